Source: an optimization exercise on an open RTL-to-GDS flow (aim: small area, a short achievable clock period and few clock cycles per item). Production flows keep margins and buffers that such runs may drop.
Where RTL was checked, it was by simulation tests only, not by an equivalence proof against the original.
The runs stand in the order in which they began. Some may have run side by side, so a run need not build on the results above it, and the first need not be the original design.
The series may have gaps, and a smaller design here may also do less where the tests do not look.
Function not checked in runs 2, 6, 7, 17 and 18: the RTL went through the layout flow alone.

==> flow/design.v <==
module sha256_core (
    input  wire         clk,
    input  wire         rst,         
    input  wire         in_valid,
    output wire         in_ready,
    input  wire         first,       
    input  wire [511:0] block,
    output reg          out_valid,
    output wire [255:0] digest
);
    localparam [255:0] IV = {32'h6a09e667, 32'hbb67ae85, 32'h3c6ef372, 32'ha54ff53a,
                             32'h510e527f, 32'h9b05688c, 32'h1f83d9ab, 32'h5be0cd19};
    localparam S_IDLE  = 2'd0;
    localparam S_ROUND = 2'd1;
    localparam S_FINAL = 2'd2;
    reg  [1:0]  state;
    reg  [5:0]  round;
    reg  [31:0] a, b, c, d, e, f, g, h;
    reg  [31:0] w [0:15];        
    reg  [255:0] hv;             
    assign in_ready = (state == S_IDLE);
    assign digest   = hv;
    reg [31:0] k_round;
    always @(*) begin
        case (round)
            6'd0: k_round = 32'h428a2f98;
            6'd1: k_round = 32'h71374491;
            6'd2: k_round = 32'hb5c0fbcf;
            6'd3: k_round = 32'he9b5dba5;
            6'd4: k_round = 32'h3956c25b;
            6'd5: k_round = 32'h59f111f1;
            6'd6: k_round = 32'h923f82a4;
            6'd7: k_round = 32'hab1c5ed5;
            6'd8: k_round = 32'hd807aa98;
            6'd9: k_round = 32'h12835b01;
            6'd10: k_round = 32'h243185be;
            6'd11: k_round = 32'h550c7dc3;
            6'd12: k_round = 32'h72be5d74;
            6'd13: k_round = 32'h80deb1fe;
            6'd14: k_round = 32'h9bdc06a7;
            6'd15: k_round = 32'hc19bf174;
            6'd16: k_round = 32'he49b69c1;
            6'd17: k_round = 32'hefbe4786;
            6'd18: k_round = 32'h0fc19dc6;
            6'd19: k_round = 32'h240ca1cc;
            6'd20: k_round = 32'h2de92c6f;
            6'd21: k_round = 32'h4a7484aa;
            6'd22: k_round = 32'h5cb0a9dc;
            6'd23: k_round = 32'h76f988da;
            6'd24: k_round = 32'h983e5152;
            6'd25: k_round = 32'ha831c66d;
            6'd26: k_round = 32'hb00327c8;
            6'd27: k_round = 32'hbf597fc7;
            6'd28: k_round = 32'hc6e00bf3;
            6'd29: k_round = 32'hd5a79147;
            6'd30: k_round = 32'h06ca6351;
            6'd31: k_round = 32'h14292967;
            6'd32: k_round = 32'h27b70a85;
            6'd33: k_round = 32'h2e1b2138;
            6'd34: k_round = 32'h4d2c6dfc;
            6'd35: k_round = 32'h53380d13;
            6'd36: k_round = 32'h650a7354;
            6'd37: k_round = 32'h766a0abb;
            6'd38: k_round = 32'h81c2c92e;
            6'd39: k_round = 32'h92722c85;
            6'd40: k_round = 32'ha2bfe8a1;
            6'd41: k_round = 32'ha81a664b;
            6'd42: k_round = 32'hc24b8b70;
            6'd43: k_round = 32'hc76c51a3;
            6'd44: k_round = 32'hd192e819;
            6'd45: k_round = 32'hd6990624;
            6'd46: k_round = 32'hf40e3585;
            6'd47: k_round = 32'h106aa070;
            6'd48: k_round = 32'h19a4c116;
            6'd49: k_round = 32'h1e376c08;
            6'd50: k_round = 32'h2748774c;
            6'd51: k_round = 32'h34b0bcb5;
            6'd52: k_round = 32'h391c0cb3;
            6'd53: k_round = 32'h4ed8aa4a;
            6'd54: k_round = 32'h5b9cca4f;
            6'd55: k_round = 32'h682e6ff3;
            6'd56: k_round = 32'h748f82ee;
            6'd57: k_round = 32'h78a5636f;
            6'd58: k_round = 32'h84c87814;
            6'd59: k_round = 32'h8cc70208;
            6'd60: k_round = 32'h90befffa;
            6'd61: k_round = 32'ha4506ceb;
            6'd62: k_round = 32'hbef9a3f7;
            6'd63: k_round = 32'hc67178f2;
            default: k_round = 32'h0;
        endcase
    end
    wire [31:0] big_s0 = {a[1:0], a[31:2]} ^ {a[12:0], a[31:13]} ^ {a[21:0], a[31:22]};
    wire [31:0] big_s1 = {e[5:0], e[31:6]} ^ {e[10:0], e[31:11]} ^ {e[24:0], e[31:25]};
    wire [31:0] ch     = (e & f) ^ (~e & g);
    wire [31:0] maj    = (a & b) ^ (a & c) ^ (b & c);
    wire [31:0] t1     = h + big_s1 + ch + k_round + w[0];
    wire [31:0] t2     = big_s0 + maj;
    wire [31:0] sm_s0  = {w[1][6:0], w[1][31:7]} ^ {w[1][17:0], w[1][31:18]} ^ (w[1] >> 3);
    wire [31:0] sm_s1  = {w[14][16:0], w[14][31:17]} ^ {w[14][18:0], w[14][31:19]} ^ (w[14] >> 10);
    wire [31:0] w_new  = sm_s1 + w[9] + sm_s0 + w[0];
    integer i;
    always @(posedge clk) begin
        if (rst) begin
            state     <= S_IDLE;
            out_valid <= 1'b0;
        end else begin
            out_valid <= 1'b0;
            case (state)
                S_IDLE: begin
                    if (in_valid) begin
                        state <= S_ROUND;
                    end
                end
                S_ROUND: begin
                    if (round == 6'd63)
                        state <= S_FINAL;
                end
                S_FINAL: begin
                    state     <= S_IDLE;
                    out_valid <= 1'b1;
                end
                default: state <= S_IDLE;
        endcase
        end
    end
    always @(posedge clk) begin
        case (state)
            S_IDLE: begin
                if (in_valid) begin
                    for (i = 0; i < 16; i = i + 1)
                        w[i] <= block[511-32*i -: 32];
                    if (first) begin
                        hv <= IV;
                        {a, b, c, d, e, f, g, h} <= IV;
                    end else begin
                        {a, b, c, d, e, f, g, h} <= hv;
                    end
                    round <= 6'd0;
                end
            end
            S_ROUND: begin
                h <= g;
                g <= f;
                f <= e;
                e <= d + t1;
                d <= c;
                c <= b;
                b <= a;
                a <= t1 + t2;
                for (i = 0; i < 15; i = i + 1)
                    w[i] <= w[i+1];
                w[15] <= w_new;
                round <= round + 6'd1;
            end
            S_FINAL: begin
                hv <= {hv[255:224] + a, hv[223:192] + b, hv[191:160] + c, hv[159:128] + d,
                       hv[127:96]  + e, hv[95:64]    + f, hv[63:32]    + g, hv[31:0]     + h};
            end
            default: ;
        endcase
    end
endmodule
==> flow/run.sh <==
#!/bin/bash
# synth_recipe.tcl (not shown) runs the flow's synth.tcl, then flattens the netlist and writes it again
# the make line also repeats each setting of config.mk as NAME=value (left out here)
make -C /OpenROAD-flow-scripts/flow DESIGN_CONFIG=/design/flow/config.mk WORK_HOME=/design/flow/orfs CLKGATE_MAP_FILE= SYNTH_SCRIPT=/design/flow/synth_recipe.tcl finish
==> flow/config.mk <==
export PLATFORM = sky130hd
export DESIGN_NAME = sha256_core
export DESIGN_NICKNAME = sha256_core
export VERILOG_FILES = /design/flow/design.v
export SDC_FILE = /design/flow/constraint.sdc
export NUM_CORES = 4
export LEC_CHECK = 0
export CAP_MARGIN = 20
export CORE_MARGIN = 2
export CORE_UTILIZATION = 40
export PLACE_DENSITY = 0.6
export SLEW_MARGIN = 20
==> flow/constraint.sdc <==
create_clock -name core_clock -period 9.0 [get_ports {clk}]
set_input_delay 1.8000 -clock core_clock [delete_from_list [all_inputs] [get_ports {clk}]]
set_output_delay 1.8000 -clock core_clock [all_outputs]
set_load 0.01 [all_outputs]
==> results of run 1 <==
-- routing by layer --
metal	routed length, um	track usage	share of wire
met2	132000	0.496	0.47
met3	19300	0.0500	0.068
met4	17000	0.167	0.060
met1	115000	0.393	0.41
met5	131	0	0.00046
-- metrics by stage --
step                hold WS (ns)  setup slack [ns]  area, sq um  setup TNS [ns]
floorplan                  0.484             -5.30        70900        -5448.84
global placement           0.489              1.03        80700               0
detailed placement         0.491             0.971        80700               0
CTS                        0.503             0.970        84800               0
global route               0.516             0.567        84800               0
finish                     0.503             0.900        84800               0
-- flip-flops by register name, summed over array words and instances, names as in the netlist --
register	cells
b	32
e	32
h	32
d	32
a	32
f	32
round	6
g	32
out_valid	1
hv	256
c	32
w	512
state	2
k_round	32
-- cells in the final DEF, fill, tap and decap left out, drive strengths merged, types with 59 or more instances in the layout --
cell type	instances
inv	355
clkbuf	165
nor3	97
nand3b	123
buf	60
xnor2	374
edfxtp	1030
nand2	2172
ha	389
a21oi	342
o21a	59
nand3	72
fa	195
a21o	179
nand2b	69
xor2	180
o21ai	449
nor2	293
clkdlybuf4s50	772
-- tightest hold or removal path: cells and delay by family, from the launching register on --
| family | cells | cell delay (ns) |
|---|---|---|
| DFF | 1 | 0.32 |
| and+or+nand+nor | 2 | 0.09 |
-- layout make-up --
| cell class | count | share of cell area |
|---|---|---|
| multi-input combinational | 5697 | 0.430 |
| timing repair buffer | 832 | 0.0977 |
| clock inverter | 69 | 0.00798 |
| inverter | 349 | 0.0155 |
| clock buffer | 165 | 0.0409 |
| sequential | 1065 | 0.373 |
| tap | 2340 | 0.0345 |
| antenna | 9 | 0.000265 |
-- worst paths after layout --
kind | from | endpoint | cells after the start
max | e[12]$_DFFE_PP_ | a[28]$_DFFE_PP_ | 30
min | w[4][17]$_DFFE_PP_ | w[3][17]$_DFFE_PP_ | 2
max reg2reg | e[12]$_DFFE_PP_ | a[28]$_DFFE_PP_ | 30
min reg2reg | w[4][17]$_DFFE_PP_ | w[3][17]$_DFFE_PP_ | 2
-- kinds of logic after synthesis --
kind of cell,Yosys count,share of synthesized area
flip-flops,1065,0.447
XOR/XNOR,554,0.0686
AND/OR/NAND/NOR,3046,0.183
adder cells (fa/ha/maj),607,0.127
multiplexers,39,0.00619
buffers and inverters,725,0.0386
AO/OA/AOI/OAI,1451,0.129
==> flow_summary.ini, run 1 <==
[status]
status = no timing/DRC/antenna violations

[critical_path]
cp-start-kind = flop
rrSetupSlack_ns = 0.90
cpMostUsedCell = fa_1
crit_buf_inv = 2
worst_path_max_delay_cell = edfxtp_1
path_class = flop to flop
end_kind = flop
worstPathRequired_ns = 9.54
critPathTopFamily = adder cells
cp_max_fo = 6
cp_slowest_stage_delay_ns = 0.53
crit_arrival_ns = 8.64

[timing]
period_share = 0.900
max_freq_ghz = 0.123
tightest_slew_ns = 1.11
setup_viol_count_final = 0
period_needed_ns = 8.10
clock_skew_ns = 0.0394
grt_setup_unrepaired = false
slew_viol_final = 0
hold_viol_final = 0
slew-limit-headroom = 0.258

[clock_tree]
hold_buffers = 0
clock-root-buffer = clkbuf_16
clock_path_buffers = 3
cts_buffers = 131
cts_tree = built
cts.sink_count = 1065
postCtsSetupRepairBufs = 0
ctsResizeCount = 0
cts_max_level = 4
clk_pin_slew_ns = 0.06
clkLatencyLatePin_ns = 0.82

[synth]
yosysUniqueCellTypes = 86
synth_area_leaders = edfxtp_1 (44%), nand2_1 (12%), ha_1 (6.9%)
synth_fp_nets = 8587
yosysSeqAreaShare = 0.447
synth-main-ff-cell = edfxtp_1
netlist_area_sq_mm = 0.0707
avgSynthCellArea_sq_um = 9.44
async_flop_share = 0
netlist_instances = 7487
synth_warnings = 2
yosys-top-cells-count = nand2_1 (2,172), edfxtp_1 (1,030), o21ai_0 (446)
yosys.area.top_type_share = 0.437
ys_ff_latch = 1065
yosys.area.top_type = edfxtp_1
yosysMostFrequentCell = nand2_1
synth_edf_count = 1030

[routing]
routed_wirelength_um = 284000
drtIter0Drc = 5997
ant_nets = 0
dr.pass1.iters = 7
drc = 0
wire_per_inst_um = 27.0
via_per_inst = 5.60
vias = 59000

[final_layout]
multi_input_area_sq_mm = 0.0365
utilization = 0.482
synthToLayoutAreaGrowth_pct = 20.0
final_nets = 9176
fillers = 16700
ff_latch_area_sq_mm = 0.0316
layout-drive-gt1-share = 0.0407
final_cells = 10500

[global_route]
grt-ovfl-total = 0
grt_antenna_before_repair = 21
grt_start_max_net_pins = 219
grt_first_pass_wirelength_um = 401000
grt_pass1_vias = 57200
track_usage = 0.307

[place]
dp_hpwl_um = 218000
port_buffers = 773
dp.cells = 10300
place_congestion = 0.972

[job]
maxCapViolCount = 0

[floorplan]
num_rows = 154
ios = 774
die_area_sq_mm = 0.180
die_y_um = 424
die_w_um = 424
initial_core_util = 0.402
fp.coreArea_sq_mm = 0.176

[hold_path]
hold_path_class = flop to flop
Testbench counts, summed over its fixed seeds: cycles 84,488, items 1,280.
Power of run 1 is not shown: default switching activity piles up to over one toggle a cycle in this logic, so the estimate is an artifact.
==> run 2, diff against run 1 <==
==> flow/design.v (replaced) <==
module sha256_core (
    input  wire         clk,
    input  wire         rst,         
    input  wire         in_valid,
    output wire         in_ready,
    input  wire         first,       
    input  wire [511:0] block,
    output reg          out_valid,
    output wire [255:0] digest
);
    localparam [31:0] IV0 = 32'h6a09e667, IV1 = 32'hbb67ae85, IV2 = 32'h3c6ef372, IV3 = 32'ha54ff53a,
                      IV4 = 32'h510e527f, IV5 = 32'h9b05688c, IV6 = 32'h1f83d9ab, IV7 = 32'h5be0cd19;
    reg        busy;
    reg  [5:0] c;
    reg        cur_valid;    
    reg        pend;         
    reg        fill_ok;      
    reg        fr;           
    reg        frn;          
    reg        r0;           
    wire c_is0  = (c == 6'd0);
    wire c_is62 = (c == 6'd62);
    wire c_is63 = (c == 6'd63);
    wire fill   = (c[5:4] == 2'b11);
    assign in_ready = busy & c_is63 & fill_ok;
    wire   acc      = in_valid & in_ready & ~rst;
    always @(posedge clk) begin
        if (rst) begin
            busy      <= 1'b0;
            c         <= 6'd48;
            cur_valid <= 1'b0;
            pend      <= 1'b0;
            r0        <= 1'b0;
            out_valid <= 1'b0;
        end else begin
            out_valid <= busy & c_is0 & cur_valid;
            r0        <= busy & c_is0 & pend;
            if (!busy) begin
                c <= 6'd48;
                if (in_valid) begin
                    busy      <= 1'b1;
                    c         <= 6'd49;
                    cur_valid <= 1'b0;
                    pend      <= 1'b0;
                end
            end else begin
                c <= c + 6'd1;
                if (c_is63)
                    pend <= in_valid & fill_ok;
                if (c_is0) begin
                    cur_valid <= pend;
                    pend      <= 1'b0;
                    if (!pend) begin
                        busy <= 1'b0;
                        c    <= 6'd48;
                    end
                end
            end
        end
    end
    always @(posedge clk) begin
        if (c == 6'd48)
            fill_ok <= in_valid;
        else
            fill_ok <= fill_ok & in_valid;
        if (acc)
            frn <= first;
        if (busy & c_is0)
            fr <= frn;
    end
    reg [31:0] k_c;
    always @(*) begin
        case (c)
            6'd0: k_c = 32'h428a2f98;
            6'd1: k_c = 32'h71374491;
            6'd2: k_c = 32'hb5c0fbcf;
            6'd3: k_c = 32'he9b5dba5;
            6'd4: k_c = 32'h3956c25b;
            6'd5: k_c = 32'h59f111f1;
            6'd6: k_c = 32'h923f82a4;
            6'd7: k_c = 32'hab1c5ed5;
            6'd8: k_c = 32'hd807aa98;
            6'd9: k_c = 32'h12835b01;
            6'd10: k_c = 32'h243185be;
            6'd11: k_c = 32'h550c7dc3;
            6'd12: k_c = 32'h72be5d74;
            6'd13: k_c = 32'h80deb1fe;
            6'd14: k_c = 32'h9bdc06a7;
            6'd15: k_c = 32'hc19bf174;
            6'd16: k_c = 32'he49b69c1;
            6'd17: k_c = 32'hefbe4786;
            6'd18: k_c = 32'h0fc19dc6;
            6'd19: k_c = 32'h240ca1cc;
            6'd20: k_c = 32'h2de92c6f;
            6'd21: k_c = 32'h4a7484aa;
            6'd22: k_c = 32'h5cb0a9dc;
            6'd23: k_c = 32'h76f988da;
            6'd24: k_c = 32'h983e5152;
            6'd25: k_c = 32'ha831c66d;
            6'd26: k_c = 32'hb00327c8;
            6'd27: k_c = 32'hbf597fc7;
            6'd28: k_c = 32'hc6e00bf3;
            6'd29: k_c = 32'hd5a79147;
            6'd30: k_c = 32'h06ca6351;
            6'd31: k_c = 32'h14292967;
            6'd32: k_c = 32'h27b70a85;
            6'd33: k_c = 32'h2e1b2138;
            6'd34: k_c = 32'h4d2c6dfc;
            6'd35: k_c = 32'h53380d13;
            6'd36: k_c = 32'h650a7354;
            6'd37: k_c = 32'h766a0abb;
            6'd38: k_c = 32'h81c2c92e;
            6'd39: k_c = 32'h92722c85;
            6'd40: k_c = 32'ha2bfe8a1;
            6'd41: k_c = 32'ha81a664b;
            6'd42: k_c = 32'hc24b8b70;
            6'd43: k_c = 32'hc76c51a3;
            6'd44: k_c = 32'hd192e819;
            6'd45: k_c = 32'hd6990624;
            6'd46: k_c = 32'hf40e3585;
            6'd47: k_c = 32'h106aa070;
            6'd48: k_c = 32'h19a4c116;
            6'd49: k_c = 32'h1e376c08;
            6'd50: k_c = 32'h2748774c;
            6'd51: k_c = 32'h34b0bcb5;
            6'd52: k_c = 32'h391c0cb3;
            6'd53: k_c = 32'h4ed8aa4a;
            6'd54: k_c = 32'h5b9cca4f;
            6'd55: k_c = 32'h682e6ff3;
            6'd56: k_c = 32'h748f82ee;
            6'd57: k_c = 32'h78a5636f;
            6'd58: k_c = 32'h84c87814;
            6'd59: k_c = 32'h8cc70208;
            6'd60: k_c = 32'h90befffa;
            6'd61: k_c = 32'ha4506ceb;
            6'd62: k_c = 32'hbef9a3f7;
            6'd63: k_c = 32'hc67178f2;
            default: k_c = 32'h0;
        endcase
    end
    reg  [31:0] w [0:15];
    reg  [31:0] blk_word;
    always @(*) begin
        case (c[3:0])
            4'd0:  blk_word = block[511:480];
            4'd1:  blk_word = block[479:448];
            4'd2:  blk_word = block[447:416];
            4'd3:  blk_word = block[415:384];
            4'd4:  blk_word = block[383:352];
            4'd5:  blk_word = block[351:320];
            4'd6:  blk_word = block[319:288];
            4'd7:  blk_word = block[287:256];
            4'd8:  blk_word = block[255:224];
            4'd9:  blk_word = block[223:192];
            4'd10: blk_word = block[191:160];
            4'd11: blk_word = block[159:128];
            4'd12: blk_word = block[127:96];
            4'd13: blk_word = block[95:64];
            4'd14: blk_word = block[63:32];
            default: blk_word = block[31:0];
        endcase
    end
    wire [31:0] ws0   = {w[1][6:0], w[1][31:7]} ^ {w[1][17:0], w[1][31:18]} ^ (w[1] >> 3);
    wire [31:0] ws1   = {w[14][16:0], w[14][31:17]} ^ {w[14][18:0], w[14][31:19]} ^ (w[14] >> 10);
    wire [31:0] w_new = ws1 + w[9] + ws0 + w[0];
    integer i;
    always @(posedge clk) begin
        for (i = 0; i < 15; i = i + 1)
            w[i] <= w[i+1];
        w[15] <= fill ? blk_word : w_new;
    end
    reg [31:0] hv0, hv1, hv2, hv3, hv4, hv5, hv6, hv7;
    assign digest = {hv0, hv1, hv2, hv3, hv4, hv5, hv6, hv7};
    wire [31:0] hi0 = fr ? IV0 : hv0;
    wire [31:0] hi1 = fr ? IV1 : hv1;
    wire [31:0] hi2 = fr ? IV2 : hv2;
    wire [31:0] hi3 = fr ? IV3 : hv3;
    wire [31:0] hi4 = fr ? IV4 : hv4;
    wire [31:0] hi5 = fr ? IV5 : hv5;
    wire [31:0] hi6 = fr ? IV6 : hv6;
    wire [31:0] hi7 = fr ? IV7 : hv7;
    reg [31:0] a, b, cc, e, f, g, p, q;
    wire [31:0] a_in = r0 ? hi0 : a;
    wire [31:0] b_in = r0 ? hi1 : b;
    wire [31:0] c_in = r0 ? hi2 : cc;
    wire [31:0] e_in = r0 ? hi4 : e;
    wire [31:0] f_in = r0 ? hi5 : f;
    wire [31:0] g_in = r0 ? hi6 : g;
    wire [31:0] big_s0 = {a_in[1:0], a_in[31:2]} ^ {a_in[12:0], a_in[31:13]} ^ {a_in[21:0], a_in[31:22]};
    wire [31:0] big_s1 = {e_in[5:0], e_in[31:6]} ^ {e_in[10:0], e_in[31:11]} ^ {e_in[24:0], e_in[31:25]};
    wire [31:0] ch     = (e_in & f_in) ^ (~e_in & g_in);
    wire [31:0] maj    = (a_in & b_in) | (c_in & (a_in | b_in));
    wire [31:0] xe_s = q ^ big_s1 ^ ch;
    wire [31:0] xe_c = ((q & big_s1) | (q & ch) | (big_s1 & ch)) << 1;
    wire [31:0] e_new = xe_s + xe_c;
    wire [31:0] x1_s = p ^ big_s1 ^ ch;
    wire [31:0] x1_c = ((p & big_s1) | (p & ch) | (big_s1 & ch)) << 1;
    wire [31:0] x2_s = big_s0 ^ maj ^ x1_s;
    wire [31:0] x2_c = ((big_s0 & maj) | (big_s0 & x1_s) | (maj & x1_s)) << 1;
    wire [31:0] x3_s = x1_c ^ x2_s ^ x2_c;
    wire [31:0] x3_c = ((x1_c & x2_s) | (x1_c & x2_c) | (x2_s & x2_c)) << 1;
    wire [31:0] a_new = x3_s + x3_c;
    wire [31:0] hn  = c_is0 ? (frn ? IV7 : hv7) : g_in;
    wire [31:0] dn  = c_is0 ? (frn ? IV3 : hv3) : c_in;
    wire [31:0] ij0 = c_is63 ? hi0 : 32'd0;
    wire [31:0] ij4 = c_is63 ? hi4 : 32'd0;
    wire [31:0] kw  = k_c + w[0];
    always @(posedge clk) begin
        a  <= a_new;
        b  <= a_in;
        cc <= b_in;
        e  <= e_new;
        f  <= e_in;
        g  <= f_in;
        p  <= hn + kw + ij0;
        q  <= dn + hn + kw + ij4;
    end
    wire [31:0] fa_h = c_is62 ? hi3 : c_is63 ? hi2 : hi1;
    wire [31:0] fe_h = c_is62 ? hi7 : c_is63 ? hi6 : hi5;
    wire [31:0] fa_s = fa_h + a;
    wire [31:0] fe_s = fe_h + e;
    wire        upd  = busy & cur_valid;
    always @(posedge clk) begin
        if (upd & c_is62) begin hv3 <= fa_s; hv7 <= fe_s; end
        if (upd & c_is63) begin hv2 <= fa_s; hv6 <= fe_s; end
        if (upd & c_is0)  begin hv1 <= fa_s; hv5 <= fe_s; hv0 <= a_new; hv4 <= e_new; end
    end
endmodule
==> flow_summary.ini, run 2 <==
[status]
status = no timing/DRC/antenna violations

[final_layout]
final_cell_mix = dfxtp_1 (775), clkdlybuf4s50_1 (773), inv_1 (433)
final_common_cell = dfxtp_1
synthToLayoutAreaGrowth_pct = 25.8
largest_register_ffs = 512
fillers = 12600
final_nets = 7360
largest_register = w
layout-drive-gt1-share = 0.0674
final_cells = 8280

[critical_path]
end_kind = flop
crit_arrival_ns = 8.65
cp-start-kind = flop
path_class = flop to flop
worstPathRequired_ns = 9.60
cp_max_fo = 18
r2r_start = c[1]$_SDFF_PP0_
worst_r2r_path_depth = 31
worst_path_max_delay_cell = ha_1
cpMostUsedCell = a21oi_1
rrSetupSlack_ns = 0.94
cp_slowest_stage_delay_ns = 0.65
reg2reg_to = q[29]$_DFF_P_

[global_route]
grt-ovfl-total = 0
grt_first_pass_wirelength_um = 377000
grt_antenna_before_repair = 21
track_usage = 0.386
grt_pass1_vias = 46300
grt_start_max_net_pins = 93

[clock_tree]
cts_tree = built
clock-root-buffer = clkbuf_16
cts.sink_count = 1038
hold_buffers = 0
cts_buffers = 109
clkLatencyLatePin_ns = 0.78
postCtsSetupRepairBufs = 0
ctsResizeCount = 0
cts_max_level = 3
clock_path_buffers = 3
clk_pin_slew_ns = 0.07

[routing]
drc = 0
routed_wirelength_um = 280000
vias = 48000
drtIter0Drc = 5762
wire_per_inst_um = 33.8
via_per_inst = 5.80
dr.pass1.iters = 6
ant_nets = 0

[place]
place_congestion = 1.06
port_buffers = 773
dp_hpwl_um = 231000
dp.cells = 8063

[synth]
synth-main-ff-cell = dfxtp_1
synth_warnings = 2
yosysSeqAreaShare = 0.419
async_flop_share = 0
yosys.area.top_type_share = 0.280
yosysUniqueCellTypes = 90
yosysMostFrequentCell = dfxtp_1
ys_ff_latch = 1038
synth_fp_nets = 6572
netlist_instances = 5510
yosys.area.top_type = dfxtp_1
synth_area_leaders = dfxtp_1 (28%), edfxtp_1 (14%), fa_1 (10%)
synth_edf_count = 258
netlist_area_sq_mm = 0.0558
yosys-top-cells-count = dfxtp_1 (780), inv_1 (433), xnor2_1 (389)
avgSynthCellArea_sq_um = 10.1

[timing]
period_needed_ns = 8.06
setup_viol_count_final = 0
period_share = 0.895
slew_viol_final = 0
slew-limit-headroom = 0.0646
max_freq_ghz = 0.124
tns_ns = 0
grt_setup_unrepaired = false
hold_viol_final = 0
tightest_slew_ns = 1.40
clock_skew_ns = 0.0692

[hold_path]
min_delay_worst_endpoint = w[11][1]$_DFF_P_
hold_path_class = flop to flop
min_from = w[12][1]$_DFF_P_
whs_path_depth = 0

[floorplan]
die_area_sq_mm = 0.142
ios = 774
fp.coreArea_sq_mm = 0.139
num_rows = 137
initial_core_util = 0.401
die_w_um = 377
die_y_um = 377

[job]
maxCapViolCount = 0
## run 2: changes by cell type after synthesis, moves of 89 or more
cell,change
clkbuf_1,-149
nand3b_1,-114
xor2_1,-101
ha_1,-127
fa_1,+89
o21ai_0,-165
edfxtp_1,-772
nand2_1,-1820
dfxtp_1,+745
## run 2: logic make-up after synthesis
logic type	synth area share
compound gates	0.176
mux	0.0172
buf+inv	0.0458
fa+ha+maj	0.166
xor+xnor	0.0744
simple gates	0.101
flops	0.419
## run 2: cell type report
cell class | count | area (sq um) | share of cell area
repair buffers | 916 | 8870 | 0.126
multi-input cells | 3797 | 30000 | 0.427
diodes | 9 | 22.5 | 0.000321
clock inverters | 54 | 762 | 0.0109
flip-flops and latches | 1038 | 23400 | 0.333
well taps | 1876 | 2350 | 0.0334
inverters | 436 | 1640 | 0.0233
clock buffers | 154 | 3170 | 0.0452
## run 2: through the flow
step	hold WS, ns	utilization	cell area (sq um)	setup WS (ns)
2_1_floorplan	0.310	-	55800	0.894
3_3_place_gp	0.310	0.476	66200	1.23
3_5_place_dp	0.312	0.476	66200	1.11
4_1_cts	0.267	0.505	70100	1.08
5_1_grt	0.261	0.505	70200	0.326
6_report	0.272	0.505	70200	0.942
## run 2: worst max path at each step
stage	start	end	slack, ns	cells after the start
floorplan	c[1]$_SDFF_PP0_	hv0[0]$_DFFE_PP_	0.89	9
global placement	c[1]$_SDFF_PP0_	p[31]$_DFF_P_	1.23	32
detailed placement	c[1]$_SDFF_PP0_	q[29]$_DFF_P_	1.11	30
CTS	c[1]$_SDFF_PP0_	q[29]$_DFF_P_	1.08	30
global route	c[1]$_SDFF_PP0_	q[29]$_DFF_P_	0.33	33
finish	c[1]$_SDFF_PP0_	q[29]$_DFF_P_	0.94	31
## run 2: layer usage
metal,global-route usage,share of wire,up-vias
met1,0.483,0.39,23800
met4,0.280,0.085,14
met3,0.0949,0.093,557
li1,-,-,21000
met5,0,0.00032,-
met2,0.580,0.43,2621
## run 2: critical path: cells and delay by family, from the launching register on
| kind | cells | cell delay (ns) |
|---|---|---|
| and+or+nand+nor | 4 | 0.92 |
| xor gates and xnor gates | 2 | 0.50 |
| adders and majority gates | 5 | 2.20 |
| AOI/OAI and AO/OA | 17 | 3.45 |
| buffers and inverters | 3 | 0.52 |
| DFF | 1 | 0.33 |
Power of run 2 is left out for the same reason.
==> run 3, diff against run 2 <==
==> flow/design.v (replaced) <==
module sha256_core (
    input  wire         clk,
    input  wire         rst,         
    input  wire         in_valid,
    output wire         in_ready,
    input  wire         first,       
    input  wire [511:0] block,
    output reg          out_valid,
    output wire [255:0] digest
);
    localparam [31:0] IV0 = 32'h6a09e667, IV1 = 32'hbb67ae85, IV2 = 32'h3c6ef372, IV3 = 32'ha54ff53a,
                      IV4 = 32'h510e527f, IV5 = 32'h9b05688c, IV6 = 32'h1f83d9ab, IV7 = 32'h5be0cd19;
    reg        busy;
    reg  [5:0] c;
    reg        cur_valid;    
    reg        pend;         
    reg        fill_ok;      
    reg        fr;           
    reg        frn;          
    reg        z0;           
    wire c_is62 = (c == 6'd62);
    wire c_is63 = (c == 6'd63);
    wire fill   = (c[5:4] == 2'b11);
    assign in_ready = busy & c_is63 & fill_ok;
    wire   acc      = in_valid & in_ready & ~rst;
    always @(posedge clk) begin
        if (rst) begin
            busy      <= 1'b0;
            c         <= 6'd48;
            cur_valid <= 1'b0;
            pend      <= 1'b0;
            fr        <= 1'b0;
            z0        <= 1'b0;
            out_valid <= 1'b0;
        end else begin
            out_valid <= z0 & cur_valid;
            z0        <= busy & c_is63;
            if (!busy) begin
                c <= 6'd48;
                if (in_valid) begin
                    busy      <= 1'b1;
                    c         <= 6'd49;
                    cur_valid <= 1'b0;
                    pend      <= 1'b0;
                end
            end else begin
                c <= c + 6'd1;
                if (c_is63)
                    pend <= in_valid & fill_ok;
                if (z0) begin
                    cur_valid <= pend;
                    fr        <= pend & frn;
                    pend      <= 1'b0;
                    if (!pend) begin
                        busy <= 1'b0;
                        c    <= 6'd48;
                    end
                end
            end
        end
    end
    always @(posedge clk) begin
        if (c == 6'd48)
            fill_ok <= in_valid;
        else
            fill_ok <= fill_ok & in_valid;
        if (acc)
            frn <= first;
    end
    reg [31:0] k_next;
    always @(*) begin
        case (c)
            6'd0: k_next = 32'h71374491;
            6'd1: k_next = 32'hb5c0fbcf;
            6'd2: k_next = 32'he9b5dba5;
            6'd3: k_next = 32'h3956c25b;
            6'd4: k_next = 32'h59f111f1;
            6'd5: k_next = 32'h923f82a4;
            6'd6: k_next = 32'hab1c5ed5;
            6'd7: k_next = 32'hd807aa98;
            6'd8: k_next = 32'h12835b01;
            6'd9: k_next = 32'h243185be;
            6'd10: k_next = 32'h550c7dc3;
            6'd11: k_next = 32'h72be5d74;
            6'd12: k_next = 32'h80deb1fe;
            6'd13: k_next = 32'h9bdc06a7;
            6'd14: k_next = 32'hc19bf174;
            6'd15: k_next = 32'he49b69c1;
            6'd16: k_next = 32'hefbe4786;
            6'd17: k_next = 32'h0fc19dc6;
            6'd18: k_next = 32'h240ca1cc;
            6'd19: k_next = 32'h2de92c6f;
            6'd20: k_next = 32'h4a7484aa;
            6'd21: k_next = 32'h5cb0a9dc;
            6'd22: k_next = 32'h76f988da;
            6'd23: k_next = 32'h983e5152;
            6'd24: k_next = 32'ha831c66d;
            6'd25: k_next = 32'hb00327c8;
            6'd26: k_next = 32'hbf597fc7;
            6'd27: k_next = 32'hc6e00bf3;
            6'd28: k_next = 32'hd5a79147;
            6'd29: k_next = 32'h06ca6351;
            6'd30: k_next = 32'h14292967;
            6'd31: k_next = 32'h27b70a85;
            6'd32: k_next = 32'h2e1b2138;
            6'd33: k_next = 32'h4d2c6dfc;
            6'd34: k_next = 32'h53380d13;
            6'd35: k_next = 32'h650a7354;
            6'd36: k_next = 32'h766a0abb;
            6'd37: k_next = 32'h81c2c92e;
            6'd38: k_next = 32'h92722c85;
            6'd39: k_next = 32'ha2bfe8a1;
            6'd40: k_next = 32'ha81a664b;
            6'd41: k_next = 32'hc24b8b70;
            6'd42: k_next = 32'hc76c51a3;
            6'd43: k_next = 32'hd192e819;
            6'd44: k_next = 32'hd6990624;
            6'd45: k_next = 32'hf40e3585;
            6'd46: k_next = 32'h106aa070;
            6'd47: k_next = 32'h19a4c116;
            6'd48: k_next = 32'h1e376c08;
            6'd49: k_next = 32'h2748774c;
            6'd50: k_next = 32'h34b0bcb5;
            6'd51: k_next = 32'h391c0cb3;
            6'd52: k_next = 32'h4ed8aa4a;
            6'd53: k_next = 32'h5b9cca4f;
            6'd54: k_next = 32'h682e6ff3;
            6'd55: k_next = 32'h748f82ee;
            6'd56: k_next = 32'h78a5636f;
            6'd57: k_next = 32'h84c87814;
            6'd58: k_next = 32'h8cc70208;
            6'd59: k_next = 32'h90befffa;
            6'd60: k_next = 32'ha4506ceb;
            6'd61: k_next = 32'hbef9a3f7;
            6'd62: k_next = 32'hc67178f2;
            6'd63: k_next = 32'h428a2f98;
            default: k_next = 32'h0;
        endcase
    end
    reg [31:0] kr;
    always @(posedge clk)
        kr <= k_next;
    reg  [31:0] w [0:15];
    reg  [31:0] blk_word;
    always @(*) begin
        case (c[3:0])
            4'd0:  blk_word = block[511:480];
            4'd1:  blk_word = block[479:448];
            4'd2:  blk_word = block[447:416];
            4'd3:  blk_word = block[415:384];
            4'd4:  blk_word = block[383:352];
            4'd5:  blk_word = block[351:320];
            4'd6:  blk_word = block[319:288];
            4'd7:  blk_word = block[287:256];
            4'd8:  blk_word = block[255:224];
            4'd9:  blk_word = block[223:192];
            4'd10: blk_word = block[191:160];
            4'd11: blk_word = block[159:128];
            4'd12: blk_word = block[127:96];
            4'd13: blk_word = block[95:64];
            4'd14: blk_word = block[63:32];
            default: blk_word = block[31:0];
        endcase
    end
    wire [31:0] ws0   = {w[1][6:0], w[1][31:7]} ^ {w[1][17:0], w[1][31:18]} ^ (w[1] >> 3);
    wire [31:0] ws1   = {w[14][16:0], w[14][31:17]} ^ {w[14][18:0], w[14][31:19]} ^ (w[14] >> 10);
    wire [31:0] w_new = ws1 + w[9] + ws0 + w[0];
    integer i;
    always @(posedge clk) begin
        for (i = 0; i < 15; i = i + 1)
            w[i] <= w[i+1];
        w[15] <= fill ? blk_word : w_new;
    end
    reg [31:0] hv0, hv1, hv2, hv3, hv4, hv5, hv6, hv7;
    assign digest = {hv0, hv1, hv2, hv3, hv4, hv5, hv6, hv7};
    wire [31:0] hi0 = fr ? IV0 : hv0;
    wire [31:0] hi1 = fr ? IV1 : hv1;
    wire [31:0] hi2 = fr ? IV2 : hv2;
    wire [31:0] hi3 = fr ? IV3 : hv3;
    wire [31:0] hi4 = fr ? IV4 : hv4;
    wire [31:0] hi5 = fr ? IV5 : hv5;
    wire [31:0] hi6 = fr ? IV6 : hv6;
    wire [31:0] hi7 = fr ? IV7 : hv7;
    reg [31:0] a, b, cc, e, f, g, p, q;
    wire [31:0] big_s0 = {a[1:0], a[31:2]} ^ {a[12:0], a[31:13]} ^ {a[21:0], a[31:22]};
    wire [31:0] big_s1 = {e[5:0], e[31:6]} ^ {e[10:0], e[31:11]} ^ {e[24:0], e[31:25]};
    wire [31:0] ch     = (e & f) ^ (~e & g);
    wire [31:0] maj    = (a & b) | (cc & (a | b));
    wire [31:0] xe_s = q ^ big_s1 ^ ch;
    wire [31:0] xe_c = ((q & big_s1) | (q & ch) | (big_s1 & ch)) << 1;
    wire [31:0] e_new = xe_s + xe_c;
    wire [31:0] x1_s = p ^ big_s1 ^ ch;
    wire [31:0] x1_c = ((p & big_s1) | (p & ch) | (big_s1 & ch)) << 1;
    wire [31:0] x2_s = big_s0 ^ maj ^ x1_s;
    wire [31:0] x2_c = ((big_s0 & maj) | (big_s0 & x1_s) | (maj & x1_s)) << 1;
    wire [31:0] x3_s = x1_c ^ x2_s ^ x2_c;
    wire [31:0] x3_c = ((x1_c & x2_s) | (x1_c & x2_c) | (x2_s & x2_c)) << 1;
    wire [31:0] a_new = x3_s + x3_c;
    wire [31:0] fa_h = c_is62 ? hi3 : c_is63 ? hi2 : hi1;
    wire [31:0] fe_h = c_is62 ? hi7 : c_is63 ? hi6 : hi5;
    wire [31:0] fa_s = fa_h + (cur_valid ? a : 32'd0);
    wire [31:0] fe_s = fe_h + (cur_valid ? e : 32'd0);
    wire [31:0] n0 = frn ? IV0 : (cur_valid ? a_new : hv0);
    wire [31:0] n1 = frn ? IV1 : fa_s;
    wire [31:0] n2 = frn ? IV2 : hv2;
    wire [31:0] n3 = frn ? IV3 : hv3;
    wire [31:0] n4 = frn ? IV4 : (cur_valid ? e_new : hv4);
    wire [31:0] n5 = frn ? IV5 : fe_s;
    wire [31:0] n6 = frn ? IV6 : hv6;
    wire [31:0] n7 = frn ? IV7 : hv7;
    wire [31:0] hn  = z0 ? n7 : g;
    wire [31:0] dn  = z0 ? n3 : cc;
    wire [31:0] ij0 = c_is63 ? hi0 : 32'd0;
    wire [31:0] ij4 = c_is63 ? hi4 : 32'd0;
    wire [31:0] y1_s = hn ^ kr ^ w[0];
    wire [31:0] y1_c = ((hn & kr) | (hn & w[0]) | (kr & w[0])) << 1;
    wire [31:0] yp_s = y1_s ^ y1_c ^ ij0;
    wire [31:0] yp_c = ((y1_s & y1_c) | (y1_s & ij0) | (y1_c & ij0)) << 1;
    wire [31:0] y2_s = y1_s ^ y1_c ^ dn;
    wire [31:0] y2_c = ((y1_s & y1_c) | (y1_s & dn) | (y1_c & dn)) << 1;
    wire [31:0] yq_s = y2_s ^ y2_c ^ ij4;
    wire [31:0] yq_c = ((y2_s & y2_c) | (y2_s & ij4) | (y2_c & ij4)) << 1;
    always @(posedge clk) begin
        a  <= z0 ? n0 : a_new;
        b  <= z0 ? n1 : a;
        cc <= z0 ? n2 : b;
        e  <= z0 ? n4 : e_new;
        f  <= z0 ? n5 : e;
        g  <= z0 ? n6 : f;
        p  <= yp_s + yp_c;
        q  <= yq_s + yq_c;
    end
    wire upd = busy & cur_valid;
    always @(posedge clk) begin
        if (upd & c_is62) begin hv3 <= fa_s; hv7 <= fe_s; end
        if (upd & c_is63) begin hv2 <= fa_s; hv6 <= fe_s; end
        if (upd & z0)     begin hv1 <= fa_s; hv5 <= fe_s; hv0 <= a_new; hv4 <= e_new; end
    end
endmodule
--- a/flow/config.mk
+++ b/flow/config.mk
@@ -11,2 +11,3 @@
 export PLACE_DENSITY = 0.6
+export SETUP_SLACK_MARGIN = 5
 export SLEW_MARGIN = 20
==> flow_summary.ini, run 3 <==
[clock_tree]
clock_path_buffers = 3
cts_tree = built
clk_pin_slew_ns = 0.06
hold_buffers = 0
cts_buffers = 112
cts.sink_count = 1070
cts_max_level = 3
clock-root-buffer = clkbuf_16
clkLatencyLatePin_ns = 0.79

[routing]
drtIter0Drc = 7195
drc = 0
via_per_inst = 6.05
routed_wirelength_um = 322000
vias = 53100
ant_nets = 0
wire_per_inst_um = 36.6
dr.pass1.iters = 11

[global_route]
busiest_layer = met2
grt_pass1_vias = 50700
grt.met1_usage = 0.532
grt-ovfl-total = 0
use_met2 = 0.632
grtUsageMet3 = 0.114
track_usage = 0.427
grt_antenna_before_repair = 73
grt_start_max_net_pins = 80
grt_first_pass_wirelength_um = 426000

[timing]
grt_setup_unrepaired = true
period_share = 0.579
setup_viol_count_final = 0
tightest_slew_ns = 1.19
tns_ns = 0
hold_viol_final = 0
slew-limit-headroom = 0.205
period_needed_ns = 5.21
max_freq_ghz = 0.192
clock_skew_ns = 0.0799
slew_viol_final = 0

[final_layout]
layout-drive-gt1-share = 0.228
final_common_cell = clkdlybuf4s50_1
fin_area_sq_mm = 0.0807
largest_register = w
largest_register_ffs = 512
synthToLayoutAreaGrowth_pct = 41.8
final_nets = 7797
final_cell_mix = clkdlybuf4s50_1 (772), dfxtp_1 (736), inv_1 (547)

[critical_path]
cp-start-kind = flop
path_class = flop to flop
end_kind = flop
crit_arrival_ns = 5.86
cp_max_fo = 5
worstPathRequired_ns = 9.65

[place]
port_buffers = 773
place_congestion = 1.07
dp_hpwl_um = 244000
postPlaceCellArea_sq_mm = 0.0674

[synth]
synth_edf_count = 257
synth_area_leaders = dfxtp_1 (29%), edfxtp_1 (14%), fa_1 (11%)
synth_fp_nets = 6716
ys_ff_latch = 1070
yosysUniqueCellTypes = 81
netlist_area_sq_mm = 0.0569
synth_warnings = 2
async_flop_share = 0
yosysSeqAreaShare = 0.422
netlist_instances = 5653
yosys.area.top_type_share = 0.286
yosys-top-cells-count = dfxtp_1 (813), inv_1 (604), nand2_1 (360)
avgSynthCellArea_sq_um = 10.1
yosys.area.top_type = dfxtp_1
synth-main-ff-cell = dfxtp_1
yosysMostFrequentCell = dfxtp_1

[floorplan]
fp.coreArea_sq_mm = 0.141
initial_core_util = 0.402
num_rows = 138
die_y_um = 381
die_area_sq_mm = 0.145
ios = 774
die_w_um = 381

[job]
maxCapViolCount = 0

[status]
status = no timing/DRC/antenna violations

[hold_path]
hold_path_class = flop to flop
-- run 3: cell count changes in the layout (fill, tap and decap cells not counted), moves of 56 or more --
| cell | delta |
|---|---|
| nor2_1 | -73 |
| xnor2_1 | -181 |
| buf_6 | +116 |
| buf_4 | +187 |
| o21ai_0 | -87 |
| a21oi_1 | -137 |
| ha_1 | -107 |
| nor2b_1 | -81 |
| xnor2_2 | +81 |
| inv_1 | +114 |
| a21oi_2 | +56 |
-- run 3: what timing repair did --
| item | CTS | global route |
|---|---|---|
| pin swaps | 321 | 283 |
| setup endpoints to repair | 488 | 340 |
| gates cloned | 16 | 1 |
| resized for setup | 817 | 328 |
| setup buffers | 314 | 104 |
-- run 3: routing by layer --
metal,up-vias,part of all wire
met5,-,0.00061
met4,30,0.094
li1,22000,-
met2,3618,0.43
met3,929,0.11
met1,26600,0.37
-- run 3: kinds of logic after synthesis --
family | after synthesis | share of synthesized area
muxes | 61 | 0.0123
buffers and inverters | 921 | 0.0608
and+or+nand+nor | 1073 | 0.0885
AOI/OAI and AO/OA | 1532 | 0.186
adders and majority gates | 555 | 0.163
DFF | 1070 | 0.422
xor gates and xnor gates | 441 | 0.0679
-- run 3: cell type report --
type | count | area [sq um]
antenna | 58 | 145
clock buffer | 152 | 3210
clock inverter | 62 | 818
fill | 12200 | 60700
inverter | 607 | 2340
multi-input combinational | 3667 | 34800
sequential | 1070 | 24200
tap | 1890 | 2360
timing repair buffer | 1274 | 12800
timing repair inverter | 2 | 17.5
-- run 3: path summary, 6_finish.rpt --
check	from	cells after the start	end	slack, ns
max	frn$_DFFE_PP_	20	q[30]$_DFF_P_	3.79
min reg2reg	w[6][27]$_DFF_P_	0	w[5][27]$_DFF_P_	0.28
min	w[6][27]$_DFF_P_	0	w[5][27]$_DFF_P_	0.28
max reg2reg	frn$_DFFE_PP_	20	q[30]$_DFF_P_	3.79
-- run 3: metrics by stage --
stage          worst slack [ns]  instances   util  hold WS (ns)
6_report                   3.79       8782  0.571         0.283
3_3_place_gp               2.45       8074  0.476         0.310
5_1_grt                    3.70       8769  0.570         0.300
2_1_floorplan              4.27       5653      -         0.310
3_5_place_dp               2.53       8075  0.477         0.312
4_1_cts                    3.79       8619  0.552         0.296
-- run 3: worst max-delay path, stage by stage (launching register included) --
cell	delay, ns
edfxtp_1	0.38
buf_12	0.15
nor2_4	0.06
buf_6	0.12
a22oi_2	0.56
fa_1	0.58
inv_2	0.10
fa_1	0.42
inv_2	0.06
fa_1	0.41
inv_2	0.08
ha_4	0.19
or3_4	0.39
a21oi_4	0.19
a2111oi_4	0.05
or3_4	0.39
o211ai_1	0.33
a31oi_1	0.17
o21a_1	0.21
nor2_2	0.09
xnor2_1	0.12
Testbench counts for the RTL of run 3, summed over its fixed seeds: cycles 82,064, items 1,280.
Power of run 3 is left out for the same reason.
==> run 4, diff against run 3 <==
--- a/flow/config.mk
+++ b/flow/config.mk
@@ -9,5 +9,5 @@
 export CORE_MARGIN = 2
-export CORE_UTILIZATION = 40
-export PLACE_DENSITY = 0.6
-export SETUP_SLACK_MARGIN = 5
+export CORE_UTILIZATION = 60
+export PLACE_DENSITY = 0.75
+export SETUP_SLACK_MARGIN = 4
 export SLEW_MARGIN = 20
==> flow_summary.ini, run 4 <==
[synth]
yosys.area.top_type = dfxtp_1
netlist_instances = 5653
synth_warnings = 2
yosysSeqAreaShare = 0.422
synth-main-ff-cell = dfxtp_1
synth_edf_count = 257
netlist_area_sq_mm = 0.0569
synth_area_leaders = dfxtp_1 (29%), edfxtp_1 (14%), fa_1 (11%)
yosysUniqueCellTypes = 81
avgSynthCellArea_sq_um = 10.1
yosys-top-cells-count = dfxtp_1 (813), inv_1 (604), nand2_1 (360)
yosysMostFrequentCell = dfxtp_1
yosys.area.top_type_share = 0.286
ys_ff_latch = 1070
async_flop_share = 0
synth_fp_nets = 6716

[clock_tree]
hold_buffers = 0
cts_buffers = 105
cts_max_level = 3
cts.sink_count = 1070
clock-root-buffer = clkbuf_16
clock_path_buffers = 3

[global_route]
track_usage = 0.708
grt_start_max_net_pins = 71
grt-ovfl-total = 84

[timing]
worst-ep-kind = sequential cell input
crit_endpoint = q[24]$_DFF_P_/D

[status]
lastStage = 5_1_grt
status = aborted with a tool error
first-error = [ERROR GRT-0232] Routing congestion too high. Check the congestion heatmap in the GUI.

[place]
port_buffers = 773
dp_hpwl_um = 226000
place_congestion = 1.19

[floorplan]
initial_core_util = 0.608
die_y_um = 312
die_w_um = 312
num_rows = 112
ios = 774
==> run 4: worst max path at each step <==
stage                     to
2_1_floorplan  q[24]$_DFF_P_
3_3_place_gp   p[30]$_DFF_P_
3_5_place_dp   b[26]$_DFF_P_
4_1_cts        q[31]$_DFF_P_
==> run 4: layer usage <==
layer / global-route usage / GRT overflow
met1: 0.750 / 0
met2: 0.874 / 43
met3: 0.551 / 0
met4: 0.605 / 41
met5: 0.253 / 0
==> run 4: logic make-up after synthesis <==
kind of cell	Yosys count	share of synthesized area
AOI/OAI and AO/OA	1532	0.186
muxes	61	0.0123
xor gates and xnor gates	441	0.0679
adders and majority gates	555	0.163
buffers and inverters	921	0.0608
and+or+nand+nor	1073	0.0885
DFF	1070	0.422
==> run 4: metrics by stage <==
stage / hold slack (ns) / cell area (sq um) / setup slack, ns / utilization / instances
after CTS: 0.283 / 71400 / 3.88 / 0.763 / 7709
after global placement: 0.309 / 65900 / 2.82 / 0.704 / 7455
after detailed placement: 0.312 / 65900 / 2.71 / 0.704 / 7456
after floorplan: 0.310 / 56900 / 4.00 / - / 5653
==> run 4: timing repair <==
action / 4_1_cts
cloned: 6
pin swaps: 55
endpoints found under the setup margin: 339
gates resized for setup: 280
setup buffers: 50
==> run 5, diff against run 4 <==
--- a/flow/config.mk
+++ b/flow/config.mk
@@ -9,4 +9,4 @@
 export CORE_MARGIN = 2
-export CORE_UTILIZATION = 60
-export PLACE_DENSITY = 0.75
+export CORE_UTILIZATION = 40
+export PLACE_DENSITY = 0.6
 export SETUP_SLACK_MARGIN = 4
==> flow_summary.ini, run 5 <==
[synth]
yosysSeqAreaShare = 0.422
netlist_area_sq_mm = 0.0569
yosys.area.top_type_share = 0.286
synth_fp_nets = 6716
avgSynthCellArea_sq_um = 10.1
yosys.area.top_type = dfxtp_1
synth_warnings = 2
yosys-top-cells-count = dfxtp_1 (813), inv_1 (604), nand2_1 (360)
synth-main-ff-cell = dfxtp_1
async_flop_share = 0
netlist_instances = 5653
synth_area_leaders = dfxtp_1 (29%), edfxtp_1 (14%), fa_1 (11%)
yosysUniqueCellTypes = 81
yosysMostFrequentCell = dfxtp_1
ys_ff_latch = 1070
synth_edf_count = 257

[global_route]
grt_antenna_before_repair = 85
grt_first_pass_wirelength_um = 418000
grt-ovfl-total = 0
grt_start_max_net_pins = 75
grt_pass1_vias = 48900
track_usage = 0.420

[clock_tree]
cts_max_level = 3
clk_pin_slew_ns = 0.07
cts.sink_count = 1070
clock-root-buffer = clkbuf_16
cts_tree = built
hold_buffers = 0
clkLatencyLatePin_ns = 0.81
cts_buffers = 113
clock_path_buffers = 3

[critical_path]
crit_buf_inv = 7
end_kind = flop
critPathTopFamily = compound AO/OA/AOI/OAI gates
worstPathRequired_ns = 9.61
cp-start-kind = flop
path_class = flop to flop
worst_path_max_delay_cell = fa_1
cp_max_fo = 27
crit_arrival_ns = 5.83
cp_slowest_stage_delay_ns = 0.45
worstPathCellList = buf_6 > clkinvlp_4 > nand2_8 > buf_4 > buf_4 > o22a_1 > fa_1 > inv_1 > fa_1 > inv_1 > ha_2 > inv_2 > fa_2 > nor2b_4 > o31ai_4 > a21oi_2 > o21ai_2 > a31o_4 > o211a_4 > a21oi_4 > a211oi_2 > a311oi_1

[timing]
tns_ns = 0
slew-limit-headroom = 0.152
slew_viol_final = 0
grt_setup_unrepaired = true
hold_viol_final = 0
tightest_slew_ns = 1.26
setup_viol_count_final = 0
max_freq_ghz = 0.191
period_needed_ns = 5.22
timing.hold.ws_ns = 0.268
period_share = 0.580
clock_skew_ns = 0.113

[final_layout]
final_common_cell = clkdlybuf4s50_1
final_cell_mix = clkdlybuf4s50_1 (773), dfxtp_1 (771), inv_1 (587)
final_nets = 7546
largest_register = w
ff_latch_area_sq_mm = 0.0241
synthToLayoutAreaGrowth_pct = 30.5
largest_register_ffs = 512
layout-drive-gt1-share = 0.120
fin_area_sq_mm = 0.0743
multi_input_area_sq_mm = 0.0313
final_cells = 8526
fillers = 12800

[place]
postPlaceCellArea_sq_mm = 0.0669
dp_hpwl_um = 251000
port_buffers = 773
place_congestion = 1.06
dp.cells = 8114

[routing]
drtIter0Drc = 7070
vias = 51100
drc = 0
ant_nets = 0
dr.pass1.iters = 8
wire_per_inst_um = 37.0
routed_wirelength_um = 315000
via_per_inst = 6.00

[floorplan]
die_w_um = 381
ios = 774
fp.coreArea_sq_mm = 0.141
initial_core_util = 0.402
num_rows = 138
die_y_um = 381
die_area_sq_mm = 0.145

[job]
maxCapViolCount = 0

[status]
status = no timing/DRC/antenna violations

[hold_path]
hold_path_class = flop to flop
-- run 5: worst paths after layout --
check | startpoint | endpoint | slack, ns | depth (start not counted)
worst max-delay path | frn$_DFFE_PP_ | q[31]$_DFF_P_ | 3.78 | 22
worst min register to register | w[12][28]$_DFF_P_ | w[11][28]$_DFF_P_ | 0.27 | 0
worst min-delay path | w[12][28]$_DFF_P_ | w[11][28]$_DFF_P_ | 0.27 | 0
worst max register to register | frn$_DFFE_PP_ | q[31]$_DFF_P_ | 3.78 | 22
-- run 5: metrics by stage --
stage	utilization	worst slack (ns)
2_1_floorplan	-	4.00
3_3_place_gp	0.473	2.06
3_5_place_dp	0.473	2.32
4_1_cts	0.514	3.91
5_1_grt	0.525	3.61
6_report	0.525	3.78
-- run 5: metal layers --
layer / vias up / part of all wire / global-route usage
li1: 21500 / - / -
met1: 25500 / 0.38 / 0.529
met2: 3437 / 0.43 / 0.623
met3: 778 / 0.11 / 0.118
met4: 28 / 0.084 / 0.291
met5: - / 0.00060 / 0
-- run 5: kinds of logic (layout without fill, tap and decap cells) --
logic type	Yosys count	in the layout	share of synthesized area
AOI/OAI and AO/OA	1532	1532	0.186
and+or+nand+nor	1073	1074	0.0885
DFF	1070	1070	0.422
buffers and inverters	921	1849	0.0608
adders and majority gates	555	555	0.163
xor gates and xnor gates	441	441	0.0679
muxes	61	61	0.0123
other	0	54	0
-- run 5: timing repair --
item	in CTS	in global routing
setup buffers	79	58
gates resized for setup	255	192
pin swaps	47	87
cloned	4	2
endpoints found under the setup margin	345	152
hold endpoints to repair	0	0
-- run 5: layout make-up --
| type | count | share of cell area |
|---|---|---|
| Multi-Input combinational cell | 3663 | 0.421 |
| Sequential cell | 1070 | 0.324 |
| Timing Repair Buffer | 1027 | 0.137 |
| Clock buffer | 150 | 0.0426 |
| Tap cell | 1890 | 0.0318 |
| Inverter | 607 | 0.0310 |
| Clock inverter | 64 | 0.00971 |
| Antenna cell | 54 | 0.00182 |
| Timing Repair inverter | 1 | 0.000118 |
Power of run 5 is left out for the same reason.
==> run 6, diff against run 5 <==
--- a/flow/design.v
+++ b/flow/design.v
@@ -183,3 +183,3 @@
     wire [31:0] hi7 = fr ? IV7 : hv7;
-    reg [31:0] a, b, cc, e, f, g, p, q;
+    reg [31:0] a, b, cc, e, f, g, ps, pc, qs, qc;
     wire [31:0] big_s0 = {a[1:0], a[31:2]} ^ {a[12:0], a[31:13]} ^ {a[21:0], a[31:22]};
@@ -188,12 +188,16 @@
     wire [31:0] maj    = (a & b) | (cc & (a | b));
-    wire [31:0] xe_s = q ^ big_s1 ^ ch;
-    wire [31:0] xe_c = ((q & big_s1) | (q & ch) | (big_s1 & ch)) << 1;
-    wire [31:0] e_new = xe_s + xe_c;
-    wire [31:0] x1_s = p ^ big_s1 ^ ch;
-    wire [31:0] x1_c = ((p & big_s1) | (p & ch) | (big_s1 & ch)) << 1;
-    wire [31:0] x2_s = big_s0 ^ maj ^ x1_s;
-    wire [31:0] x2_c = ((big_s0 & maj) | (big_s0 & x1_s) | (maj & x1_s)) << 1;
-    wire [31:0] x3_s = x1_c ^ x2_s ^ x2_c;
-    wire [31:0] x3_c = ((x1_c & x2_s) | (x1_c & x2_c) | (x2_s & x2_c)) << 1;
-    wire [31:0] a_new = x3_s + x3_c;
+    wire [31:0] xe1_s = qs ^ qc ^ ch;
+    wire [31:0] xe1_c = ((qs & qc) | (qs & ch) | (qc & ch)) << 1;
+    wire [31:0] xe2_s = xe1_s ^ xe1_c ^ big_s1;
+    wire [31:0] xe2_c = ((xe1_s & xe1_c) | (xe1_s & big_s1) | (xe1_c & big_s1)) << 1;
+    wire [31:0] e_new = xe2_s + xe2_c;
+    wire [31:0] x1_s = ps ^ pc ^ ch;
+    wire [31:0] x1_c = ((ps & pc) | (ps & ch) | (pc & ch)) << 1;
+    wire [31:0] x2_s = big_s1 ^ big_s0 ^ maj;
+    wire [31:0] x2_c = ((big_s1 & big_s0) | (big_s1 & maj) | (big_s0 & maj)) << 1;
+    wire [31:0] x3_s = x1_s ^ x1_c ^ x2_s;
+    wire [31:0] x3_c = ((x1_s & x1_c) | (x1_s & x2_s) | (x1_c & x2_s)) << 1;
+    wire [31:0] x4_s = x3_s ^ x3_c ^ x2_c;
+    wire [31:0] x4_c = ((x3_s & x3_c) | (x3_s & x2_c) | (x3_c & x2_c)) << 1;
+    wire [31:0] a_new = x4_s + x4_c;
     wire [31:0] fa_h = c_is62 ? hi3 : c_is63 ? hi2 : hi1;
@@ -202,3 +206,4 @@
     wire [31:0] fe_s = fe_h + (cur_valid ? e : 32'd0);
-    wire [31:0] n0 = frn ? IV0 : (cur_valid ? a_new : hv0);
+    wire        ld_a = frn | ~cur_valid;      
+    wire [31:0] n0 = frn ? IV0 : hv0;
     wire [31:0] n1 = frn ? IV1 : fa_s;
@@ -206,3 +211,3 @@
     wire [31:0] n3 = frn ? IV3 : hv3;
-    wire [31:0] n4 = frn ? IV4 : (cur_valid ? e_new : hv4);
+    wire [31:0] n4 = frn ? IV4 : hv4;
     wire [31:0] n5 = frn ? IV5 : fe_s;
@@ -223,10 +228,12 @@
     always @(posedge clk) begin
-        a  <= z0 ? n0 : a_new;
+        a  <= (z0 & ld_a) ? n0 : a_new;
         b  <= z0 ? n1 : a;
         cc <= z0 ? n2 : b;
-        e  <= z0 ? n4 : e_new;
+        e  <= (z0 & ld_a) ? n4 : e_new;
         f  <= z0 ? n5 : e;
         g  <= z0 ? n6 : f;
-        p  <= yp_s + yp_c;
-        q  <= yq_s + yq_c;
+        ps <= yp_s;
+        pc <= yp_c;
+        qs <= yq_s;
+        qc <= yq_c;
     end
--- a/flow/config.mk
+++ b/flow/config.mk
@@ -9,4 +9,4 @@
 export CORE_MARGIN = 2
-export CORE_UTILIZATION = 40
-export PLACE_DENSITY = 0.6
+export CORE_UTILIZATION = 60
+export PLACE_DENSITY = 0.75
 export SETUP_SLACK_MARGIN = 4
==> flow_summary.ini, run 6 <==
[status]
status = aborted with a tool error
lastStage = 5_1_grt
first-error = [ERROR GRT-0232] Routing congestion too high. Check the congestion heatmap in the GUI.

[synth]
synth-main-ff-cell = dfxtp_1
yosys-top-cells-count = dfxtp_1 (875), inv_1 (524), fa_1 (368)
netlist_area_sq_mm = 0.0565
yosys.area.top_type_share = 0.310
synth_fp_nets = 6491
ys_ff_latch = 1132
yosysMostFrequentCell = dfxtp_1
synth_warnings = 2
netlist_instances = 5428
yosys.area.top_type = dfxtp_1
yosysSeqAreaShare = 0.446
synth_area_leaders = dfxtp_1 (31%), edfxtp_1 (14%), fa_1 (13%)
avgSynthCellArea_sq_um = 10.4
yosysUniqueCellTypes = 87
synth_edf_count = 257
async_flop_share = 0

[clock_tree]
cts.sink_count = 1132
cts_buffers = 108
cts_max_level = 3
clock-root-buffer = clkbuf_16
clock_path_buffers = 3

[global_route]
track_usage = 0.748
grt_start_max_net_pins = 184
grt-ovfl-total = 250

[floorplan]
ios = 774
die_w_um = 311
num_rows = 112
die_y_um = 311
initial_core_util = 0.606

[place]
dp_hpwl_um = 217000
port_buffers = 773
place_congestion = 1.18
postPlaceCellArea_sq_mm = 0.0653
-- run 6: changes by cell type after synthesis, moves of 24 or more --
| cell | previous run | this run |
|---|---|---|
| o2bb2ai_1 | 8 | 44 |
| ha_1 | 235 | 179 |
| nand3_1 | 102 | 67 |
| nand2_1 | 360 | 294 |
| fa_1 | 312 | 368 |
| a21oi_1 | 311 | 336 |
| mux2i_1 | 52 | 23 |
| dfxtp_1 | 813 | 875 |
| mux2_2 | 2 | 29 |
| nor2_1 | 253 | 362 |
| inv_1 | 604 | 524 |
| xnor2_1 | 312 | 280 |
| o22a_1 | 84 | 60 |
-- run 6: worst max-delay path by stage --
stage | startpoint | end | slack, ns | cells after the start
CTS | e[23]$_DFF_P_ | hv0[24]$_DFFE_PP_ | 3.73 | 16
detailed placement | c[0]$_SDFF_PP0_ | b[30]$_DFF_P_ | 2.50 | 20
global placement | c[0]$_SDFF_PP0_ | b[30]$_DFF_P_ | 2.70 | 20
floorplan | e[27]$_DFF_P_ | hv0[30]$_DFFE_PP_ | 4.03 | 22
-- run 6: stage by stage --
step	setup WS, ns	util	std cells	hold slack, ns
after CTS	3.73	0.754	7458	0.266
after global placement	2.70	0.699	7203	0.310
after floorplan	4.03	-	5428	0.310
after detailed placement	2.50	0.699	7203	0.312
-- run 6: metal layers --
layer / global-route usage / overflow
met1: 0.779 / 24
met4: 0.658 / 89
met5: 0.340 / 1
met3: 0.615 / 21
met2: 0.895 / 115
-- run 6: cells by family after synthesis --
kind of cell	after synthesis	synth area share
compound gates	1404	0.168
flops	1132	0.446
simple gates	1044	0.0850
buf+inv	845	0.0562
fa+ha+maj	548	0.170
xor+xnor	397	0.0615
mux	58	0.0122
-- run 6: repair_timing --
action / in CTS
setup buffers: 53
setup endpoints to repair: 296
resized for setup: 231
gates cloned: 1
hold buffers: 0
pin swaps: 40
==> run 7, diff against run 6 <==
--- a/flow/config.mk
+++ b/flow/config.mk
@@ -9,4 +9,4 @@
 export CORE_MARGIN = 2
-export CORE_UTILIZATION = 60
-export PLACE_DENSITY = 0.75
+export CORE_UTILIZATION = 45
+export PLACE_DENSITY = 0.65
 export SETUP_SLACK_MARGIN = 4
==> flow_summary.ini, run 7 <==
[synth]
yosys-top-cells-count = dfxtp_1 (875), inv_1 (524), fa_1 (368)
synth_edf_count = 257
ys_ff_latch = 1132
yosysMostFrequentCell = dfxtp_1
yosysSeqAreaShare = 0.446
synth-main-ff-cell = dfxtp_1
yosysUniqueCellTypes = 87
netlist_area_sq_mm = 0.0565
netlist_instances = 5428
yosys.area.top_type_share = 0.310
synth_area_leaders = dfxtp_1 (31%), edfxtp_1 (14%), fa_1 (13%)
yosys.area.top_type = dfxtp_1
synth_warnings = 2
synth_fp_nets = 6491
avgSynthCellArea_sq_um = 10.4
async_flop_share = 0

[place]
place_congestion = 1.05
port_buffers = 773
dp.cells = 7610
dp_hpwl_um = 216000

[global_route]
track_usage = 0.420
grt_pass1_vias = 45400
grt-ovfl-total = 0
grt_start_max_net_pins = 129
grt_first_pass_wirelength_um = 369000
grt_antenna_before_repair = 47

[timing]
slew_viol_final = 0
setup_viol_count_final = 0
period_needed_ns = 5.14
max_freq_ghz = 0.195
tns_ns = 0
hold_viol_final = 0
period_share = 0.571
slew-limit-headroom = 0.0519
grt_setup_unrepaired = true
clock_skew_ns = 0.0582
tightest_slew_ns = 1.42

[critical_path]
crit_start = e[27]$_DFF_P_
r2r_start = e[27]$_DFF_P_
reg2reg_to = hv0[30]$_DFFE_PP_
cp-start-kind = flop
end_kind = flop
worst_r2r_path_depth = 21
crit_arrival_ns = 5.64
cp_max_fo = 4
rrSetupSlack_ns = 3.86
cp-endpoint = hv0[30]$_DFFE_PP_
path_class = flop to flop
worstPathRequired_ns = 9.51

[clock_tree]
cts_buffers = 113
clock_path_buffers = 3
clock-root-buffer = clkbuf_16
cts.sink_count = 1132
cts_max_level = 3
clk_pin_slew_ns = 0.06
cts_tree = built
clkLatencyLatePin_ns = 0.78

[status]
status = no timing/DRC/antenna violations

[routing]
wire_per_inst_um = 34.8
drtIter0Drc = 6525
via_per_inst = 6.00
ant_nets = 0
vias = 47300
routed_wirelength_um = 275000
dr.pass1.iters = 10
drc = 0

[floorplan]
die_w_um = 358
die_y_um = 358
fp.coreArea_sq_mm = 0.125
ios = 774
die_area_sq_mm = 0.128
num_rows = 130
initial_core_util = 0.452

[final_layout]
synthToLayoutAreaGrowth_pct = 25.6
final_cell_mix = dfxtp_1 (814), clkdlybuf4s50_1 (773), inv_1 (519)
largest_register_ffs = 512
final_common_cell = dfxtp_1
fillers = 10800
layout-drive-gt1-share = 0.0835
final_nets = 7168
ff_latch_area_sq_mm = 0.0254
multi_input_area_sq_mm = 0.0289
final_cells = 7891
largest_register = w

[job]
maxCapViolCount = 0

[hold_path]
hold_path_class = flop to flop
run 7: cell counts after synthesis:
No cell type changed its count.
run 7: area by class of cell:
| cell class | instances | share of cell area |
|---|---|---|
| clock inverters | 74 | 0.0123 |
| multi-input cells | 3451 | 0.406 |
| inverters | 528 | 0.0280 |
| diodes | 37 | 0.00130 |
| flip-flops and latches | 1132 | 0.357 |
| repair buffers | 879 | 0.123 |
| clock buffers | 140 | 0.0424 |
| well taps | 1650 | 0.0291 |
run 7: per-layer routing:
| layer | share of wire | GRT usage | vias up |
|---|---|---|---|
| li1 | - | - | 20100 |
| met1 | 0.36 | 0.512 | 23400 |
| met2 | 0.43 | 0.617 | 3095 |
| met3 | 0.11 | 0.127 | 735 |
| met4 | 0.095 | 0.332 | 22 |
| met5 | 0.0015 | 0.0156 | - |
run 7: cells by family after synthesis:
group	after synthesis	synth area share
AOI/OAI and AO/OA	1404	0.168
xor gates and xnor gates	397	0.0615
buffers and inverters	845	0.0562
muxes	58	0.0122
and+or+nand+nor	1044	0.0850
adders and majority gates	548	0.170
DFF	1132	0.446
run 7: what timing repair did:
action	in CTS	in global routing
endpoints found under the setup margin	228	146
pin swaps	26	19
resized for setup	148	59
hold buffers	0	0
setup buffers	19	10
run 7: stage by stage:
stage / instance area (sq um) / hold slack, ns / utilization / setup WS [ns]
floorplan: 56500 / 0.310 / - / 4.03
global placement: 65900 / 0.310 / 0.527 / 3.02
detailed placement: 65900 / 0.312 / 0.527 / 2.83
CTS: 70500 / 0.285 / 0.564 / 3.88
global route: 70900 / 0.305 / 0.567 / 3.68
finish: 71000 / 0.298 / 0.567 / 3.86
run 7: critical path, cell delays in order, from the launching register on:
cell and delay [ns]:
dfxtp_4 0.38, xnor2_2 0.16, xnor2_2 0.23, inv_1 0.10, fa_1 0.53, inv_1 0.05, fa_1 0.47, inv_1 0.05
fa_1 0.42, inv_1 0.07, ha_2 0.17, inv_2 0.04, fa_2 0.36, nor2b_2 0.14, o31a_1 0.23, o21ai_4 0.11
a211oi_4 0.36, o2111ai_4 0.18, a211oi_4 0.37, nor2_2 0.08, a31o_2 0.26, xnor2_1 0.12
run 7: how the worst min path moves through the flow:
stage	end	cells past startpoint	startpoint
finish	w[1][12]$_DFF_P_	0	w[2][12]$_DFF_P_
global route	w[1][12]$_DFF_P_	0	w[2][12]$_DFF_P_
CTS	w[1][12]$_DFF_P_	0	w[2][12]$_DFF_P_
detailed placement	w[10][27]$_DFF_P_	0	w[11][27]$_DFF_P_
global placement	w[4][22]$_DFF_P_	0	w[5][22]$_DFF_P_
floorplan	w[10][0]$_DFF_P_	0	w[11][0]$_DFF_P_
Power of run 7 is left out for the same reason.
==> run 8, diff against run 7 <==
--- a/flow/design.v
+++ b/flow/design.v
@@ -69,75 +69,72 @@
     end
-    reg [31:0] k_next;
+    reg [31:0] kr;
     always @(*) begin
         case (c)
-            6'd0: k_next = 32'h71374491;
-            6'd1: k_next = 32'hb5c0fbcf;
-            6'd2: k_next = 32'he9b5dba5;
-            6'd3: k_next = 32'h3956c25b;
-            6'd4: k_next = 32'h59f111f1;
-            6'd5: k_next = 32'h923f82a4;
-            6'd6: k_next = 32'hab1c5ed5;
-            6'd7: k_next = 32'hd807aa98;
-            6'd8: k_next = 32'h12835b01;
-            6'd9: k_next = 32'h243185be;
-            6'd10: k_next = 32'h550c7dc3;
-            6'd11: k_next = 32'h72be5d74;
-            6'd12: k_next = 32'h80deb1fe;
-            6'd13: k_next = 32'h9bdc06a7;
-            6'd14: k_next = 32'hc19bf174;
-            6'd15: k_next = 32'he49b69c1;
-            6'd16: k_next = 32'hefbe4786;
-            6'd17: k_next = 32'h0fc19dc6;
-            6'd18: k_next = 32'h240ca1cc;
-            6'd19: k_next = 32'h2de92c6f;
-            6'd20: k_next = 32'h4a7484aa;
-            6'd21: k_next = 32'h5cb0a9dc;
-            6'd22: k_next = 32'h76f988da;
-            6'd23: k_next = 32'h983e5152;
-            6'd24: k_next = 32'ha831c66d;
-            6'd25: k_next = 32'hb00327c8;
-            6'd26: k_next = 32'hbf597fc7;
-            6'd27: k_next = 32'hc6e00bf3;
-            6'd28: k_next = 32'hd5a79147;
-            6'd29: k_next = 32'h06ca6351;
-            6'd30: k_next = 32'h14292967;
-            6'd31: k_next = 32'h27b70a85;
-            6'd32: k_next = 32'h2e1b2138;
-            6'd33: k_next = 32'h4d2c6dfc;
-            6'd34: k_next = 32'h53380d13;
-            6'd35: k_next = 32'h650a7354;
-            6'd36: k_next = 32'h766a0abb;
-            6'd37: k_next = 32'h81c2c92e;
-            6'd38: k_next = 32'h92722c85;
-            6'd39: k_next = 32'ha2bfe8a1;
-            6'd40: k_next = 32'ha81a664b;
-            6'd41: k_next = 32'hc24b8b70;
-            6'd42: k_next = 32'hc76c51a3;
-            6'd43: k_next = 32'hd192e819;
-            6'd44: k_next = 32'hd6990624;
-            6'd45: k_next = 32'hf40e3585;
-            6'd46: k_next = 32'h106aa070;
-            6'd47: k_next = 32'h19a4c116;
-            6'd48: k_next = 32'h1e376c08;
-            6'd49: k_next = 32'h2748774c;
-            6'd50: k_next = 32'h34b0bcb5;
-            6'd51: k_next = 32'h391c0cb3;
-            6'd52: k_next = 32'h4ed8aa4a;
-            6'd53: k_next = 32'h5b9cca4f;
-            6'd54: k_next = 32'h682e6ff3;
-            6'd55: k_next = 32'h748f82ee;
-            6'd56: k_next = 32'h78a5636f;
-            6'd57: k_next = 32'h84c87814;
-            6'd58: k_next = 32'h8cc70208;
-            6'd59: k_next = 32'h90befffa;
-            6'd60: k_next = 32'ha4506ceb;
-            6'd61: k_next = 32'hbef9a3f7;
-            6'd62: k_next = 32'hc67178f2;
-            6'd63: k_next = 32'h428a2f98;
-            default: k_next = 32'h0;
+            6'd0: kr = 32'h428a2f98;
+            6'd1: kr = 32'h71374491;
+            6'd2: kr = 32'hb5c0fbcf;
+            6'd3: kr = 32'he9b5dba5;
+            6'd4: kr = 32'h3956c25b;
+            6'd5: kr = 32'h59f111f1;
+            6'd6: kr = 32'h923f82a4;
+            6'd7: kr = 32'hab1c5ed5;
+            6'd8: kr = 32'hd807aa98;
+            6'd9: kr = 32'h12835b01;
+            6'd10: kr = 32'h243185be;
+            6'd11: kr = 32'h550c7dc3;
+            6'd12: kr = 32'h72be5d74;
+            6'd13: kr = 32'h80deb1fe;
+            6'd14: kr = 32'h9bdc06a7;
+            6'd15: kr = 32'hc19bf174;
+            6'd16: kr = 32'he49b69c1;
+            6'd17: kr = 32'hefbe4786;
+            6'd18: kr = 32'h0fc19dc6;
+            6'd19: kr = 32'h240ca1cc;
+            6'd20: kr = 32'h2de92c6f;
+            6'd21: kr = 32'h4a7484aa;
+            6'd22: kr = 32'h5cb0a9dc;
+            6'd23: kr = 32'h76f988da;
+            6'd24: kr = 32'h983e5152;
+            6'd25: kr = 32'ha831c66d;
+            6'd26: kr = 32'hb00327c8;
+            6'd27: kr = 32'hbf597fc7;
+            6'd28: kr = 32'hc6e00bf3;
+            6'd29: kr = 32'hd5a79147;
+            6'd30: kr = 32'h06ca6351;
+            6'd31: kr = 32'h14292967;
+            6'd32: kr = 32'h27b70a85;
+            6'd33: kr = 32'h2e1b2138;
+            6'd34: kr = 32'h4d2c6dfc;
+            6'd35: kr = 32'h53380d13;
+            6'd36: kr = 32'h650a7354;
+            6'd37: kr = 32'h766a0abb;
+            6'd38: kr = 32'h81c2c92e;
+            6'd39: kr = 32'h92722c85;
+            6'd40: kr = 32'ha2bfe8a1;
+            6'd41: kr = 32'ha81a664b;
+            6'd42: kr = 32'hc24b8b70;
+            6'd43: kr = 32'hc76c51a3;
+            6'd44: kr = 32'hd192e819;
+            6'd45: kr = 32'hd6990624;
+            6'd46: kr = 32'hf40e3585;
+            6'd47: kr = 32'h106aa070;
+            6'd48: kr = 32'h19a4c116;
+            6'd49: kr = 32'h1e376c08;
+            6'd50: kr = 32'h2748774c;
+            6'd51: kr = 32'h34b0bcb5;
+            6'd52: kr = 32'h391c0cb3;
+            6'd53: kr = 32'h4ed8aa4a;
+            6'd54: kr = 32'h5b9cca4f;
+            6'd55: kr = 32'h682e6ff3;
+            6'd56: kr = 32'h748f82ee;
+            6'd57: kr = 32'h78a5636f;
+            6'd58: kr = 32'h84c87814;
+            6'd59: kr = 32'h8cc70208;
+            6'd60: kr = 32'h90befffa;
+            6'd61: kr = 32'ha4506ceb;
+            6'd62: kr = 32'hbef9a3f7;
+            6'd63: kr = 32'hc67178f2;
+            default: kr = 32'h0;
         endcase
     end
-    reg [31:0] kr;
-    always @(posedge clk)
-        kr <= k_next;
     reg  [31:0] w [0:15];
==> flow/flow/run.sh (new file) <==
#!/bin/bash
set -e
export BUFFER_PORTS_ARGS="-buffer_cell sky130_fd_sc_hd__buf_1"
bash standard.sh > standard.log 2>&1
==> flow/standard.sh (new file) <==
#!/bin/bash
# synth_recipe.tcl (not shown) runs the flow's synth.tcl, then flattens the netlist and writes it again
# the make line also repeats each setting of config.mk as NAME=value (left out here)
make -C /OpenROAD-flow-scripts/flow DESIGN_CONFIG=/design/flow/config.mk WORK_HOME=/design/flow/orfs CLKGATE_MAP_FILE= SYNTH_SCRIPT=/design/flow/synth_recipe.tcl "${@:-finish}"
--- a/flow/config.mk
+++ b/flow/config.mk
@@ -10,2 +10,3 @@
 export CORE_UTILIZATION = 45
+export CTS_BUF_LIST = sky130_fd_sc_hd__clkbuf_8
 export PLACE_DENSITY = 0.65
removed: flow/run.sh
==> flow_summary.ini, run 8 <==
[routing]
wire_per_inst_um = 35.3
ant_nets = 0
routed_wirelength_um = 277000
drtIter0Drc = 6460
dr.pass1.iters = 9
vias = 47500
drc = 0
via_per_inst = 6.06

[synth]
yosys.area.top_type = dfxtp_1
avgSynthCellArea_sq_um = 10.5
synth_comb_area_leader = compound AO/OA/AOI/OAI gates
synth_fa_ha_area_frac = 0.172
synth-xor-area-share = 0.0631
yosysMostFrequentCell = dfxtp_1
async_flop_share = 0
synthSimpleGateAreaFrac = 0.0860
yosys.area.top_type_share = 0.303
synth_compound_gate_area_share = 0.173
netlist_area_sq_mm = 0.0556
synth_edf_count = 257
synth-main-ff-cell = dfxtp_1
netlist_instances = 5292
yosys-top-cells-count = dfxtp_1 (843), inv_1 (456), fa_1 (368)
ys_ff_latch = 1100
yosysSeqAreaShare = 0.442
synth.area.mux_share = 0.0103
synth_fp_nets = 6353
synth_warnings = 2
yosysUniqueCellTypes = 94
synth_area_leaders = dfxtp_1 (30%), edfxtp_1 (14%), fa_1 (13%)

[timing]
grt_setup_unrepaired = true
slew_viol_final = 0
tns_ns = 0
max_freq_ghz = 0.199
period_share = 0.557
slew-limit-headroom = 0.137
tightest_slew_ns = 1.29
final.setup.worst_slack_ns = 3.98
hold_viol_final = 0
period_needed_ns = 5.02
setup_viol_count_final = 0
clock_skew_ns = 0.0577

[critical_path]
cp_slowest_stage_delay_ns = 0.71
worst_path_max_delay_cell = ha_1
cpMostUsedCell = fa_1
crit_arrival_ns = 5.84
crit_buf_inv = 3
path_class = flop to flop
cp_max_fo = 14
worstPathRequired_ns = 9.82
critPathTopFamily = adder cells
end_kind = flop
cp-start-kind = flop
worstPathCellList = clkinv_1 > ha_1 > a21oi_1 > o311ai_0 > o21ai_0 > o22ai_1 > a21oi_1 > fa_1 > inv_1 > fa_1 > fa_1 > inv_1

[clock_tree]
clock_path_buffers = 3
clk_pin_slew_ns = 0.06
cts_buffers = 174
cts.sink_count = 1100
cts_tree = built
clock-root-buffer = clkbuf_8
cts_max_level = 4
clkLatencyLatePin_ns = 0.96

[floorplan]
initial_core_util = 0.455
die_w_um = 356
die_area_sq_mm = 0.126
ios = 774
fp.coreArea_sq_mm = 0.122
die_y_um = 356
num_rows = 128

[place]
dp.cells = 7447
place_congestion = 1.06
port_buffers = 773
dp_hpwl_um = 218000
pre_cts_slack_ns = 3.01

[job]
maxCapViolCount = 0

[status]
status = no timing/DRC/antenna violations

[final_layout]
final_common_cell = dfxtp_1
final_cell_mix = dfxtp_1 (805), buf_1 (773), inv_1 (507)
largest_register_ffs = 512
layout-drive-gt1-share = 0.0977
largest_register = w
final_nets = 7098
synthToLayoutAreaGrowth_pct = 17.4
utilization = 0.534
final_cells = 7847

[global_route]
grt_first_pass_wirelength_um = 371000
grt-ovfl-total = 0
grt_pass1_vias = 45500
grt_start_max_net_pins = 129
track_usage = 0.429
grt_antenna_before_repair = 60

[hold_path]
hold_path_class = flop to flop
==> run 8: layout make-up <==
class	count	area [sq um]
fillers	11000	56900
multi-input cells	3408	28900
flip-flops and latches	1100	24700
repair buffers	894	4040
clock buffers	205	2820
well taps	1625	2030
inverters	459	1730
clock inverters	119	1040
diodes	37	92.6
==> run 8: path summary, 6_finish.rpt <==
kind / start / to / slack, ns / cells after the start
hold reg to reg: w[7][22]$_DFF_P_ / w[6][22]$_DFF_P_ / 0.31 / 0
hold / removal: w[7][22]$_DFF_P_ / w[6][22]$_DFF_P_ / 0.31 / 0
setup / recovery: c[1]$_SDFF_PP0_ / qs[16]$_DFF_P_ / 3.98 / 12
setup reg to reg: c[1]$_SDFF_PP0_ / qs[16]$_DFF_P_ / 3.98 / 12
==> run 8: kinds of logic after synthesis <==
logic type / count (synthesis)
buf+inv: 784
simple gates: 1024
compound gates: 1387
mux: 50
fa+ha+maj: 546
flops: 1100
xor+xnor: 401
==> run 8: metrics by stage <==
step | area (sq um) | hold slack [ns]
2_1_floorplan | 55600 | 0.310
3_3_place_gp | 60100 | 0.309
3_5_place_dp | 60100 | 0.312
4_1_cts | 64600 | 0.294
5_1_grt | 65200 | 0.293
6_report | 65300 | 0.311
==> run 8: layer usage <==
metal	GRT usage	vias up	routed length (um)
met4	0.340	6	25500
met2	0.632	3231	120000
met5	0	-	37
li1	-	20000	-
met3	0.118	734	30300
met1	0.529	23600	101000
==> run 8: repair_timing <==
action | in CTS | in global routing
endpoints found under the setup margin | 294 | 146
hold buffers | 0 | 0
setup buffers | 14 | 21
gates resized for setup | 91 | 85
cloned | 1 | 1
endpoints found under the hold margin | 0 | 0
pin swaps | 8 | 23
Testbench counts for the RTL of run 8, summed over its fixed seeds: cycles 82,064, items 1,280.
Power of run 8 is left out for the same reason.
==> run 9, diff against run 8 <==
==> flow/run.sh (new file) <==
#!/bin/bash
# synth_recipe.tcl (not shown) runs the flow's synth.tcl, then flattens the netlist and writes it again
# the make line also repeats each setting of config.mk as NAME=value (left out here)
make -C /OpenROAD-flow-scripts/flow DESIGN_CONFIG=/design/flow/config.mk WORK_HOME=/design/flow/orfs CLKGATE_MAP_FILE= SYNTH_SCRIPT=/design/flow/synth_recipe.tcl finish
--- a/flow/config.mk
+++ b/flow/config.mk
@@ -10,3 +10,2 @@
 export CORE_UTILIZATION = 45
-export CTS_BUF_LIST = sky130_fd_sc_hd__clkbuf_8
 export PLACE_DENSITY = 0.65
removed: flow/flow/run.sh
removed: flow/standard.sh
==> flow_summary.ini, run 9 <==
[timing]
setup_viol_count_final = 0
slew_viol_final = 0
timing.hold.ws_ns = 0.299
clock_skew_ns = 0.0661
period_needed_ns = 4.95
slew-limit-headroom = 0.112
period_share = 0.550
max_freq_ghz = 0.202
tns_ns = 0
grt_setup_unrepaired = true
tightest_slew_ns = 1.33
hold_viol_final = 0

[clock_tree]
cts_buffers = 111
cts.sink_count = 1100
clkLatencyLatePin_ns = 0.78
cts_tree = built
clk_pin_slew_ns = 0.07
clock_path_buffers = 3
cts_max_level = 3
clock-root-buffer = clkbuf_16

[synth]
yosysSeqAreaShare = 0.442
yosysMostFrequentCell = dfxtp_1
netlist_area_sq_mm = 0.0556
async_flop_share = 0
netlist_instances = 5292
synth_area_leaders = dfxtp_1 (30%), edfxtp_1 (14%), fa_1 (13%)
yosysUniqueCellTypes = 94
ys_ff_latch = 1100
avgSynthCellArea_sq_um = 10.5
yosys.area.top_type = dfxtp_1
yosys.area.top_type_share = 0.303
yosys-top-cells-count = dfxtp_1 (843), inv_1 (456), fa_1 (368)
synth_edf_count = 257
synth_fp_nets = 6353
synth-main-ff-cell = dfxtp_1
synth_warnings = 2

[routing]
ant_nets = 0
routed_wirelength_um = 270000
drc = 0
dr.pass1.iters = 10
wire_per_inst_um = 35.0
via_per_inst = 6.12
drtIter0Drc = 6352
vias = 47200

[floorplan]
die_y_um = 356
initial_core_util = 0.455
die_area_sq_mm = 0.126
num_rows = 128
die_w_um = 356
ios = 774
fp.coreArea_sq_mm = 0.122

[job]
maxCapViolCount = 0

[critical_path]
rrSetupSlack_ns = 4.05
cp-endpoint = e[30]$_DFF_P_
cp_max_fo = 7
r2r_start = e[6]$_DFF_P_
worst_r2r_path_depth = 16
crit_arrival_ns = 5.63
reg2reg_to = e[30]$_DFF_P_
worstPathRequired_ns = 9.68
end_kind = flop
path_class = flop to flop
crit_start = e[6]$_DFF_P_
cp-start-kind = flop

[global_route]
grt_start_max_net_pins = 176
grt_first_pass_wirelength_um = 366000
track_usage = 0.420
grt_antenna_before_repair = 59
grt_pass1_vias = 45100
grt-ovfl-total = 0

[final_layout]
multi_input_area_sq_mm = 0.0287
largest_register_ffs = 512
synthToLayoutAreaGrowth_pct = 25.4
final_cell_mix = dfxtp_1 (795), clkdlybuf4s50_1 (773), inv_1 (454)
layout-drive-gt1-share = 0.0833
final_common_cell = dfxtp_1
ff_latch_area_sq_mm = 0.0247
fillers = 10500
largest_register = w
final_nets = 7017

[status]
status = no timing/DRC/antenna violations

[place]
place_congestion = 1.06
port_buffers = 773
dp_hpwl_um = 213000

[hold_path]
hold_path_class = flop to flop
run 9: cell counts after synthesis:
Identical to the previous run, type by type.
run 9: critical path, cell delays in order, from the launching register on:
cell and delay (ns):
dfxtp_1 0.31, buf_4 0.23, mux2_2 0.50, fa_1 0.52, inv_1 0.06, fa_1 0.50, inv_1 0.05, ha_1 0.42
a31oi_1 0.12, o21a_1 0.18, o221ai_2 0.29, a31oi_4 0.20, o211ai_1 0.47, a31oi_2 0.27, o21ai_0 0.31, xor2_1 0.23
o22a_1 0.15
run 9: worst min path at each step:
stage          cells past startpoint  slack [ns]         startpoint                end
2_1_floorplan                      0        0.31   w[11][0]$_DFF_P_   w[10][0]$_DFF_P_
3_3_place_gp                       0        0.31   w[5][11]$_DFF_P_   w[4][11]$_DFF_P_
3_5_place_dp                       0        0.31  w[11][18]$_DFF_P_  w[10][18]$_DFF_P_
4_1_cts                            0        0.31   w[7][13]$_DFF_P_   w[6][13]$_DFF_P_
5_1_grt                            0        0.31   w[11][8]$_DFF_P_   w[10][8]$_DFF_P_
6_report                           0        0.30   w[8][14]$_DFF_P_   w[7][14]$_DFF_P_
run 9: cell families (layout without fill, tap and decap cells):
group | Yosys count | in the layout | synth area share
multiplexers | 50 | 50 | 0.0103
XOR/XNOR | 401 | 401 | 0.0631
AO/OA/AOI/OAI | 1387 | 1387 | 0.173
other | 0 | 34 | 0
AND/OR/NAND/NOR | 1024 | 1024 | 0.0860
flip-flops | 1100 | 1100 | 0.442
buffers and inverters | 784 | 1544 | 0.0532
adder cells (fa/ha/maj) | 546 | 546 | 0.172
run 9: per-layer routing:
layer  wire, um  track usage
met1      97600        0.514
met5        211            0
met3      30800        0.126
met2     116000        0.615
met4      25600        0.334
run 9: through the flow:
stage,instance area [sq um],util,std cells,worst slack (ns)
floorplan,55600,-,5292,4.06
global placement,64900,0.531,7440,3.17
detailed placement,64900,0.531,7442,2.95
CTS,69100,0.566,7660,4.01
global route,69700,0.571,7706,3.95
finish,69700,0.571,7711,4.05
run 9: what timing repair did:
action                     4_1_cts  5_1_grt
resized for setup               84       75
pin swaps                        8       15
setup buffers                    9       14
hold buffers                     0        0
setup endpoints to repair      255      147
run 9: layout make-up:
| cell class | count | share of cell area |
|---|---|---|
| clock inverter | 50 | 0.00852 |
| inverter | 459 | 0.0249 |
| sequential | 1100 | 0.354 |
| multi-input combinational | 3408 | 0.412 |
| antenna | 34 | 0.00122 |
| tap | 1625 | 0.0292 |
| timing repair buffer | 876 | 0.124 |
| clock buffer | 159 | 0.0462 |
Power of run 9 is left out for the same reason.
==> run 10, diff against run 9 <==
==> flow/flow/run.sh (new file) <==
#!/bin/bash
set -e
export BUFFER_PORTS_ARGS="-buffer_cell sky130_fd_sc_hd__buf_1"
bash standard.sh MATCH_CELL_FOOTPRINT=0 finish > standard.log 2>&1
==> flow/standard.sh (new file) <==
#!/bin/bash
# synth_recipe.tcl (not shown) runs the flow's synth.tcl, then flattens the netlist and writes it again
# the make line also repeats each setting of config.mk as NAME=value (left out here)
make -C /OpenROAD-flow-scripts/flow DESIGN_CONFIG=/design/flow/config.mk WORK_HOME=/design/flow/orfs CLKGATE_MAP_FILE= SYNTH_SCRIPT=/design/flow/synth_recipe.tcl "${@:-finish}"
--- a/flow/config.mk
+++ b/flow/config.mk
@@ -10,2 +10,3 @@
 export CORE_UTILIZATION = 45
+export CTS_BUF_LIST = sky130_fd_sc_hd__clkbuf_8
 export PLACE_DENSITY = 0.65
removed: flow/run.sh
==> flow_summary.ini, run 10 <==
[routing]
dr.pass1.iters = 7
drtIter0Drc = 6166
ant_nets = 0
drc = 0
via_per_inst = 6.03
routed_wirelength_um = 272000
wire_per_inst_um = 34.7
vias = 47200

[clock_tree]
cts_max_level = 4
cts.sink_count = 1100
cts_tree = built
clock-root-buffer = clkbuf_8
clkLatencyLatePin_ns = 0.94
clk_pin_slew_ns = 0.07
clock_path_buffers = 3
cts_buffers = 177

[timing]
setup_viol_count_final = 0
period_needed_ns = 5.00
clock_skew_ns = 0.0606
timing.hold.ws_ns = 0.282
tns_ns = 0
hold_viol_final = 0
period_share = 0.556
tightest_slew_ns = 1.29
slew-limit-headroom = 0.130
slew_viol_final = 0
max_freq_ghz = 0.200
grt_setup_unrepaired = true

[critical_path]
worst_r2r_path_depth = 10
cp-endpoint = qs[17]$_DFF_P_
cp_max_fo = 30
end_kind = flop
crit_start = c[1]$_SDFF_PP0_
critical_path_depth = 10
worstPathRequired_ns = 9.77
crit_buf_inv = 2
worstPathCellList = clkinv_1 > ha_2 > nand2_1 > nor2_4 > buf_4 > nor4_1 > nor3_1 > fa_1 > fa_1 > fa_1
critPathTopFamily = adder cells
path_class = flop to flop
crit_arrival_ns = 5.77
worst_path_max_delay_cell = nor3_1
cp-start-kind = flop
cp_slowest_stage_delay_ns = 0.73
rrSetupSlack_ns = 4.00
r2r_start = c[1]$_SDFF_PP0_
cpMostUsedCell = fa_1
reg2reg_to = qs[17]$_DFF_P_

[floorplan]
fp.coreArea_sq_mm = 0.122
num_rows = 128
initial_core_util = 0.455
die_w_um = 356
die_y_um = 356
die_area_sq_mm = 0.126
ios = 774

[job]
maxCapViolCount = 0

[final_layout]
utilization = 0.531
largest_register = w
synthToLayoutAreaGrowth_pct = 16.6
final_common_cell = dfxtp_1
layout-drive-gt1-share = 0.0944
final_nets = 7096
largest_register_ffs = 512
final_cell_mix = dfxtp_1 (799), buf_1 (773), inv_1 (516)

[synth]
synth_area_leaders = dfxtp_1 (30%), edfxtp_1 (14%), fa_1 (13%)
async_flop_share = 0
synth_warnings = 2
ys_ff_latch = 1100
netlist_instances = 5292
yosysSeqAreaShare = 0.442
netlist_area_sq_mm = 0.0556
synth_edf_count = 257
yosys.area.top_type_share = 0.303
avgSynthCellArea_sq_um = 10.5
yosysUniqueCellTypes = 94
synth_fp_nets = 6353
yosys.area.top_type = dfxtp_1
yosysMostFrequentCell = dfxtp_1
synth-main-ff-cell = dfxtp_1
yosys-top-cells-count = dfxtp_1 (843), inv_1 (456), fa_1 (368)

[global_route]
grt_first_pass_wirelength_um = 365000
grt_start_max_net_pins = 127
track_usage = 0.421
grt_antenna_before_repair = 70
grt_pass1_vias = 45300
grt-ovfl-total = 0

[place]
place_congestion = 1.09
port_buffers = 773
dp_hpwl_um = 213000

[hold_path]
whs_path_depth = 0
hold_path_class = flop to flop

[status]
status = no timing/DRC/antenna violations
==> run 10: cell counts after synthesis <==
No cell type changed its count.
==> run 10: cells by family (layout without fill, tap and decap cells) <==
kind of cell | after synthesis | after routing | share of synthesized area
xor gates and xnor gates | 401 | 401 | 0.0631
buffers and inverters | 784 | 1667 | 0.0532
muxes | 50 | 50 | 0.0103
and+or+nand+nor | 1024 | 1024 | 0.0860
adders and majority gates | 546 | 546 | 0.172
other | 0 | 37 | 0
AOI/OAI and AO/OA | 1387 | 1387 | 0.173
DFF | 1100 | 1100 | 0.442
==> run 10: per-stage QoR <==
step,instances,area [sq um],setup WS (ns)
2_1_floorplan,5292,55600,4.11
3_3_place_gp,7441,60100,3.03
3_5_place_dp,7442,60100,2.90
4_1_cts,7768,64100,3.74
5_1_grt,7825,64800,3.87
6_report,7837,64900,4.00
==> run 10: area by class of cell <==
class                   count  area (sq um)
repair buffers            889          3920
diodes                     37          92.6
well taps                1625          2030
multi-input cells        3408         28800
flip-flops and latches   1100         24700
clock buffers             211          2900
clock inverters           108           749
fillers                 11200         57300
inverters                 459          1730
==> run 10: worst min path at each step <==
| stage | from | endpoint | slack (ns) |
|---|---|---|---|
| finish | w[12][16]$_DFF_P_ | w[11][16]$_DFF_P_ | 0.28 |
| global route | w[13][7]$_DFF_P_ | w[12][7]$_DFF_P_ | 0.29 |
| CTS | w[13][7]$_DFF_P_ | w[12][7]$_DFF_P_ | 0.28 |
| detailed placement | w[2][11]$_DFF_P_ | w[1][11]$_DFF_P_ | 0.31 |
| global placement | w[10][0]$_DFF_P_ | w[9][0]$_DFF_P_ | 0.31 |
| floorplan | w[11][0]$_DFF_P_ | w[10][0]$_DFF_P_ | 0.31 |
==> run 10: per-layer routing <==
layer	routed length (um)	track usage	share of wire
met5	250	0	0.00092
met4	26800	0.354	0.099
met3	31200	0.133	0.11
met2	116000	0.611	0.43
met1	97700	0.508	0.36
==> run 10: what timing repair did <==
action | 4_1_cts | 5_1_grt
endpoints found under the setup margin | 283 | 165
hold buffers | 0 | 0
gates resized for setup | 80 | 81
setup buffers | 7 | 29
pin swaps | 6 | 19
cloned | 0 | 1
Power of run 10 is left out for the same reason.
==> run 11, diff against run 10 <==
--- a/flow/config.mk
+++ b/flow/config.mk
@@ -12,3 +12,3 @@
 export PLACE_DENSITY = 0.65
-export SETUP_SLACK_MARGIN = 4
+export SETUP_SLACK_MARGIN = 4.5
 export SLEW_MARGIN = 20
==> flow_summary.ini, run 11 <==
[status]
status = no timing/DRC/antenna violations

[routing]
ant_nets = 0
drtIter0Drc = 6532
routed_wirelength_um = 289000
dr.pass1.iters = 7
vias = 48600
drc = 0
wire_per_inst_um = 36.4
via_per_inst = 6.11

[timing]
period_needed_ns = 4.87
tns_ns = 0
tightest_slew_ns = 1.32
slew-limit-headroom = 0.103
clock_skew_ns = 0.0636
slew_viol_final = 0
grt_setup_unrepaired = true
max_freq_ghz = 0.205
hold_viol_final = 0
period_share = 0.541
setup_viol_count_final = 0

[global_route]
grt-ovfl-total = 0
grt_pass1_vias = 46600
grt_start_max_net_pins = 106
grt_first_pass_wirelength_um = 385000
busiest_layer = met2
use_met2 = 0.654
grt_antenna_before_repair = 56
track_usage = 0.446
grt.met1_usage = 0.534
grtUsageMet3 = 0.135

[hold_path]
hold_path_class = flop to flop

[final_layout]
final_common_cell = buf_1
largest_register = w
final_nets = 7198
fillers = 10700
layout-drive-gt1-share = 0.152
largest_register_ffs = 512
final_cell_mix = buf_1 (773), dfxtp_1 (744), inv_1 (493)
synthToLayoutAreaGrowth_pct = 22.6

[critical_path]
crit_arrival_ns = 5.70
path_class = flop to flop
cp_max_fo = 4
cp-start-kind = flop
worstPathRequired_ns = 9.83
end_kind = flop

[synth]
yosys.area.top_type_share = 0.303
ys_ff_latch = 1100
netlist_area_sq_mm = 0.0556
synth_edf_count = 257
yosysUniqueCellTypes = 94
synth-main-ff-cell = dfxtp_1
netlist_instances = 5292
synth_warnings = 2
yosysMostFrequentCell = dfxtp_1
synth_fp_nets = 6353
yosysSeqAreaShare = 0.442
yosys-top-cells-count = dfxtp_1 (843), inv_1 (456), fa_1 (368)
async_flop_share = 0
avgSynthCellArea_sq_um = 10.5
synth_area_leaders = dfxtp_1 (30%), edfxtp_1 (14%), fa_1 (13%)
yosys.area.top_type = dfxtp_1

[floorplan]
die_w_um = 356
initial_core_util = 0.455
die_area_sq_mm = 0.126
die_y_um = 356
ios = 774
num_rows = 128
fp.coreArea_sq_mm = 0.122

[clock_tree]
cts_buffers = 174
clkLatencyLatePin_ns = 0.97
clk_pin_slew_ns = 0.07
cts.sink_count = 1100
clock_path_buffers = 3
hold_buffers = 0
clock-root-buffer = clkbuf_8
cts_tree = built
cts_max_level = 4

[place]
dp_hpwl_um = 221000
place_congestion = 1.05
port_buffers = 773

[job]
maxCapViolCount = 0
[run 11: cell counts after synthesis]
Identical to the previous run, type by type.
[run 11: what timing repair did]
item,CTS,global route
resized for setup,363,220
setup buffers,79,45
cloned,10,4
setup endpoints to repair,398,218
pin swaps,59,94
[run 11: metrics by stage]
stage	area (sq um)	std cells	hold slack, ns	utilization	worst slack (ns)
6_report	68200	7951	0.310	0.558	4.13
5_1_grt	68100	7935	0.309	0.558	4.09
4_1_cts	66600	7862	0.305	0.545	4.21
3_5_place_dp	60200	7447	0.312	0.492	2.95
3_3_place_gp	60100	7445	0.309	0.492	3.08
2_1_floorplan	55700	5292	0.310	-	4.23
[run 11: kinds of logic after synthesis]
logic type               after synthesis  synth area share
AO/OA/AOI/OAI                       1387             0.173
XOR/XNOR                             401            0.0631
adder cells (fa/ha/maj)              546             0.172
buffers and inverters                784            0.0532
flip-flops                          1100             0.442
multiplexers                          50            0.0103
AND/OR/NAND/NOR                     1024            0.0860
[run 11: path summary, 6_finish.rpt]
check / start / to / slack [ns] / cells past startpoint
hold / removal: w[13][8]$_DFF_P_ / w[12][8]$_DFF_P_ / 0.31 / 0
setup / recovery: e[8]$_DFF_P_ / a[30]$_DFF_P_ / 4.13 / 22
setup reg to reg: e[8]$_DFF_P_ / a[30]$_DFF_P_ / 4.13 / 22
hold reg to reg: w[13][8]$_DFF_P_ / w[12][8]$_DFF_P_ / 0.31 / 0
[run 11: area by class of cell]
cell class / instances / area, sq um / share of cell area
Clock inverter: 117 / 1260 / 0.0186
Tap cell: 1625 / 2030 / 0.0298
Antenna cell: 39 / 97.6 / 0.00143
Multi-Input combinational cell: 3409 / 30200 / 0.443
Clock buffer: 209 / 2880 / 0.0422
Timing Repair Buffer: 993 / 5100 / 0.0749
Inverter: 459 / 1740 / 0.0255
Sequential cell: 1100 / 24900 / 0.365
[run 11: metal layers]
layer	routed length, um	up-vias	part of all wire
met2	124000	3452	0.43
met5	138	-	0.00048
met4	29100	20	0.10
met3	34100	819	0.12
li1	-	20200	-
met1	101000	24100	0.35
[run 11: critical path, stage by stage, from the launching register on]
cell and delay, ns:
dfxtp_4 0.36, xnor2_2 0.15, xnor2_2 0.28, inv_1 0.10
fa_1 0.50, inv_2 0.04, fa_1 0.44, inv_2 0.07
fa_2 0.43, inv_2 0.08, ha_4 0.13, inv_2 0.03
fa_2 0.36, nor2b_2 0.16, o21bai_1 0.11, a21o_1 0.22
a21o_1 0.23, buf_6 0.14, o21ai_4 0.28, a211oi_4 0.14
o21ai_2 0.19, xnor2_2 0.10, o22a_1 0.16
Power of run 11 is left out for the same reason.
==> run 12, diff against run 11 <==
--- a/flow/config.mk
+++ b/flow/config.mk
@@ -12,3 +12,3 @@
 export PLACE_DENSITY = 0.65
-export SETUP_SLACK_MARGIN = 4.5
+export SETUP_SLACK_MARGIN = 3.5
 export SLEW_MARGIN = 20
==> flow_summary.ini, run 12 <==
[floorplan]
num_rows = 128
die_area_sq_mm = 0.126
initial_core_util = 0.455
die_y_um = 356
die_w_um = 356
ios = 774
fp.coreArea_sq_mm = 0.122

[routing]
dr.pass1.iters = 9
ant_nets = 0
drc = 0
vias = 47200
drtIter0Drc = 6415
wire_per_inst_um = 34.9
routed_wirelength_um = 273000
via_per_inst = 6.03

[clock_tree]
clkLatencyLatePin_ns = 0.95
cts_buffers = 177
cts_max_level = 4
clk_pin_slew_ns = 0.07
cts_tree = built
clock-root-buffer = clkbuf_8
cts.sink_count = 1100
clock_path_buffers = 3

[global_route]
grt_antenna_before_repair = 67
grt_start_max_net_pins = 199
grt_pass1_vias = 44900
grt_first_pass_wirelength_um = 367000
track_usage = 0.423
grt-ovfl-total = 0

[job]
maxCapViolCount = 0

[critical_path]
critPathTopFamily = adder cells
cp_slowest_stage_delay_ns = 0.75
cp_max_fo = 7
worstPathCellList = xor2_1 > xnor2_1 > fa_1 > inv_1 > fa_1 > fa_1 > ha_1 > a21o_1 > a21oi_1 > o21ai_0 > a21oi_2 > a21o_1 > a21oi_1 > a211oi_2 > o21bai_1 > xor2_1
worstPathRequired_ns = 9.67
path_class = flop to flop
crit_arrival_ns = 6.10
worst_path_max_delay_cell = xnor2_1
cp-start-kind = flop
end_kind = flop
crit_buf_inv = 1
cpMostUsedCell = fa_1

[timing]
slew_viol_final = 0
clock_skew_ns = 0.0671
slew-limit-headroom = 0.168
hold_viol_final = 0
setup_viol_count_final = 0
tightest_slew_ns = 1.25
period_needed_ns = 5.43
grt_setup_unrepaired = true
tns_ns = 0
max_freq_ghz = 0.184
period_share = 0.604

[final_layout]
largest_register_ffs = 512
layout-drive-gt1-share = 0.0798
synthToLayoutAreaGrowth_pct = 15.6
final_common_cell = dfxtp_1
largest_register = w
final_nets = 7061
final_cell_mix = dfxtp_1 (834), buf_1 (773), inv_1 (505)

[synth]
yosys-top-cells-count = dfxtp_1 (843), inv_1 (456), fa_1 (368)
ys_ff_latch = 1100
async_flop_share = 0
synth_fp_nets = 6353
synth-main-ff-cell = dfxtp_1
yosys.area.top_type_share = 0.303
yosysUniqueCellTypes = 94
netlist_area_sq_mm = 0.0556
synth_area_leaders = dfxtp_1 (30%), edfxtp_1 (14%), fa_1 (13%)
avgSynthCellArea_sq_um = 10.5
yosysMostFrequentCell = dfxtp_1
synth_edf_count = 257
synth_warnings = 2
yosysSeqAreaShare = 0.442
netlist_instances = 5292
yosys.area.top_type = dfxtp_1

[status]
status = no timing/DRC/antenna violations

[place]
place_congestion = 1.09
port_buffers = 773
dp_hpwl_um = 216000

[hold_path]
hold_path_class = flop to flop
[run 12: layer usage]
| layer | global-route usage | vias to the layer above | part of all wire |
|---|---|---|---|
| met4 | 0.340 | 28 | 0.093 |
| met2 | 0.622 | 3140 | 0.43 |
| met1 | 0.516 | 23300 | 0.36 |
| met5 | 0 | - | 0.00066 |
| li1 | - | 19900 | - |
| met3 | 0.123 | 752 | 0.11 |
[run 12: logic make-up (layout without fill, tap and decap cells)]
family                   after synthesis  count (layout)  share of synthesized area
adder cells (fa/ha/maj)              546             546                      0.172
other                                  0              44                          0
multiplexers                          50              50                     0.0103
XOR/XNOR                             401             401                     0.0631
AO/OA/AOI/OAI                       1387            1387                      0.173
flip-flops                          1100            1100                      0.442
buffers and inverters                784            1646                     0.0532
AND/OR/NAND/NOR                     1024            1024                     0.0860
[run 12: layout make-up]
class,count,area [sq um]
Clock buffer,215,2960
Tap cell,1625,2030
Clock inverter,118,866
Fill cell,11200,57900
Antenna cell,44,110
Inverter,459,1730
Multi-Input combinational cell,3408,28400
Timing Repair Buffer,854,3620
Sequential cell,1100,24600
[run 12: worst paths after layout]
path / to / start / cells past startpoint / slack [ns]
hold reg to reg: w[12][10]$_DFF_P_ / w[13][10]$_DFF_P_ / 0 / 0.30
setup reg to reg: hv0[29]$_DFFE_PP_ / e[18]$_DFF_P_ / 16 / 3.57
setup / recovery: hv0[29]$_DFFE_PP_ / e[18]$_DFF_P_ / 16 / 3.57
hold / removal: w[12][10]$_DFF_P_ / w[13][10]$_DFF_P_ / 0 / 0.30
[run 12: stage by stage]
step                      std cells  setup WS [ns]  instance area, sq um  utilization  hold slack (ns)
after global placement         7437           3.36                 60100        0.492            0.310
after CTS                      7773           3.53                 64000        0.524            0.294
final                          7823           3.57                 64300        0.526            0.296
after floorplan                5292           3.97                 55600            -            0.310
after detailed placement       7438           3.29                 60100        0.492            0.312
after global routing           7808           3.47                 64300        0.526            0.304
[run 12: what timing repair did]
item	in CTS	in global routing
gates cloned	0	0
setup buffers	2	3
pin swaps	1	5
endpoints found under the setup margin	24	88
gates resized for setup	11	30
hold buffers	0	0
[run 12: worst register-to-register path, stage by stage, from the launching register on]
cell and delay [ns]:
dfxtp_1 0.59, xor2_1 0.16, xnor2_1 0.75, fa_1 0.55, inv_1 0.09, fa_1 0.40
fa_1 0.39, ha_1 0.40, a21o_1 0.19, a21oi_1 0.17, o21ai_0 0.13, a21oi_2 0.28
a21o_1 0.29, a21oi_1 0.22, a211oi_2 0.30, o21bai_1 0.12, xor2_1 0.15
Power of run 12 is left out for the same reason.
==> run 13, diff against run 12 <==
--- a/flow/design.v
+++ b/flow/design.v
@@ -20,2 +20,4 @@
     reg        z0;           
+    reg        rdy;          
+    wire c_is48 = (c == 6'd48);
     wire c_is62 = (c == 6'd62);
@@ -23,3 +25,3 @@
     wire fill   = (c[5:4] == 2'b11);
-    assign in_ready = busy & c_is63 & fill_ok;
+    assign in_ready = rdy;
     wire   acc      = in_valid & in_ready & ~rst;
@@ -33,2 +35,3 @@
             z0        <= 1'b0;
+            rdy       <= 1'b0;
             out_valid <= 1'b0;
@@ -37,5 +40,6 @@
             z0        <= busy & c_is63;
+            rdy       <= busy & c_is62 & fill_ok & in_valid;
             if (!busy) begin
-                c <= 6'd48;
-                if (in_valid) begin
+                c <= {3'b110, c[2:0] + 3'd1};
+                if (in_valid & c_is48) begin
                     busy      <= 1'b1;
@@ -48,3 +52,3 @@
                 if (c_is63)
-                    pend <= in_valid & fill_ok;
+                    pend <= in_valid & rdy;
                 if (z0) begin
@@ -55,3 +59,3 @@
                         busy <= 1'b0;
-                        c    <= 6'd48;
+                        c    <= 6'd49;
                     end
@@ -62,3 +66,3 @@
     always @(posedge clk) begin
-        if (c == 6'd48)
+        if (c_is48)
             fill_ok <= in_valid;
@@ -69,72 +73,75 @@
     end
-    reg [31:0] kr;
+    reg [31:0] k_next;
     always @(*) begin
         case (c)
-            6'd0: kr = 32'h428a2f98;
-            6'd1: kr = 32'h71374491;
-            6'd2: kr = 32'hb5c0fbcf;
-            6'd3: kr = 32'he9b5dba5;
-            6'd4: kr = 32'h3956c25b;
-            6'd5: kr = 32'h59f111f1;
-            6'd6: kr = 32'h923f82a4;
-            6'd7: kr = 32'hab1c5ed5;
-            6'd8: kr = 32'hd807aa98;
-            6'd9: kr = 32'h12835b01;
-            6'd10: kr = 32'h243185be;
-            6'd11: kr = 32'h550c7dc3;
-            6'd12: kr = 32'h72be5d74;
-            6'd13: kr = 32'h80deb1fe;
-            6'd14: kr = 32'h9bdc06a7;
-            6'd15: kr = 32'hc19bf174;
-            6'd16: kr = 32'he49b69c1;
-            6'd17: kr = 32'hefbe4786;
-            6'd18: kr = 32'h0fc19dc6;
-            6'd19: kr = 32'h240ca1cc;
-            6'd20: kr = 32'h2de92c6f;
-            6'd21: kr = 32'h4a7484aa;
-            6'd22: kr = 32'h5cb0a9dc;
-            6'd23: kr = 32'h76f988da;
-            6'd24: kr = 32'h983e5152;
-            6'd25: kr = 32'ha831c66d;
-            6'd26: kr = 32'hb00327c8;
-            6'd27: kr = 32'hbf597fc7;
-            6'd28: kr = 32'hc6e00bf3;
-            6'd29: kr = 32'hd5a79147;
-            6'd30: kr = 32'h06ca6351;
-            6'd31: kr = 32'h14292967;
-            6'd32: kr = 32'h27b70a85;
-            6'd33: kr = 32'h2e1b2138;
-            6'd34: kr = 32'h4d2c6dfc;
-            6'd35: kr = 32'h53380d13;
-            6'd36: kr = 32'h650a7354;
-            6'd37: kr = 32'h766a0abb;
-            6'd38: kr = 32'h81c2c92e;
-            6'd39: kr = 32'h92722c85;
-            6'd40: kr = 32'ha2bfe8a1;
-            6'd41: kr = 32'ha81a664b;
-            6'd42: kr = 32'hc24b8b70;
-            6'd43: kr = 32'hc76c51a3;
-            6'd44: kr = 32'hd192e819;
-            6'd45: kr = 32'hd6990624;
-            6'd46: kr = 32'hf40e3585;
-            6'd47: kr = 32'h106aa070;
-            6'd48: kr = 32'h19a4c116;
-            6'd49: kr = 32'h1e376c08;
-            6'd50: kr = 32'h2748774c;
-            6'd51: kr = 32'h34b0bcb5;
-            6'd52: kr = 32'h391c0cb3;
-            6'd53: kr = 32'h4ed8aa4a;
-            6'd54: kr = 32'h5b9cca4f;
-            6'd55: kr = 32'h682e6ff3;
-            6'd56: kr = 32'h748f82ee;
-            6'd57: kr = 32'h78a5636f;
-            6'd58: kr = 32'h84c87814;
-            6'd59: kr = 32'h8cc70208;
-            6'd60: kr = 32'h90befffa;
-            6'd61: kr = 32'ha4506ceb;
-            6'd62: kr = 32'hbef9a3f7;
-            6'd63: kr = 32'hc67178f2;
-            default: kr = 32'h0;
+            6'd0: k_next = 32'h71374491;
+            6'd1: k_next = 32'hb5c0fbcf;
+            6'd2: k_next = 32'he9b5dba5;
+            6'd3: k_next = 32'h3956c25b;
+            6'd4: k_next = 32'h59f111f1;
+            6'd5: k_next = 32'h923f82a4;
+            6'd6: k_next = 32'hab1c5ed5;
+            6'd7: k_next = 32'hd807aa98;
+            6'd8: k_next = 32'h12835b01;
+            6'd9: k_next = 32'h243185be;
+            6'd10: k_next = 32'h550c7dc3;
+            6'd11: k_next = 32'h72be5d74;
+            6'd12: k_next = 32'h80deb1fe;
+            6'd13: k_next = 32'h9bdc06a7;
+            6'd14: k_next = 32'hc19bf174;
+            6'd15: k_next = 32'he49b69c1;
+            6'd16: k_next = 32'hefbe4786;
+            6'd17: k_next = 32'h0fc19dc6;
+            6'd18: k_next = 32'h240ca1cc;
+            6'd19: k_next = 32'h2de92c6f;
+            6'd20: k_next = 32'h4a7484aa;
+            6'd21: k_next = 32'h5cb0a9dc;
+            6'd22: k_next = 32'h76f988da;
+            6'd23: k_next = 32'h983e5152;
+            6'd24: k_next = 32'ha831c66d;
+            6'd25: k_next = 32'hb00327c8;
+            6'd26: k_next = 32'hbf597fc7;
+            6'd27: k_next = 32'hc6e00bf3;
+            6'd28: k_next = 32'hd5a79147;
+            6'd29: k_next = 32'h06ca6351;
+            6'd30: k_next = 32'h14292967;
+            6'd31: k_next = 32'h27b70a85;
+            6'd32: k_next = 32'h2e1b2138;
+            6'd33: k_next = 32'h4d2c6dfc;
+            6'd34: k_next = 32'h53380d13;
+            6'd35: k_next = 32'h650a7354;
+            6'd36: k_next = 32'h766a0abb;
+            6'd37: k_next = 32'h81c2c92e;
+            6'd38: k_next = 32'h92722c85;
+            6'd39: k_next = 32'ha2bfe8a1;
+            6'd40: k_next = 32'ha81a664b;
+            6'd41: k_next = 32'hc24b8b70;
+            6'd42: k_next = 32'hc76c51a3;
+            6'd43: k_next = 32'hd192e819;
+            6'd44: k_next = 32'hd6990624;
+            6'd45: k_next = 32'hf40e3585;
+            6'd46: k_next = 32'h106aa070;
+            6'd47: k_next = 32'h19a4c116;
+            6'd48: k_next = 32'h1e376c08;
+            6'd49: k_next = 32'h2748774c;
+            6'd50: k_next = 32'h34b0bcb5;
+            6'd51: k_next = 32'h391c0cb3;
+            6'd52: k_next = 32'h4ed8aa4a;
+            6'd53: k_next = 32'h5b9cca4f;
+            6'd54: k_next = 32'h682e6ff3;
+            6'd55: k_next = 32'h748f82ee;
+            6'd56: k_next = 32'h78a5636f;
+            6'd57: k_next = 32'h84c87814;
+            6'd58: k_next = 32'h8cc70208;
+            6'd59: k_next = 32'h90befffa;
+            6'd60: k_next = 32'ha4506ceb;
+            6'd61: k_next = 32'hbef9a3f7;
+            6'd62: k_next = 32'hc67178f2;
+            6'd63: k_next = 32'h428a2f98;
+            default: k_next = 32'h0;
         endcase
     end
+    reg [31:0] kr;
+    always @(posedge clk)
+        kr <= k_next;
     reg  [31:0] w [0:15];
@@ -170,12 +177,4 @@
     end
-    reg [31:0] hv0, hv1, hv2, hv3, hv4, hv5, hv6, hv7;
-    assign digest = {hv0, hv1, hv2, hv3, hv4, hv5, hv6, hv7};
-    wire [31:0] hi0 = fr ? IV0 : hv0;
-    wire [31:0] hi1 = fr ? IV1 : hv1;
-    wire [31:0] hi2 = fr ? IV2 : hv2;
-    wire [31:0] hi3 = fr ? IV3 : hv3;
-    wire [31:0] hi4 = fr ? IV4 : hv4;
-    wire [31:0] hi5 = fr ? IV5 : hv5;
-    wire [31:0] hi6 = fr ? IV6 : hv6;
-    wire [31:0] hi7 = fr ? IV7 : hv7;
+    reg [31:0] r0, r1, r2, r3, r4, r5, r6, r7;
+    assign digest = {r0, r1, r2, r3, r4, r5, r6, r7};
     reg [31:0] a, b, cc, e, f, g, ps, pc, qs, qc;
@@ -199,4 +198,6 @@
     wire [31:0] a_new = x4_s + x4_c;
-    wire [31:0] fa_h = c_is62 ? hi3 : c_is63 ? hi2 : hi1;
-    wire [31:0] fe_h = c_is62 ? hi7 : c_is63 ? hi6 : hi5;
+    wire [31:0] fa_iv = c_is62 ? IV3 : c_is63 ? IV2 : IV1;
+    wire [31:0] fe_iv = c_is62 ? IV7 : c_is63 ? IV6 : IV5;
+    wire [31:0] fa_h  = fr ? fa_iv : r0;
+    wire [31:0] fe_h  = fr ? fe_iv : r4;
     wire [31:0] fa_s = fa_h + (cur_valid ? a : 32'd0);
@@ -204,14 +205,14 @@
     wire        ld_a = frn | ~cur_valid;      
-    wire [31:0] n0 = frn ? IV0 : hv0;
+    wire [31:0] n0 = frn ? IV0 : r7;
     wire [31:0] n1 = frn ? IV1 : fa_s;
-    wire [31:0] n2 = frn ? IV2 : hv2;
-    wire [31:0] n3 = frn ? IV3 : hv3;
-    wire [31:0] n4 = frn ? IV4 : hv4;
+    wire [31:0] n2 = frn ? IV2 : r1;
+    wire [31:0] n3 = frn ? IV3 : r2;
+    wire [31:0] n4 = frn ? IV4 : r3;
     wire [31:0] n5 = frn ? IV5 : fe_s;
-    wire [31:0] n6 = frn ? IV6 : hv6;
-    wire [31:0] n7 = frn ? IV7 : hv7;
+    wire [31:0] n6 = frn ? IV6 : r5;
+    wire [31:0] n7 = frn ? IV7 : r6;
     wire [31:0] hn  = z0 ? n7 : g;
     wire [31:0] dn  = z0 ? n3 : cc;
-    wire [31:0] ij0 = c_is63 ? hi0 : 32'd0;
-    wire [31:0] ij4 = c_is63 ? hi4 : 32'd0;
+    wire [31:0] ij0 = c_is63 ? (fr ? IV0 : r6) : 32'd0;
+    wire [31:0] ij4 = c_is63 ? (fr ? IV4 : r2) : 32'd0;
     wire [31:0] y1_s = hn ^ kr ^ w[0];
@@ -236,7 +237,13 @@
     end
-    wire upd = busy & cur_valid;
-    always @(posedge clk) begin
-        if (upd & c_is62) begin hv3 <= fa_s; hv7 <= fe_s; end
-        if (upd & c_is63) begin hv2 <= fa_s; hv6 <= fe_s; end
-        if (upd & z0)     begin hv1 <= fa_s; hv5 <= fe_s; hv0 <= a_new; hv4 <= e_new; end
+    wire upd  = busy & cur_valid;
+    wire updf = upd & (c_is62 | c_is63 | z0);
+    always @(posedge clk) begin
+        r0 <= (upd & z0) ? a_new : r7;      
+        r1 <= updf ? fa_s : r0;             
+        r2 <= r1;
+        r3 <= r2;
+        r4 <= (upd & z0) ? e_new : r3;      
+        r5 <= updf ? fe_s : r4;             
+        r6 <= r5;
+        r7 <= r6;
     end
--- a/flow/config.mk
+++ b/flow/config.mk
@@ -11,4 +11,5 @@
 export CTS_BUF_LIST = sky130_fd_sc_hd__clkbuf_8
+export CTS_CLUSTER_SIZE = 20
 export PLACE_DENSITY = 0.65
-export SETUP_SLACK_MARGIN = 3.5
+export SETUP_SLACK_MARGIN = 4
 export SLEW_MARGIN = 20
==> flow_summary.ini, run 13 <==
[place]
dp_hpwl_um = 207000
place_congestion = 1.09
port_buffers = 773

[status]
status = no timing/DRC/antenna violations

[synth]
synth-main-ff-cell = dfxtp_1
yosysUniqueCellTypes = 77
yosys-top-cells-count = dfxtp_1 (1,132), inv_1 (546), fa_1 (368)
synth_edf_count = 1
yosys.area.top_type_share = 0.418
netlist_area_sq_mm = 0.0542
yosysSeqAreaShare = 0.419
yosysMostFrequentCell = dfxtp_1
avgSynthCellArea_sq_um = 9.96
yosys.area.top_type = dfxtp_1
async_flop_share = 0
synth_fp_nets = 6503
netlist_instances = 5440
synth_area_leaders = dfxtp_1 (42%), fa_1 (14%), xnor2_1 (4.2%)
synth_warnings = 2
ys_ff_latch = 1133

[final_layout]
synthToLayoutAreaGrowth_pct = 17.0
layout-drive-gt1-share = 0.0964
largest_register_ffs = 512
final_common_cell = dfxtp_1
fillers = 11000
final_nets = 7227
largest_register = w
final_cell_mix = dfxtp_1 (1,076), buf_1 (773), inv_1 (584)

[routing]
dr.pass1.iters = 10
drtIter0Drc = 5394
via_per_inst = 5.83
vias = 46300
routed_wirelength_um = 257000
ant_nets = 0
wire_per_inst_um = 32.4
drc = 0

[global_route]
grt_start_max_net_pins = 71
grt_antenna_before_repair = 37
grt_pass1_vias = 45500
grt-ovfl-total = 0
grt_first_pass_wirelength_um = 350000
track_usage = 0.411

[critical_path]
end_kind = flop
cp_slowest_stage_delay_ns = 0.57
crit_arrival_ns = 5.73
critPathTopFamily = simple AND/OR/NAND/NOR gates
crit_buf_inv = 2
cp-start-kind = flop
worst_path_max_delay_cell = or4b_4
worstPathCellList = mux2_2 > fa_1 > inv_1 > fa_1 > inv_1 > ha_1 > and4_4 > a221oi_2 > o31ai_1 > or4b_4 > a21o_1 > a31oi_4 > o21ai_2 > or4_1 > and3_1
path_class = flop to flop
worstPathRequired_ns = 9.82
cp_max_fo = 6

[hold_path]
hold_path_class = flop to flop

[clock_tree]
cts_buffers = 179
clock-root-buffer = clkbuf_8
cts_max_level = 4
cts.sink_count = 1133
clkLatencyLatePin_ns = 0.94
cts_tree = built
clk_pin_slew_ns = 0.07
clock_path_buffers = 3
hold_buffers = 0

[timing]
slew-limit-headroom = 0.219
setup_viol_count_final = 0
clock_skew_ns = 0.0648
max_freq_ghz = 0.203
period_needed_ns = 4.92
period_share = 0.546
slew_viol_final = 0
grt_setup_unrepaired = false
tightest_slew_ns = 1.17
hold_viol_final = 0
tns_ns = 0

[floorplan]
num_rows = 127
ios = 774
die_y_um = 351
fp.coreArea_sq_mm = 0.120
die_area_sq_mm = 0.123
initial_core_util = 0.453
die_w_um = 351

[job]
maxCapViolCount = 0
==> run 13: changes by cell type in the layout (fill, tap and decap cells not counted), sizes merged, moves of 77 or more <==
cell	previous run	this run
dfxtp	843	1132
edfxtp	257	1
inv	520	597
nand2	280	361
nor2	326	244
o21ai	238	352
==> run 13: logic make-up (layout without fill, tap and decap cells) <==
kind of cell / Yosys count / in the layout / share of synthesized area
buffers and inverters: 868 / 1724 / 0.0602
adder cells (fa/ha/maj): 548 / 548 / 0.177
multiplexers: 79 / 79 / 0.0173
XOR/XNOR: 399 / 399 / 0.0645
AO/OA/AOI/OAI: 1419 / 1419 / 0.176
flip-flops: 1133 / 1133 / 0.419
AND/OR/NAND/NOR: 994 / 994 / 0.0854
other: 0 / 24 / 0
==> run 13: layer usage <==
| layer | share of wire | global-route usage |
|---|---|---|
| met1 | 0.35 | 0.466 |
| met2 | 0.45 | 0.647 |
| met3 | 0.097 | 0.110 |
| met4 | 0.10 | 0.346 |
| met5 | 0.00024 | 0 |
==> run 13: path summary, 6_finish.rpt <==
kind,startpoint,end,slack (ns),depth (start not counted)
worst max-delay path,e[6]$_DFF_P_,e[30]$_DFF_P_,4.08,15
worst min-delay path,w[11][1]$_DFF_P_,w[10][1]$_DFF_P_,0.27,0
worst max register to register,e[6]$_DFF_P_,e[30]$_DFF_P_,4.08,15
worst min register to register,w[11][1]$_DFF_P_,w[10][1]$_DFF_P_,0.27,0
==> run 13: cell type report <==
| type | count | area [sq um] | area share |
|---|---|---|---|
| well taps | 1612 | 2020 | 0.0318 |
| flip-flops and latches | 1133 | 22800 | 0.360 |
| clock inverters | 80 | 719 | 0.0113 |
| inverters | 550 | 2070 | 0.0326 |
| repair buffers | 861 | 3580 | 0.0564 |
| clock buffers | 233 | 3210 | 0.0506 |
| diodes | 24 | 60.1 | 0.000947 |
| multi-input cells | 3439 | 29000 | 0.457 |
==> run 13: worst reg2reg max path, cell delays in order, from the launching register on <==
cell and delay, ns:
dfxtp_2 0.46, mux2_2 0.45, fa_1 0.54, inv_1 0.07, fa_1 0.47, inv_1 0.04
ha_1 0.36, and4_4 0.21, a221oi_2 0.23, o31ai_1 0.14, or4b_4 0.57, a21o_1 0.28
a31oi_4 0.22, o21ai_2 0.12, or4_1 0.46, and3_1 0.21
==> run 13: stage by stage <==
step | area [sq um] | hold WS [ns] | worst slack [ns] | std cells | util
finish | 63400 | 0.273 | 4.08 | 7932 | 0.530
global route | 63400 | 0.273 | 3.99 | 7918 | 0.530
CTS | 62900 | 0.273 | 4.02 | 7899 | 0.526
detailed placement | 58600 | 0.312 | 2.96 | 7578 | 0.490
global placement | 58600 | 0.310 | 3.08 | 7578 | 0.490
floorplan | 54200 | 0.310 | 4.15 | 5440 | -
==> run 13: timing repair <==
item,CTS,global route
pin swaps,7,12
endpoints found under the setup margin,131,88
resized for setup,78,81
gates cloned,0,0
setup buffers,8,8
Testbench counts for the RTL of run 13, summed over its fixed seeds: cycles 82,064, items 1,280.
Power of run 13 is left out for the same reason.
==> run 14, diff against run 13 <==
--- a/flow/config.mk
+++ b/flow/config.mk
@@ -9,6 +9,5 @@
 export CORE_MARGIN = 2
-export CORE_UTILIZATION = 45
+export CORE_UTILIZATION = 50
 export CTS_BUF_LIST = sky130_fd_sc_hd__clkbuf_8
-export CTS_CLUSTER_SIZE = 20
-export PLACE_DENSITY = 0.65
+export PLACE_DENSITY = 0.7
 export SETUP_SLACK_MARGIN = 4
==> flow_summary.ini, run 14 <==
[timing]
setup_viol_count_final = 0
tightest_slew_ns = 1.31
period_share = 0.549
clock_skew_ns = 0.0541
period_needed_ns = 4.94
slew_viol_final = 0
final.setup.worst_slack_ns = 4.06
hold_viol_final = 0
max_freq_ghz = 0.202
tns_ns = 0
grt_setup_unrepaired = true
timing.hold.ws_ns = 0.292
slew-limit-headroom = 0.127

[clock_tree]
clock_path_buffers = 3
hold_buffers = 0
cts_max_level = 4
cts_buffers = 182
cts.sink_count = 1133
clkLatencyLatePin_ns = 0.89
clock-root-buffer = clkbuf_8
clk_pin_slew_ns = 0.07
cts_tree = built

[status]
status = no timing/DRC/antenna violations

[synth]
synth_area_leaders = dfxtp_1 (42%), fa_1 (14%), xnor2_1 (4.2%)
yosys.area.top_type_share = 0.418
yosys.area.top_type = dfxtp_1
yosysUniqueCellTypes = 77
netlist_area_sq_mm = 0.0542
yosys-top-cells-count = dfxtp_1 (1,132), inv_1 (546), fa_1 (368)
ys_ff_latch = 1133
yosysMostFrequentCell = dfxtp_1
netlist_instances = 5440
async_flop_share = 0
avgSynthCellArea_sq_um = 9.96
synth_edf_count = 1
synth_fp_nets = 6503
yosysSeqAreaShare = 0.419
synth-main-ff-cell = dfxtp_1
synth_warnings = 2

[global_route]
grt_first_pass_wirelength_um = 346000
track_usage = 0.441
grt_antenna_before_repair = 14
grt_pass1_vias = 46300
grt-ovfl-total = 0
grt_start_max_net_pins = 87

[routing]
dr.pass1.iters = 9
drtIter0Drc = 5961
via_per_inst = 6.04
routed_wirelength_um = 250000
ant_nets = 0
drc = 0
vias = 46700
wire_per_inst_um = 32.3

[critical_path]
worstPathCellList = xor2_1 > xnor2_1 > fa_1 > inv_1 > fa_1 > fa_1 > ha_1 > a21o_1 > a21o_1 > a21o_1 > a21oi_2 > a31oi_4 > a41oi_1 > xnor2_1 > o21ai_0
path_class = flop to flop
cp_max_fo = 6
crit_arrival_ns = 5.67
cp-start-kind = flop
worstPathRequired_ns = 9.73
worst_path_max_delay_cell = fa_1
cp_slowest_stage_delay_ns = 0.56
end_kind = flop

[final_layout]
largest_register_ffs = 512
final_common_cell = dfxtp_1
synthToLayoutAreaGrowth_pct = 16.9
largest_register = w
utilization = 0.590
layout-drive-gt1-share = 0.0988
final_cell_mix = dfxtp_1 (1,088), buf_1 (773), inv_1 (585)
final_nets = 7240

[hold_path]
hold_path_class = flop to flop

[place]
port_buffers = 773
pre_cts_slack_ns = 2.95
dp_hpwl_um = 198000
place_congestion = 1.08

[floorplan]
initial_core_util = 0.505
die_w_um = 333
num_rows = 120
ios = 774
die_y_um = 333
fp.coreArea_sq_mm = 0.107
die_area_sq_mm = 0.111

[job]
maxCapViolCount = 0
## run 14: cells by family (layout without fill, tap and decap cells)
kind of cell	Yosys count	count (layout)	synth area share
AO/OA/AOI/OAI	1419	1419	0.176
flip-flops	1133	1133	0.419
AND/OR/NAND/NOR	994	994	0.0854
buffers and inverters	868	1755	0.0602
adder cells (fa/ha/maj)	548	548	0.177
XOR/XNOR	399	399	0.0645
multiplexers	79	79	0.0173
other	0	6	0
## run 14: layout make-up
| cell class | instances | area (sq um) |
|---|---|---|
| clock inverters | 99 | 827 |
| well taps | 1403 | 1760 |
| flip-flops and latches | 1133 | 22800 |
| multi-input cells | 3439 | 28900 |
| diodes | 6 | 15.0 |
| fillers | 9194 | 44000 |
| inverters | 550 | 2070 |
| repair buffers | 871 | 3730 |
| clock buffers | 235 | 3230 |
## run 14: metal layers
| metal | GRT usage | part of all wire | vias up |
|---|---|---|---|
| met5 | 0 | 0.00055 | - |
| met4 | 0.361 | 0.098 | 16 |
| met3 | 0.115 | 0.10 | 827 |
| met2 | 0.690 | 0.45 | 3114 |
| met1 | 0.511 | 0.36 | 22700 |
| li1 | - | - | 20000 |
## run 14: timing repair
item / in CTS / in global routing
pin swaps: 6 / 7
endpoints found under the setup margin: 117 / 91
gates resized for setup: 66 / 78
setup buffers: 10 / 10
## run 14: path summary, 6_finish.rpt
kind	startpoint	end	slack (ns)	cells after the start
max	e[26]$_DFF_P_	r0[29]$_DFF_P_	4.06	15
min	w[5][3]$_DFF_P_	w[4][3]$_DFF_P_	0.29	0
max reg2reg	e[26]$_DFF_P_	r0[29]$_DFF_P_	4.06	15
min reg2reg	w[5][3]$_DFF_P_	w[4][3]$_DFF_P_	0.29	0
## run 14: through the flow
| stage | std cells | cell area (sq um) |
|---|---|---|
| floorplan | 5440 | 54200 |
| global placement | 7375 | 58400 |
| detailed placement | 7375 | 58500 |
| CTS | 7719 | 62900 |
| global route | 7731 | 63300 |
| finish | 7736 | 63400 |
## run 14: worst max-delay path, delay by kind of cell (launching register included)
kind                     cells  cell delay (ns)
buffers and inverters        1             0.06
AO/OA/AOI/OAI                7             1.39
adder cells (fa/ha/maj)      4             1.89
flip-flops                   1             0.52
XOR/XNOR                     3             0.92
Power of run 14 is left out for the same reason.
==> run 15, diff against run 14 <==
--- a/flow/config.mk
+++ b/flow/config.mk
@@ -9,5 +9,7 @@
 export CORE_MARGIN = 2
-export CORE_UTILIZATION = 50
-export CTS_BUF_LIST = sky130_fd_sc_hd__clkbuf_8
-export PLACE_DENSITY = 0.7
+export CORE_UTILIZATION = 45
+export CTS_BUF_LIST = sky130_fd_sc_hd__clkbuf_16
+export CTS_CLUSTER_DIAMETER = 80
+export CTS_CLUSTER_SIZE = 24
+export PLACE_DENSITY = 0.65
 export SETUP_SLACK_MARGIN = 4
==> flow_summary.ini, run 15 <==
[critical_path]
end_kind = flop
worst_path_max_delay_cell = dfxtp_1
critPathTopFamily = adder cells
worstPathCellList = xor2_1 > xnor2_1 > fa_1 > inv_1 > fa_1 > fa_1 > ha_1 > a21oi_1 > nor2b_1 > o21ai_0 > o211ai_1 > a41oi_1 > nor2_1 > o311ai_1 > xor2_1 > o21ai_0
crit_buf_inv = 1
rrSetupSlack_ns = 3.99
cp_max_fo = 6
cp_slowest_stage_delay_ns = 0.56
cpMostUsedCell = fa_1
path_class = flop to flop
crit_arrival_ns = 5.62
cp-start-kind = flop
worstPathRequired_ns = 9.61

[timing]
tightest_slew_ns = 1.22
tns_ns = 0
slew_viol_final = 0
grt_setup_unrepaired = true
clock_skew_ns = 0.0787
slew-limit-headroom = 0.185
period_needed_ns = 5.01
hold_viol_final = 0
max_freq_ghz = 0.200
period_share = 0.556
setup_viol_count_final = 0

[synth]
yosysMostFrequentCell = dfxtp_1
yosys-top-cells-count = dfxtp_1 (1,132), inv_1 (546), fa_1 (368)
synth_warnings = 2
netlist_area_sq_mm = 0.0542
yosysUniqueCellTypes = 77
synth-main-ff-cell = dfxtp_1
synth_fp_nets = 6503
async_flop_share = 0
yosys.area.top_type_share = 0.418
synth_edf_count = 1
ys_ff_latch = 1133
yosysSeqAreaShare = 0.419
yosys.area.top_type = dfxtp_1
avgSynthCellArea_sq_um = 9.96
netlist_instances = 5440
synth_area_leaders = dfxtp_1 (42%), fa_1 (14%), xnor2_1 (4.2%)

[final_layout]
final_common_cell = dfxtp_1
layout-drive-gt1-share = 0.0647
final_cell_mix = dfxtp_1 (1,084), buf_1 (773), inv_1 (545)
fin_area_sq_mm = 0.0611
largest_register = w
synthToLayoutAreaGrowth_pct = 12.7
ff_latch_area_sq_mm = 0.0228
largest_register_ffs = 512
fillers = 11200
multi_input_area_sq_mm = 0.0288
final_nets = 7103

[status]
status = no timing/DRC/antenna violations

[global_route]
grt_antenna_before_repair = 35
grt_first_pass_wirelength_um = 345000
grt_pass1_vias = 44200
track_usage = 0.405
grt-ovfl-total = 0
grt_start_max_net_pins = 71

[floorplan]
die_area_sq_mm = 0.123
die_w_um = 351
die_y_um = 351
initial_core_util = 0.453
ios = 774
fp.coreArea_sq_mm = 0.120
num_rows = 127

[clock_tree]
clkLatencyLatePin_ns = 0.75
cts.sink_count = 1133
clk_pin_slew_ns = 0.11
cts_buffers = 57
clock_path_buffers = 3
clock-root-buffer = clkbuf_16
hold_buffers = 0
cts_max_level = 2
cts_tree = built

[routing]
ant_nets = 0
dr.pass1.iters = 9
via_per_inst = 5.90
drtIter0Drc = 5243
vias = 45400
drc = 0
wire_per_inst_um = 33.0
routed_wirelength_um = 254000

[hold_path]
hold_path_class = flop to flop

[job]
maxCapViolCount = 0

[place]
dp_hpwl_um = 207000
postPlaceCellArea_sq_mm = 0.0586
port_buffers = 773
place_congestion = 1.09
==> run 15: cell counts after synthesis <==
No cell type changed its count.
==> run 15: worst register-to-register path, cell delays in order (launching register included) <==
cell and delay [ns]:
dfxtp_1 0.56, xor2_1 0.41, xnor2_1 0.32, fa_1 0.56, inv_1 0.06, fa_1 0.44, fa_1 0.50, ha_1 0.41
a21oi_1 0.21, nor2b_1 0.07, o21ai_0 0.30, o211ai_1 0.29, a41oi_1 0.25, nor2_1 0.07, o311ai_1 0.10, xor2_1 0.23
o21ai_0 0.10
==> run 15: area by class of cell <==
| type | count | share of cell area |
|---|---|---|
| repair buffers | 859 | 0.0584 |
| well taps | 1612 | 0.0330 |
| clock inverters | 21 | 0.00475 |
| inverters | 550 | 0.0339 |
| clock buffers | 58 | 0.0238 |
| flip-flops and latches | 1133 | 0.373 |
| multi-input cells | 3439 | 0.472 |
| diodes | 26 | 0.00107 |
==> run 15: cells by family (layout without fill, tap and decap cells) <==
family / Yosys count / after routing / synth area share
XOR/XNOR: 399 / 399 / 0.0645
flip-flops: 1133 / 1133 / 0.419
adder cells (fa/ha/maj): 548 / 548 / 0.177
AND/OR/NAND/NOR: 994 / 994 / 0.0854
other: 0 / 26 / 0
multiplexers: 79 / 79 / 0.0173
AO/OA/AOI/OAI: 1419 / 1419 / 0.176
buffers and inverters: 868 / 1488 / 0.0602
==> run 15: final timing paths <==
kind / from / to / depth (start not counted)
min reg2reg: w[5][3]$_DFF_P_ / w[4][3]$_DFF_P_ / 0
max reg2reg: e[1]$_DFF_P_ / r0[30]$_DFF_P_ / 16
min: w[5][3]$_DFF_P_ / w[4][3]$_DFF_P_ / 0
max: e[1]$_DFF_P_ / r0[30]$_DFF_P_ / 16
==> run 15: per-layer routing <==
layer | track usage | wire length (um) | vias to the layer above
met3 | 0.0948 | 23700 | 745
met2 | 0.639 | 115000 | 2829
met1 | 0.467 | 90400 | 22100
met4 | 0.336 | 24900 | 6
li1 | - | - | 19700
met5 | 0 | 35 | -
==> run 15: through the flow <==
step	hold WS [ns]	utilization	worst slack [ns]	cells
floorplan	0.310	-	4.15	5440
global placement	0.310	0.490	3.08	7578
detailed placement	0.312	0.490	2.96	7578
CTS	0.256	0.507	3.83	7663
global route	0.274	0.510	3.91	7678
finish	0.264	0.511	3.99	7698
==> run 15: what timing repair did <==
action / in CTS / in global routing
setup endpoints to repair: 129 / 89
resized for setup: 71 / 66
setup buffers: 6 / 7
pin swaps: 7 / 10
Power of run 15 is left out for the same reason.
==> run 16, diff against run 15 <==
--- a/flow/config.mk
+++ b/flow/config.mk
@@ -10,5 +10,5 @@
 export CORE_UTILIZATION = 45
-export CTS_BUF_LIST = sky130_fd_sc_hd__clkbuf_16
-export CTS_CLUSTER_DIAMETER = 80
-export CTS_CLUSTER_SIZE = 24
+export CTS_BUF_LIST = sky130_fd_sc_hd__clkbuf_8
+export CTS_CLUSTER_DIAMETER = 70
+export CTS_CLUSTER_SIZE = 14
 export PLACE_DENSITY = 0.65
==> flow_summary.ini, run 16 <==
[timing]
max_freq_ghz = 0.201
tns_ns = 0
setup_viol_count_final = 0
hold_viol_final = 0
slew-limit-headroom = 0.229
tightest_slew_ns = 1.15
grt_setup_unrepaired = true
slew_viol_final = 0
period_share = 0.554
period_needed_ns = 4.99
clock_skew_ns = 0.0706

[synth]
yosysSeqAreaShare = 0.419
yosys-top-cells-count = dfxtp_1 (1,132), inv_1 (546), fa_1 (368)
synth.area.mux_share = 0.0173
synth-main-ff-cell = dfxtp_1
ys_ff_latch = 1133
synth_compound_gate_area_share = 0.176
yosysUniqueCellTypes = 77
synth_comb_area_leader = adder cells
yosysMostFrequentCell = dfxtp_1
synthSimpleGateAreaFrac = 0.0854
synth-xor-area-share = 0.0645
synth_fa_ha_area_frac = 0.177
avgSynthCellArea_sq_um = 9.96
synth_area_leaders = dfxtp_1 (42%), fa_1 (14%), xnor2_1 (4.2%)
synth_edf_count = 1
yosys.area.top_type_share = 0.418
netlist_area_sq_mm = 0.0542
netlist_instances = 5440
synth_warnings = 2
yosys.area.top_type = dfxtp_1
async_flop_share = 0
synth_fp_nets = 6503

[critical_path]
path_class = flop to flop
cp_max_fo = 8
crit_arrival_ns = 5.69
critPathTopFamily = adder cells
crit_buf_inv = 2
worstPathRequired_ns = 9.70
end_kind = flop
cp_slowest_stage_delay_ns = 0.64
worstPathCellList = mux2_2 > fa_1 > inv_1 > fa_1 > inv_1 > ha_1 > nand4_1 > nor3_1 > nand4_1 > a211oi_4 > o31ai_2 > a21oi_1 > a21oi_1 > xnor2_1 > o21ai_0
cp-start-kind = flop
worst_path_max_delay_cell = dfxtp_1

[routing]
wire_per_inst_um = 33.0
ant_nets = 0
via_per_inst = 5.90
drtIter0Drc = 5317
dr.pass1.iters = 8
routed_wirelength_um = 255000
vias = 45600
drc = 0

[floorplan]
ios = 774
die_y_um = 351
die_area_sq_mm = 0.123
num_rows = 127
initial_core_util = 0.453
fp.coreArea_sq_mm = 0.120
die_w_um = 351

[final_layout]
largest_register = w
final_common_cell = dfxtp_1
synthToLayoutAreaGrowth_pct = 12.4
layout-drive-gt1-share = 0.0709
largest_register_ffs = 512
final_cell_mix = dfxtp_1 (1,083), buf_1 (773), inv_1 (551)
final_nets = 7138
fillers = 11200

[place]
port_buffers = 773
place_congestion = 1.09
dp_hpwl_um = 207000

[global_route]
grt_first_pass_wirelength_um = 347000
grt_pass1_vias = 44500
track_usage = 0.406
grt_antenna_before_repair = 35
grt-ovfl-total = 0
grt_start_max_net_pins = 71

[clock_tree]
cts.sink_count = 1133
cts_buffers = 94
clkLatencyLatePin_ns = 0.84
cts_max_level = 3
clock_path_buffers = 3
clk_pin_slew_ns = 0.10
clock-root-buffer = clkbuf_8
cts_tree = built

[job]
maxCapViolCount = 0

[hold_path]
hold_path_class = flop to flop

[status]
status = no timing/DRC/antenna violations
==> run 16: cell counts after synthesis <==
Identical to the previous run, type by type.
==> run 16: metrics by stage <==
| stage | cell area [sq um] | setup slack [ns] | cells | hold WS (ns) | util |
|---|---|---|---|---|---|
| floorplan | 54200 | 4.15 | 5440 | 0.310 | - |
| global placement | 58600 | 3.08 | 7578 | 0.310 | 0.490 |
| CTS | 60600 | 4.00 | 7703 | 0.279 | 0.506 |
| finish | 60900 | 4.01 | 7729 | 0.279 | 0.509 |
| global route | 60900 | 3.91 | 7718 | 0.287 | 0.509 |
| detailed placement | 58600 | 2.96 | 7578 | 0.312 | 0.490 |
==> run 16: area by class of cell <==
| type | count | area, sq um | area share |
|---|---|---|---|
| Inverter | 550 | 2070 | 0.0340 |
| Clock inverter | 22 | 243 | 0.00398 |
| Tap cell | 1612 | 2020 | 0.0331 |
| Timing Repair Buffer | 857 | 3550 | 0.0582 |
| Sequential cell | 1133 | 22800 | 0.374 |
| Clock buffer | 95 | 1310 | 0.0215 |
| Antenna cell | 21 | 52.6 | 0.000862 |
| Multi-Input combinational cell | 3439 | 28900 | 0.475 |
==> run 16: routing by layer <==
metal	global-route usage	share of wire
met5	0	0.00017
met4	0.345	0.10
met3	0.0969	0.096
met2	0.639	0.45
met1	0.468	0.35
==> run 16: kinds of logic (layout without fill, tap and decap cells) <==
family,count (synthesis),after routing
compound gates,1419,1419
xor+xnor,399,399
fa+ha+maj,548,548
buf+inv,868,1524
flops,1133,1133
mux,79,79
other cells,0,21
simple gates,994,994
==> run 16: final timing paths <==
| kind | to | startpoint | depth (start not counted) | slack, ns |
|---|---|---|---|---|
| setup / recovery | e[31]$_DFF_P_ | e[23]$_DFF_P_ | 15 | 4.01 |
| hold / removal | w[1][3]$_DFF_P_ | w[2][3]$_DFF_P_ | 0 | 0.28 |
| setup reg to reg | e[31]$_DFF_P_ | e[23]$_DFF_P_ | 15 | 4.01 |
| hold reg to reg | w[1][3]$_DFF_P_ | w[2][3]$_DFF_P_ | 0 | 0.28 |
==> run 16: repair_timing <==
item	CTS	global route
setup buffers	8	3
setup endpoints to repair	130	88
gates resized for setup	77	69
hold buffers	0	0
pin swaps	7	11
Power of run 16 is left out for the same reason.
==> run 17, diff against run 16 <==
--- a/flow/design.v
+++ b/flow/design.v
@@ -73,75 +73,72 @@
     end
-    reg [31:0] k_next;
+    reg [31:0] kr;
     always @(*) begin
         case (c)
-            6'd0: k_next = 32'h71374491;
-            6'd1: k_next = 32'hb5c0fbcf;
-            6'd2: k_next = 32'he9b5dba5;
-            6'd3: k_next = 32'h3956c25b;
-            6'd4: k_next = 32'h59f111f1;
-            6'd5: k_next = 32'h923f82a4;
-            6'd6: k_next = 32'hab1c5ed5;
-            6'd7: k_next = 32'hd807aa98;
-            6'd8: k_next = 32'h12835b01;
-            6'd9: k_next = 32'h243185be;
-            6'd10: k_next = 32'h550c7dc3;
-            6'd11: k_next = 32'h72be5d74;
-            6'd12: k_next = 32'h80deb1fe;
-            6'd13: k_next = 32'h9bdc06a7;
-            6'd14: k_next = 32'hc19bf174;
-            6'd15: k_next = 32'he49b69c1;
-            6'd16: k_next = 32'hefbe4786;
-            6'd17: k_next = 32'h0fc19dc6;
-            6'd18: k_next = 32'h240ca1cc;
-            6'd19: k_next = 32'h2de92c6f;
-            6'd20: k_next = 32'h4a7484aa;
-            6'd21: k_next = 32'h5cb0a9dc;
-            6'd22: k_next = 32'h76f988da;
-            6'd23: k_next = 32'h983e5152;
-            6'd24: k_next = 32'ha831c66d;
-            6'd25: k_next = 32'hb00327c8;
-            6'd26: k_next = 32'hbf597fc7;
-            6'd27: k_next = 32'hc6e00bf3;
-            6'd28: k_next = 32'hd5a79147;
-            6'd29: k_next = 32'h06ca6351;
-            6'd30: k_next = 32'h14292967;
-            6'd31: k_next = 32'h27b70a85;
-            6'd32: k_next = 32'h2e1b2138;
-            6'd33: k_next = 32'h4d2c6dfc;
-            6'd34: k_next = 32'h53380d13;
-            6'd35: k_next = 32'h650a7354;
-            6'd36: k_next = 32'h766a0abb;
-            6'd37: k_next = 32'h81c2c92e;
-            6'd38: k_next = 32'h92722c85;
-            6'd39: k_next = 32'ha2bfe8a1;
-            6'd40: k_next = 32'ha81a664b;
-            6'd41: k_next = 32'hc24b8b70;
-            6'd42: k_next = 32'hc76c51a3;
-            6'd43: k_next = 32'hd192e819;
-            6'd44: k_next = 32'hd6990624;
-            6'd45: k_next = 32'hf40e3585;
-            6'd46: k_next = 32'h106aa070;
-            6'd47: k_next = 32'h19a4c116;
-            6'd48: k_next = 32'h1e376c08;
-            6'd49: k_next = 32'h2748774c;
-            6'd50: k_next = 32'h34b0bcb5;
-            6'd51: k_next = 32'h391c0cb3;
-            6'd52: k_next = 32'h4ed8aa4a;
-            6'd53: k_next = 32'h5b9cca4f;
-            6'd54: k_next = 32'h682e6ff3;
-            6'd55: k_next = 32'h748f82ee;
-            6'd56: k_next = 32'h78a5636f;
-            6'd57: k_next = 32'h84c87814;
-            6'd58: k_next = 32'h8cc70208;
-            6'd59: k_next = 32'h90befffa;
-            6'd60: k_next = 32'ha4506ceb;
-            6'd61: k_next = 32'hbef9a3f7;
-            6'd62: k_next = 32'hc67178f2;
-            6'd63: k_next = 32'h428a2f98;
-            default: k_next = 32'h0;
+            6'd0: kr = 32'h428a2f98;
+            6'd1: kr = 32'h71374491;
+            6'd2: kr = 32'hb5c0fbcf;
+            6'd3: kr = 32'he9b5dba5;
+            6'd4: kr = 32'h3956c25b;
+            6'd5: kr = 32'h59f111f1;
+            6'd6: kr = 32'h923f82a4;
+            6'd7: kr = 32'hab1c5ed5;
+            6'd8: kr = 32'hd807aa98;
+            6'd9: kr = 32'h12835b01;
+            6'd10: kr = 32'h243185be;
+            6'd11: kr = 32'h550c7dc3;
+            6'd12: kr = 32'h72be5d74;
+            6'd13: kr = 32'h80deb1fe;
+            6'd14: kr = 32'h9bdc06a7;
+            6'd15: kr = 32'hc19bf174;
+            6'd16: kr = 32'he49b69c1;
+            6'd17: kr = 32'hefbe4786;
+            6'd18: kr = 32'h0fc19dc6;
+            6'd19: kr = 32'h240ca1cc;
+            6'd20: kr = 32'h2de92c6f;
+            6'd21: kr = 32'h4a7484aa;
+            6'd22: kr = 32'h5cb0a9dc;
+            6'd23: kr = 32'h76f988da;
+            6'd24: kr = 32'h983e5152;
+            6'd25: kr = 32'ha831c66d;
+            6'd26: kr = 32'hb00327c8;
+            6'd27: kr = 32'hbf597fc7;
+            6'd28: kr = 32'hc6e00bf3;
+            6'd29: kr = 32'hd5a79147;
+            6'd30: kr = 32'h06ca6351;
+            6'd31: kr = 32'h14292967;
+            6'd32: kr = 32'h27b70a85;
+            6'd33: kr = 32'h2e1b2138;
+            6'd34: kr = 32'h4d2c6dfc;
+            6'd35: kr = 32'h53380d13;
+            6'd36: kr = 32'h650a7354;
+            6'd37: kr = 32'h766a0abb;
+            6'd38: kr = 32'h81c2c92e;
+            6'd39: kr = 32'h92722c85;
+            6'd40: kr = 32'ha2bfe8a1;
+            6'd41: kr = 32'ha81a664b;
+            6'd42: kr = 32'hc24b8b70;
+            6'd43: kr = 32'hc76c51a3;
+            6'd44: kr = 32'hd192e819;
+            6'd45: kr = 32'hd6990624;
+            6'd46: kr = 32'hf40e3585;
+            6'd47: kr = 32'h106aa070;
+            6'd48: kr = 32'h19a4c116;
+            6'd49: kr = 32'h1e376c08;
+            6'd50: kr = 32'h2748774c;
+            6'd51: kr = 32'h34b0bcb5;
+            6'd52: kr = 32'h391c0cb3;
+            6'd53: kr = 32'h4ed8aa4a;
+            6'd54: kr = 32'h5b9cca4f;
+            6'd55: kr = 32'h682e6ff3;
+            6'd56: kr = 32'h748f82ee;
+            6'd57: kr = 32'h78a5636f;
+            6'd58: kr = 32'h84c87814;
+            6'd59: kr = 32'h8cc70208;
+            6'd60: kr = 32'h90befffa;
+            6'd61: kr = 32'ha4506ceb;
+            6'd62: kr = 32'hbef9a3f7;
+            6'd63: kr = 32'hc67178f2;
+            default: kr = 32'h0;
         endcase
     end
-    reg [31:0] kr;
-    always @(posedge clk)
-        kr <= k_next;
     reg  [31:0] w [0:15];
==> flow_summary.ini, run 17 <==
[synth]
yosys.area.top_type_share = 0.419
avgSynthCellArea_sq_um = 9.83
yosysMostFrequentCell = dfxtp_1
synth_warnings = 2
synth-main-ff-cell = dfxtp_1
ys_ff_latch = 1101
yosys-top-cells-count = dfxtp_1 (1,100), inv_1 (546), nand2_1 (390)
netlist_area_sq_mm = 0.0526
netlist_instances = 5352
synth_fp_nets = 6413
async_flop_share = 0
yosysSeqAreaShare = 0.419
synth_edf_count = 1
synth_area_leaders = dfxtp_1 (42%), fa_1 (14%), xnor2_1 (4.8%)
yosysUniqueCellTypes = 88
yosys.area.top_type = dfxtp_1

[floorplan]
initial_core_util = 0.453
ios = 774
num_rows = 125
die_w_um = 346
fp.coreArea_sq_mm = 0.116
die_y_um = 346
die_area_sq_mm = 0.120

[final_layout]
multi_input_area_sq_mm = 0.0286
largest_register_ffs = 512
fin_area_sq_mm = 0.0603
final_nets = 7112
synthToLayoutAreaGrowth_pct = 14.7
fillers = 10900
layout-drive-gt1-share = 0.0869
largest_register = w
final_cell_mix = dfxtp_1 (1,030), buf_1 (773), inv_1 (543)
final_common_cell = dfxtp_1
ff_latch_area_sq_mm = 0.0222

[clock_tree]
cts_buffers = 93
clk_pin_slew_ns = 0.09
cts_max_level = 3
clock-root-buffer = clkbuf_8
hold_buffers = 0
clkLatencyLatePin_ns = 0.85
clock_path_buffers = 3
cts.sink_count = 1101
cts_tree = built

[global_route]
track_usage = 0.392
grt_first_pass_wirelength_um = 330000
grt_start_max_net_pins = 87
grt_antenna_before_repair = 27
grt-ovfl-total = 0
grt_pass1_vias = 42800

[status]
status = no timing/DRC/antenna violations

[routing]
dr.pass1.iters = 7
ant_nets = 0
drc = 0
vias = 43800
routed_wirelength_um = 240000
via_per_inst = 5.75
drtIter0Drc = 4550
wire_per_inst_um = 31.5

[place]
place_congestion = 1.02
pre_cts_slack_ns = 2.57
port_buffers = 773
postPlaceCellArea_sq_mm = 0.0570
dp_hpwl_um = 192000

[critical_path]
worstPathRequired_ns = 9.70
crit_arrival_ns = 5.63
cpMostUsedCell = fa_1
worstPathCellList = buf_6 > clkinvlp_4 > ha_2 > nand2b_1 > nand2_1 > nor2_1 > a21oi_1 > nor2_1 > nor3_1 > a211oi_1 > buf_4 > fa_1 > inv_1 > fa_1 > fa_1 > inv_1
worst_path_max_delay_cell = ha_2
end_kind = flop
path_class = flop to flop
cp-start-kind = flop
cp_max_fo = 22
cp_slowest_stage_delay_ns = 0.74

[timing]
hold_viol_final = 0
slew-limit-headroom = 0.177
slew_viol_final = 0
grt_setup_unrepaired = true
max_freq_ghz = 0.203
period_share = 0.548
clock_skew_ns = 0.0968
final.setup.worst_slack_ns = 4.07
period_needed_ns = 4.93
setup_viol_count_final = 0
tightest_slew_ns = 1.23
tns_ns = 0

[job]
maxCapViolCount = 0

[hold_path]
hold_path_class = flop to flop
-- run 17: worst max-delay path, delay by kind of cell, from the launching register on --
kind	cells	cell delay, ns
adders and majority gates	4	2.11
DFF	1	0.33
buffers and inverters	5	1.07
AOI/OAI and AO/OA	2	0.43
and+or+nand+nor	5	0.89
-- run 17: cell families (layout without fill, tap and decap cells) --
group / count (synthesis) / in the layout / share of synthesized area
AOI/OAI and AO/OA: 1364 / 1364 / 0.169
xor gates and xnor gates: 405 / 405 / 0.0675
adders and majority gates: 547 / 547 / 0.183
buffers and inverters: 831 / 1557 / 0.0594
DFF: 1101 / 1101 / 0.419
muxes: 50 / 50 / 0.0114
other: 0 / 17 / 0
and+or+nand+nor: 1054 / 1054 / 0.0907
-- run 17: path summary, 6_finish.rpt --
path	startpoint	to	slack, ns	depth (start not counted)
setup / recovery	c[1]$_SDFF_PP0_	qs[16]$_DFF_P_	4.07	16
hold / removal	w[12][30]$_DFF_P_	w[11][30]$_DFF_P_	0.25	0
setup reg to reg	c[1]$_SDFF_PP0_	qs[16]$_DFF_P_	4.07	16
hold reg to reg	w[12][30]$_DFF_P_	w[11][30]$_DFF_P_	0.25	0
-- run 17: repair_timing --
action                                  in CTS  in global routing
endpoints found under the setup margin     228                 74
setup buffers                               24                 19
resized for setup                          194                 87
pin swaps                                   24                 29
-- run 17: layout make-up --
class                           instances  area share
Clock inverter                         20     0.00375
Multi-Input combinational cell       3420       0.474
Inverter                              551      0.0348
Timing Repair Buffer                  884      0.0632
Antenna cell                           17    0.000705
Tap cell                             1524      0.0316
Clock buffer                          102      0.0233
Sequential cell                      1101       0.368
-- run 17: per-stage QoR --
step | std cells | hold slack [ns] | util
2_1_floorplan | 5352 | 0.310 | -
3_3_place_gp | 7437 | 0.309 | 0.491
3_5_place_dp | 7437 | 0.312 | 0.491
4_1_cts | 7583 | 0.241 | 0.515
5_1_grt | 7610 | 0.262 | 0.520
6_report | 7619 | 0.248 | 0.520
-- run 17: layer usage --
metal | global-route usage | wire (um) | part of all wire
met2 | 0.629 | 109000 | 0.46
met4 | 0.267 | 19400 | 0.081
met1 | 0.472 | 90000 | 0.37
met5 | 0 | 115 | 0.00048
met3 | 0.0876 | 21200 | 0.088
Power of run 17 is left out for the same reason.
==> run 18, diff against run 17 <==
--- a/flow/config.mk
+++ b/flow/config.mk
@@ -14,3 +14,3 @@
 export PLACE_DENSITY = 0.65
-export SETUP_SLACK_MARGIN = 4
+export SETUP_SLACK_MARGIN = 4.25
 export SLEW_MARGIN = 20
==> flow_summary.ini, run 18 <==
[synth]
yosysSeqAreaShare = 0.419
netlist_instances = 5352
yosys.area.top_type = dfxtp_1
yosysUniqueCellTypes = 88
async_flop_share = 0
yosysMostFrequentCell = dfxtp_1
synth_area_leaders = dfxtp_1 (42%), fa_1 (14%), xnor2_1 (4.8%)
netlist_area_sq_mm = 0.0526
synth-main-ff-cell = dfxtp_1
synth_edf_count = 1
ys_ff_latch = 1101
synth_fp_nets = 6413
avgSynthCellArea_sq_um = 9.83
yosys-top-cells-count = dfxtp_1 (1,100), inv_1 (546), nand2_1 (390)
synth_warnings = 2
yosys.area.top_type_share = 0.419

[timing]
hold_viol_final = 0
slew-limit-headroom = 0.175
setup_viol_count_final = 0
tightest_slew_ns = 1.24
grt_setup_unrepaired = true
tns_ns = 0
slew_viol_final = 0
clock_skew_ns = 0.101
period_share = 0.543
period_needed_ns = 4.89
max_freq_ghz = 0.204

[global_route]
grt-ovfl-total = 0
grt_first_pass_wirelength_um = 331000
grt_antenna_before_repair = 37
track_usage = 0.393
grt_pass1_vias = 43100
grt_start_max_net_pins = 87

[floorplan]
num_rows = 125
initial_core_util = 0.453
die_area_sq_mm = 0.120
ios = 774
die_y_um = 346
die_w_um = 346
fp.coreArea_sq_mm = 0.116

[critical_path]
reg2reg_to = r0[31]$_DFF_P_
worst_r2r_path_depth = 20
r2r_start = e[28]$_DFF_P_
worstPathRequired_ns = 9.68
crit_arrival_ns = 5.57
crit_start = e[28]$_DFF_P_
path_class = flop to flop
end_kind = flop
cp_max_fo = 4
cp-endpoint = r0[31]$_DFF_P_
cp-start-kind = flop
rrSetupSlack_ns = 4.11

[status]
status = no timing/DRC/antenna violations

[hold_path]
whs_path_depth = 0
hold_path_class = flop to flop

[job]
maxCapViolCount = 0

[place]
port_buffers = 773
dp_hpwl_um = 192000
place_congestion = 1.02

[routing]
dr.pass1.iters = 8
drtIter0Drc = 4813
routed_wirelength_um = 241000
drc = 0
via_per_inst = 5.75
vias = 43900
ant_nets = 0
wire_per_inst_um = 31.5

[final_layout]
final_nets = 7141
largest_register = w
largest_register_ffs = 512
final_common_cell = dfxtp_1
layout-drive-gt1-share = 0.0968
synthToLayoutAreaGrowth_pct = 15.9
final_cell_mix = dfxtp_1 (1,021), buf_1 (773), inv_1 (541)

[clock_tree]
clk_pin_slew_ns = 0.10
clock_path_buffers = 3
clock-root-buffer = clkbuf_8
cts.sink_count = 1101
cts_max_level = 3
cts_tree = built
clkLatencyLatePin_ns = 0.85
cts_buffers = 93
hold_buffers = 0
-- run 18: cell type report --
| cell class | count | area (sq um) |
|---|---|---|
| fillers | 10800 | 55100 |
| multi-input cells | 3420 | 28900 |
| flip-flops and latches | 1101 | 22300 |
| repair buffers | 913 | 4120 |
| inverters | 551 | 2100 |
| well taps | 1524 | 1910 |
| clock buffers | 102 | 1400 |
| clock inverters | 20 | 226 |
| diodes | 15 | 37.5 |
-- run 18: routing by layer --
layer  part of all wire  vias up  track usage
met5            0.00064        -            0
met4              0.084       24        0.272
met3              0.092      585       0.0928
met2               0.46     2401        0.629
met1               0.37    21500        0.468
li1                   -    19400            -
-- run 18: worst min path at each step --
stage          slack, ns              start                end
2_1_floorplan       0.31   w[11][0]$_DFF_P_   w[10][0]$_DFF_P_
3_3_place_gp        0.31  w[13][19]$_DFF_P_  w[12][19]$_DFF_P_
3_5_place_dp        0.31  w[11][19]$_DFF_P_  w[10][19]$_DFF_P_
4_1_cts             0.24  w[11][17]$_DFF_P_  w[10][17]$_DFF_P_
5_1_grt             0.26   w[5][28]$_DFF_P_   w[4][28]$_DFF_P_
6_report            0.25  w[11][17]$_DFF_P_  w[10][17]$_DFF_P_
-- run 18: worst max-delay path, stage by stage (launching register included) --
cell,delay (ns)
dfxtp_4,0.37
buf_12,0.14
xor2_4,0.16
xnor2_4,0.18
fa_1,0.50
inv_2,0.04
fa_1,0.52
inv_1,0.05
fa_1,0.49
inv_2,0.06
ha_4,0.21
a21oi_4,0.18
o21ai_4,0.09
o31ai_4,0.21
a31o_4,0.26
o311ai_4,0.14
o31a_1,0.29
or4_4,0.43
a31oi_4,0.21
xnor2_2,0.14
o21ai_1,0.08
-- run 18: timing repair --
item | in CTS | in global routing
cloned | 0 | 1
gates resized for setup | 285 | 76
endpoints found under the setup margin | 285 | 76
pin swaps | 42 | 57
setup buffers | 48 | 23
-- run 18: through the flow --
stage	hold WS [ns]	area [sq um]	setup slack, ns	util	cells
final	0.247	60900	4.11	0.525	7646
after global routing	0.262	60900	4.00	0.525	7641
after CTS	0.241	60400	4.10	0.520	7607
after detailed placement	0.312	57000	2.57	0.491	7437
after global placement	0.309	57000	2.70	0.491	7437
after floorplan	0.310	52600	4.27	-	5352
-- run 18: kinds of logic (layout without fill, tap and decap cells) --
family | count (synthesis) | in the layout | share of synthesized area
other | 0 | 15 | 0
AO/OA/AOI/OAI | 1364 | 1364 | 0.169
multiplexers | 50 | 50 | 0.0114
adder cells (fa/ha/maj) | 547 | 547 | 0.183
XOR/XNOR | 405 | 405 | 0.0675
flip-flops | 1101 | 1101 | 0.419
AND/OR/NAND/NOR | 1054 | 1054 | 0.0907
buffers and inverters | 831 | 1586 | 0.0594
Power of run 18 is left out for the same reason.
==> run 19, diff against run 18 <==
==> flow/design.v: back to that of run 13 <==
--- a/flow/config.mk
+++ b/flow/config.mk
@@ -14,3 +14,3 @@
 export PLACE_DENSITY = 0.65
-export SETUP_SLACK_MARGIN = 4.25
+export SETUP_SLACK_MARGIN = 4.5
 export SLEW_MARGIN = 20
==> flow_summary.ini, run 19 <==
[clock_tree]
hold_buffers = 0
cts.sink_count = 1133
clock-root-buffer = clkbuf_8
clkLatencyLatePin_ns = 0.87
clock_path_buffers = 3
clk_pin_slew_ns = 0.10
cts_tree = built
cts_max_level = 3
cts_buffers = 99

[timing]
tns_ns = 0
timing.hold.ws_ns = 0.288
max_freq_ghz = 0.214
tightest_slew_ns = 1.23
setup_viol_count_final = 0
hold_viol_final = 0
period_needed_ns = 4.68
grt_setup_unrepaired = true
period_share = 0.520
slew_viol_final = 0
slew-limit-headroom = 0.178
clock_skew_ns = 0.0952

[synth]
synth_fp_nets = 6503
yosysSeqAreaShare = 0.419
yosys.area.top_type = dfxtp_1
yosys.area.top_type_share = 0.418
yosysMostFrequentCell = dfxtp_1
synth_warnings = 2
synth_area_leaders = dfxtp_1 (42%), fa_1 (14%), xnor2_1 (4.2%)
netlist_area_sq_mm = 0.0542
avgSynthCellArea_sq_um = 9.96
synth-main-ff-cell = dfxtp_1
netlist_instances = 5440
async_flop_share = 0
yosysUniqueCellTypes = 77
synth_edf_count = 1
yosys-top-cells-count = dfxtp_1 (1,132), inv_1 (546), fa_1 (368)
ys_ff_latch = 1133

[critical_path]
cp_max_fo = 4
worstPathRequired_ns = 9.65
cp-start-kind = flop
crit_start = e[12]$_DFF_P_
worst_path_max_delay_cell = fa_1
worstPathCellList = xnor2_4 > xnor2_2 > buf_6 > inv_2 > fa_1 > inv_1 > fa_2 > fa_1 > ha_2 > fa_2 > a21oi_2 > o21ai_2 > a21oi_2 > nor4_4 > nor3_2 > buf_6 > o21ai_4 > o311ai_4 > xor2_1 > a21oi_1
cp_slowest_stage_delay_ns = 0.48
critical_path_depth = 20
worst_r2r_path_depth = 20
rrSetupSlack_ns = 4.32
critPathTopFamily = adder cells
path_class = flop to flop
r2r_start = e[12]$_DFF_P_
cp-endpoint = a[30]$_DFF_P_
crit_buf_inv = 4
reg2reg_to = a[30]$_DFF_P_
crit_arrival_ns = 5.33
end_kind = flop

[routing]
wire_per_inst_um = 32.3
vias = 46200
routed_wirelength_um = 253000
via_per_inst = 5.90
ant_nets = 0
drc = 0
dr.pass1.iters = 10
drtIter0Drc = 5247

[final_layout]
ff_latch_area_sq_mm = 0.0229
final_nets = 7224
final_common_cell = dfxtp_1
fillers = 11000
final_cell_mix = dfxtp_1 (1,044), buf_1 (773), inv_1 (543)
largest_register_ffs = 512
multi_input_area_sq_mm = 0.0303
layout-drive-gt1-share = 0.118
synthToLayoutAreaGrowth_pct = 17.0
largest_register = w

[floorplan]
initial_core_util = 0.453
die_y_um = 351
die_area_sq_mm = 0.123
fp.coreArea_sq_mm = 0.120
num_rows = 127
ios = 774
die_w_um = 351

[global_route]
grt_start_max_net_pins = 77
grt-ovfl-total = 0
grt_first_pass_wirelength_um = 344000
grt_pass1_vias = 44500
grt_antenna_before_repair = 34
track_usage = 0.403

[hold_path]
hold_path_class = flop to flop

[job]
maxCapViolCount = 0

[status]
status = no timing/DRC/antenna violations

[place]
place_congestion = 1.05
dp_hpwl_um = 200000
port_buffers = 773
[run 19: changes by cell type in the layout (fill, tap and decap cells not counted), sizes merged, moves of 30 or more]
cell	delta
o22ai	-40
nor2	-56
xnor2	-30
o21ai	-45
dfxtp	+32
a22o	+53
[run 19: how the worst min path moves through the flow]
stage,from,end,depth (start not counted)
after floorplan,w[11][0]$_DFF_P_,w[10][0]$_DFF_P_,0
after global placement,w[4][18]$_DFF_P_,w[3][18]$_DFF_P_,0
after detailed placement,w[11][0]$_DFF_P_,w[10][0]$_DFF_P_,0
after CTS,w[7][4]$_DFF_P_,w[6][4]$_DFF_P_,0
after global routing,w[7][4]$_DFF_P_,w[6][4]$_DFF_P_,0
final,w[3][30]$_DFF_P_,w[2][30]$_DFF_P_,0
[run 19: metal layers]
layer | track usage | part of all wire | wire [um] | up-vias
li1 | - | - | - | 19900
met4 | 0.334 | 0.097 | 24600 | 8
met5 | 0 | 0.00019 | 48 | -
met1 | 0.475 | 0.36 | 91600 | 22700
met2 | 0.624 | 0.45 | 113000 | 2878
met3 | 0.0950 | 0.094 | 23700 | 765
[run 19: cell type report]
| type | instances | share of cell area |
|---|---|---|
| Multi-Input combinational cell | 3440 | 0.478 |
| Sequential cell | 1133 | 0.361 |
| Timing Repair Buffer | 937 | 0.0668 |
| Inverter | 550 | 0.0326 |
| Tap cell | 1612 | 0.0318 |
| Clock buffer | 99 | 0.0215 |
| Clock inverter | 35 | 0.00683 |
| Antenna cell | 28 | 0.00110 |
[run 19: timing repair]
action                     CTS  global route
pin swaps                   74            78
resized for setup          296           172
gates cloned                 1             0
setup buffers               47            46
setup endpoints to repair  200           115
[run 19: logic make-up after synthesis]
| group | Yosys count | synth area share |
|---|---|---|
| and+or+nand+nor | 994 | 0.0854 |
| DFF | 1133 | 0.419 |
| xor gates and xnor gates | 399 | 0.0645 |
| muxes | 79 | 0.0173 |
| AOI/OAI and AO/OA | 1419 | 0.176 |
| buffers and inverters | 868 | 0.0602 |
| adders and majority gates | 548 | 0.177 |
[run 19: metrics by stage]
step	area (sq um)	util	std cells	setup WS, ns
after floorplan	54200	-	5440	4.51
after global placement	58700	0.490	7577	2.82
after detailed placement	58700	0.490	7577	2.73
after CTS	62200	0.519	7759	4.36
after global routing	63400	0.530	7814	4.21
final	63400	0.530	7834	4.32
Testbench counts for the RTL of run 19, summed over its fixed seeds: cycles 82,064, items 1,280.
Power of run 19 is left out for the same reason.
==> run 20, diff against run 19 <==
--- a/flow/config.mk
+++ b/flow/config.mk
@@ -14,3 +14,3 @@
 export PLACE_DENSITY = 0.65
-export SETUP_SLACK_MARGIN = 4.5
+export SETUP_SLACK_MARGIN = 4.25
 export SLEW_MARGIN = 20
==> flow_summary.ini, run 20 <==
[synth]
synth_area_leaders = dfxtp_1 (42%), fa_1 (14%), xnor2_1 (4.2%)
synth_warnings = 2
yosysMostFrequentCell = dfxtp_1
yosys.area.top_type_share = 0.418
synth_edf_count = 1
netlist_instances = 5440
yosysSeqAreaShare = 0.419
ys_ff_latch = 1133
yosys-top-cells-count = dfxtp_1 (1,132), inv_1 (546), fa_1 (368)
yosys.area.top_type = dfxtp_1
avgSynthCellArea_sq_um = 9.96
yosysUniqueCellTypes = 77
synth_fp_nets = 6503
synth-main-ff-cell = dfxtp_1
netlist_area_sq_mm = 0.0542
async_flop_share = 0

[timing]
period_needed_ns = 4.77
period_share = 0.530
hold_viol_final = 0
clock_skew_ns = 0.0653
setup_viol_count_final = 0
grt_setup_unrepaired = true
tightest_slew_ns = 1.31
slew_viol_final = 0
tns_ns = 0
max_freq_ghz = 0.210
slew-limit-headroom = 0.127

[final_layout]
final_common_cell = dfxtp_1
largest_register = w
final_cell_mix = dfxtp_1 (1,063), buf_1 (773), inv_1 (547)
final_nets = 7167
synthToLayoutAreaGrowth_pct = 14.3
largest_register_ffs = 512
layout-drive-gt1-share = 0.0892

[global_route]
grt-ovfl-total = 0
grt_first_pass_wirelength_um = 346000
grt_start_max_net_pins = 93
grt_pass1_vias = 43900
grt_antenna_before_repair = 52
track_usage = 0.408

[critical_path]
worstPathRequired_ns = 9.78
cp_max_fo = 5
cp_slowest_stage_delay_ns = 0.58
worstPathCellList = mux2_4 > fa_1 > inv_1 > fa_1 > inv_1 > ha_1 > and4_4 > a221oi_2 > o31ai_2 > or4b_4 > a21o_4 > a31oi_4 > o21ai_2 > or4_1 > and3_1
r2r_start = e[8]$_DFF_P_
reg2reg_to = e[30]$_DFF_P_
worst_r2r_path_depth = 15
cp-start-kind = flop
crit_buf_inv = 2
critPathTopFamily = simple AND/OR/NAND/NOR gates
worst_path_max_delay_cell = or4b_4
path_class = flop to flop
end_kind = flop
crit_arrival_ns = 5.55
rrSetupSlack_ns = 4.23

[routing]
via_per_inst = 5.94
ant_nets = 0
wire_per_inst_um = 33.1
routed_wirelength_um = 257000
drc = 0
drtIter0Drc = 6108
dr.pass1.iters = 15
vias = 46200

[place]
dp_hpwl_um = 201000
place_congestion = 1.08
port_buffers = 773

[hold_path]
whs_path_depth = 0
min_from = w[2][3]$_DFF_P_
hold_path_class = flop to flop
min_delay_worst_endpoint = w[1][3]$_DFF_P_

[clock_tree]
clock-root-buffer = clkbuf_8
clkLatencyLatePin_ns = 0.90
clock_path_buffers = 3
cts.sink_count = 1133
clk_pin_slew_ns = 0.10
cts_max_level = 3
hold_buffers = 0
cts_tree = built
cts_buffers = 96

[floorplan]
num_rows = 127
fp.coreArea_sq_mm = 0.120
die_w_um = 351
initial_core_util = 0.453
ios = 774
die_area_sq_mm = 0.123
die_y_um = 351

[status]
status = no timing/DRC/antenna violations

[job]
maxCapViolCount = 0
## run 20: layer usage
layer | share of wire | GRT usage | vias up
met5 | 0.00053 | 0.00785 | -
met4 | 0.10 | 0.339 | 26
met2 | 0.43 | 0.616 | 3114
met3 | 0.11 | 0.117 | 789
met1 | 0.36 | 0.482 | 22400
li1 | - | - | 19800
## run 20: how the worst max path moves through the flow
stage               startpoint             end  slack [ns]  cells after the start
4_1_cts          a[13]$_DFF_P_  r0[30]$_DFF_P_        4.24                     16
3_5_place_dp   c[1]$_SDFF_PP0_  r5[31]$_DFF_P_        2.77                     15
6_report          e[8]$_DFF_P_   e[30]$_DFF_P_        4.23                     15
2_1_floorplan     e[7]$_DFF_P_  r0[30]$_DFF_P_        4.25                     19
3_3_place_gp   c[1]$_SDFF_PP0_  r5[31]$_DFF_P_        2.86                     16
5_1_grt          e[14]$_DFF_P_  r0[19]$_DFF_P_        4.10                     19
## run 20: area by class of cell
cell class,instances,area [sq um]
antenna,36,90.1
clock inverter,23,272
timing repair buffer,883,3830
tap,1612,2020
fill,11200,57700
sequential,1133,22900
inverter,550,2070
clock buffer,100,1380
multi-input combinational,3440,29500
## run 20: repair_timing
item | 4_1_cts | 5_1_grt
setup endpoints to repair | 189 | 91
setup buffers | 11 | 28
gates resized for setup | 149 | 139
cloned | 1 | 0
pin swaps | 15 | 23
## run 20: per-stage QoR
stage | hold slack (ns) | util | instances | area (sq um) | worst slack (ns)
after floorplan | 0.310 | - | 5440 | 54200 | 4.25
after global placement | 0.310 | 0.490 | 7571 | 58600 | 2.86
after detailed placement | 0.312 | 0.490 | 7571 | 58600 | 2.77
after CTS | 0.280 | 0.510 | 7706 | 61000 | 4.24
after global routing | 0.314 | 0.518 | 7763 | 61900 | 4.10
final | 0.294 | 0.518 | 7777 | 62000 | 4.23
## run 20: cell families (layout without fill, tap and decap cells)
family,count (synthesis),count (layout),synth area share
adders and majority gates,548,548,0.177
and+or+nand+nor,994,995,0.0854
xor gates and xnor gates,399,399,0.0645
muxes,79,79,0.0173
DFF,1133,1133,0.419
AOI/OAI and AO/OA,1419,1419,0.176
other,0,36,0
buffers and inverters,868,1556,0.0602
Power of run 20 is left out for the same reason.
==> run 21, diff against run 20 <==
--- a/flow/config.mk
+++ b/flow/config.mk
@@ -9,3 +9,3 @@
 export CORE_MARGIN = 2
-export CORE_UTILIZATION = 45
+export CORE_UTILIZATION = 42
 export CTS_BUF_LIST = sky130_fd_sc_hd__clkbuf_8
@@ -13,3 +13,3 @@
 export CTS_CLUSTER_SIZE = 14
-export PLACE_DENSITY = 0.65
+export PLACE_DENSITY = 0.62
 export SETUP_SLACK_MARGIN = 4.25
==> flow_summary.ini, run 21 <==
[global_route]
grt-ovfl-total = 0
grt_start_max_net_pins = 70
track_usage = 0.391
grt_pass1_vias = 44900
grt_first_pass_wirelength_um = 357000
grt_antenna_before_repair = 43

[clock_tree]
clkLatencyLatePin_ns = 0.86
cts.sink_count = 1133
clk_pin_slew_ns = 0.09
cts_buffers = 96
clock_path_buffers = 3
cts_max_level = 3
cts_tree = built
clock-root-buffer = clkbuf_8

[critical_path]
cp_max_fo = 6
cp-start-kind = flop
cp_slowest_stage_delay_ns = 0.55
worstPathRequired_ns = 9.75
worst_path_max_delay_cell = fa_1
end_kind = flop
rrSetupSlack_ns = 4.30
critPathTopFamily = adder cells
cpMostUsedCell = fa_1
path_class = flop to flop
worstPathCellList = xor2_1 > xnor2_2 > fa_1 > inv_1 > fa_1 > fa_1 > ha_1 > and4_2 > and2_1 > nand3_1 > o21ai_4 > o21ba_4 > nor2_1 > a211o_1
crit_buf_inv = 1
crit_arrival_ns = 5.45

[timing]
slew-limit-headroom = 0.283
setup_viol_count_final = 0
period_needed_ns = 4.70
timing.hold.ws_ns = 0.264
grt_setup_unrepaired = true
hold_viol_final = 0
tightest_slew_ns = 1.08
clock_skew_ns = 0.0797
tns_ns = 0
period_share = 0.523
slew_viol_final = 0
max_freq_ghz = 0.213

[status]
status = no timing/DRC/antenna violations

[place]
port_buffers = 773
place_congestion = 1.03
dp_hpwl_um = 214000

[synth]
netlist_instances = 5440
yosysUniqueCellTypes = 77
synth_warnings = 2
yosys-top-cells-count = dfxtp_1 (1,132), inv_1 (546), fa_1 (368)
yosysSeqAreaShare = 0.419
synth_edf_count = 1
ys_ff_latch = 1133
avgSynthCellArea_sq_um = 9.96
async_flop_share = 0
synth-main-ff-cell = dfxtp_1
netlist_area_sq_mm = 0.0542
yosys.area.top_type_share = 0.418
synth_fp_nets = 6503
yosys.area.top_type = dfxtp_1
yosysMostFrequentCell = dfxtp_1
synth_area_leaders = dfxtp_1 (42%), fa_1 (14%), xnor2_1 (4.2%)

[routing]
dr.pass1.iters = 8
drtIter0Drc = 4852
vias = 45300
drc = 0
ant_nets = 0
wire_per_inst_um = 33.6
routed_wirelength_um = 263000
via_per_inst = 5.78

[floorplan]
ios = 774
num_rows = 131
die_w_um = 363
fp.coreArea_sq_mm = 0.128
die_area_sq_mm = 0.132
initial_core_util = 0.424
die_y_um = 363

[hold_path]
hold_path_class = flop to flop

[final_layout]
synthToLayoutAreaGrowth_pct = 14.7
final_cell_mix = dfxtp_1 (1,078), buf_1 (773), inv_1 (547)
final_nets = 7188
layout-drive-gt1-share = 0.0928
largest_register = w
final_common_cell = dfxtp_1
largest_register_ffs = 512

[job]
maxCapViolCount = 0
-- run 21: cell count changes in the layout (fill, tap and decap cells not counted), moves of 4 or more --
| cell | delta |
|---|---|
| dfxtp_2 | -7 |
| dfxtp_1 | +15 |
| ha_4 | +5 |
| buf_12 | -4 |
| ha_1 | -7 |
| diode_2 | -17 |
| dfxtp_4 | -8 |
| buf_4 | +30 |
| buf_2 | -5 |
| xor2_2 | +4 |
-- run 21: worst register-to-register path, stage by stage, from the launching register on --
cell     delay, ns
dfxtp_2       0.51
xor2_1        0.41
xnor2_2       0.24
fa_1          0.54
inv_1         0.05
fa_1          0.55
fa_1          0.42
ha_1          0.40
and4_2        0.31
and2_1        0.23
nand3_1       0.16
o21ai_4       0.22
o21ba_4       0.23
nor2_1        0.07
a211o_1       0.25
-- run 21: timing repair --
action	in CTS	in global routing
pin swaps	15	41
hold buffers	0	0
endpoints found under the setup margin	175	99
setup buffers	17	25
gates resized for setup	151	130
-- run 21: layout make-up --
class	count	area [sq um]
multi-input combinational	3439	29600
clock buffer	101	1390
clock inverter	23	233
fill	12200	65700
antenna	19	47.5
tap	1662	2080
timing repair buffer	905	3970
sequential	1133	22800
inverter	550	2070
-- run 21: worst paths after layout --
path                    start               end  cells after the start
max              e[1]$_DFF_P_    r0[28]$_DFF_P_                     14
max reg2reg      e[1]$_DFF_P_    r0[28]$_DFF_P_                     14
min          w[12][6]$_DFF_P_  w[11][6]$_DFF_P_                      0
min reg2reg  w[12][6]$_DFF_P_  w[11][6]$_DFF_P_                      0
-- run 21: stage by stage --
step | cell area, sq um | utilization | std cells | setup WS, ns
after detailed placement | 58900 | 0.460 | 7647 | 2.92
after global placement | 58900 | 0.460 | 7647 | 3.02
after global routing | 62200 | 0.486 | 7824 | 4.15
final | 62200 | 0.486 | 7832 | 4.30
after floorplan | 54200 | - | 5440 | 4.25
after CTS | 61300 | 0.479 | 7788 | 4.22
-- run 21: cells by family after synthesis --
family,after synthesis,synth area share
DFF,1133,0.419
and+or+nand+nor,994,0.0854
buffers and inverters,868,0.0602
muxes,79,0.0173
AOI/OAI and AO/OA,1419,0.176
xor gates and xnor gates,399,0.0645
adders and majority gates,548,0.177
-- run 21: layer usage --
| layer | track usage | share of wire |
|---|---|---|
| met1 | 0.450 | 0.36 |
| met2 | 0.649 | 0.47 |
| met3 | 0.0736 | 0.078 |
| met4 | 0.293 | 0.091 |
| met5 | 0 | 0.00077 |
Power of run 21 is left out for the same reason.

-- port drivers added, routing unchanged --
How much do the figures lean on ideal ports? The routed layouts below were timed once more, with nothing changed but the port constraints.
Step 1, drivers: a clkbuf_16 drives clk and a buf_2 each remaining input, both assumed.
Step 2 times the ports against the registers' clock, not the clock port: input delays grow and output delays shrink by t, the midpoint of the rising clock arrivals with the driver on.
Three values: ideal ports, drivers, drivers and shift; two values: the first two.
run | t, ns | setup WS [ns] | worst data-port slew with drivers (ns)
run 1 | 0.901 | 0.900 / 0.900 / 0.900 | 0.13
run 2 | 0.836 | 0.942 / 0.942 / 0.942 | 0.32
run 3 | 0.824 | 3.789 / 3.789 / 3.789 | 0.40
run 5 | 0.834 | 3.776 / 3.776 / 3.776 | 0.41
run 7 | 0.833 | 3.865 / 3.865 / 3.865 | 0.33
run 8 | 1.003 | 3.984 / 3.984 / 3.984 | 0.35
run 9 | 0.830 | 4.050 / 3.979 / 4.050 | 0.49
run 10 | 0.989 | 3.996 / 3.996 / 3.996 | 0.36
run 11 | 1.025 | 4.128 / 4.128 / 4.128 | 0.38
run 12 | 0.990 | 3.566 / 3.566 / 3.566 | 0.39
run 13 | 0.967 | 4.083 / 4.083 / 4.083 | 0.26
run 14 | 0.925 | 4.060 / 4.060 / 4.060 | 0.24
run 15 | 0.769 | 3.994 / 3.994 / 3.994 | 0.28
run 16 | 0.865 | 4.015 / 4.015 / 4.015 | 0.28
run 17 | 0.867 | 4.071 / 4.071 / 4.071 | 0.33
run 18 | 0.861 | 4.110 / 4.110 / 4.110 | 0.31
run 19 | 0.879 | 4.321 / 4.321 / 4.321 | 0.22
run 20 | 0.921 | 4.232 / 4.232 / 4.232 | 0.51
run 21 | 0.885 | 4.296 / 4.296 / 4.296 | 0.23
After both steps setup and hold are still met in every run listed.
